This is an optimization exercise on Yosys and OpenROAD, whose aim is small area, a short achievable clock period and few clock cycles per item, not a production implementation. The RTL was checked by simulation tests, not by an equivalence proof against the original design. The runs stand in the order in which they began. Some may have run side by side, so a run need not build on the results above it, and the first need not be the original design. The series may have gaps, and a smaller design here may also do less where the tests do not look.

`flow/design.v`:
```
module xv_pivot (
    input  wire        clk,
    input  wire        rst,
    input  wire        in_valid,
    output wire        in_ready,
    input  wire [63:0] in_p,        
    input  wire [63:0] in_th,       
    input  wire [7:0]  in_fs,       
    input  wire [7:0]  in_fd,       
    input  wire        in_sx32,     
    input  wire        in_dx32,     
    input  wire        in_rsq,      
    input  wire        in_sat,      
    output reg         out_valid,
    output reg  [63:0] out_q,       
    output reg  [3:0]  out_flags    
);
    localparam [2:0] S_IDLE = 3'd0,
                     S_PREP = 3'd1,
                     S_DIV  = 3'd2,
                     S_SQRT = 3'd3,
                     S_DONE = 3'd4;
    reg [2:0] state;
    reg signed [63:0] p_i, t_i;
    reg               p_nar, t_nar;
    reg signed [9:0]  fs, fd;
    reg               dx32, rsq, sat;
    reg        [62:0]  divisor;      
    reg        [63:0]  rem;          
    reg        [125:0] quo;          
    reg signed [9:0]   ex;           
    reg        [7:0]   kbit;         
    reg        [5:0]   sbit;         
    reg        [66:0]  srem;         
    reg        [62:0]  root;
    assign in_ready = (state == S_IDLE);
    wire [6:0] w_bits = dx32 ? 7'd31 : 7'd63;     
    wire [7:0] z_bits = rsq ? {w_bits, 1'b0} : {1'b0, w_bits};    
    wire signed [9:0] e_rcp = fd + fs;
    wire signed [9:0] e_rsq = fd + fd + fs;
    wire signed [9:0] e_sel = rsq ? e_rsq : e_rcp;
    wire signed [9:0] e_over = e_sel - $signed({2'b00, z_bits});    
    wire over = !e_over[9] && ((e_over >= 10'sd63) || ({1'b0, p_i[62:0]} <= (64'd1 << e_over[5:0])));
    wire [64:0] rem2    = {rem, (ex == $signed({2'b00, kbit}))};
    wire [64:0] rem_sub = rem2 - {2'b00, divisor};
    wire        q_one   = !rem_sub[64];
    wire [1:0]  xbits     = quo[{sbit, 1'b1} -: 2];
    wire [66:0] srem2     = {srem[64:0], xbits};
    wire [66:0] trial     = {2'b00, root, 2'b01};
    wire [66:0] srem_sub  = srem2 - trial;
    wire        r_one     = (srem2 >= trial);
    wire [63:0] rem_next  = q_one ? rem_sub[63:0] : rem2[63:0];
    wire [62:0] quo_last  = {quo[61:0], q_one};
    wire        div_nx    = (rem_next != 64'd0);
    wire [66:0] srem_next = r_one ? srem_sub : srem2;
    wire [62:0] root_last = {root[61:0], r_one};
    wire        sqrt_nx   = (rem != 64'd0) || (srem_next != 67'd0);
    wire [63:0] nar_code = dx32 ? 64'h0000_0000_8000_0000 : 64'h8000_0000_0000_0000;
    wire [63:0] max_code = dx32 ? 64'h0000_0000_7FFF_FFFF : 64'h7FFF_FFFF_FFFF_FFFF;
    always @(posedge clk) begin
        if (rst) begin
            state     <= S_IDLE;
            out_valid <= 1'b0;
            out_q     <= 64'd0;
            out_flags <= 4'd0;
        end else begin
            out_valid <= 1'b0;
            case (state)
                S_IDLE: begin
                    if (in_valid) begin
                        if (in_sx32) begin
                            p_i   <= {{32{in_p[31]}}, in_p[31:0]};
                            t_i   <= {{32{in_th[31]}}, in_th[31:0]};
                            p_nar <= (in_p[31:0] == 32'h8000_0000);
                            t_nar <= (in_th[31:0] == 32'h8000_0000);
                        end else begin
                            p_i   <= in_p;
                            t_i   <= in_th;
                            p_nar <= (in_p == 64'h8000_0000_0000_0000);
                            t_nar <= (in_th == 64'h8000_0000_0000_0000);
                        end
                        fs    <= {{2{in_fs[7]}}, in_fs};
                        fd    <= {{2{in_fd[7]}}, in_fd};
                        dx32  <= in_dx32;
                        rsq   <= in_rsq;
                        sat   <= in_sat;
                        state <= S_PREP;
                    end
                end
                S_PREP: begin
                    divisor <= p_i[62:0];
                    ex      <= e_sel;
                    quo     <= 126'd0;
                    srem    <= 67'd0;
                    root    <= 63'd0;
                    kbit    <= z_bits - 8'd1;
                    sbit    <= w_bits[5:0] - 6'd1;
                    rem     <= e_over[9] ? 64'd0 : (64'd1 << e_over[5:0]);
                    if (p_nar || t_nar) begin
                        out_q     <= nar_code;
                        out_flags <= 4'b0000;
                        state     <= S_DONE;
                    end else if (p_i <= 64'sd0 || p_i < t_i) begin
                        out_q     <= nar_code;
                        out_flags <= 4'b1000;                  
                        state     <= S_DONE;
                    end else if (e_sel[9]) begin
                        out_q     <= 64'd0;                    
                        out_flags <= 4'b0110;                  
                        state     <= S_DONE;
                    end else if (over) begin
                        out_q     <= sat ? nar_code : max_code;
                        out_flags <= 4'b0101;                  
                        state     <= S_DONE;
                    end else begin
                        state     <= S_DIV;
                    end
                end
                S_DIV: begin
                    quo <= {quo[124:0], q_one};
                    rem <= rem_next;
                    if (kbit == 8'd0) begin
                        if (rsq)
                            state <= S_SQRT;
                        else begin
                            out_q     <= {1'b0, quo_last};
                            out_flags <= {1'b0, div_nx, div_nx && (quo_last == 63'd0), 1'b0};
                            state     <= S_DONE;
                        end
                    end
                    kbit <= kbit - 8'd1;
                end
                S_SQRT: begin
                    root <= {root[61:0], r_one};
                    srem <= srem_next;
                    if (sbit == 6'd0) begin
                        out_q     <= {1'b0, root_last};
                        out_flags <= {1'b0, sqrt_nx, sqrt_nx && (root_last == 63'd0), 1'b0};
                        state     <= S_DONE;
                    end
                    sbit <= sbit - 6'd1;
                end
                S_DONE: begin
                    out_valid <= 1'b1;
                    state     <= S_IDLE;
                end
                default: state <= S_IDLE;
            endcase
        end
    end
endmodule
```
`flow/run.sh`:
```
#!/bin/bash
# synth_recipe.tcl (not shown) runs the flow's synth.tcl, then flattens the netlist and writes it again
# the make line also repeats each setting of config.mk as NAME=value (left out here)
make -C /OpenROAD-flow-scripts/flow DESIGN_CONFIG=/design/flow/config.mk WORK_HOME=/design/flow/orfs CLKGATE_MAP_FILE= SYNTH_SCRIPT=/design/flow/synth_recipe.tcl finish
```
`flow/config.mk`:
```
export PLATFORM = sky130hd
export DESIGN_NAME = xv_pivot
export DESIGN_NICKNAME = xv_pivot
export VERILOG_FILES = /design/flow/design.v
export SDC_FILE = /design/flow/constraint.sdc
export NUM_CORES = 4
export LEC_CHECK = 0
export CAP_MARGIN = 20
export CORE_MARGIN = 2
export CORE_UTILIZATION = 40
export SLEW_MARGIN = 20
```
`flow/constraint.sdc`:
```
create_clock -name core_clock -period 9.0 [get_ports {clk}]
set_input_delay 1.8000 -clock core_clock [delete_from_list [all_inputs] [get_ports {clk}]]
set_output_delay 1.8000 -clock core_clock [all_outputs]
set_load 0.01 [all_outputs]
```
==> results of run 1 <==
[cell type report]
| class | count | share of cell area |
|---|---|---|
| Clock buffer | 89 | 0.04391 |
| Sequential cell | 626 | 0.3948 |
| Multi-Input combinational cell | 2971 | 0.4296 |
| Clock inverter | 44 | 0.01057 |
| Tap cell | 1287 | 0.03516 |
| Inverter | 388 | 0.03180 |
| Timing Repair Buffer | 255 | 0.05415 |
[path summary, 6_finish.rpt]
kind / endpoint / depth (start not counted)
hold reg to reg: out_q[63]$_SDFFE_PP0P_ / 2
hold / removal: out_q[63]$_SDFFE_PP0P_ / 2
setup reg to reg: out_flags[2]$_SDFFE_PP0P_ / 29
setup / recovery: out_flags[2]$_SDFFE_PP0P_ / 29
[cells by family after synthesis]
group	synth area share
adders and majority gates	0.08857
muxes	0.03272
AOI/OAI and AO/OA	0.1694
DFF	0.4528
xor gates and xnor gates	0.02852
and+or+nand+nor	0.1713
buffers and inverters	0.05663
[through the flow]
stage	hold slack [ns]	instances	instance area (um2)
6_report	0.4695	5660	45800
3_5_place_dp	0.4589	5527	43290
3_3_place_gp	0.4443	5527	43290
2_1_floorplan	0.4646	4184	39930
5_1_grt	0.4866	5660	45800
4_1_cts	0.4703	5660	45790
[layout by cell type (no fill, tap or decap), types with 102 or more instances in the layout]
cell / instances
sky130_fd_sc_hd__o21ai_0: 207
sky130_fd_sc_hd__ha_1: 277
sky130_fd_sc_hd__nor2_1: 372
sky130_fd_sc_hd__nand2_1: 370
sky130_fd_sc_hd__a21oi_1: 294
sky130_fd_sc_hd__inv_1: 387
sky130_fd_sc_hd__clkdlybuf4s50_1: 219
sky130_fd_sc_hd__nor4_1: 128
sky130_fd_sc_hd__and3_1: 146
sky130_fd_sc_hd__nand4_1: 102
sky130_fd_sc_hd__a21o_1: 127
sky130_fd_sc_hd__edfxtp_1: 554
[critical path: cells and delay by family, from the launching register on]
kind,cells,cell delay (ns)
adders and majority gates,5,1.81
xor gates and xnor gates,2,0.64
buffers and inverters,2,0.92
and+or+nand+nor,6,1.21
DFF,1,0.45
AOI/OAI and AO/OA,14,2.38
[flip-flops by register name, indices dropped and copies added (netlist names), 3 cells and up]
| register | flops |
|---|---|
| sbit | 6 |
| t_i | 64 |
| rem | 64 |
| ex | 10 |
| p_i | 64 |
| state | 3 |
| out_flags | 4 |
| kbit | 8 |
| srem | 65 |
| fs | 8 |
| divisor | 63 |
| root | 63 |
| out_q | 64 |
| fd | 8 |
| quo | 126 |
[per-layer routing]
metal | up-vias | track usage
met5 | - | 0
met4 | 2 | 0.05509
met3 | 169 | 0.04407
met2 | 1491 | 0.3679
met1 | 16153 | 0.3816
li1 | 15783 | -
==> results.sh, run 1 <==
export IMPL_detail_route_wl_per_cell_um=23.13
export IMPL_fin_worst_skew_ns=0.03174
export IMPL_route_vias_total=33598
export IMPL_yosysTopAreaCellShare=0.4167
export IMPL_setup_repair_after_global_routing_missed_its_margin="false"
export IMPL_synth_seq_area_share=0.4528
export IMPL_setup_viols_final=0
export IMPL_synthesis_instances=4184
export IMPL_mappedNetlistArea_mm2=0.03992
export IMPL_max_slew_margin=0.2289
export IMPL_synth_enable_flop_cells=554
export IMPL_critPathArrivalTime_ns=8.09
export IMPL_ctsLongestPathBuffers=3
export IMPL_nNetsFinal=4745
export IMPL_cts_tree="done"
export IMPL_crit_reg2reg_launch="fs[1]$_DFFE_PP_"
export IMPL_final_max_slew_violation_count=0
export IMPL_clock_root_buffer="sky130_fd_sc_hd__clkbuf_16"
export IMPL_async_reset_ff_frac=0
export IMPL_drt_wl_total_um=130900
export IMPL_final_antenna_net_count=0
export IMPL_grt_overflow_total=0
export IMPL_antenna_diode_count=0
export IMPL_antenna_found_initial=1
export IMPL_residual_drc_count=0
export IMPL_top_cells_by_area_in_the_synthesized_netlist="sky130_fd_sc_hd__edfxtp_1 (42%), sky130_fd_sc_hd__ha_1 (8.7%), sky130_fd_sc_hd__a21oi_1 (3.7%), sky130_fd_sc_hd__inv_1 (3.6%), sky130_fd_sc_hd__dfxtp_1 (3.6%)"
export IMPL_postSynthRegisterBits=626
export IMPL_cp_start_kind="register"
export IMPL_initial_utilization=0.4044
export IMPL_synth_top_cells_by_count="sky130_fd_sc_hd__edfxtp_1 (554), sky130_fd_sc_hd__inv_1 (387), sky130_fd_sc_hd__nor2_1 (374)"
export IMPL_pre_cts_ws_ns=1.535
export IMPL_cts_sinks=626
export IMPL_final_core_util=0.4640
export IMPL_mean_syn_cell_area_um2=9.542
export IMPL_run_status="finished clean"
export IMPL_routed_wl_met2_um=55260
export IMPL_dp_final_hpwl_um=100500
export IMPL_max_clock_freq_mhz=132.3
export IMPL_drt_iter0_drc=3739
export IMPL_critical_path_required_ns=9.53
export IMPL_multi_input_comb_area_mm2=0.01967
export IMPL_syn_nets=4615
export IMPL_share_of_the_cycle_needed_by_the_critical_path_after_routing=0.8399
export IMPL_crit_path_max_fanout=44
export IMPL_post_synth_top_area_cell="sky130_fd_sc_hd__edfxtp_1"
export IMPL_core_box_area_mm2=0.09871
export IMPL_grt_pass1_wl_um=197700
export IMPL_min_delay_start="out_q[63]$_SDFFE_PP0P_"
export IMPL_io_buffers=220
export IMPL_timing_critical_path_slowest_cell_delay_ns=0.49
export IMPL_cts_setup_buffers=0
export IMPL_met3_length_um=11880
export IMPL_layout_setup_ws_ns=1.441
export IMPL_die_area_mm2=0.1023
export IMPL_clkSlewWorstSetupHoldPaths_ns=0.06
export IMPL_dominantRegCellSynth="sky130_fd_sc_hd__edfxtp_1"
export IMPL_layout_drive_gt1_share=0.04779
export IMPL_dieHeight_um=319.9
export IMPL_detail_route_wirelength_met1_um=61140
export IMPL_gp_congestion=0.9808
export IMPL_crit_path_start="fs[1]$_DFFE_PP_"
export IMPL_final_hold_violation_count=0
export IMPL_cts_buffers=72
export IMPL_cpMostUsedCell="sky130_fd_sc_hd__a21o_1"
export IMPL_reg2reg_setup_slack_ns=1.44
export IMPL_drt_pass1_iter_count=6
export IMPL_num_io_pins=221
export IMPL_grt_start_max_net_pins=170
export IMPL_worst_hold_path_type="reg -> reg"
export IMPL_seqCellArea_mm2=0.01808
export IMPL_ctsResizeCount=0
export IMPL_ys_warnings=1
export IMPL_num_rows=115
export IMPL_floorplan_die_width_um=319.9
export IMPL_setup_total_negative_slack_ns=0
export IMPL_num_fill_cells=9502
export IMPL_clk_insertion_delay_late_ns=0.65
export IMPL_number_of_global_route_vias_before_repair=31457
export IMPL_timing_setup_critical_path_class="reg -> reg"
export IMPL_dr_max_layer_used="met5"
export IMPL_tightestPinTransition_ns=1.157
export IMPL_detail_route_vias_per_cell=5.936
export IMPL_number_of_max_cap_violations=0
export IMPL_ys_types=89
export IMPL_timing_critical_path_slowest_stage_cell="sky130_fd_sc_hd__buf_4"
export IMPL_area_growth_pct=14.71
export IMPL_global_route_usage_total=0.2504
export IMPL_h_tree_depth=3
export IMPL_finalWorstPathRequiredPeriod_ns=7.559
export IMPL_total_of_hold_buffers_inserted_after_clock_tree_synthesis=0
export IMPL_leading_cell_type_by_number_of_instances_after_synthesis="sky130_fd_sc_hd__edfxtp_1"
export IMPL_sort_of_element_at_the_end_of_the_critical_path="register"
Testbench counts, summed over its fixed seeds: cycles 150,856, items 1,600.
Power of run 1 is not shown: the default activity estimate is doubtful for this run.
==> run 2, diff against run 1 <==
==> flow/design.v (replaced) <==
module xv_pivot (
    input  wire        clk,
    input  wire        rst,
    input  wire        in_valid,
    output wire        in_ready,
    input  wire [63:0] in_p,
    input  wire [63:0] in_th,
    input  wire [7:0]  in_fs,
    input  wire [7:0]  in_fd,
    input  wire        in_sx32,
    input  wire        in_dx32,
    input  wire        in_rsq,
    input  wire        in_sat,
    output wire        out_valid,
    output wire [63:0] out_q,
    output wire [3:0]  out_flags
);
    localparam [1:0] S_IDLE = 2'd0, S_PREP = 2'd1, S_DIV = 2'd2, S_DONE = 2'd3;
    reg [1:0]  state;
    reg        sqf;           
    reg        bad;           
    reg        nv;
    reg        dx32, rsq, sat;
    reg signed [9:0] e;
    reg [62:0] d;             
    reg [63:0] rem;           
    reg [6:0]  k;             
    reg [1:0]  qb;            
    reg        sq_en;         
    reg [64:0] srem;          
    reg [63:0] res;           
    reg        spec;
    reg [3:0]  sfl;
    assign in_ready  = (state == S_IDLE) || (state == S_DONE);
    assign out_valid = (state == S_DONE);
    assign out_q     = res;
    wire   nx        = (rem != 64'd0) || (srem != 65'd0);
    assign out_flags = spec ? sfl : {1'b0, nx, nx && (res == 64'd0), 1'b0};
    wire [63:0] pi = in_sx32 ? {{32{in_p[31]}},  in_p[31:0]}  : in_p;
    wire [63:0] ti = in_sx32 ? {{32{in_th[31]}}, in_th[31:0]} : in_th;
    wire p_nar = in_sx32 ? (in_p[31:0]  == 32'h8000_0000) : (in_p  == 64'h8000_0000_0000_0000);
    wire t_nar = in_sx32 ? (in_th[31:0] == 32'h8000_0000) : (in_th == 64'h8000_0000_0000_0000);
    wire a_nv  = ($signed(pi) <= 64'sd0) || ($signed(pi) < $signed(ti));
    wire signed [9:0] fs10 = {{2{in_fs[7]}}, in_fs};
    wire signed [9:0] fd10 = {{2{in_fd[7]}}, in_fd};
    wire signed [9:0] a_e  = (in_rsq ? fd10 + fd10 : fd10) + fs10;
    reg [5:0] msb;
    integer b;
    always @* begin
        msb = 6'd0;
        for (b = 0; b < 63; b = b + 1)
            if (d[b]) msb = b[5:0];
    end
    wire pow2 = ((d & (d - 63'd1)) == 63'd0);
    wire signed [9:0] s   = e - $signed({4'd0, msb});            
    wire signed [9:0] kk  = rsq ? (dx32 ? 10'sd61 : 10'sd125) : (dx32 ? 10'sd30 : 10'sd62);
    wire under = s[9];
    wire over  = (s > kk + 10'sd1) || ((s == kk + 10'sd1) && pow2);
    wire signed [9:0] k0  = (s < kk) ? s : kk;
    wire [9:0] sh  = e - k0;
    wire [63:0] nar_code = dx32 ? 64'h0000_0000_8000_0000 : 64'h8000_0000_0000_0000;
    wire [63:0] max_code = dx32 ? 64'h0000_0000_7FFF_FFFF : 64'h7FFF_FFFF_FFFF_FFFF;
    wire [64:0] rem_sub = {1'b0, rem} - {2'b00, d};
    wire        q_one   = !rem_sub[64];
    wire [63:0] rem_nx  = q_one ? rem_sub[63:0] : rem;
    wire [66:0] srem2    = {srem, qb};
    wire [66:0] trial    = {1'b0, res[63:0], 2'b01};
    wire [67:0] srem_sub = {1'b0, srem2} - {1'b0, trial};
    wire        r_one    = !srem_sub[67];
    wire [64:0] srem_nx  = r_one ? srem_sub[64:0] : srem2[64:0];
    always @(posedge clk) begin
        if (rst) begin
            state <= S_IDLE;
            sqf   <= 1'b0;
            sq_en <= 1'b0;
        end else begin
            sq_en <= 1'b0;
            case (state)
                S_IDLE, S_DONE: begin
                    if (in_valid) begin
                        d     <= pi[62:0];
                        bad   <= p_nar || t_nar || a_nv;
                        nv    <= !(p_nar || t_nar);
                        e     <= a_e;
                        dx32  <= in_dx32;
                        rsq   <= in_rsq;
                        sat   <= in_sat;
                        state <= S_PREP;
                    end else
                        state <= S_IDLE;
                end
                S_PREP: begin
                    rem  <= 64'd1 << sh[5:0];
                    k    <= k0[6:0];
                    qb   <= 2'b00;
                    srem <= 65'd0;
                    spec <= 1'b1;
                    if (bad) begin
                        res   <= nar_code;
                        sfl   <= {nv, 3'b000};
                        state <= S_DONE;
                    end else if (under) begin
                        res   <= 64'd0;
                        sfl   <= 4'b0110;
                        state <= S_DONE;
                    end else if (over) begin
                        res   <= sat ? nar_code : max_code;
                        sfl   <= 4'b0101;
                        state <= S_DONE;
                    end else begin
                        res   <= 64'd0;
                        spec  <= 1'b0;
                        state <= S_DIV;
                    end
                end
                S_DIV: begin
                    if (!sqf) begin
                        rem <= {rem_nx[62:0], 1'b0};
                        k   <= k - 7'd1;
                        qb  <= {qb[0], q_one};
                        sq_en <= rsq && !k[0];
                        if (!rsq)
                            res <= {res[62:0], q_one};
                        if (k == 7'd0) begin
                            if (rsq) sqf <= 1'b1;
                            else     state <= S_DONE;
                        end
                    end else begin
                        sqf   <= 1'b0;
                        state <= S_DONE;
                    end
                    if (sq_en) begin
                        srem <= srem_nx;
                        res  <= {res[62:0], r_one};
                    end
                end
            endcase
        end
    end
endmodule
==> run 2 against run 1 <==
- final cell count is 35% lower
- clock skew is 0.012 ns lower
- worst hold slack improved by 0.0046 ns
- global-route usage increased by 0.68 points
- synthesized cell count down 35%
- clock-buffer cell count is 50 lower
- via count is 33% lower
- area after synthesis decreased by 38%
- die area is 38% lower
- setup slack got worse by 0.36 ns
- wire length down 36%
- critical path type unchanged
- critical endpoint is now rem[8]$_DFFE_PP_
- largest cell class unchanged
==> results.sh, run 2 <==
export IMPL_min_delay_start="sqf$_SDFFE_PP0P_"
export IMPL_antenna_found_initial=0
export IMPL_synth_compound_area_frac=0.2274
export IMPL_synthSimpleGateAreaFrac=0.1576
export IMPL_area_growth_pct=16.45
export IMPL_floorplan_die_width_um=252.0
export IMPL_total_of_hold_buffers_inserted_after_clock_tree_synthesis=0
export IMPL_ctsResizeCount=0
export IMPL_share_of_the_cycle_needed_by_the_critical_path_after_routing=0.8803
export IMPL_drt_iter0_drc=1817
export IMPL_critical_path_required_ns=9.28
export IMPL_largest_register_ff_count=65
export IMPL_cts_buffers=36
export IMPL_setup_total_negative_slack_ns=0
export IMPL_cpMostUsedCell="sky130_fd_sc_hd__ha_1"
export IMPL_die_area_mm2=0.06352
export IMPL_grt_start_max_net_pins=106
export IMPL_detail_route_vias_per_cell=6.052
export IMPL_hold_path_endpoint="sqf$_SDFFE_PP0P_"
export IMPL_nNetsFinal=3273
export IMPL_max_slew_margin=0.2218
export IMPL_cts_setup_buffers=0
export IMPL_ctsLongestPathBuffers=3
export IMPL_ys_warnings=1
export IMPL_worst_hold_path_type="reg -> reg"
export IMPL_crit_path_max_fanout=16
export IMPL_num_fill_cells=5838
export IMPL_fin_worst_skew_ns=0.01927
export IMPL_timing_critical_path_slowest_cell_delay_ns=0.58
export IMPL_h_tree_depth=2
export IMPL_tightestPinTransition_ns=1.157
export IMPL_yosys_mux_area_fraction=0.04317
export IMPL_run_status="finished clean"
export IMPL_met3_length_um=4429
export IMPL_final_antenna_net_count=0
export IMPL_dieHeight_um=252.0
export IMPL_timing_hold_worst_path_depth=2
export IMPL_timing_reg2reg_worst_path_depth=32
export IMPL_synthesis_instances=2721
export IMPL_top_cells_by_area_in_the_synthesized_netlist="sky130_fd_sc_hd__edfxtp_1 (35%), sky130_fd_sc_hd__ha_1 (11%), sky130_fd_sc_hd__o21ai_0 (4.5%), sky130_fd_sc_hd__mux2i_1 (3.9%), sky130_fd_sc_hd__a21oi_1 (3.8%)"
export IMPL_clkSlewWorstSetupHoldPaths_ns=0.06
export IMPL_dominantRegCellSynth="sky130_fd_sc_hd__edfxtp_1"
export IMPL_max_clock_freq_mhz=126.2
export IMPL_drt_pass1_iter_count=6
export IMPL_route_vias_total=22421
export IMPL_ys_types=92
export IMPL_core_box_area_mm2=0.06058
export IMPL_leading_cell_type_by_number_of_instances_after_synthesis="sky130_fd_sc_hd__edfxtp_1"
export IMPL_grt_overflow_total=0
export IMPL_timing_critical_path_slowest_stage_cell="sky130_fd_sc_hd__or3b_1"
export IMPL_layout_drive_gt1_share=0.04276
export IMPL_num_io_pins=221
export IMPL_mappedNetlistArea_mm2=0.02461
export IMPL_registers_top_by_ff_count="srem"
export IMPL_syn_nets=3096
export IMPL_setup_viols_final=0
export IMPL_sort_of_element_at_the_end_of_the_critical_path="register"
export IMPL_antenna_diode_count=0
export IMPL_residual_drc_count=0
export IMPL_dominant_combinational_cell_family_by_area_after_synthesis="compound AO/OA/AOI/OAI gates"
export IMPL_cts_sinks=289
export IMPL_setup_repair_after_global_routing_missed_its_margin="false"
export IMPL_clock_root_buffer="sky130_fd_sc_hd__clkbuf_16"
export IMPL_final_hold_violation_count=0
export IMPL_drt_wl_total_um=83790
export IMPL_mean_syn_cell_area_um2=9.044
export IMPL_clk_insertion_delay_late_ns=0.57
export IMPL_dr_max_layer_used="met4"
export IMPL_num_rows=90
export IMPL_postSynthRegisterBits=289
export IMPL_yosysTopAreaCellShare=0.3478
export IMPL_cts_tree="done"
export IMPL_number_of_max_cap_violations=0
export IMPL_synth_top_cells_by_count="sky130_fd_sc_hd__edfxtp_1 (285), sky130_fd_sc_hd__inv_1 (247), sky130_fd_sc_hd__o21ai_0 (222)"
export IMPL_io_buffers=220
export IMPL_number_of_global_route_vias_before_repair=21766
export IMPL_dp_final_hpwl_um=67220
export IMPL_global_route_usage_total=0.2573
export IMPL_critPathArrivalTime_ns=8.20
export IMPL_reg2reg_setup_slack_ns=1.08
export IMPL_layout_common_cells="sky130_fd_sc_hd__edfxtp_1 (285), sky130_fd_sc_hd__inv_1 (247), sky130_fd_sc_hd__o21ai_0 (222), sky130_fd_sc_hd__ha_1 (220), sky130_fd_sc_hd__clkdlybuf4s50_1 (220)"
export IMPL_crit_reg2reg_launch="d[6]$_DFFE_PP_"
export IMPL_initial_utilization=0.4062
export IMPL_synth_seq_area_share=0.3510
export IMPL_grt_pass1_wl_um=127500
export IMPL_rr_endpoint="rem[8]$_DFFE_PP_"
export IMPL_post_synth_top_area_cell="sky130_fd_sc_hd__edfxtp_1"
export IMPL_detail_route_wirelength_met1_um=36820
export IMPL_cp_start_kind="register"
export IMPL_gp_congestion=0.9808
export IMPL_synth_enable_flop_cells=285
export IMPL_synth_adder_area_share=0.1160
export IMPL_routed_wl_met2_um=39660
export IMPL_largestRegisters="srem (65), rem (64), res (64)"
export IMPL_finalWorstPathRequiredPeriod_ns=7.922
export IMPL_detail_route_wl_per_cell_um=22.61
export IMPL_async_reset_ff_frac=0
export IMPL_timing_setup_critical_path_class="reg -> reg"
export IMPL_final_max_slew_violation_count=0
export IMPL_yosys_area_share_xor_xnor=0.04967
export IMPL_final_common_cell="sky130_fd_sc_hd__edfxtp_1"
run 2: cell count changes after synthesis, sizes merged, moves of 39 or more:
cell    change
edfxtp    -269
nand2     -221
nor2      -184
inv       -140
and3      -127
a21oi     -108
clkbuf     -89
dfxtp      -68
a221oi     -62
ha         -56
nand4      -39
run 2: kinds of logic after synthesis:
logic type,count (synthesis)
multiplexers,105
AO/OA/AOI/OAI,856
XOR/XNOR,138
buffers and inverters,347
adder cells (fa/ha/maj),227
AND/OR/NAND/NOR,759
flip-flops,289
run 2: per-layer routing:
metal / track usage / vias to the layer above
li1: - / 10690
met5: 0 / -
met3: 0.02961 / 131
met1: 0.3396 / 10833
met2: 0.4354 / 767
met4: 0.09079 / 0
run 2: critical path: cells and delay by family (launching register included):
family / cells / cell delay (ns)
compound gates: 18 / 4.17
simple gates: 8 / 1.72
fa+ha+maj: 4 / 0.85
flops: 1 / 0.45
mux: 1 / 0.34
buf+inv: 1 / 0.06
run 2: cell type report:
cell class / count / area, um2 / area share
Clock inverter: 24 / 180.2 / 0.006287
Multi-Input combinational cell: 2085 / 14680 / 0.5122
Sequential cell: 289 / 8638 / 0.3014
Tap cell: 782 / 978.4 / 0.03414
Timing Repair Buffer: 237 / 2330 / 0.08130
Inverter: 249 / 939.7 / 0.03279
Clock buffer: 39 / 912.1 / 0.03183
run 2: how the worst max path moves through the flow:
stage / start / end
6_report: d[6]$_DFFE_PP_ / rem[8]$_DFFE_PP_
3_5_place_dp: d[6]$_DFFE_PP_ / rem[10]$_DFFE_PP_
4_1_cts: d[6]$_DFFE_PP_ / rem[8]$_DFFE_PP_
2_1_floorplan: d[6]$_DFFE_PP_ / rem[47]$_DFFE_PP_
5_1_grt: d[6]$_DFFE_PP_ / rem[8]$_DFFE_PP_
3_3_place_gp: d[6]$_DFFE_PP_ / rem[7]$_DFFE_PP_
run 2: metrics by stage:
step	cell area (um2)	setup WS (ns)	hold WS, ns	util	cells
finish	28660	1.078	0.4741	0.4730	3705
global route	28660	0.4545	0.4937	0.4730	3705
global placement	27550	1.388	0.4609	0.4548	3642
floorplan	24610	2.227	0.4446	-	2721
CTS	28650	1.120	0.4673	0.4729	3705
detailed placement	27560	1.127	0.4581	0.4549	3642
Testbench counts for the RTL of run 2, summed over its fixed seeds: cycles 104,066, items 1,600.
Power of run 2 is not shown: the default activity estimate is doubtful for this run.
==> run 3, diff against run 2 <==
--- a/flow/design.v
+++ b/flow/design.v
@@ -24,6 +24,6 @@
     reg signed [9:0] e;
     reg [62:0] d;             
-    reg [63:0] rem;           
-    reg [6:0]  k;             
+    reg [64:0] rem;           
+    reg [5:0]  k;             
     reg [1:0]  qb;            
     reg        sq_en;         
@@ -35,5 +35,5 @@
     assign out_valid = (state == S_DONE);
     assign out_q     = res;
-    wire   nx        = (rem != 64'd0) || (srem != 65'd0);
+    wire   nx        = (rem != 65'd0) || (srem != 65'd0);
     assign out_flags = spec ? sfl : {1'b0, nx, nx && (res == 64'd0), 1'b0};
     wire [63:0] pi = in_sx32 ? {{32{in_p[31]}},  in_p[31:0]}  : in_p;
@@ -45,23 +45,37 @@
     wire signed [9:0] fd10 = {{2{in_fd[7]}}, in_fd};
     wire signed [9:0] a_e  = (in_rsq ? fd10 + fd10 : fd10) + fs10;
-    reg [5:0] msb;
+    reg [62:0] above;         
     integer b;
     always @* begin
+        above[62] = 1'b0;
+        for (b = 61; b >= 0; b = b - 1)
+            above[b] = above[b + 1] | d[b + 1];
+    end
+    wire [62:0] lead = d & ~above;
+    reg [5:0] msb;
+    integer c;
+    always @* begin
         msb = 6'd0;
-        for (b = 0; b < 63; b = b + 1)
-            if (d[b]) msb = b[5:0];
+        for (c = 0; c < 63; c = c + 1)
+            msb = msb | (lead[c] ? c[5:0] : 6'd0);
     end
     wire pow2 = ((d & (d - 63'd1)) == 63'd0);
-    wire signed [9:0] s   = e - $signed({4'd0, msb});            
-    wire signed [9:0] kk  = rsq ? (dx32 ? 10'sd61 : 10'sd125) : (dx32 ? 10'sd30 : 10'sd62);
+    wire signed [9:0] s  = e - $signed({4'd0, msb});
+    wire signed [9:0] kk = rsq ? (dx32 ? 10'sd61 : 10'sd125) : (dx32 ? 10'sd30 : 10'sd62);
     wire under = s[9];
     wire over  = (s > kk + 10'sd1) || ((s == kk + 10'sd1) && pow2);
-    wire signed [9:0] k0  = (s < kk) ? s : kk;
-    wire [9:0] sh  = e - k0;
     wire [63:0] nar_code = dx32 ? 64'h0000_0000_8000_0000 : 64'h8000_0000_0000_0000;
     wire [63:0] max_code = dx32 ? 64'h0000_0000_7FFF_FFFF : 64'h7FFF_FFFF_FFFF_FFFF;
-    wire [64:0] rem_sub = {1'b0, rem} - {2'b00, d};
-    wire        q_one   = !rem_sub[64];
-    wire [63:0] rem_nx  = q_one ? rem_sub[63:0] : rem;
+    wire [65:0] x3  = {1'b0, rem};
+    wire [65:0] y3  = ~{2'b00, d, 1'b0};
+    wire [65:0] z3  = ~{3'b000, d};
+    wire [65:0] s3  = x3 ^ y3 ^ z3;
+    wire [65:0] c3  = {(x3[64:0] & y3[64:0]) | (x3[64:0] & z3[64:0]) | (y3[64:0] & z3[64:0]), 1'b1};
+    wire [65:0] r3  = s3 + c3 + 66'd1;
+    wire [65:0] r1  = {1'b0, rem} - {3'b000, d};
+    wire [65:0] r2  = {1'b0, rem} - {2'b00, d, 1'b0};
+    wire        ge1 = !r1[65], ge2 = !r2[65], ge3 = !r3[65];
+    wire [1:0]  qd  = ge3 ? 2'd3 : ge2 ? 2'd2 : {1'b0, ge1};
+    wire [62:0] rem_nx = ge3 ? r3[62:0] : ge2 ? r2[62:0] : ge1 ? r1[62:0] : rem[62:0];
     wire [66:0] srem2    = {srem, qb};
     wire [66:0] trial    = {1'b0, res[63:0], 2'b01};
@@ -79,5 +93,5 @@
                 S_IDLE, S_DONE: begin
                     if (in_valid) begin
-                        d     <= pi[62:0];
+                        d     <= {in_sx32 ? 32'd0 : in_p[62:31], in_p[30:0]};
                         bad   <= p_nar || t_nar || a_nv;
                         nv    <= !(p_nar || t_nar);
@@ -91,6 +105,6 @@
                 end
                 S_PREP: begin
-                    rem  <= 64'd1 << sh[5:0];
-                    k    <= k0[6:0];
+                    rem  <= s[0] ? {1'b0, lead, 1'b0} : {2'b00, lead};
+                    k    <= s[6:1];
                     qb   <= 2'b00;
                     srem <= 65'd0;
@@ -116,11 +130,11 @@
                 S_DIV: begin
                     if (!sqf) begin
-                        rem <= {rem_nx[62:0], 1'b0};
-                        k   <= k - 7'd1;
-                        qb  <= {qb[0], q_one};
-                        sq_en <= rsq && !k[0];
+                        rem <= {rem_nx, 2'b00};
+                        k   <= k - 6'd1;
+                        qb  <= qd;
+                        sq_en <= rsq;
                         if (!rsq)
-                            res <= {res[62:0], q_one};
-                        if (k == 7'd0) begin
+                            res <= {res[61:0], qd};
+                        if (k == 6'd0) begin
                             if (rsq) sqf <= 1'b1;
                             else     state <= S_DONE;
==> run 3 against run 2 <==
- final cell count rose by 53%
- wire length rose by 71%
- critical endpoint is now res[54]$_DFFE_PP_
- largest cell class unchanged
- utilization decreased by 1.8 points
- synthesized cell count grew 61%
- maximum frequency is 1.8% lower
- area after synthesis is 45% higher
- die area is 44% higher
- worst hold slack gained 0.013 ns
- clock skew rose by 0.040 ns
- still clean on timing, DRC and antenna
- clock-buffer cell count rose by 15
- sequential cell count stayed put
- setup slack lost 0.15 ns
==> results.sh, run 3 <==
export IMPL_num_io_pins=221
export IMPL_final_common_cell="sky130_fd_sc_hd__a21oi_1"
export IMPL_worst_hold_path_type="reg -> reg"
export IMPL_drt_iter0_drc=3928
export IMPL_gp_congestion=0.9720
export IMPL_dieHeight_um=302.9
export IMPL_postSynthRegisterBits=289
export IMPL_top_cells_by_area_in_the_synthesized_netlist="sky130_fd_sc_hd__edfxtp_1 (24%), sky130_fd_sc_hd__ha_1 (12%), sky130_fd_sc_hd__a21oi_1 (6.8%), sky130_fd_sc_hd__a21o_1 (4.9%), sky130_fd_sc_hd__fa_1 (3.8%)"
export IMPL_leading_cell_type_by_number_of_instances_after_synthesis="sky130_fd_sc_hd__a21oi_1"
export IMPL_clkSlewWorstSetupHoldPaths_ns=0.06
export IMPL_timing_critical_path_slowest_stage_cell="sky130_fd_sc_hd__or4_1"
export IMPL_floorplan_die_width_um=302.9
export IMPL_timing_critical_path_slowest_cell_delay_ns=0.61
export IMPL_setup_repair_after_global_routing_missed_its_margin="false"
export IMPL_cp_start_kind="register"
export IMPL_area_growth_pct=12.76
export IMPL_num_rows=109
export IMPL_async_reset_ff_frac=0
export IMPL_groute_layer_met2_usage=0.4614
export IMPL_cts_sinks=289
export IMPL_mappedNetlistArea_mm2=0.03573
export IMPL_fin_worst_skew_ns=0.05930
export IMPL_crit_path_start="d[47]$_SDFFCE_PP0P_"
export IMPL_synthesis_instances=4377
export IMPL_ys_types=88
export IMPL_grt_overflow_total=0
export IMPL_layout_drive_gt1_share=0.04117
export IMPL_dominantRegCellSynth="sky130_fd_sc_hd__edfxtp_1"
export IMPL_critPathArrivalTime_ns=8.47
export IMPL_cts_setup_buffers=0
export IMPL_max_slew_margin=0.1636
export IMPL_post_synth_top_area_cell="sky130_fd_sc_hd__edfxtp_1"
export IMPL_dp_final_hpwl_um=113700
export IMPL_syn_nets=4940
export IMPL_clock_root_buffer="sky130_fd_sc_hd__clkbuf_16"
export IMPL_share_of_the_cycle_needed_by_the_critical_path_after_routing=0.8965
export IMPL_initial_utilization=0.4037
export IMPL_crit_path_max_fanout=33
export IMPL_io_buffers=220
export IMPL_ctsLongestPathBuffers=3
export IMPL_core_box_area_mm2=0.08851
export IMPL_nNetsFinal=5027
export IMPL_grt_start_max_net_pins=81
export IMPL_ctsResizeCount=0
export IMPL_grt_most_used_layer="met2"
export IMPL_yosysTopAreaCellShare=0.2395
export IMPL_number_of_global_route_vias_before_repair=33244
export IMPL_h_tree_depth=2
export IMPL_synth_enable_flop_cells=285
export IMPL_clk_insertion_delay_late_ns=0.60
export IMPL_residual_drc_count=0
export IMPL_min_delay_start="sqf$_SDFFE_PP0P_"
export IMPL_finalWorstPathRequiredPeriod_ns=8.068
export IMPL_setup_viols_final=0
export IMPL_run_status="finished clean"
export IMPL_die_area_mm2=0.09173
export IMPL_timing_setup_critical_path_class="reg -> reg"
export IMPL_drt_wl_total_um=143000
export IMPL_grt_util_met3=0.04225
export IMPL_final_hold_violation_count=0
export IMPL_sort_of_element_at_the_end_of_the_critical_path="register"
export IMPL_cts_buffers=40
export IMPL_synth_top_cells_by_count="sky130_fd_sc_hd__a21oi_1 (482), sky130_fd_sc_hd__nand2_1 (354), sky130_fd_sc_hd__ha_1 (345)"
export IMPL_global_route_usage_total=0.3017
export IMPL_final_max_slew_violation_count=0
export IMPL_antenna_found_initial=3
export IMPL_route_vias_total=35987
export IMPL_synth_seq_area_share=0.2418
export IMPL_number_of_max_cap_violations=0
export IMPL_largestRegisters="rem (65), srem (65), res (64)"
export IMPL_drt_pass1_iter_count=8
export IMPL_antenna_diode_count=0
export IMPL_final_antenna_net_count=0
export IMPL_critical_path_required_ns=9.40
export IMPL_grt_pass1_wl_um=211300
export IMPL_layout_common_cells="sky130_fd_sc_hd__a21oi_1 (479), sky130_fd_sc_hd__nand2_1 (353), sky130_fd_sc_hd__ha_1 (343), sky130_fd_sc_hd__edfxtp_1 (285), sky130_fd_sc_hd__o21ai_0 (262)"
export IMPL_met1_track_utilization_from_global_routing=0.4433
export IMPL_tightestPinTransition_ns=1.243
export IMPL_setup_total_negative_slack_ns=0
export IMPL_crit_reg2reg_launch="d[47]$_SDFFCE_PP0P_"
export IMPL_detail_route_wl_per_cell_um=25.26
export IMPL_mean_syn_cell_area_um2=8.163
export IMPL_cts_tree="done"
export IMPL_ys_warnings=1
export IMPL_total_of_hold_buffers_inserted_after_clock_tree_synthesis=0
export IMPL_detail_route_vias_per_cell=6.359
export IMPL_max_clock_freq_mhz=123.9
run 3: cell families (layout without fill, tap and decap cells):
logic type	count (synthesis)	after routing	share of synthesized area
AOI/OAI and AO/OA	1496	1496	0.2677
xor gates and xnor gates	225	225	0.05515
and+or+nand+nor	1367	1367	0.1940
DFF	289	289	0.2418
buffers and inverters	475	592	0.05046
adders and majority gates	416	416	0.1595
muxes	109	109	0.03145
run 3: area by class of cell:
type                            instances  area [um2]
Inverter                              260       978.4
Fill cell                            8848       48220
Timing Repair Buffer                  260        2497
Clock inverter                         18       205.2
Clock buffer                           54        1085
Multi-Input combinational cell       3613       25420
Tap cell                             1165        1458
Sequential cell                       289        8642
run 3: final timing paths:
| path | cells past startpoint | to | slack [ns] |
|---|---|---|---|
| worst max-delay path | 30 | res[54]$_DFFE_PP_ | 0.93 |
| worst max register to register | 30 | res[54]$_DFFE_PP_ | 0.93 |
| worst min-delay path | 2 | sqf$_SDFFE_PP0P_ | 0.49 |
| worst min register to register | 2 | sqf$_SDFFE_PP0P_ | 0.49 |
run 3: worst max-delay path: cells and delay by family, from the launching register on:
| family | cells | cell delay, ns |
|---|---|---|
| AOI/OAI and AO/OA | 7 | 1.64 |
| xor gates and xnor gates | 1 | 0.16 |
| adders and majority gates | 3 | 0.73 |
| buffers and inverters | 2 | 0.51 |
| DFF | 1 | 0.60 |
| and+or+nand+nor | 17 | 4.18 |
run 3: through the flow:
stage | setup WS (ns) | instances | utilization | cell area (um2) | hold slack, ns
floorplan | 2.122 | 4377 | - | 35730 | 0.4328
global placement | 1.215 | 5587 | 0.4406 | 39000 | 0.4544
detailed placement | 1.086 | 5587 | 0.4406 | 39000 | 0.4729
CTS | 1.033 | 5659 | 0.4552 | 40290 | 0.4813
global route | 0.4317 | 5659 | 0.4552 | 40290 | 0.5153
finish | 0.9318 | 5659 | 0.4552 | 40290 | 0.4873
run 3: metal layers:
metal	share of wire	vias up
met3	0.086	186
li1	-	16752
met4	0.027	2
met2	0.44	1610
met5	0.00013	-
met1	0.45	17437
Testbench counts for the RTL of run 3, summed over its fixed seeds: cycles 54,442, items 1,600.
Power of run 3 is not shown: the default activity estimate is doubtful for this run.
==> run 4, diff against run 3 <==
--- a/flow/design.v
+++ b/flow/design.v
@@ -12,9 +12,9 @@
     input  wire        in_rsq,
     input  wire        in_sat,
-    output wire        out_valid,
+    output reg         out_valid,
     output wire [63:0] out_q,
-    output wire [3:0]  out_flags
+    output reg  [3:0]  out_flags
 );
-    localparam [1:0] S_IDLE = 2'd0, S_PREP = 2'd1, S_DIV = 2'd2, S_DONE = 2'd3;
+    localparam [1:0] S_IDLE = 2'd0, S_PREP = 2'd1, S_DIV = 2'd2, S_FIN = 2'd3;
     reg [1:0]  state;
     reg        sqf;           
@@ -32,9 +32,7 @@
     reg        spec;
     reg [3:0]  sfl;
-    assign in_ready  = (state == S_IDLE) || (state == S_DONE);
-    assign out_valid = (state == S_DONE);
+    assign in_ready  = (state == S_IDLE) || (state == S_FIN);
     assign out_q     = res;
     wire   nx        = (rem != 65'd0) || (srem != 65'd0);
-    assign out_flags = spec ? sfl : {1'b0, nx, nx && (res == 64'd0), 1'b0};
     wire [63:0] pi = in_sx32 ? {{32{in_p[31]}},  in_p[31:0]}  : in_p;
     wire [63:0] ti = in_sx32 ? {{32{in_th[31]}}, in_th[31:0]} : in_th;
@@ -85,11 +83,15 @@
     always @(posedge clk) begin
         if (rst) begin
-            state <= S_IDLE;
-            sqf   <= 1'b0;
-            sq_en <= 1'b0;
+            state     <= S_IDLE;
+            sqf       <= 1'b0;
+            sq_en     <= 1'b0;
+            out_valid <= 1'b0;
         end else begin
-            sq_en <= 1'b0;
+            sq_en     <= 1'b0;
+            out_valid <= (state == S_FIN);
+            if (state == S_FIN)
+                out_flags <= spec ? sfl : {1'b0, nx, nx && (res == 64'd0), 1'b0};
             case (state)
-                S_IDLE, S_DONE: begin
+                S_IDLE, S_FIN: begin
                     if (in_valid) begin
                         d     <= {in_sx32 ? 32'd0 : in_p[62:31], in_p[30:0]};
@@ -113,13 +115,13 @@
                         res   <= nar_code;
                         sfl   <= {nv, 3'b000};
-                        state <= S_DONE;
+                        state <= S_FIN;
                     end else if (under) begin
                         res   <= 64'd0;
                         sfl   <= 4'b0110;
-                        state <= S_DONE;
+                        state <= S_FIN;
                     end else if (over) begin
                         res   <= sat ? nar_code : max_code;
                         sfl   <= 4'b0101;
-                        state <= S_DONE;
+                        state <= S_FIN;
                     end else begin
                         res   <= 64'd0;
@@ -138,9 +140,9 @@
                         if (k == 6'd0) begin
                             if (rsq) sqf <= 1'b1;
-                            else     state <= S_DONE;
+                            else     state <= S_FIN;
                         end
                     end else begin
                         sqf   <= 1'b0;
-                        state <= S_DONE;
+                        state <= S_FIN;
                     end
                     if (sq_en) begin
==> run 4 against run 3 <==
- area after synthesis down 1.2%
- clock skew down 0.022 ns
- synthesized cell count down 1.1%
- register-to-register slack better by 0.16 ns
- largest cell class unchanged
- still clean on timing, DRC and antenna
- setup slack better by 0.16 ns
- clock-buffer cell count down 7
- final cell count down 0.90%
- first-iteration DRC count up 7.1%
- die area down 1.2%
- worst hold slack worse by 0.012 ns
- wire length down 1.3%
- via count down 2.1%
==> results.sh, run 4 <==
export IMPL_run_status="finished clean"
export IMPL_dominantRegCellSynth="sky130_fd_sc_hd__edfxtp_1"
export IMPL_pre_cts_ws_ns=1.340
export IMPL_final_core_util=0.4564
export IMPL_finalWorstPathRequiredPeriod_ns=7.911
export IMPL_cts_sinks=294
export IMPL_drt_wl_total_um=141100
export IMPL_layout_common_cells="sky130_fd_sc_hd__a21oi_1 (521), sky130_fd_sc_hd__nand2_1 (371), sky130_fd_sc_hd__ha_1 (343), sky130_fd_sc_hd__o21ai_0 (295), sky130_fd_sc_hd__edfxtp_1 (289)"
export IMPL_max_slew_margin=0.2510
export IMPL_critical_path_required_ns=9.39
export IMPL_largestRegisters="rem (65), srem (65), res (64)"
export IMPL_number_of_global_route_vias_before_repair=33045
export IMPL_drt_iter0_drc=4206
export IMPL_share_of_the_cycle_needed_by_the_critical_path_after_routing=0.8790
export IMPL_leading_cell_type_by_number_of_instances_after_synthesis="sky130_fd_sc_hd__a21oi_1"
export IMPL_drt_pass1_iter_count=9
export IMPL_num_rows=108
export IMPL_cts_buffers=39
export IMPL_sort_of_element_at_the_end_of_the_critical_path="register"
export IMPL_initial_utilization=0.4051
export IMPL_route_vias_total=35237
export IMPL_num_io_pins=221
export IMPL_ys_types=90
export IMPL_layout_setup_ws_ns=1.089
export IMPL_top_cells_by_area_in_the_synthesized_netlist="sky130_fd_sc_hd__edfxtp_1 (25%), sky130_fd_sc_hd__ha_1 (12%), sky130_fd_sc_hd__a21oi_1 (7.4%), sky130_fd_sc_hd__o21ai_0 (4.2%), sky130_fd_sc_hd__nand2_1 (3.9%)"
export IMPL_grt_overflow_total=0
export IMPL_timing_critical_path_slowest_cell_delay_ns=0.63
export IMPL_clk_insertion_delay_late_ns=0.58
export IMPL_area_growth_pct=12.66
export IMPL_global_route_usage_total=0.3009
export IMPL_critical_path_buffer_and_inverter_count=1
export IMPL_mean_syn_cell_area_um2=8.154
export IMPL_detail_route_wl_per_cell_um=25.16
export IMPL_synth_enable_flop_cells=289
export IMPL_synthesis_instances=4330
export IMPL_number_of_max_cap_violations=0
export IMPL_ys_warnings=1
export IMPL_h_tree_depth=2
export IMPL_cts_tree="done"
export IMPL_fin_worst_skew_ns=0.03695
export IMPL_detail_route_vias_per_cell=6.283
export IMPL_crit_path_max_fanout=31
export IMPL_postSynthRegisterBits=294
export IMPL_critical_path_top_delay_family="simple AND/OR/NAND/NOR gates"
export IMPL_synth_top_cells_by_count="sky130_fd_sc_hd__a21oi_1 (524), sky130_fd_sc_hd__nand2_1 (371), sky130_fd_sc_hd__ha_1 (345)"
export IMPL_antenna_found_initial=11
export IMPL_setup_repair_after_global_routing_missed_its_margin="false"
export IMPL_final_max_slew_violation_count=0
export IMPL_grt_start_max_net_pins=92
export IMPL_io_buffers=220
export IMPL_critPathArrivalTime_ns=8.31
export IMPL_dieHeight_um=301.1
export IMPL_ctsLongestPathBuffers=3
export IMPL_max_clock_freq_mhz=126.4
export IMPL_setup_viols_final=0
export IMPL_yosysTopAreaCellShare=0.2458
export IMPL_timing_critical_path_slowest_stage_cell="sky130_fd_sc_hd__or4_1"
export IMPL_layout_drive_gt1_share=0.03801
export IMPL_syn_nets=4893
export IMPL_cp_start_kind="register"
export IMPL_residual_drc_count=0
export IMPL_async_reset_ff_frac=0
export IMPL_timing_setup_critical_path_class="reg -> reg"
export IMPL_final_common_cell="sky130_fd_sc_hd__a21oi_1"
export IMPL_worst_hold_path_type="reg -> reg"
export IMPL_die_area_mm2=0.09066
export IMPL_cts_setup_buffers=0
export IMPL_post_synth_top_area_cell="sky130_fd_sc_hd__edfxtp_1"
export IMPL_total_of_hold_buffers_inserted_after_clock_tree_synthesis=0
export IMPL_tightestPinTransition_ns=1.113
export IMPL_final_hold_violation_count=0
export IMPL_final_antenna_net_count=0
export IMPL_clkSlewWorstSetupHoldPaths_ns=0.06
export IMPL_core_box_area_mm2=0.08716
export IMPL_mappedNetlistArea_mm2=0.03531
export IMPL_gp_congestion=0.9958
export IMPL_setup_total_negative_slack_ns=0
export IMPL_synth_seq_area_share=0.2486
export IMPL_clock_root_buffer="sky130_fd_sc_hd__clkbuf_16"
export IMPL_dp_final_hpwl_um=112200
export IMPL_nNetsFinal=4980
export IMPL_ctsResizeCount=0
export IMPL_grt_pass1_wl_um=209300
export IMPL_floorplan_die_width_um=301.1
run 4: logic make-up after synthesis:
| family | share of synthesized area |
|---|---|
| adder cells (fa/ha/maj) | 0.1608 |
| multiplexers | 0.03147 |
| AND/OR/NAND/NOR | 0.1883 |
| buffers and inverters | 0.04957 |
| XOR/XNOR | 0.05978 |
| flip-flops | 0.2486 |
| AO/OA/AOI/OAI | 0.2615 |
run 4: cell type report:
cell class / count / area, um2
Fill cell: 8703 / 47380
Timing Repair Buffer: 256 / 2467
Inverter: 253 / 952.2
Clock inverter: 23 / 191.4
Clock buffer: 47 / 1016
Antenna cell: 7 / 17.52
Sequential cell: 294 / 8782
Tap cell: 1155 / 1445
Multi-Input combinational cell: 3573 / 24910
run 4: worst paths after layout:
path,end,slack [ns],cells after the start,startpoint
max,res[21]$_DFFE_PP_,1.09,27,d[45]$_SDFFCE_PP0P_
min reg2reg,sqf$_SDFFE_PP0P_,0.48,2,sqf$_SDFFE_PP0P_
min,sqf$_SDFFE_PP0P_,0.48,2,sqf$_SDFFE_PP0P_
max reg2reg,res[21]$_DFFE_PP_,1.09,27,d[45]$_SDFFCE_PP0P_
run 4: per-stage QoR:
stage	std cells	hold slack [ns]	area (um2)
5_1_grt	5606	0.5020	39770
2_1_floorplan	4330	0.4329	35310
4_1_cts	5601	0.4805	39760
3_3_place_gp	5531	0.4513	38550
3_5_place_dp	5531	0.4663	38550
6_report	5608	0.4758	39780
run 4: worst register-to-register path, stage by stage, from the launching register on:
cell and delay [ns]:
sky130_fd_sc_hd__edfxtp_1 0.54, sky130_fd_sc_hd__or4_1 0.63, sky130_fd_sc_hd__nor4_2 0.39, sky130_fd_sc_hd__nand3_1 0.32, sky130_fd_sc_hd__nor2_1 0.52, sky130_fd_sc_hd__nand2_1 0.22
sky130_fd_sc_hd__nor4_1 0.50, sky130_fd_sc_hd__nand3_1 0.29, sky130_fd_sc_hd__nor3_1 0.31, sky130_fd_sc_hd__a32o_1 0.22, sky130_fd_sc_hd__nor2_1 0.08, sky130_fd_sc_hd__and4_1 0.18
sky130_fd_sc_hd__ha_1 0.27, sky130_fd_sc_hd__nor2b_1 0.12, sky130_fd_sc_hd__o21ai_0 0.24, sky130_fd_sc_hd__a21boi_0 0.14, sky130_fd_sc_hd__o21a_1 0.19, sky130_fd_sc_hd__nor2_1 0.11
sky130_fd_sc_hd__xnor2_1 0.10, sky130_fd_sc_hd__ha_1 0.28, sky130_fd_sc_hd__or3b_2 0.46, sky130_fd_sc_hd__o41ai_1 0.38, sky130_fd_sc_hd__a21o_1 0.20, sky130_fd_sc_hd__nand3_1 0.09
sky130_fd_sc_hd__o211ai_2 0.31, sky130_fd_sc_hd__nand4_1 0.14, sky130_fd_sc_hd__buf_4 0.29, sky130_fd_sc_hd__o21ai_0 0.16
run 4: per-layer routing:
metal,routed length (um),global-route usage,up-vias
li1,-,-,16467
met4,5295,0.1055,8
met3,12440,0.06102,274
met2,62520,0.4714,1590
met5,50,0.005291,-
met1,60790,0.4105,16898
Testbench counts for the RTL of run 4, summed over its fixed seeds: cycles 54,450, items 1,600.
Power of run 4 is not shown: the default activity estimate is doubtful for this run.
==> run 5, diff against run 4 <==
--- a/flow/config.mk
+++ b/flow/config.mk
@@ -9,3 +9,4 @@
 export CORE_MARGIN = 2
 export CORE_UTILIZATION = 40
+export SETUP_SLACK_MARGIN = 4
 export SLEW_MARGIN = 20
==> run 5 against run 4 <==
- clock-buffer cell count increased by 1
- utilization increased by 3.1 points
- clock skew increased by 0.0067 ns
- sequential share of layout area decreased by 1.4 points
==> results.sh, run 5 <==
export IMPL_max_slew_margin=0.2507
export IMPL_min_delay_start="sqf$_SDFFE_PP0P_"
export IMPL_clock_root_buffer="sky130_fd_sc_hd__clkbuf_16"
export IMPL_grt_overflow_total=0
export IMPL_core_box_area_mm2=0.08716
export IMPL_timing_setup_critical_path_class="reg -> reg"
export IMPL_worst_hold_path_type="reg -> reg"
export IMPL_layout_setup_ws_ns=2.899
export IMPL_timing_reg2reg_worst_path_depth=27
export IMPL_share_of_the_cycle_needed_by_the_critical_path_after_routing=0.6779
export IMPL_final_hold_violation_count=0
export IMPL_dp_final_hpwl_um=113800
export IMPL_crit_path_max_fanout=8
export IMPL_reg2reg_setup_slack_ns=2.90
export IMPL_timing_critical_path_slowest_cell_delay_ns=0.61
export IMPL_setup_repair_after_global_routing_missed_its_margin="true"
export IMPL_postSynthRegisterBits=294
export IMPL_route_vias_total=36726
export IMPL_run_status="finished clean"
export IMPL_residual_drc_count=0
export IMPL_drt_iter0_drc=4270
export IMPL_final_max_slew_violation_count=0
export IMPL_async_reset_ff_frac=0
export IMPL_total_of_hold_buffers_inserted_after_clock_tree_synthesis=0
export IMPL_hold_path_endpoint="sqf$_SDFFE_PP0P_"
export IMPL_timing_critical_path_slowest_stage_cell="sky130_fd_sc_hd__or4_4"
export IMPL_crit_reg2reg_launch="d[39]$_SDFFCE_PP0P_"
export IMPL_detail_route_wl_per_cell_um=25.71
export IMPL_top_cells_by_area_in_the_synthesized_netlist="sky130_fd_sc_hd__edfxtp_1 (25%), sky130_fd_sc_hd__ha_1 (12%), sky130_fd_sc_hd__a21oi_1 (7.4%), sky130_fd_sc_hd__o21ai_0 (4.2%), sky130_fd_sc_hd__nand2_1 (3.9%)"
export IMPL_fin_area_mm2=0.04247
export IMPL_final_antenna_net_count=0
export IMPL_critical_path_required_ns=9.43
export IMPL_num_rows=108
export IMPL_leading_cell_type_by_number_of_instances_after_synthesis="sky130_fd_sc_hd__a21oi_1"
export IMPL_ys_warnings=1
export IMPL_synthesis_instances=4330
export IMPL_h_tree_depth=2
export IMPL_rr_endpoint="res[10]$_DFFE_PP_"
export IMPL_post_synth_top_area_cell="sky130_fd_sc_hd__edfxtp_1"
export IMPL_final_core_util=0.4872
export IMPL_yosysTopAreaCellShare=0.2458
export IMPL_area_growth_pct=20.27
export IMPL_critical_path_top_delay_family="simple AND/OR/NAND/NOR gates"
export IMPL_antenna_found_initial=11
export IMPL_layout_common_cells="sky130_fd_sc_hd__a21oi_1 (510), sky130_fd_sc_hd__nand2_1 (361), sky130_fd_sc_hd__ha_1 (329), sky130_fd_sc_hd__edfxtp_1 (289), sky130_fd_sc_hd__o21ai_0 (236)"
export IMPL_cp_start_kind="register"
export IMPL_max_clock_freq_mhz=163.9
export IMPL_finalWorstPathRequiredPeriod_ns=6.101
export IMPL_detail_route_vias_per_cell=6.334
export IMPL_critical_path_buffer_and_inverter_count=2
export IMPL_placed_cell_area_mm2=0.03870
export IMPL_layout_drive_gt1_share=0.1099
export IMPL_tightestPinTransition_ns=1.114
export IMPL_initial_utilization=0.4051
export IMPL_dominantRegCellSynth="sky130_fd_sc_hd__edfxtp_1"
export IMPL_cts_sinks=294
export IMPL_num_io_pins=221
export IMPL_floorplan_die_width_um=301.1
export IMPL_grt_start_max_net_pins=88
export IMPL_number_of_global_route_vias_before_repair=34288
export IMPL_die_area_mm2=0.09066
export IMPL_setup_total_negative_slack_ns=0
export IMPL_global_route_usage_total=0.3139
export IMPL_synth_seq_area_share=0.2486
export IMPL_synth_enable_flop_cells=289
export IMPL_critPathArrivalTime_ns=6.54
export IMPL_ys_types=90
export IMPL_drt_wl_total_um=149100
export IMPL_timing_hold_worst_path_depth=2
export IMPL_sort_of_element_at_the_end_of_the_critical_path="register"
export IMPL_ctsLongestPathBuffers=3
export IMPL_mappedNetlistArea_mm2=0.03531
export IMPL_dieHeight_um=301.1
export IMPL_crit_path_start="d[39]$_SDFFCE_PP0P_"
export IMPL_cts_buffers=39
export IMPL_io_buffers=220
export IMPL_synth_top_cells_by_count="sky130_fd_sc_hd__a21oi_1 (524), sky130_fd_sc_hd__nand2_1 (371), sky130_fd_sc_hd__ha_1 (345)"
export IMPL_gp_congestion=0.9875
export IMPL_grt_pass1_wl_um=218300
export IMPL_syn_nets=4893
export IMPL_clk_insertion_delay_late_ns=0.60
export IMPL_setup_viols_final=0
export IMPL_fin_worst_skew_ns=0.04369
export IMPL_number_of_max_cap_violations=0
export IMPL_final_common_cell="sky130_fd_sc_hd__a21oi_1"
export IMPL_drt_pass1_iter_count=8
export IMPL_pre_cts_ws_ns=2.473
export IMPL_nNetsFinal=5171
export IMPL_mean_syn_cell_area_um2=8.154
export IMPL_cts_tree="done"
export IMPL_clkSlewWorstSetupHoldPaths_ns=0.06
export IMPL_largestRegisters="rem (65), srem (65), res (64)"
run 5: worst max path at each step:
stage | to | depth (start not counted)
after floorplan | sfl[0]$_SDFFCE_PP0P_ | 27
after global placement | res[29]$_DFFE_PP_ | 27
after detailed placement | res[30]$_DFFE_PP_ | 27
after CTS | res[30]$_DFFE_PP_ | 28
after global routing | res[29]$_DFFE_PP_ | 28
final | res[10]$_DFFE_PP_ | 27
run 5: timing repair:
| action | 4_1_cts | 5_1_grt |
|---|---|---|
| setup endpoints to repair | 195 | 172 |
| setup buffers | 104 | 74 |
| resized for setup | 123 | 127 |
| pin swaps | 35 | 31 |
| gates cloned | 5 | 4 |
run 5: worst reg2reg max path, stage by stage (launching register included):
cell and delay [ns]:
sky130_fd_sc_hd__edfxtp_1 0.46, sky130_fd_sc_hd__or4_4 0.61, sky130_fd_sc_hd__nor4_4 0.32, sky130_fd_sc_hd__nand3_4 0.18, sky130_fd_sc_hd__nor2_4 0.25, sky130_fd_sc_hd__nand2_4 0.09
sky130_fd_sc_hd__nor2_1 0.36, sky130_fd_sc_hd__a32oi_1 0.24, sky130_fd_sc_hd__o211ai_1 0.16, sky130_fd_sc_hd__nor2_2 0.07, sky130_fd_sc_hd__and4_1 0.15, sky130_fd_sc_hd__ha_1 0.26
sky130_fd_sc_hd__nor2b_4 0.13, sky130_fd_sc_hd__o21ai_2 0.13, sky130_fd_sc_hd__a21boi_1 0.08, sky130_fd_sc_hd__o21a_1 0.19, sky130_fd_sc_hd__nor2_2 0.12, sky130_fd_sc_hd__xnor2_2 0.08
sky130_fd_sc_hd__ha_1 0.28, sky130_fd_sc_hd__or3b_4 0.38, sky130_fd_sc_hd__o41ai_2 0.20, sky130_fd_sc_hd__a21o_1 0.19, sky130_fd_sc_hd__nand3_2 0.09, sky130_fd_sc_hd__o211ai_4 0.24
sky130_fd_sc_hd__nand4_1 0.15, sky130_fd_sc_hd__buf_6 0.24, sky130_fd_sc_hd__clkbuf_16 0.19, sky130_fd_sc_hd__o21ai_1 0.09
run 5: per-layer routing:
| metal | part of all wire | up-vias | GRT usage |
|---|---|---|---|
| li1 | - | 16863 | - |
| met1 | 0.42 | 17610 | 0.4311 |
| met2 | 0.44 | 1839 | 0.4889 |
| met3 | 0.091 | 398 | 0.05482 |
| met4 | 0.049 | 16 | 0.1245 |
| met5 | 0.00071 | - | 0 |
run 5: area by class of cell:
class / count / area, um2
Antenna cell: 4 / 10.01
Clock buffer: 48 / 1052
Clock inverter: 24 / 145.1
Fill cell: 8438 / 44690
Inverter: 253 / 1022
Multi-Input combinational cell: 3576 / 25760
Sequential cell: 294 / 8782
Tap cell: 1155 / 1445
Timing Repair Buffer: 444 / 4253
run 5: through the flow:
step | instances | hold slack [ns]
floorplan | 4330 | 0.4329
global placement | 5535 | 0.4537
detailed placement | 5535 | 0.4701
CTS | 5716 | 0.4820
global route | 5794 | 0.5197
finish | 5798 | 0.4828
run 5: cells by family (layout without fill, tap and decap cells):
group,Yosys count,count (layout),share of synthesized area
DFF,294,294,0.2486
adders and majority gates,414,414,0.1608
muxes,108,108,0.03147
and+or+nand+nor,1328,1331,0.1883
other,0,4,0
AOI/OAI and AO/OA,1482,1482,0.2615
buffers and inverters,463,769,0.04957
xor gates and xnor gates,241,241,0.05978
Power of run 5 is not shown: the default activity estimate is doubtful for this run.
==> run 6, diff against run 5 <==
--- a/flow/design.v
+++ b/flow/design.v
@@ -16,11 +16,13 @@
     output reg  [3:0]  out_flags
 );
-    localparam [1:0] S_IDLE = 2'd0, S_PREP = 2'd1, S_DIV = 2'd2, S_FIN = 2'd3;
+    localparam [1:0] S_IDLE = 2'd0, S_DIV = 2'd2, S_FIN = 2'd3;
     reg [1:0]  state;
+    reg        first;         
     reg        sqf;           
     reg        bad;           
     reg        nv;
     reg        dx32, rsq, sat;
-    reg signed [9:0] e;
+    reg signed [9:0] s;       
+    reg        pow2;
     reg [62:0] d;             
     reg [64:0] rem;           
@@ -43,21 +45,21 @@
     wire signed [9:0] fd10 = {{2{in_fd[7]}}, in_fd};
     wire signed [9:0] a_e  = (in_rsq ? fd10 + fd10 : fd10) + fs10;
-    reg [62:0] above;         
-    integer b;
-    always @* begin
-        above[62] = 1'b0;
-        for (b = 61; b >= 0; b = b - 1)
-            above[b] = above[b + 1] | d[b + 1];
-    end
-    wire [62:0] lead = d & ~above;
-    reg [5:0] msb;
+    wire [62:0] a_d  = {in_sx32 ? 32'd0 : in_p[62:31], in_p[30:0]};
+    wire [62:0] sm1  = a_d | (a_d >> 1);
+    wire [62:0] sm2  = sm1 | (sm1 >> 2);
+    wire [62:0] sm4  = sm2 | (sm2 >> 4);
+    wire [62:0] sm8  = sm4 | (sm4 >> 8);
+    wire [62:0] sm16 = sm8 | (sm8 >> 16);
+    wire [62:0] sm32 = sm16 | (sm16 >> 32);
+    wire [62:0] above = sm32 >> 1;            
+    wire [62:0] lead  = a_d & ~above;
+    reg  [5:0]  a_msb;
     integer c;
     always @* begin
-        msb = 6'd0;
+        a_msb = 6'd0;
         for (c = 0; c < 63; c = c + 1)
-            msb = msb | (lead[c] ? c[5:0] : 6'd0);
+            a_msb = a_msb | (lead[c] ? c[5:0] : 6'd0);
     end
-    wire pow2 = ((d & (d - 63'd1)) == 63'd0);
-    wire signed [9:0] s  = e - $signed({4'd0, msb});
+    wire signed [9:0] a_s = a_e - $signed({4'd0, a_msb});
     wire signed [9:0] kk = rsq ? (dx32 ? 10'sd61 : 10'sd125) : (dx32 ? 10'sd30 : 10'sd62);
     wire under = s[9];
@@ -95,38 +97,20 @@
                 S_IDLE, S_FIN: begin
                     if (in_valid) begin
-                        d     <= {in_sx32 ? 32'd0 : in_p[62:31], in_p[30:0]};
+                        d     <= a_d;
                         bad   <= p_nar || t_nar || a_nv;
                         nv    <= !(p_nar || t_nar);
-                        e     <= a_e;
+                        s     <= a_s;
+                        pow2  <= ((a_d & above) == 63'd0);
                         dx32  <= in_dx32;
                         rsq   <= in_rsq;
                         sat   <= in_sat;
-                        state <= S_PREP;
+                        rem   <= a_s[0] ? {1'b0, lead, 1'b0} : {2'b00, lead};
+                        k     <= a_s[6:1];
+                        qb    <= 2'b00;
+                        srem  <= 65'd0;
+                        first <= 1'b1;
+                        state <= S_DIV;
                     end else
                         state <= S_IDLE;
-                end
-                S_PREP: begin
-                    rem  <= s[0] ? {1'b0, lead, 1'b0} : {2'b00, lead};
-                    k    <= s[6:1];
-                    qb   <= 2'b00;
-                    srem <= 65'd0;
-                    spec <= 1'b1;
-                    if (bad) begin
-                        res   <= nar_code;
-                        sfl   <= {nv, 3'b000};
-                        state <= S_FIN;
-                    end else if (under) begin
-                        res   <= 64'd0;
-                        sfl   <= 4'b0110;
-                        state <= S_FIN;
-                    end else if (over) begin
-                        res   <= sat ? nar_code : max_code;
-                        sfl   <= 4'b0101;
-                        state <= S_FIN;
-                    end else begin
-                        res   <= 64'd0;
-                        spec  <= 1'b0;
-                        state <= S_DIV;
-                    end
                 end
                 S_DIV: begin
@@ -150,5 +134,29 @@
                         res  <= {res[62:0], r_one};
                     end
+                    if (first) begin
+                        first <= 1'b0;
+                        spec  <= 1'b1;
+                        if (bad) begin
+                            res   <= nar_code;
+                            sfl   <= {nv, 3'b000};
+                            sqf   <= 1'b0;
+                            state <= S_FIN;
+                        end else if (under) begin
+                            res   <= 64'd0;
+                            sfl   <= 4'b0110;
+                            sqf   <= 1'b0;
+                            state <= S_FIN;
+                        end else if (over) begin
+                            res   <= sat ? nar_code : max_code;
+                            sfl   <= 4'b0101;
+                            sqf   <= 1'b0;
+                            state <= S_FIN;
+                        end else begin
+                            res   <= rsq ? 64'd0 : {62'd0, qd};
+                            spec  <= 1'b0;
+                        end
+                    end
                 end
+                default: state <= S_IDLE;
             endcase
         end
--- a/flow/config.mk
+++ b/flow/config.mk
@@ -9,4 +9,3 @@
 export CORE_MARGIN = 2
 export CORE_UTILIZATION = 40
-export SETUP_SLACK_MARGIN = 4
 export SLEW_MARGIN = 20
==> run 6 against run 5 <==
- still clean
- area after synthesis down 0.69%
- setup slack worse by 1.7 ns
- worst hold slack better by 0.050 ns
- design area down 6.8%
- clock skew down 0.015 ns
- sequential cell count up 2
- die area down 0.68%
- clock-buffer cell count down 1
- critical path depth down 4
- critical endpoint is now s[9]$_DFFE_PP_
- largest cell class unchanged
==> results.sh, run 6 <==
export IMPL_grt_start_max_net_pins=73
export IMPL_sort_of_element_at_the_end_of_the_critical_path="register"
export IMPL_crit_path_max_fanout=11
export IMPL_detail_route_wl_per_cell_um=23.14
export IMPL_num_fill_cells=8701
export IMPL_post_synth_top_area_cell="sky130_fd_sc_hd__edfxtp_1"
export IMPL_die_area_mm2=0.09005
export IMPL_run_status="finished clean"
export IMPL_mean_syn_cell_area_um2=8.113
export IMPL_synth_top_cells_by_count="sky130_fd_sc_hd__a21oi_1 (486), sky130_fd_sc_hd__nor2_1 (358), sky130_fd_sc_hd__ha_1 (342)"
export IMPL_total_of_hold_buffers_inserted_after_clock_tree_synthesis=0
export IMPL_cp_start_kind="input port"
export IMPL_min_delay_start="sfl[1]$_SDFFCE_PP0P_"
export IMPL_crit_reg2reg_launch="d[1]$_DFFE_PP_"
export IMPL_critical_path_required_ns=9.32
export IMPL_async_reset_ff_frac=0
export IMPL_cts_setup_buffers=0
export IMPL_reg2reg_setup_slack_ns=2.73
export IMPL_tightestPinTransition_ns=1.185
export IMPL_core_box_area_mm2=0.08689
export IMPL_grt_pass1_wl_um=197200
export IMPL_detail_route_vias_per_cell=6.061
export IMPL_synth_seq_area_share=0.2521
export IMPL_rr_endpoint="rem[32]$_DFFE_PP_"
export IMPL_ys_types=91
export IMPL_timing_critical_path_slowest_cell_delay_ns=0.67
export IMPL_final_antenna_net_count=0
export IMPL_route_vias_total=33928
export IMPL_number_of_max_cap_violations=0
export IMPL_largestRegisters="rem (65), srem (65), res (64)"
export IMPL_setup_total_negative_slack_ns=0
export IMPL_dpl_cell_count=5527
export IMPL_residual_drc_count=0
export IMPL_floorplan_die_width_um=300.1
export IMPL_gp_congestion=0.9647
export IMPL_h_tree_depth=2
export IMPL_final_common_cell="sky130_fd_sc_hd__a21oi_1"
export IMPL_ctsLongestPathBuffers=3
export IMPL_setup_viols_final=0
export IMPL_layout_common_cells="sky130_fd_sc_hd__a21oi_1 (486), sky130_fd_sc_hd__nor2_1 (355), sky130_fd_sc_hd__ha_1 (340), sky130_fd_sc_hd__nand2_1 (339), sky130_fd_sc_hd__o21ai_0 (312)"
export IMPL_worst_hold_path_type="reg -> reg"
export IMPL_clkSlewWorstSetupHoldPaths_ns=0.06
export IMPL_final_hold_violation_count=0
export IMPL_num_rows=108
export IMPL_final_max_slew_violation_count=0
export IMPL_nNetsFinal=4977
export IMPL_antenna_found_initial=2
export IMPL_share_of_the_cycle_needed_by_the_critical_path_after_routing=0.8647
export IMPL_mappedNetlistArea_mm2=0.03507
export IMPL_crit_path_start="in_p[59]"
export IMPL_top_cells_by_area_in_the_synthesized_netlist="sky130_fd_sc_hd__edfxtp_1 (25%), sky130_fd_sc_hd__ha_1 (12%), sky130_fd_sc_hd__a21oi_1 (6.9%), sky130_fd_sc_hd__o21ai_0 (4.5%), sky130_fd_sc_hd__fa_1 (4.1%)"
export IMPL_initial_utilization=0.4036
export IMPL_setup_repair_after_global_routing_missed_its_margin="false"
export IMPL_max_clock_freq_mhz=128.5
export IMPL_leading_cell_type_by_number_of_instances_after_synthesis="sky130_fd_sc_hd__a21oi_1"
export IMPL_hold_path_endpoint="out_flags[1]$_DFFE_PP_"
export IMPL_syn_nets=4886
export IMPL_timing_reg2reg_worst_path_depth=18
export IMPL_dp_final_hpwl_um=102700
export IMPL_max_slew_margin=0.1896
export IMPL_critPathArrivalTime_ns=8.10
export IMPL_area_growth_pct=12.86
export IMPL_grt_overflow_total=0
export IMPL_cpMostUsedCell="sky130_fd_sc_hd__a21oi_1"
export IMPL_global_route_usage_total=0.2821
export IMPL_cts_sinks=296
export IMPL_yosysTopAreaCellShare=0.2492
export IMPL_timing_critical_path_slowest_stage_cell="sky130_fd_sc_hd__or4_4"
export IMPL_antenna_diode_count=0
export IMPL_drt_iter0_drc=3081
export IMPL_clk_insertion_delay_late_ns=0.60
export IMPL_drt_wl_total_um=129600
export IMPL_synth_enable_flop_cells=291
export IMPL_stdcell_count=5598
export IMPL_cts_buffers=39
export IMPL_ctsResizeCount=0
export IMPL_ys_warnings=1
export IMPL_postSynthRegisterBits=296
export IMPL_layout_drive_gt1_share=0.03466
export IMPL_cts_tree="done"
export IMPL_drt_pass1_iter_count=7
export IMPL_num_io_pins=221
export IMPL_synthesis_instances=4322
export IMPL_clock_root_buffer="sky130_fd_sc_hd__clkbuf_16"
export IMPL_io_buffers=220
export IMPL_number_of_global_route_vias_before_repair=32714
export IMPL_dieHeight_um=300.1
export IMPL_timing_critical_path_cells="clkdlybuf4s50_1 -> or4_4 -> nand4b_4 -> nor4_2 -> nand3_1 -> nor2_1 -> nand2_1 -> nor3_1 -> nor2_1 -> nor2b_1 -> a2111oi_0 -> and4_1 -> fa_1 -> ha_1 -> a21o_1 -> a21oi_1 -> o21bai_1 -> a21oi_1 -> o21bai_1 -> a21oi_1 -> o21bai_1 -> a21oi_1 -> xor2_1"
export IMPL_timing_setup_critical_path_class="in -> reg"
export IMPL_timing_hold_worst_path_depth=2
export IMPL_finalWorstPathRequiredPeriod_ns=7.783
export IMPL_fin_worst_skew_ns=0.02869
export IMPL_dominantRegCellSynth="sky130_fd_sc_hd__edfxtp_1"
==> run 6: cell count changes after synthesis, sizes merged, moves of 14 or more <==
cell,change
nor2,+119
o21a,+20
nand2b,+14
a211oi,+16
inv,+44
mux2,-20
nand2,-31
a21oi,-38
nand3,+14
o21ai,+14
nor3,-65
nor2b,-29
nor4,-34
==> run 6: logic make-up after synthesis <==
logic type,synth area share
buffers and inverters,0.05431
muxes,0.02840
DFF,0.2521
adders and majority gates,0.1628
xor gates and xnor gates,0.05870
AOI/OAI and AO/OA,0.2625
and+or+nand+nor,0.1812
==> run 6: final cells by class <==
class / instances / area [um2] / area share
flip-flops and latches: 296 / 8842 / 0.2234
clock buffers: 47 / 1016 / 0.02567
well taps: 1155 / 1445 / 0.03652
clock inverters: 24 / 239.0 / 0.006039
inverters: 296 / 1112 / 0.02811
repair buffers: 259 / 2502 / 0.06323
multi-input cells: 3521 / 24420 / 0.6170
==> run 6: through the flow <==
stage	utilization	hold WS, ns	setup slack [ns]	area (um2)
global placement	0.4410	0.5219	0.8074	38320
detailed placement	0.4410	0.5190	0.7409	38320
CTS	0.4555	0.5344	1.312	39580
floorplan	-	0.4848	0.8710	35070
global route	0.4555	0.5733	0.8544	39580
finish	0.4555	0.5330	1.217	39580
==> run 6: worst max path at each step <==
stage,endpoint,slack [ns],cells after the start
after detailed placement,s[9]$_DFFE_PP_,0.74,23
final,s[9]$_DFFE_PP_,1.22,23
after global routing,s[9]$_DFFE_PP_,0.85,23
after floorplan,k[0]$_DFFE_PP_,0.87,3
after CTS,s[9]$_DFFE_PP_,1.31,23
after global placement,s[9]$_DFFE_PP_,0.81,23
==> run 6: critical path: cells and delay by family <==
| kind | cells | cell delay, ns |
|---|---|---|
| simple gates | 10 | 3.28 |
| compound gates | 9 | 1.52 |
| fa+ha+maj | 2 | 0.79 |
| buf+inv | 1 | 0.61 |
| xor+xnor | 1 | 0.10 |
==> run 6: routing by layer <==
| metal | global-route usage | wire length (um) |
|---|---|---|
| met1 | 0.3863 | 57390 |
| met4 | 0.1033 | 5164 |
| met2 | 0.4521 | 57690 |
| met3 | 0.04039 | 9290 |
| met5 | 0 | 13 |
Testbench counts for the RTL of run 6, summed over its fixed seeds: cycles 53,002, items 1,600.
Power of run 6 is not shown: the default activity estimate is doubtful for this run.
==> run 7, diff against run 6 <==
--- a/flow/design.v
+++ b/flow/design.v
@@ -23,5 +23,6 @@
     reg        nv;
     reg        dx32, rsq, sat;
-    reg signed [9:0] s;       
+    reg signed [9:0] e;
+    reg [5:0]  msb;           
     reg        pow2;
     reg [62:0] d;             
@@ -37,9 +38,15 @@
     assign out_q     = res;
     wire   nx        = (rem != 65'd0) || (srem != 65'd0);
-    wire [63:0] pi = in_sx32 ? {{32{in_p[31]}},  in_p[31:0]}  : in_p;
-    wire [63:0] ti = in_sx32 ? {{32{in_th[31]}}, in_th[31:0]} : in_th;
-    wire p_nar = in_sx32 ? (in_p[31:0]  == 32'h8000_0000) : (in_p  == 64'h8000_0000_0000_0000);
+    wire lo_z  = (in_p[30:0] == 31'd0);
+    wire hi_z  = (in_p[62:32] == 31'd0);
+    wire lt31  = (in_p[30:0] < in_th[30:0]);
+    wire lt32s = (in_p[31] & ~in_th[31]) | ((in_p[31] == in_th[31]) & lt31);    
+    wire lt32u = (~in_p[31] & in_th[31]) | ((in_p[31] == in_th[31]) & lt31);    
+    wire lthi  = ($signed(in_p[63:32]) < $signed(in_th[63:32]));
+    wire lt64  = lthi | ((in_p[63:32] == in_th[63:32]) & lt32u);
+    wire p_nar = in_sx32 ? (in_p[31] & lo_z) : (in_p[63] & hi_z & ~in_p[31] & lo_z);
     wire t_nar = in_sx32 ? (in_th[31:0] == 32'h8000_0000) : (in_th == 64'h8000_0000_0000_0000);
-    wire a_nv  = ($signed(pi) <= 64'sd0) || ($signed(pi) < $signed(ti));
+    wire a_nv  = in_sx32 ? (in_p[31] | lo_z | lt32s)
+                         : (in_p[63] | (hi_z & ~in_p[31] & lo_z) | lt64);
     wire signed [9:0] fs10 = {{2{in_fs[7]}}, in_fs};
     wire signed [9:0] fd10 = {{2{in_fd[7]}}, in_fd};
@@ -61,5 +68,15 @@
             a_msb = a_msb | (lead[c] ? c[5:0] : 6'd0);
     end
-    wire signed [9:0] a_s = a_e - $signed({4'd0, a_msb});
+    wire [64:0] a_rem;
+    genvar g;
+    generate
+        for (g = 0; g < 65; g = g + 1) begin : g_rem
+            wire up = (g >= 1 && g <= 63) ? lead[g - 1] : 1'b0;
+            wire at = (g <= 62) ? lead[g] : 1'b0;
+            assign a_rem[g] = (g % 2 == 0 ? !a_e[0] : a_e[0]) & (at | up);
+        end
+    endgenerate
+    wire signed [9:0] s  = e - $signed({4'd0, msb});
+    wire [5:0]  kc = first ? s[6:1] : k;      
     wire signed [9:0] kk = rsq ? (dx32 ? 10'sd61 : 10'sd125) : (dx32 ? 10'sd30 : 10'sd62);
     wire under = s[9];
@@ -100,11 +117,11 @@
                         bad   <= p_nar || t_nar || a_nv;
                         nv    <= !(p_nar || t_nar);
-                        s     <= a_s;
+                        e     <= a_e;
+                        msb   <= a_msb;
                         pow2  <= ((a_d & above) == 63'd0);
                         dx32  <= in_dx32;
                         rsq   <= in_rsq;
                         sat   <= in_sat;
-                        rem   <= a_s[0] ? {1'b0, lead, 1'b0} : {2'b00, lead};
-                        k     <= a_s[6:1];
+                        rem   <= a_rem;
                         qb    <= 2'b00;
                         srem  <= 65'd0;
@@ -117,10 +134,10 @@
                     if (!sqf) begin
                         rem <= {rem_nx, 2'b00};
-                        k   <= k - 6'd1;
+                        k   <= kc - 6'd1;
                         qb  <= qd;
                         sq_en <= rsq;
                         if (!rsq)
                             res <= {res[61:0], qd};
-                        if (k == 6'd0) begin
+                        if (kc == 6'd0) begin
                             if (rsq) sqf <= 1'b1;
                             else     state <= S_FIN;
--- a/flow/config.mk
+++ b/flow/config.mk
@@ -9,3 +9,4 @@
 export CORE_MARGIN = 2
 export CORE_UTILIZATION = 40
+export SETUP_SLACK_MARGIN = 4
 export SLEW_MARGIN = 20
==> run 7 against run 6 <==
- synthesized cell count shrank 1.5%
- critical path depth shrank 12
- clock skew is 0.0085 ns higher
- via count rose by 0.45%
- wire length grew 1.2%
- clock-buffer cell count fell by 2
- register-to-register slack improved by 1.4 ns
- global-route usage hardly changed
- setup slack better by 2.9 ns
- sequential cell count grew 6
- die area shrank 0.22%
==> results.sh, run 7 <==
export IMPL_run_status="finished clean"
export IMPL_gp_congestion=1.019
export IMPL_h_tree_depth=2
export IMPL_fin_worst_skew_ns=0.03722
export IMPL_grt_overflow_total=0
export IMPL_pre_cts_ws_ns=3.111
export IMPL_worst_hold_path_type="reg -> reg"
export IMPL_floorplan_die_width_um=299.8
export IMPL_antenna_found_initial=5
export IMPL_dieHeight_um=299.8
export IMPL_layout_setup_ws_ns=4.129
export IMPL_synth_enable_flop_cells=297
export IMPL_number_of_global_route_vias_before_repair=32435
export IMPL_groute_layer_met2_usage=0.4441
export IMPL_leading_cell_type_by_number_of_instances_after_synthesis="sky130_fd_sc_hd__a21oi_1"
export IMPL_grt_start_max_net_pins=78
export IMPL_cts_buffers=39
export IMPL_postSynthRegisterBits=302
export IMPL_sort_of_element_at_the_end_of_the_critical_path="register"
export IMPL_layout_common_cells="sky130_fd_sc_hd__a21oi_1 (447), sky130_fd_sc_hd__nand2_1 (369), sky130_fd_sc_hd__ha_1 (345), sky130_fd_sc_hd__inv_1 (311)"
export IMPL_largestRegisters="rem (65), srem (65), res (64)"
export IMPL_syn_nets=4819
export IMPL_max_slew_margin=0.2378
export IMPL_critPathArrivalTime_ns=5.30
export IMPL_setup_total_negative_slack_ns=0
export IMPL_grt_util_met3=0.04227
export IMPL_initial_utilization=0.4033
export IMPL_drt_iter0_drc=3380
export IMPL_grt_most_used_layer="met2"
export IMPL_clkSlewWorstSetupHoldPaths_ns=0.06
export IMPL_drt_wl_total_um=131100
export IMPL_final_common_cell="sky130_fd_sc_hd__a21oi_1"
export IMPL_global_route_usage_total=0.2826
export IMPL_mean_syn_cell_area_um2=8.221
export IMPL_synth_seq_area_share=0.2578
export IMPL_residual_drc_count=0
export IMPL_nNetsFinal=4948
export IMPL_top_cells_by_area_in_the_synthesized_netlist="sky130_fd_sc_hd__edfxtp_1 (25%), sky130_fd_sc_hd__ha_1 (12%), sky130_fd_sc_hd__a21oi_1 (6.4%), sky130_fd_sc_hd__o21ai_0 (4.2%), sky130_fd_sc_hd__nand2_1 (4.0%)"
export IMPL_synthesis_instances=4256
export IMPL_mappedNetlistArea_mm2=0.03499
export IMPL_cts_sinks=302
export IMPL_clk_insertion_delay_late_ns=0.60
export IMPL_ctsLongestPathBuffers=3
export IMPL_met1_track_utilization_from_global_routing=0.3978
export IMPL_layout_drive_gt1_share=0.04260
export IMPL_ys_types=96
export IMPL_core_box_area_mm2=0.08675
export IMPL_final_max_slew_violation_count=0
export IMPL_cp_start_kind="input port"
export IMPL_yosysTopAreaCellShare=0.2549
export IMPL_route_vias_total=34081
export IMPL_ys_warnings=1
export IMPL_tightestPinTransition_ns=1.143
export IMPL_post_synth_top_area_cell="sky130_fd_sc_hd__edfxtp_1"
export IMPL_critical_path_required_ns=9.43
export IMPL_num_rows=108
export IMPL_async_reset_ff_frac=0
export IMPL_clock_root_buffer="sky130_fd_sc_hd__clkbuf_16"
export IMPL_dp_final_hpwl_um=104000
export IMPL_grt_pass1_wl_um=196900
export IMPL_number_of_max_cap_violations=0
export IMPL_finalWorstPathRequiredPeriod_ns=4.871
export IMPL_setup_viols_final=0
export IMPL_detail_route_vias_per_cell=6.119
export IMPL_detail_route_wl_per_cell_um=23.54
export IMPL_share_of_the_cycle_needed_by_the_critical_path_after_routing=0.5412
export IMPL_crit_path_max_fanout=8
export IMPL_synth_top_cells_by_count="sky130_fd_sc_hd__a21oi_1 (449), sky130_fd_sc_hd__nand2_1 (372), sky130_fd_sc_hd__ha_1 (345)"
export IMPL_max_clock_freq_mhz=205.3
export IMPL_final_antenna_net_count=0
export IMPL_drt_pass1_iter_count=5
export IMPL_cts_tree="done"
export IMPL_num_io_pins=221
export IMPL_setup_repair_after_global_routing_missed_its_margin="true"
export IMPL_final_hold_violation_count=0
export IMPL_area_growth_pct=13.89
export IMPL_dominantRegCellSynth="sky130_fd_sc_hd__edfxtp_1"
export IMPL_die_area_mm2=0.08985
export IMPL_timing_setup_critical_path_class="in -> reg"
export IMPL_io_buffers=220
export IMPL_num_fill_cells=8776
==> run 7: worst paths after layout <==
| check | from | end | slack, ns | cells after the start |
|---|---|---|---|---|
| setup / recovery | in_p[54] | rem[24]$_DFFE_PP_ | 4.13 | 11 |
| hold / removal | sfl[0]$_SDFFCE_PP0P_ | out_flags[0]$_SDFFCE_PN0P_ | 0.53 | 1 |
| setup reg to reg | d[1]$_DFFE_PP_ | rem[46]$_DFFE_PP_ | 4.16 | 19 |
| hold reg to reg | sfl[0]$_SDFFCE_PP0P_ | out_flags[0]$_SDFFCE_PN0P_ | 0.53 | 1 |
==> run 7: logic make-up (layout without fill, tap and decap cells) <==
logic type	count (synthesis)	after routing	share of synthesized area
mux	89	89	0.02582
compound gates	1410	1410	0.2568
other cells	0	2	0
buf+inv	490	646	0.05393
flops	302	302	0.2578
fa+ha+maj	413	413	0.1620
simple gates	1327	1328	0.1873
xor+xnor	225	225	0.05632
==> run 7: critical path, cell delays in order <==
cell                              delay (ns)
sky130_fd_sc_hd__clkdlybuf4s50_1        0.58
sky130_fd_sc_hd__nor4_2                 0.43
sky130_fd_sc_hd__a41oi_4                0.27
sky130_fd_sc_hd__nor4_4                 0.39
sky130_fd_sc_hd__and2_2                 0.31
sky130_fd_sc_hd__nand2_1                0.14
sky130_fd_sc_hd__or3_1                  0.39
sky130_fd_sc_hd__or3_1                  0.38
sky130_fd_sc_hd__nor4_1                 0.38
sky130_fd_sc_hd__a21oi_1                0.13
sky130_fd_sc_hd__o221ai_1               0.09
==> run 7: final cells by class <==
class,count,area (um2),share of cell area
repair buffers,260,2567,0.06443
inverters,317,1199,0.03008
well taps,1155,1445,0.03627
multi-input cells,3465,24270,0.6092
clock inverters,24,336.6,0.008447
flip-flops and latches,302,9022,0.2264
diodes,2,5.005,0.0001256
clock buffers,45,998.5,0.02506
==> run 7: through the flow <==
stage / util / instances / hold slack [ns] / area (um2)
3_5_place_dp: 0.4408 / 5488 / 0.5236 / 38240
2_1_floorplan: - / 4256 / 0.4869 / 35000
4_1_cts: 0.4574 / 5562 / 0.5363 / 39680
6_report: 0.4593 / 5570 / 0.5339 / 39850
5_1_grt: 0.4593 / 5569 / 0.5640 / 39840
3_3_place_gp: 0.4405 / 5486 / 0.5193 / 38220
==> run 7: what timing repair did <==
action	4_1_cts	5_1_grt
endpoints found under the setup margin	61	82
gates cloned	0	2
pin swaps	3	4
hold buffers	0	0
gates resized for setup	15	30
setup buffers	5	4
==> run 7: metal layers <==
layer	share of wire	wire length, um
met5	0.00017	22
met4	0.035	4654
met3	0.079	10380
met2	0.44	57950
met1	0.44	58140
Testbench counts for the RTL of run 7, summed over its fixed seeds: cycles 53,002, items 1,600.
Power of run 7 is not shown: the default activity estimate is doubtful for this run.
==> run 8, diff against run 7 <==
--- a/flow/config.mk
+++ b/flow/config.mk
@@ -9,4 +9,4 @@
 export CORE_MARGIN = 2
 export CORE_UTILIZATION = 40
-export SETUP_SLACK_MARGIN = 4
+export SETUP_SLACK_MARGIN = 5
 export SLEW_MARGIN = 20
==> run 8 against run 7 <==
- still clean
- setup slack improved by 0.39 ns
- non-clock buffer count up 185
- sequential share of layout area decreased by 2.2 points
- critical endpoint is now rem[47]$_DFFE_PP_
==> results.sh, run 8 <==
export IMPL_grt_util_met3=0.05145
export IMPL_timing_setup_critical_path_class="reg -> reg"
export IMPL_final_common_cell="sky130_fd_sc_hd__a21oi_1"
export IMPL_cts_buffers=40
export IMPL_ys_types=96
export IMPL_setup_total_negative_slack_ns=0
export IMPL_nNetsFinal=5137
export IMPL_antenna_found_initial=4
export IMPL_global_route_usage_total=0.2962
export IMPL_worst_hold_path_type="reg -> reg"
export IMPL_stdcell_count=5758
export IMPL_number_of_max_cap_violations=0
export IMPL_max_clock_freq_mhz=223.2
export IMPL_clock_root_buffer="sky130_fd_sc_hd__clkbuf_16"
export IMPL_drt_iter0_drc=3624
export IMPL_dpl_cell_count=5489
export IMPL_num_io_pins=221
export IMPL_final_antenna_net_count=0
export IMPL_synth_top_cells_by_count="sky130_fd_sc_hd__a21oi_1 (449), sky130_fd_sc_hd__nand2_1 (372), sky130_fd_sc_hd__ha_1 (345)"
export IMPL_syn_nets=4819
export IMPL_cts_sinks=302
export IMPL_num_fill_cells=8345
export IMPL_num_rows=108
export IMPL_synth_enable_flop_cells=297
export IMPL_clkSlewWorstSetupHoldPaths_ns=0.06
export IMPL_met1_track_utilization_from_global_routing=0.4023
export IMPL_setup_repair_after_global_routing_missed_its_margin="true"
export IMPL_ys_warnings=1
export IMPL_postSynthRegisterBits=302
export IMPL_cts_tree="done"
export IMPL_share_of_the_cycle_needed_by_the_critical_path_after_routing=0.4978
export IMPL_groute_layer_met2_usage=0.4668
export IMPL_synthesis_instances=4256
export IMPL_mean_syn_cell_area_um2=8.221
export IMPL_clk_insertion_delay_late_ns=0.61
export IMPL_top_cells_by_area_in_the_synthesized_netlist="sky130_fd_sc_hd__edfxtp_1 (25%), sky130_fd_sc_hd__ha_1 (12%), sky130_fd_sc_hd__a21oi_1 (6.4%), sky130_fd_sc_hd__o21ai_0 (4.2%), sky130_fd_sc_hd__nand2_1 (4.0%)"
export IMPL_fin_worst_skew_ns=0.04747
export IMPL_dieHeight_um=299.8
export IMPL_largestRegisters="rem (65), srem (65), res (64)"
export IMPL_core_box_area_mm2=0.08675
export IMPL_grt_pass1_wl_um=205800
export IMPL_dominantRegCellSynth="sky130_fd_sc_hd__edfxtp_1"
export IMPL_die_area_mm2=0.08985
export IMPL_final_max_slew_violation_count=0
export IMPL_route_vias_total=35710
export IMPL_ctsLongestPathBuffers=3
export IMPL_grt_most_used_layer="met2"
export IMPL_crit_path_max_fanout=8
export IMPL_post_synth_top_area_cell="sky130_fd_sc_hd__edfxtp_1"
export IMPL_detail_route_vias_per_cell=6.202
export IMPL_tightestPinTransition_ns=1.178
export IMPL_layout_drive_gt1_share=0.1551
export IMPL_dp_final_hpwl_um=104900
export IMPL_drt_wl_total_um=141700
export IMPL_floorplan_die_width_um=299.8
export IMPL_initial_utilization=0.4033
export IMPL_grt_start_max_net_pins=77
export IMPL_area_growth_pct=25.92
export IMPL_yosysTopAreaCellShare=0.2549
export IMPL_mappedNetlistArea_mm2=0.03499
export IMPL_antenna_diode_count=0
export IMPL_synth_seq_area_share=0.2578
export IMPL_final_hold_violation_count=0
export IMPL_sort_of_element_at_the_end_of_the_critical_path="register"
export IMPL_detail_route_wl_per_cell_um=24.60
export IMPL_run_status="finished clean"
export IMPL_max_slew_margin=0.2147
export IMPL_grt_overflow_total=0
export IMPL_leading_cell_type_by_number_of_instances_after_synthesis="sky130_fd_sc_hd__a21oi_1"
export IMPL_drt_pass1_iter_count=6
export IMPL_number_of_global_route_vias_before_repair=33823
export IMPL_cp_start_kind="register"
export IMPL_finalWorstPathRequiredPeriod_ns=4.481
export IMPL_setup_viols_final=0
export IMPL_layout_common_cells="sky130_fd_sc_hd__a21oi_1 (412), sky130_fd_sc_hd__nand2_1 (360), sky130_fd_sc_hd__ha_1 (316), sky130_fd_sc_hd__edfxtp_1 (297), sky130_fd_sc_hd__inv_1 (276)"
export IMPL_critPathArrivalTime_ns=4.91
export IMPL_async_reset_ff_frac=0
export IMPL_gp_congestion=1.015
export IMPL_residual_drc_count=0
export IMPL_io_buffers=220
export IMPL_h_tree_depth=2
export IMPL_critical_path_required_ns=9.43
## run 8: changes by cell type in the layout (fill, tap and decap cells not counted), moves of 23 or more
| cell | previous run | this run |
|---|---|---|
| sky130_fd_sc_hd__buf_6 | 6 | 35 |
| sky130_fd_sc_hd__o21ai_1 | 3 | 35 |
| sky130_fd_sc_hd__o21ai_0 | 297 | 195 |
| sky130_fd_sc_hd__buf_12 | 1 | 24 |
| sky130_fd_sc_hd__inv_2 | 3 | 31 |
| sky130_fd_sc_hd__dlymetal6s2s_1 | 1 | 24 |
| sky130_fd_sc_hd__buf_4 | 30 | 140 |
| sky130_fd_sc_hd__dlygate4sd2_1 | 0 | 25 |
| sky130_fd_sc_hd__clkdlybuf4s50_1 | 218 | 155 |
| sky130_fd_sc_hd__inv_1 | 311 | 276 |
| sky130_fd_sc_hd__o21ai_2 | 0 | 67 |
| sky130_fd_sc_hd__ha_1 | 345 | 316 |
| sky130_fd_sc_hd__a21oi_1 | 447 | 412 |
| sky130_fd_sc_hd__nor2_1 | 288 | 264 |
## run 8: final cells by class
class | count | area (um2) | share of cell area
clock buffers | 45 | 1020 | 0.02314
clock inverters | 26 | 281.5 | 0.006390
inverters | 317 | 1229 | 0.02789
multi-input cells | 3468 | 26300 | 0.5969
flip-flops and latches | 302 | 9022 | 0.2048
well taps | 1155 | 1445 | 0.03280
repair buffers | 445 | 4765 | 0.1081
## run 8: path summary, 6_finish.rpt
| kind | start | cells past startpoint | to | slack [ns] |
|---|---|---|---|---|
| max | d[0]$_DFFE_PP_ | 19 | rem[47]$_DFFE_PP_ | 4.52 |
| min | sfl[0]$_SDFFCE_PP0P_ | 1 | out_flags[0]$_SDFFCE_PN0P_ | 0.54 |
| max reg2reg | d[0]$_DFFE_PP_ | 19 | rem[47]$_DFFE_PP_ | 4.52 |
| min reg2reg | sfl[0]$_SDFFCE_PP0P_ | 1 | out_flags[0]$_SDFFCE_PN0P_ | 0.54 |
## run 8: stage by stage
step	util	worst slack [ns]	instance area, um2	hold slack [ns]
after floorplan	-	4.625	35150	0.4869
after global placement	0.4419	3.201	38340	0.5239
after detailed placement	0.4421	3.122	38360	0.5254
after CTS	0.4808	4.537	41710	0.5457
after global routing	0.5079	4.387	44060	0.5478
final	0.5079	4.519	44060	0.5387
## run 8: what timing repair did
| action | 4_1_cts | 5_1_grt |
|---|---|---|
| endpoints found under the setup margin | 231 | 210 |
| hold buffers | 0 | 0 |
| setup buffers | 84 | 86 |
| pin swaps | 81 | 93 |
| gates resized for setup | 325 | 407 |
| cloned | 11 | 17 |
## run 8: kinds of logic (layout without fill, tap and decap cells)
| group | count (synthesis) | in the layout | share of synthesized area |
|---|---|---|---|
| AO/OA/AOI/OAI | 1410 | 1410 | 0.2568 |
| AND/OR/NAND/NOR | 1327 | 1331 | 0.1873 |
| buffers and inverters | 490 | 833 | 0.05393 |
| adder cells (fa/ha/maj) | 413 | 413 | 0.1620 |
| flip-flops | 302 | 302 | 0.2578 |
| XOR/XNOR | 225 | 225 | 0.05632 |
| multiplexers | 89 | 89 | 0.02582 |
## run 8: worst max-delay path: stages (launching register included)
cell and delay, ns:
sky130_fd_sc_hd__edfxtp_1 0.44, sky130_fd_sc_hd__inv_2 0.10, sky130_fd_sc_hd__fa_1 0.41, sky130_fd_sc_hd__inv_1 0.07
sky130_fd_sc_hd__ha_2 0.17, sky130_fd_sc_hd__inv_2 0.04, sky130_fd_sc_hd__fa_2 0.33, sky130_fd_sc_hd__a21o_1 0.20
sky130_fd_sc_hd__a221oi_4 0.33, sky130_fd_sc_hd__nor4b_4 0.37, sky130_fd_sc_hd__nor3_4 0.10, sky130_fd_sc_hd__o211ai_1 0.17
sky130_fd_sc_hd__buf_4 0.16, sky130_fd_sc_hd__a21oi_4 0.07, sky130_fd_sc_hd__o22a_4 0.26, sky130_fd_sc_hd__buf_12 0.15
sky130_fd_sc_hd__or2_4 0.28, sky130_fd_sc_hd__buf_12 0.16, sky130_fd_sc_hd__a311o_1 0.38, sky130_fd_sc_hd__o221ai_2 0.08
## run 8: layer usage
layer / part of all wire / routed length, um
met1: 0.42 / 59070
met2: 0.44 / 62910
met3: 0.087 / 12340
met4: 0.052 / 7299
met5: 0.00021 / 30
Power of run 8 is not shown: the default activity estimate is doubtful for this run.
==> run 9, diff against run 8 <==
--- a/flow/config.mk
+++ b/flow/config.mk
@@ -8,5 +8,5 @@
 export CAP_MARGIN = 20
 export CORE_MARGIN = 2
-export CORE_UTILIZATION = 40
-export SETUP_SLACK_MARGIN = 5
+export CORE_UTILIZATION = 60
+export SETUP_SLACK_MARGIN = 4
 export SLEW_MARGIN = 20
==> run 9 against run 8 <==
- setup slack lost 0.42 ns
- critical path depth is 4 lower
- worst hold slack got worse by 0.0078 ns
- final cell count decreased by 10%
- first-iteration DRC count up 8.4%
- largest cell class unchanged
- highest routed layer unchanged
==> results.sh, run 9 <==
export IMPL_cts_buffers=38
export IMPL_final_hold_violation_count=0
export IMPL_syn_nets=4819
export IMPL_number_of_global_route_vias_before_repair=32508
export IMPL_worst_hold_path_type="reg -> reg"
export IMPL_clk_insertion_delay_late_ns=0.59
export IMPL_dominantRegCellSynth="sky130_fd_sc_hd__edfxtp_1"
export IMPL_top_cells_by_area_in_the_synthesized_netlist="sky130_fd_sc_hd__edfxtp_1 (25%), sky130_fd_sc_hd__ha_1 (12%), sky130_fd_sc_hd__a21oi_1 (6.4%), sky130_fd_sc_hd__o21ai_0 (4.2%), sky130_fd_sc_hd__nand2_1 (4.0%)"
export IMPL_dominant_combinational_cell_family_by_area_after_synthesis="compound AO/OA/AOI/OAI gates"
export IMPL_drt_iter0_drc=3930
export IMPL_drt_pass1_iter_count=7
export IMPL_final_max_slew_violation_count=0
export IMPL_core_box_area_mm2=0.05770
export IMPL_yosys_area_share_xor_xnor=0.05632
export IMPL_sort_of_element_at_the_end_of_the_critical_path="register"
export IMPL_rr_endpoint="rem[46]$_DFFE_PP_"
export IMPL_layout_drive_gt1_share=0.04334
export IMPL_grt_overflow_total=0
export IMPL_number_of_max_cap_violations=0
export IMPL_tightestPinTransition_ns=1.127
export IMPL_dieHeight_um=245.5
export IMPL_timing_hold_worst_path_depth=2
export IMPL_final_common_cell="sky130_fd_sc_hd__a21oi_1"
export IMPL_synth_compound_area_frac=0.2568
export IMPL_floorplan_die_width_um=245.5
export IMPL_synthSimpleGateAreaFrac=0.1873
export IMPL_setup_repair_after_global_routing_missed_its_margin="false"
export IMPL_post_synth_top_area_cell="sky130_fd_sc_hd__edfxtp_1"
export IMPL_synthesis_instances=4256
export IMPL_mean_syn_cell_area_um2=8.221
export IMPL_grt_start_max_net_pins=78
export IMPL_timing_critical_path_slowest_stage_cell="sky130_fd_sc_hd__a2111oi_2"
export IMPL_pre_cts_ws_ns=3.193
export IMPL_run_status="finished clean"
export IMPL_max_clock_freq_mhz=204.0
export IMPL_largestRegisters="rem (65), srem (65), res (64)"
export IMPL_cpMostUsedCell="sky130_fd_sc_hd__buf_6"
export IMPL_reg2reg_setup_slack_ns=4.10
export IMPL_synth_top_cells_by_count="sky130_fd_sc_hd__a21oi_1 (449), sky130_fd_sc_hd__nand2_1 (372), sky130_fd_sc_hd__ha_1 (345)"
export IMPL_yosysTopAreaCellShare=0.2549
export IMPL_num_rows=88
export IMPL_die_area_mm2=0.06026
export IMPL_grt_pass1_wl_um=188000
export IMPL_synth_seq_area_share=0.2578
export IMPL_critPathArrivalTime_ns=5.19
export IMPL_route_vias_total=34956
export IMPL_detail_route_vias_per_cell=6.757
export IMPL_io_buffers=220
export IMPL_cts_tree="done"
export IMPL_ctsLongestPathBuffers=3
export IMPL_ys_warnings=1
export IMPL_timing_reg2reg_worst_path_depth=15
export IMPL_share_of_the_cycle_needed_by_the_critical_path_after_routing=0.5446
export IMPL_clock_root_buffer="sky130_fd_sc_hd__clkbuf_16"
export IMPL_detail_route_wl_per_cell_um=24.02
export IMPL_leading_cell_type_by_number_of_instances_after_synthesis="sky130_fd_sc_hd__a21oi_1"
export IMPL_residual_drc_count=0
export IMPL_antenna_found_initial=3
export IMPL_crit_reg2reg_launch="d[54]$_DFFE_PP_"
export IMPL_fin_worst_skew_ns=0.03697
export IMPL_cp_start_kind="register"
export IMPL_global_route_usage_total=0.4013
export IMPL_nNetsFinal=4940
export IMPL_gp_congestion=1.035
export IMPL_hold_path_endpoint="state[0]$_SDFF_PP0_"
export IMPL_postSynthRegisterBits=302
export IMPL_cts_sinks=302
export IMPL_min_delay_start="state[0]$_SDFF_PP0_"
export IMPL_layout_common_cells="sky130_fd_sc_hd__a21oi_1 (447), sky130_fd_sc_hd__nand2_1 (370), sky130_fd_sc_hd__ha_1 (345), sky130_fd_sc_hd__inv_1 (312), sky130_fd_sc_hd__edfxtp_1 (297)"
export IMPL_area_growth_pct=12.41
export IMPL_timing_critical_path_cells="inv_1 -> fa_1 -> ha_1 -> nand3_1 -> nor2_1 -> nand2_1 -> a21o_1 -> a2111oi_2 -> o22a_1 -> buf_6 -> nor2_4 -> buf_6 -> nand2_2 -> a211oi_1 -> or4_1"
export IMPL_mappedNetlistArea_mm2=0.03499
export IMPL_crit_path_max_fanout=32
export IMPL_final_antenna_net_count=0
export IMPL_timing_setup_critical_path_class="reg -> reg"
export IMPL_num_io_pins=221
export IMPL_synth_adder_area_share=0.1620
export IMPL_dp_final_hpwl_um=98290
export IMPL_synth_enable_flop_cells=297
export IMPL_async_reset_ff_frac=0
export IMPL_yosys_mux_area_fraction=0.02582
export IMPL_layout_setup_ws_ns=4.099
export IMPL_finalWorstPathRequiredPeriod_ns=4.901
export IMPL_drt_wl_total_um=124300
export IMPL_h_tree_depth=2
export IMPL_clkSlewWorstSetupHoldPaths_ns=0.06
export IMPL_initial_utilization=0.6064
export IMPL_num_fill_cells=4886
export IMPL_ys_types=96
export IMPL_timing_critical_path_slowest_cell_delay_ns=0.62
export IMPL_setup_total_negative_slack_ns=0
export IMPL_max_slew_margin=0.2292
export IMPL_critical_path_required_ns=9.29
export IMPL_setup_viols_final=0
## run 9: cells by family after synthesis
family | after synthesis
compound gates | 1410
mux | 89
flops | 302
xor+xnor | 225
simple gates | 1327
fa+ha+maj | 413
buf+inv | 490
## run 9: stage by stage
| step | instances | area [um2] | hold slack [ns] | utilization |
|---|---|---|---|---|
| 4_1_cts | 5167 | 39160 | 0.5336 | 0.6788 |
| 3_3_place_gp | 5094 | 37720 | 0.5141 | 0.6539 |
| 5_1_grt | 5172 | 39330 | 0.5747 | 0.6816 |
| 2_1_floorplan | 4256 | 35000 | 0.4869 | - |
| 6_report | 5173 | 39330 | 0.5309 | 0.6817 |
| 3_5_place_dp | 5095 | 37740 | 0.5218 | 0.6541 |
## run 9: area by class of cell
type / instances / area (um2) / area share
tap: 765 / 957.2 / 0.02434
sequential: 302 / 9022 / 0.2294
antenna: 1 / 2.502 / 0.00006363
clock inverter: 26 / 372.9 / 0.009480
inverter: 317 / 1195 / 0.03038
clock buffer: 44 / 994.7 / 0.02529
multi-input combinational: 3466 / 24300 / 0.6179
timing repair buffer: 252 / 2484 / 0.06315
## run 9: critical path, delay by kind of cell, from the launching register on
family	cells	cell delay, ns
AOI/OAI and AO/OA	4	1.14
buffers and inverters	3	0.77
and+or+nand+nor	6	1.39
adders and majority gates	2	0.93
DFF	1	0.37
## run 9: repair_timing
action / CTS / global route
resized for setup: 19 / 30
gates cloned: 0 / 2
pin swaps: 2 / 5
setup buffers: 2 / 3
hold buffers: 0 / 0
setup endpoints to repair: 41 / 59
## run 9: layer usage
| layer | track usage | up-vias | part of all wire |
|---|---|---|---|
| li1 | - | 16169 | - |
| met1 | 0.5406 | 16342 | 0.40 |
| met2 | 0.6306 | 2126 | 0.44 |
| met3 | 0.07880 | 317 | 0.11 |
| met4 | 0.1663 | 2 | 0.049 |
| met5 | 0 | - | 0.00015 |
## run 9: worst max path at each step
stage	end	start	cells after the start
2_1_floorplan	pow2$_DFFE_PP_	in_p[61]	11
3_3_place_gp	pow2$_DFFE_PP_	in_sx32	13
3_5_place_dp	pow2$_DFFE_PP_	in_p[62]	11
4_1_cts	rem[46]$_DFFE_PP_	d[1]$_DFFE_PP_	19
5_1_grt	rem[46]$_DFFE_PP_	d[1]$_DFFE_PP_	19
6_report	rem[46]$_DFFE_PP_	d[54]$_DFFE_PP_	15
Power of run 9 is not shown: the default activity estimate is doubtful for this run.
==> run 10, diff against run 9 <==
--- a/flow/design.v
+++ b/flow/design.v
@@ -31,5 +31,5 @@
     reg [1:0]  qb;            
     reg        sq_en;         
-    reg [64:0] srem;          
+    reg [63:0] srem;          
     reg [63:0] res;           
     reg        spec;
@@ -37,5 +37,5 @@
     assign in_ready  = (state == S_IDLE) || (state == S_FIN);
     assign out_q     = res;
-    wire   nx        = (rem != 65'd0) || (srem != 65'd0);
+    wire   nx        = (rem != 65'd0) || (srem != 64'd0);
     wire lo_z  = (in_p[30:0] == 31'd0);
     wire hi_z  = (in_p[62:32] == 31'd0);
@@ -61,4 +61,17 @@
     wire [62:0] above = sm32 >> 1;            
     wire [62:0] lead  = a_d & ~above;
+    reg  [63:0] t_any, t_mul;
+    integer    lv, ix;
+    reg        a_multi;
+    always @* begin
+        t_any = {1'b0, a_d};
+        t_mul = 64'd0;
+        for (lv = 1; lv < 64; lv = lv * 2)
+            for (ix = 0; ix + lv < 64; ix = ix + 2 * lv) begin
+                t_mul[ix] = t_mul[ix] | t_mul[ix + lv] | (t_any[ix] & t_any[ix + lv]);
+                t_any[ix] = t_any[ix] | t_any[ix + lv];
+            end
+        a_multi = t_mul[0];
+    end
     reg  [5:0]  a_msb;
     integer c;
@@ -95,9 +108,9 @@
     wire [1:0]  qd  = ge3 ? 2'd3 : ge2 ? 2'd2 : {1'b0, ge1};
     wire [62:0] rem_nx = ge3 ? r3[62:0] : ge2 ? r2[62:0] : ge1 ? r1[62:0] : rem[62:0];
-    wire [66:0] srem2    = {srem, qb};
-    wire [66:0] trial    = {1'b0, res[63:0], 2'b01};
-    wire [67:0] srem_sub = {1'b0, srem2} - {1'b0, trial};
-    wire        r_one    = !srem_sub[67];
-    wire [64:0] srem_nx  = r_one ? srem_sub[64:0] : srem2[64:0];
+    wire [65:0] srem2    = {srem, qb};
+    wire [65:0] trial    = {res[63:0], 2'b01};
+    wire [66:0] srem_sub = {1'b0, srem2} - {1'b0, trial};
+    wire        r_one    = !srem_sub[66];
+    wire [63:0] srem_nx  = r_one ? srem_sub[63:0] : srem2[63:0];
     always @(posedge clk) begin
         if (rst) begin
@@ -119,5 +132,5 @@
                         e     <= a_e;
                         msb   <= a_msb;
-                        pow2  <= ((a_d & above) == 63'd0);
+                        pow2  <= !a_multi;
                         dx32  <= in_dx32;
                         rsq   <= in_rsq;
@@ -125,5 +138,5 @@
                         rem   <= a_rem;
                         qb    <= 2'b00;
-                        srem  <= 65'd0;
+                        srem  <= 64'd0;
                         first <= 1'b1;
                         state <= S_DIV;
==> flow/flow/run.sh (new file) <==
#!/bin/bash
# The standard layout, with plain buffers (instead of delay cells) on the ports.
set -euo pipefail
bash standard.sh "BUFFER_PORTS_ARGS=-buffer_cell sky130_fd_sc_hd__buf_2" finish > standard_make.log 2>&1
==> flow/standard.sh (new file) <==
#!/bin/bash
# synth_recipe.tcl (not shown) runs the flow's synth.tcl, then flattens the netlist and writes it again
# the make line also repeats each setting of config.mk as NAME=value (left out here)
make -C /OpenROAD-flow-scripts/flow DESIGN_CONFIG=/design/flow/config.mk WORK_HOME=/design/flow/orfs CLKGATE_MAP_FILE= SYNTH_SCRIPT=/design/flow/synth_recipe.tcl "${@:-finish}"
--- a/flow/config.mk
+++ b/flow/config.mk
@@ -8,5 +8,5 @@
 export CAP_MARGIN = 20
 export CORE_MARGIN = 2
-export CORE_UTILIZATION = 60
+export CORE_UTILIZATION = 40
 export SETUP_SLACK_MARGIN = 4
 export SLEW_MARGIN = 20
removed: flow/run.sh
==> run 10 against run 9 <==
- still clean
- first-iteration DRC count is 9.4% lower
- register-to-register slack got worse by 0.08 ns
- via count is 4.2% lower
- sequential cell count fell by 1
- area after synthesis is 1.3% lower
- critical endpoint is now rem[48]$_DFFE_PP_
- highest routed layer is now met4
==> results.sh, run 10 <==
export IMPL_run_status="finished clean"
export IMPL_synth_seq_area_share=0.2602
export IMPL_share_of_the_cycle_needed_by_the_critical_path_after_routing=0.5529
export IMPL_rr_endpoint="rem[48]$_DFFE_PP_"
export IMPL_tightestPinTransition_ns=1.155
export IMPL_reg2reg_setup_slack_ns=4.02
export IMPL_setup_repair_after_global_routing_missed_its_margin="false"
export IMPL_max_clock_freq_mhz=201.0
export IMPL_die_area_mm2=0.08873
export IMPL_clkSlewWorstSetupHoldPaths_ns=0.06
export IMPL_final_common_cell="sky130_fd_sc_hd__a21oi_1"
export IMPL_num_fill_cells=8765
export IMPL_number_of_max_cap_violations=0
export IMPL_sort_of_element_at_the_end_of_the_critical_path="register"
export IMPL_detail_route_wl_per_cell_um=23.81
export IMPL_synth_enable_flop_cells=296
export IMPL_global_route_usage_total=0.2810
export IMPL_residual_drc_count=0
export IMPL_postSynthRegisterBits=301
export IMPL_leading_cell_type_by_number_of_instances_after_synthesis="sky130_fd_sc_hd__a21oi_1"
export IMPL_final_hold_violation_count=0
export IMPL_mappedNetlistArea_mm2=0.03455
export IMPL_crit_path_end="rem[48]$_DFFE_PP_"
export IMPL_ys_types=108
export IMPL_critical_path_required_ns=9.31
export IMPL_route_vias_total=33481
export IMPL_post_synth_top_area_cell="sky130_fd_sc_hd__edfxtp_1"
export IMPL_ys_warnings=1
export IMPL_fin_worst_skew_ns=0.06101
export IMPL_crit_reg2reg_launch="d[0]$_DFFE_PP_"
export IMPL_drt_pass1_iter_count=6
export IMPL_largest_register_ff_count=65
export IMPL_initial_utilization=0.4045
export IMPL_dominantRegCellSynth="sky130_fd_sc_hd__edfxtp_1"
export IMPL_layout_common_cells="sky130_fd_sc_hd__a21oi_1 (429), sky130_fd_sc_hd__nand2_1 (357), sky130_fd_sc_hd__ha_1 (345), sky130_fd_sc_hd__nor2_1 (297), sky130_fd_sc_hd__edfxtp_1 (296)"
export IMPL_floorplan_die_width_um=297.9
export IMPL_cp_start_kind="register"
export IMPL_cts_sinks=301
export IMPL_syn_nets=4707
export IMPL_multi_input_comb_area_mm2=0.02388
export IMPL_num_io_pins=221
export IMPL_grt_overflow_total=0
export IMPL_cts_tree="done"
export IMPL_timing_reg2reg_worst_path_depth=14
export IMPL_crit_path_max_fanout=3
export IMPL_synthesis_instances=4144
export IMPL_antenna_found_initial=0
export IMPL_area_growth_pct=10.36
export IMPL_detail_route_wirelength_met1_um=56940
export IMPL_mean_syn_cell_area_um2=8.337
export IMPL_grt_start_max_net_pins=77
export IMPL_finalWorstPathRequiredPeriod_ns=4.976
export IMPL_core_box_area_mm2=0.08541
export IMPL_timing_setup_critical_path_class="reg -> reg"
export IMPL_drt_iter0_drc=3560
export IMPL_max_slew_margin=0.2237
export IMPL_layout_drive_gt1_share=0.09909
export IMPL_seqCellArea_mm2=0.008992
export IMPL_grt_pass1_wl_um=193800
export IMPL_routed_wl_met2_um=58620
export IMPL_critPathArrivalTime_ns=5.28
export IMPL_final_max_slew_violation_count=0
export IMPL_setup_viols_final=0
export IMPL_cts_buffers=41
export IMPL_dieHeight_um=297.9
export IMPL_num_rows=107
export IMPL_clock_root_buffer="sky130_fd_sc_hd__clkbuf_16"
export IMPL_dr_max_layer_used="met4"
export IMPL_worst_hold_path_type="reg -> reg"
export IMPL_largestRegisters="rem (65), res (64), srem (64)"
export IMPL_setup_total_negative_slack_ns=0
export IMPL_synth_top_cells_by_count="sky130_fd_sc_hd__a21oi_1 (430), sky130_fd_sc_hd__nand2_1 (361), sky130_fd_sc_hd__ha_1 (345)"
export IMPL_nNetsFinal=4831
export IMPL_drt_wl_total_um=129600
export IMPL_top_cells_by_area_in_the_synthesized_netlist="sky130_fd_sc_hd__edfxtp_1 (26%), sky130_fd_sc_hd__ha_1 (12%), sky130_fd_sc_hd__a21oi_1 (6.2%), sky130_fd_sc_hd__nand2_1 (3.9%), sky130_fd_sc_hd__fa_1 (3.9%)"
export IMPL_io_buffers=220
export IMPL_detail_route_vias_per_cell=6.150
export IMPL_dp_final_hpwl_um=102800
export IMPL_crit_path_start="d[0]$_DFFE_PP_"
export IMPL_ctsLongestPathBuffers=3
export IMPL_registers_top_by_ff_count="rem"
export IMPL_met3_length_um=8750
export IMPL_yosysTopAreaCellShare=0.2573
export IMPL_async_reset_ff_frac=0
export IMPL_gp_congestion=0.9717
export IMPL_h_tree_depth=2
export IMPL_total_of_hold_buffers_inserted_after_clock_tree_synthesis=0
export IMPL_final_antenna_net_count=0
export IMPL_clk_insertion_delay_late_ns=0.60
export IMPL_number_of_global_route_vias_before_repair=31403
## run 10: cell count changes after synthesis, sizes merged, moves of 14 or more
| cell | previous run | this run |
|---|---|---|
| nor2 | 291 | 306 |
| inv | 316 | 292 |
| nor3 | 99 | 77 |
| a21oi | 449 | 432 |
| and2 | 34 | 20 |
| nand3 | 89 | 72 |
| buf | 34 | 53 |
| a21o | 164 | 178 |
## run 10: layer usage
layer / track usage / vias to the layer above
met5: 0 / -
met4: 0.09955 / 0
met3: 0.03376 / 217
met2: 0.4536 / 1421
met1: 0.3871 / 16161
li1: - / 15682
## run 10: critical path, cell delays in order, from the launching register on
cell and delay [ns]:
sky130_fd_sc_hd__edfxtp_1 0.42, sky130_fd_sc_hd__ha_1 0.27, sky130_fd_sc_hd__fa_1 0.40, sky130_fd_sc_hd__nand2b_1 0.21
sky130_fd_sc_hd__a21oi_1 0.36, sky130_fd_sc_hd__nor2_1 0.17, sky130_fd_sc_hd__o21ai_0 0.75, sky130_fd_sc_hd__a31oi_1 0.37
sky130_fd_sc_hd__o21ai_0 0.54, sky130_fd_sc_hd__a21oi_1 0.21, sky130_fd_sc_hd__o21bai_1 0.19, sky130_fd_sc_hd__a21oi_1 0.10
sky130_fd_sc_hd__xor2_1 0.35, sky130_fd_sc_hd__o21ai_1 0.10, sky130_fd_sc_hd__a31o_2 0.24
## run 10: cell families after synthesis
logic type      count (synthesis)  share of synthesized area
compound gates               1361                     0.2534
simple gates                 1272                     0.1824
buf+inv                       472                    0.05418
fa+ha+maj                     413                     0.1641
flops                         301                     0.2602
xor+xnor                      241                    0.06110
mux                            84                    0.02470
## run 10: area by class of cell
class                           instances  area share
Multi-Input combinational cell       3371      0.6263
Sequential cell                       301      0.2359
Timing Repair Buffer                  261     0.03790
Tap cell                             1144     0.03754
Inverter                              292     0.02875
Clock buffer                           47     0.02750
Clock inverter                         27    0.006104
Antenna cell                            1  0.00006563
## run 10: through the flow
| step | hold slack [ns] | area [um2] | setup WS (ns) | std cells | utilization |
|---|---|---|---|---|---|
| floorplan | 0.4731 | 34560 | 4.464 | 4144 | - |
| global placement | 0.4920 | 36600 | 3.089 | 5359 | 0.4284 |
| global route | 0.5484 | 38120 | 3.999 | 5443 | 0.4463 |
| finish | 0.5232 | 38130 | 4.024 | 5444 | 0.4464 |
| CTS | 0.5220 | 37950 | 3.998 | 5435 | 0.4444 |
| detailed placement | 0.5057 | 36600 | 3.044 | 5359 | 0.4284 |
## run 10: how the worst min path moves through the flow
stage	start	end	slack, ns	depth (start not counted)
after detailed placement	state[1]$_SDFF_PP0_	state[1]$_SDFF_PP0_	0.51	2
final	state[0]$_SDFF_PP0_	state[0]$_SDFF_PP0_	0.52	2
after global placement	state[1]$_SDFF_PP0_	state[1]$_SDFF_PP0_	0.49	2
after floorplan	state[0]$_SDFF_PP0_	state[0]$_SDFF_PP0_	0.47	2
after global routing	state[0]$_SDFF_PP0_	state[0]$_SDFF_PP0_	0.55	2
after CTS	state[1]$_SDFF_PP0_	state[1]$_SDFF_PP0_	0.52	2
## run 10: what timing repair did
item	CTS	global route
gates cloned	0	0
pin swaps	1	3
resized for setup	14	21
setup endpoints to repair	64	67
setup buffers	2	8
hold endpoints to repair	0	0
Testbench counts for the RTL of run 10, summed over its fixed seeds: cycles 53,002, items 1,600.
Power of run 10 is not shown: the default activity estimate is doubtful for this run.
==> run 11, diff against run 10 <==
==> flow/flow/run.sh (replaced) <==
#!/bin/bash
# The standard layout, with plain buffers (instead of delay cells) on the ports, and timing
# repair free to resize cells across footprints.
set -euo pipefail
bash standard.sh "BUFFER_PORTS_ARGS=-buffer_cell sky130_fd_sc_hd__buf_2" "MATCH_CELL_FOOTPRINT=0" finish > standard_make.log 2>&1
==> run 11 against run 10 <==
- still clean on timing, DRC and antenna
- critical path depth did not move
- clock skew did not move
- utilization did not move
- worst hold slack did not move
- largest cell class unchanged
==> results.sh, run 11 <==
export IMPL_run_status="finished clean"
export IMPL_stdcell_count=5444
export IMPL_timing_setup_critical_path_class="reg -> reg"
export IMPL_detail_route_vias_per_cell=6.150
export IMPL_synthesis_instances=4144
export IMPL_syn_nets=4707
export IMPL_clock_root_buffer="sky130_fd_sc_hd__clkbuf_16"
export IMPL_global_route_usage_total=0.2810
export IMPL_dr_max_layer_used="met4"
export IMPL_worst_hold_path_type="reg -> reg"
export IMPL_min_delay_start="state[0]$_SDFF_PP0_"
export IMPL_h_tree_depth=2
export IMPL_setup_repair_after_global_routing_missed_its_margin="false"
export IMPL_max_slew_margin=0.2237
export IMPL_cts_sinks=301
export IMPL_number_of_max_cap_violations=0
export IMPL_largestRegisters="rem (65), res (64), srem (64)"
export IMPL_num_io_pins=221
export IMPL_gp_congestion=0.9717
export IMPL_async_reset_ff_frac=0
export IMPL_cts_tree="done"
export IMPL_route_vias_total=33481
export IMPL_max_clock_freq_mhz=201.0
export IMPL_reg2reg_setup_slack_ns=4.02
export IMPL_grt_start_max_net_pins=77
export IMPL_postSynthRegisterBits=301
export IMPL_top_cells_by_area_in_the_synthesized_netlist="sky130_fd_sc_hd__edfxtp_1 (26%), sky130_fd_sc_hd__ha_1 (12%), sky130_fd_sc_hd__a21oi_1 (6.2%), sky130_fd_sc_hd__nand2_1 (3.9%), sky130_fd_sc_hd__fa_1 (3.9%)"
export IMPL_setup_viols_final=0
export IMPL_ys_warnings=1
export IMPL_final_antenna_net_count=0
export IMPL_yosysTopAreaCellShare=0.2573
export IMPL_dpl_cell_count=5359
export IMPL_floorplan_die_width_um=297.9
export IMPL_final_common_cell="sky130_fd_sc_hd__a21oi_1"
export IMPL_final_hold_violation_count=0
export IMPL_nNetsFinal=4831
export IMPL_cpMostUsedCell="sky130_fd_sc_hd__a21oi_1"
export IMPL_synth_enable_flop_cells=296
export IMPL_setup_total_negative_slack_ns=0
export IMPL_antenna_found_initial=0
export IMPL_drt_pass1_iter_count=6
export IMPL_met3_length_um=8750
export IMPL_layout_drive_gt1_share=0.09909
export IMPL_grt_pass1_wl_um=193800
export IMPL_critPathArrivalTime_ns=5.28
export IMPL_num_fill_cells=8765
export IMPL_io_buffers=220
export IMPL_number_of_logic_stages_on_the_critical_path_including_buffering=14
export IMPL_synth_compound_area_frac=0.2534
export IMPL_crit_reg2reg_launch="d[0]$_DFFE_PP_"
export IMPL_detail_route_wirelength_met1_um=56940
export IMPL_mean_syn_cell_area_um2=8.337
export IMPL_crit_path_start="d[0]$_DFFE_PP_"
export IMPL_dp_final_hpwl_um=102800
export IMPL_ctsLongestPathBuffers=3
export IMPL_yosys_mux_area_fraction=0.02470
export IMPL_sort_of_element_at_the_end_of_the_critical_path="register"
export IMPL_mappedNetlistArea_mm2=0.03455
export IMPL_detail_route_wl_per_cell_um=23.81
export IMPL_post_synth_top_area_cell="sky130_fd_sc_hd__edfxtp_1"
export IMPL_synth_seq_area_share=0.2602
export IMPL_core_box_area_mm2=0.08541
export IMPL_critical_path_required_ns=9.31
export IMPL_cp_start_kind="register"
export IMPL_tightestPinTransition_ns=1.155
export IMPL_clkSlewWorstSetupHoldPaths_ns=0.06
export IMPL_area_growth_pct=10.36
export IMPL_num_rows=107
export IMPL_routed_wl_met2_um=58620
export IMPL_crit_path_end="rem[48]$_DFFE_PP_"
export IMPL_crit_path_max_fanout=3
export IMPL_ys_types=108
export IMPL_residual_drc_count=0
export IMPL_timing_critical_path_cells="ha_1 -> fa_1 -> nand2b_1 -> a21oi_1 -> nor2_1 -> o21ai_0 -> a31oi_1 -> o21ai_0 -> a21oi_1 -> o21bai_1 -> a21oi_1 -> xor2_1 -> o21ai_1 -> a31o_2"
export IMPL_timing_reg2reg_worst_path_depth=14
export IMPL_fin_worst_skew_ns=0.06101
export IMPL_leading_cell_type_by_number_of_instances_after_synthesis="sky130_fd_sc_hd__a21oi_1"
export IMPL_synth_top_cells_by_count="sky130_fd_sc_hd__a21oi_1 (430), sky130_fd_sc_hd__nand2_1 (361), sky130_fd_sc_hd__ha_1 (345)"
export IMPL_clk_insertion_delay_late_ns=0.60
export IMPL_critical_path_buffer_and_inverter_count=0
export IMPL_finalWorstPathRequiredPeriod_ns=4.976
export IMPL_synth_adder_area_share=0.1641
export IMPL_number_of_global_route_vias_before_repair=31403
export IMPL_dieHeight_um=297.9
export IMPL_dominantRegCellSynth="sky130_fd_sc_hd__edfxtp_1"
export IMPL_fin_area_mm2=0.03813
export IMPL_critical_path_top_delay_family="compound AO/OA/AOI/OAI gates"
export IMPL_drt_iter0_drc=3560
export IMPL_layout_common_cells="sky130_fd_sc_hd__a21oi_1 (429), sky130_fd_sc_hd__nand2_1 (357), sky130_fd_sc_hd__ha_1 (345), sky130_fd_sc_hd__nor2_1 (297), sky130_fd_sc_hd__edfxtp_1 (296)"
export IMPL_synthSimpleGateAreaFrac=0.1824
export IMPL_registers_top_by_ff_count="rem"
export IMPL_placed_cell_area_mm2=0.03660
export IMPL_share_of_the_cycle_needed_by_the_critical_path_after_routing=0.5529
export IMPL_timing_critical_path_slowest_stage_cell="sky130_fd_sc_hd__o21ai_0"
export IMPL_die_area_mm2=0.08873
export IMPL_timing_critical_path_slowest_cell_delay_ns=0.75
export IMPL_yosys_area_share_xor_xnor=0.06110
export IMPL_initial_utilization=0.4045
export IMPL_largest_register_ff_count=65
export IMPL_drt_wl_total_um=129600
export IMPL_final_max_slew_violation_count=0
export IMPL_cts_buffers=41
export IMPL_dominant_combinational_cell_family_by_area_after_synthesis="compound AO/OA/AOI/OAI gates"
export IMPL_grt_overflow_total=0
export IMPL_rr_endpoint="rem[48]$_DFFE_PP_"
==> run 11: cell counts in the layout (fill, tap and decap cells not counted) <==
Identical to the previous run, type by type.
==> run 11: worst min-delay path by stage <==
stage | end | slack [ns] | cells after the start
4_1_cts | state[1]$_SDFF_PP0_ | 0.52 | 2
6_report | state[0]$_SDFF_PP0_ | 0.52 | 2
3_3_place_gp | state[1]$_SDFF_PP0_ | 0.49 | 2
2_1_floorplan | state[0]$_SDFF_PP0_ | 0.47 | 2
3_5_place_dp | state[1]$_SDFF_PP0_ | 0.51 | 2
5_1_grt | state[0]$_SDFF_PP0_ | 0.55 | 2
==> run 11: area by class of cell <==
| class | instances | area (um2) | share of cell area |
|---|---|---|---|
| diodes | 1 | 2.502 | 0.00006563 |
| clock buffers | 47 | 1049 | 0.02750 |
| clock inverters | 27 | 232.7 | 0.006104 |
| inverters | 292 | 1096 | 0.02875 |
| multi-input cells | 3371 | 23880 | 0.6263 |
| flip-flops and latches | 301 | 8992 | 0.2359 |
| well taps | 1144 | 1431 | 0.03754 |
| repair buffers | 261 | 1445 | 0.03790 |
==> run 11: worst reg2reg max path: cells and delay by family (launching register included) <==
| family | cells | cell delay, ns |
|---|---|---|
| flip-flops | 1 | 0.42 |
| adder cells (fa/ha/maj) | 2 | 0.67 |
| AND/OR/NAND/NOR | 2 | 0.38 |
| AO/OA/AOI/OAI | 9 | 2.88 |
| XOR/XNOR | 1 | 0.35 |
==> run 11: cells by family (layout without fill, tap and decap cells) <==
family                   after synthesis  count (layout)
flip-flops                           301             301
AND/OR/NAND/NOR                     1272            1272
multiplexers                          84              84
adder cells (fa/ha/maj)              413             413
AO/OA/AOI/OAI                       1361            1361
buffers and inverters                472             627
other                                  0               1
XOR/XNOR                             241             241
==> run 11: stage by stage <==
stage                     hold WS, ns  setup WS [ns]    util
after floorplan                0.4731          4.464       -
after global placement         0.4920          3.089  0.4284
after detailed placement       0.5057          3.044  0.4284
after CTS                      0.5220          3.998  0.4444
after global routing           0.5484          3.999  0.4463
final                          0.5232          4.024  0.4464
==> run 11: repair_timing <==
action,4_1_cts,5_1_grt
hold buffers,0,0
pin swaps,1,3
resized for setup,14,21
setup endpoints to repair,64,67
setup buffers,2,8
==> run 11: per-layer routing <==
layer  GRT usage  vias to the layer above
li1            -                    15682
met1      0.3871                    16161
met2      0.4536                     1421
met3     0.03376                      217
met4     0.09955                        0
met5           0                        -
Power of run 11 is not shown: the default activity estimate is doubtful for this run.
==> run 12, diff against run 11 <==
==> flow/flow/run.sh (replaced) <==
#!/bin/bash
# The standard layout, with plain buffers (instead of delay cells) on the ports, timing repair
# free to resize cells across footprints, and repair aimed at the worst path only.
set -euo pipefail
bash standard.sh "BUFFER_PORTS_ARGS=-buffer_cell sky130_fd_sc_hd__buf_2" "MATCH_CELL_FOOTPRINT=0" finish > standard_make.log 2>&1
--- a/flow/config.mk
+++ b/flow/config.mk
@@ -9,4 +9,5 @@
 export CORE_MARGIN = 2
 export CORE_UTILIZATION = 40
-export SETUP_SLACK_MARGIN = 4
+export SETUP_SLACK_MARGIN = 5
 export SLEW_MARGIN = 20
+export TNS_END_PERCENT = 0
==> run 12 against run 11 <==
- register-to-register slack improved by 0.77 ns
- design area increased by 7.7%
- global-route usage increased by 1.5 points
- clock skew decreased by 0.016 ns
- utilization increased by 3.4 points
- via count increased by 3.2%
- sequential share of layout area decreased by 1.7 points
- critical endpoint is now rem[42]$_DFFE_PP_
==> results.sh, run 12 <==
export IMPL_dominant_combinational_cell_family_by_area_after_synthesis="compound AO/OA/AOI/OAI gates"
export IMPL_io_buffers=220
export IMPL_timing_critical_path_cells="buf_2 -> nor3_4 -> and2_2 -> nand4_1 -> or3_1 -> nor3b_1 -> o21ai_0 -> o211ai_1"
export IMPL_postSynthRegisterBits=301
export IMPL_die_area_mm2=0.08873
export IMPL_sort_of_element_at_the_end_of_the_critical_path="register"
export IMPL_layout_drive_gt1_share=0.1807
export IMPL_core_box_area_mm2=0.08541
export IMPL_reg2reg_setup_slack_ns=4.79
export IMPL_synth_top_cells_by_count="sky130_fd_sc_hd__a21oi_1 (430), sky130_fd_sc_hd__nand2_1 (361), sky130_fd_sc_hd__ha_1 (345)"
export IMPL_tightestPinTransition_ns=1.082
export IMPL_ys_warnings=1
export IMPL_post_synth_top_area_cell="sky130_fd_sc_hd__edfxtp_1"
export IMPL_placed_cell_area_mm2=0.03660
export IMPL_layout_common_cells="sky130_fd_sc_hd__a21oi_1 (400), sky130_fd_sc_hd__nand2_1 (354), sky130_fd_sc_hd__ha_1 (302), sky130_fd_sc_hd__edfxtp_1 (296), sky130_fd_sc_hd__nor2_1 (289)"
export IMPL_finalWorstPathRequiredPeriod_ns=4.245
export IMPL_critPathArrivalTime_ns=4.66
export IMPL_cts_buffers=39
export IMPL_synth_adder_area_share=0.1641
export IMPL_yosys_mux_area_fraction=0.02470
export IMPL_run_status="finished clean"
export IMPL_detail_route_wl_per_cell_um=24.37
export IMPL_grt_start_max_net_pins=73
export IMPL_crit_path_start="in_p[61]"
export IMPL_dp_final_hpwl_um=102800
export IMPL_critical_path_required_ns=9.41
export IMPL_clock_root_buffer="sky130_fd_sc_hd__clkbuf_16"
export IMPL_crit_path_max_fanout=7
export IMPL_floorplan_die_width_um=297.9
export IMPL_drt_iter0_drc=4107
export IMPL_final_hold_violation_count=0
export IMPL_number_of_global_route_vias_before_repair=32844
export IMPL_nNetsFinal=4997
export IMPL_synthSimpleGateAreaFrac=0.1824
export IMPL_residual_drc_count=0
export IMPL_synth_seq_area_share=0.2602
export IMPL_num_rows=107
export IMPL_synth_compound_area_frac=0.2534
export IMPL_route_vias_total=34554
export IMPL_timing_critical_path_slowest_stage_cell="sky130_fd_sc_hd__nor3b_1"
export IMPL_fin_area_mm2=0.04105
export IMPL_final_antenna_net_count=0
export IMPL_max_slew_margin=0.2719
export IMPL_syn_nets=4707
export IMPL_yosysTopAreaCellShare=0.2573
export IMPL_mean_syn_cell_area_um2=8.337
export IMPL_area_growth_pct=18.83
export IMPL_total_of_hold_buffers_inserted_after_clock_tree_synthesis=0
export IMPL_antenna_found_initial=2
export IMPL_detail_route_vias_per_cell=6.162
export IMPL_setup_viols_final=0
export IMPL_leading_cell_type_by_number_of_instances_after_synthesis="sky130_fd_sc_hd__a21oi_1"
export IMPL_multi_input_comb_area_mm2=0.02506
export IMPL_top_cells_by_area_in_the_synthesized_netlist="sky130_fd_sc_hd__edfxtp_1 (26%), sky130_fd_sc_hd__ha_1 (12%), sky130_fd_sc_hd__a21oi_1 (6.2%), sky130_fd_sc_hd__nand2_1 (3.9%), sky130_fd_sc_hd__fa_1 (3.9%)"
export IMPL_clkSlewWorstSetupHoldPaths_ns=0.06
export IMPL_yosys_area_share_xor_xnor=0.06110
export IMPL_final_max_slew_violation_count=0
export IMPL_ctsLongestPathBuffers=3
export IMPL_min_delay_start="state[1]$_SDFF_PP0_"
export IMPL_cts_sinks=301
export IMPL_cts_tree="done"
export IMPL_grt_pass1_wl_um=203200
export IMPL_dominantRegCellSynth="sky130_fd_sc_hd__edfxtp_1"
export IMPL_share_of_the_cycle_needed_by_the_critical_path_after_routing=0.4717
export IMPL_critical_path_buffer_and_inverter_count=1
export IMPL_setup_repair_after_global_routing_missed_its_margin="true"
export IMPL_num_fill_cells=8418
export IMPL_registers_top_by_ff_count="rem"
export IMPL_gp_congestion=1.003
export IMPL_timing_critical_path_slowest_cell_delay_ns=0.86
export IMPL_mappedNetlistArea_mm2=0.03455
export IMPL_max_clock_freq_mhz=235.6
export IMPL_crit_reg2reg_launch="rem[1]$_SDFFCE_PP0P_"
export IMPL_timing_setup_critical_path_class="in -> reg"
export IMPL_setup_total_negative_slack_ns=0
export IMPL_drt_wl_total_um=136700
export IMPL_drt_pass1_iter_count=7
export IMPL_largestRegisters="rem (65), res (64), srem (64)"
export IMPL_initial_utilization=0.4045
export IMPL_synth_enable_flop_cells=296
export IMPL_final_common_cell="sky130_fd_sc_hd__a21oi_1"
export IMPL_cp_start_kind="input port"
export IMPL_async_reset_ff_frac=0
export IMPL_grt_overflow_total=0
export IMPL_dieHeight_um=297.9
export IMPL_number_of_max_cap_violations=0
export IMPL_critical_path_top_delay_family="simple AND/OR/NAND/NOR gates"
export IMPL_num_io_pins=221
export IMPL_clk_insertion_delay_late_ns=0.61
export IMPL_global_route_usage_total=0.2959
export IMPL_fin_worst_skew_ns=0.04504
export IMPL_ys_types=108
export IMPL_synthesis_instances=4144
export IMPL_h_tree_depth=2
export IMPL_largest_register_ff_count=65
export IMPL_worst_hold_path_type="reg -> reg"
export IMPL_seqCellArea_mm2=0.008992
## run 12: cells by family after synthesis
family | Yosys count
AO/OA/AOI/OAI | 1361
AND/OR/NAND/NOR | 1272
buffers and inverters | 472
adder cells (fa/ha/maj) | 413
flip-flops | 301
XOR/XNOR | 241
multiplexers | 84
## run 12: metal layers
metal / vias to the layer above / wire length [um] / global-route usage
li1: 16029 / - / -
met1: 16642 / 56410 / 0.3922
met2: 1606 / 62700 / 0.4851
met3: 275 / 11460 / 0.04419
met4: 2 / 6081 / 0.1149
met5: - / 15 / 0
## run 12: worst paths after layout
check	end	cells past startpoint
min reg2reg	state[1]$_SDFF_PP0_	2
max reg2reg	rem[53]$_DFFE_PP_	20
max	rem[42]$_DFFE_PP_	8
min	state[1]$_SDFF_PP0_	2
## run 12: worst reg2reg max path, delay by kind of cell, from the launching register on
family                   cells  cell delay (ns)
AND/OR/NAND/NOR              2             0.22
buffers and inverters        7             0.81
adder cells (fa/ha/maj)      3             0.90
flip-flops                   1             0.45
AO/OA/AOI/OAI                8             1.57
## run 12: stage by stage
stage	std cells	worst slack [ns]	util	hold WS, ns
final	5608	4.755	0.4806	0.5093
after global routing	5604	4.658	0.4805	0.5472
after CTS	5573	4.884	0.4729	0.5111
after detailed placement	5358	3.412	0.4285	0.5019
after global placement	5358	3.546	0.4284	0.4998
after floorplan	4144	4.561	-	0.4731
## run 12: what timing repair did
item	CTS	global route
pin swaps	51	36
cloned	10	3
setup endpoints to repair	208	208
gates resized for setup	287	85
setup buffers	138	28
## run 12: final cells by class
| cell class | count | share of cell area |
|---|---|---|
| Inverter | 292 | 0.02780 |
| Sequential cell | 301 | 0.2190 |
| Clock inverter | 21 | 0.006919 |
| Timing Repair Buffer | 427 | 0.07635 |
| Tap cell | 1144 | 0.03487 |
| Multi-Input combinational cell | 3373 | 0.6104 |
| Clock buffer | 46 | 0.02441 |
| Antenna cell | 4 | 0.0002438 |
Power of run 12 is not shown: the default activity estimate is doubtful for this run.
==> run 13, diff against run 12 <==
==> flow/flow/run.sh (replaced) <==
#!/bin/bash
# The standard layout, with plain buffers (instead of delay cells) on the ports, timing repair
# free to resize cells across footprints and aimed 6 ns below the clock period.
set -euo pipefail
bash standard.sh "BUFFER_PORTS_ARGS=-buffer_cell sky130_fd_sc_hd__buf_2" "MATCH_CELL_FOOTPRINT=0" "SETUP_SLACK_MARGIN=6" finish > standard_make.log 2>&1
==> run 13 against run 12 <==
- still clean on timing, DRC and antenna
- register-to-register slack worse by 0.06 ns
- non-clock buffer count shrank 88
- sequential share of layout area up 0.64 points
- global-route usage decreased by 0.75 points
- utilization shrank 1.4 points
- sequential cell count stayed put
- clock-buffer cell count fell by 6
- largest cell class unchanged
==> results.sh, run 13 <==
export IMPL_cts_tree="done"
export IMPL_route_vias_total=33986
export IMPL_synthesis_instances=4144
export IMPL_residual_drc_count=0
export IMPL_global_route_usage_total=0.2884
export IMPL_number_of_max_cap_violations=0
export IMPL_fin_worst_skew_ns=0.06484
export IMPL_setup_repair_after_global_routing_missed_its_margin="true"
export IMPL_synth_enable_flop_cells=296
export IMPL_largestRegisters="rem (65), res (64), srem (64)"
export IMPL_grt_start_max_net_pins=77
export IMPL_nNetsFinal=4908
export IMPL_timing_critical_path_slowest_cell_delay_ns=0.50
export IMPL_timing_critical_path_cells="ha_1 -> a21o_1 -> or3_1 -> o21ai_4 -> a21oi_1 -> a41oi_2 -> o41ai_4 -> o22ai_4 -> o21a_1 -> buf_12 -> o211ai_1 -> a22oi_2 -> o31ai_1"
export IMPL_crit_path_max_fanout=38
export IMPL_clk_insertion_delay_late_ns=0.62
export IMPL_share_of_the_cycle_needed_by_the_critical_path_after_routing=0.4743
export IMPL_setup_viols_final=0
export IMPL_sort_of_element_at_the_end_of_the_critical_path="register"
export IMPL_dp_final_hpwl_um=102000
export IMPL_cts_buffers=38
export IMPL_initial_utilization=0.4045
export IMPL_ys_warnings=1
export IMPL_h_tree_depth=2
export IMPL_run_status="finished clean"
export IMPL_io_buffers=220
export IMPL_layout_setup_ws_ns=4.732
export IMPL_mappedNetlistArea_mm2=0.03455
export IMPL_max_slew_margin=0.2383
export IMPL_yosysTopAreaCellShare=0.2573
export IMPL_critical_path_required_ns=9.35
export IMPL_cp_start_kind="register"
export IMPL_synth_top_cells_by_count="sky130_fd_sc_hd__a21oi_1 (430), sky130_fd_sc_hd__nand2_1 (361), sky130_fd_sc_hd__ha_1 (345)"
export IMPL_async_reset_ff_frac=0
export IMPL_clock_root_buffer="sky130_fd_sc_hd__clkbuf_16"
export IMPL_max_clock_freq_mhz=234.3
export IMPL_cts_sinks=301
export IMPL_number_of_global_route_vias_before_repair=32247
export IMPL_final_max_slew_violation_count=0
export IMPL_drt_wl_total_um=132500
export IMPL_die_area_mm2=0.08873
export IMPL_timing_critical_path_slowest_stage_cell="sky130_fd_sc_hd__edfxtp_1"
export IMPL_num_io_pins=221
export IMPL_final_hold_violation_count=0
export IMPL_layout_drive_gt1_share=0.1511
export IMPL_mean_syn_cell_area_um2=8.337
export IMPL_clkSlewWorstSetupHoldPaths_ns=0.06
export IMPL_num_fill_cells=8511
export IMPL_total_of_hold_buffers_inserted_after_clock_tree_synthesis=0
export IMPL_ys_types=108
export IMPL_detail_route_vias_per_cell=6.156
export IMPL_detail_route_wl_per_cell_um=24.00
export IMPL_final_core_util=0.4670
export IMPL_num_rows=107
export IMPL_largest_register_ff_count=65
export IMPL_postSynthRegisterBits=301
export IMPL_tightestPinTransition_ns=1.133
export IMPL_registers_top_by_ff_count="rem"
export IMPL_gp_congestion=1.011
export IMPL_setup_total_negative_slack_ns=0
export IMPL_drt_pass1_iter_count=6
export IMPL_core_box_area_mm2=0.08541
export IMPL_finalWorstPathRequiredPeriod_ns=4.268
export IMPL_ctsLongestPathBuffers=3
export IMPL_drt_iter0_drc=3787
export IMPL_seqCellArea_mm2=0.008992
export IMPL_leading_cell_type_by_number_of_instances_after_synthesis="sky130_fd_sc_hd__a21oi_1"
export IMPL_floorplan_die_width_um=297.9
export IMPL_post_synth_top_area_cell="sky130_fd_sc_hd__edfxtp_1"
export IMPL_dominantRegCellSynth="sky130_fd_sc_hd__edfxtp_1"
export IMPL_layout_common_cells="sky130_fd_sc_hd__a21oi_1 (411), sky130_fd_sc_hd__nand2_1 (355), sky130_fd_sc_hd__ha_1 (319), sky130_fd_sc_hd__edfxtp_1 (296), sky130_fd_sc_hd__nor2_1 (291)"
export IMPL_final_common_cell="sky130_fd_sc_hd__a21oi_1"
export IMPL_syn_nets=4707
export IMPL_final_antenna_net_count=0
export IMPL_multi_input_comb_area_mm2=0.02472
export IMPL_dieHeight_um=297.9
export IMPL_critPathArrivalTime_ns=4.61
export IMPL_worst_hold_path_type="reg -> reg"
export IMPL_grt_pass1_wl_um=198300
export IMPL_pre_cts_ws_ns=3.131
export IMPL_synth_seq_area_share=0.2602
export IMPL_top_cells_by_area_in_the_synthesized_netlist="sky130_fd_sc_hd__edfxtp_1 (26%), sky130_fd_sc_hd__ha_1 (12%), sky130_fd_sc_hd__a21oi_1 (6.2%), sky130_fd_sc_hd__nand2_1 (3.9%), sky130_fd_sc_hd__fa_1 (3.9%)"
export IMPL_area_growth_pct=15.47
export IMPL_grt_overflow_total=0
export IMPL_timing_setup_critical_path_class="reg -> reg"
export IMPL_antenna_found_initial=3
-- run 13: cell counts after synthesis --
Identical to the previous run, type by type.
-- run 13: cells by family (layout without fill, tap and decap cells) --
family | after synthesis | in the layout | share of synthesized area
other cells | 0 | 2 | 0
mux | 84 | 84 | 0.02470
simple gates | 1272 | 1272 | 0.1824
compound gates | 1361 | 1363 | 0.2534
xor+xnor | 241 | 241 | 0.06110
fa+ha+maj | 413 | 413 | 0.1641
flops | 301 | 301 | 0.2602
buf+inv | 472 | 701 | 0.05418
-- run 13: repair_timing --
item                       4_1_cts  5_1_grt
setup endpoints to repair      468      468
pin swaps                       39        7
setup buffers                   84        5
gates resized for setup        230       35
cloned                           5        0
-- run 13: critical path, delay by kind of cell (launching register included) --
| kind | cells | cell delay (ns) |
|---|---|---|
| AO/OA/AOI/OAI | 10 | 2.47 |
| adder cells (fa/ha/maj) | 1 | 0.39 |
| buffers and inverters | 1 | 0.26 |
| flip-flops | 1 | 0.50 |
| AND/OR/NAND/NOR | 1 | 0.35 |
-- run 13: final cells by class --
cell class / instances / share of cell area
clock inverter: 30 / 0.01154
antenna: 2 / 0.0001255
tap: 1144 / 0.03588
clock buffer: 40 / 0.02403
multi-input combinational: 3373 / 0.6198
timing repair buffer: 339 / 0.05545
inverter: 292 / 0.02776
sequential: 301 / 0.2254
-- run 13: final timing paths --
kind	startpoint	endpoint	cells past startpoint	slack, ns
max	rem[4]$_DFFE_PP_	rem[47]$_DFFE_PP_	13	4.73
min reg2reg	state[1]$_SDFF_PP0_	state[1]$_SDFF_PP0_	2	0.52
max reg2reg	rem[4]$_DFFE_PP_	rem[47]$_DFFE_PP_	13	4.73
min	state[1]$_SDFF_PP0_	state[1]$_SDFF_PP0_	2	0.52
-- run 13: stage by stage --
step / cells / hold slack [ns] / cell area (um2)
CTS: 5514 / 0.5177 / 39700
global route: 5519 / 0.5480 / 39890
finish: 5521 / 0.5174 / 39890
detailed placement: 5355 / 0.5089 / 36600
floorplan: 4144 / 0.4731 / 34600
global placement: 5355 / 0.4947 / 36590
-- run 13: metal layers --
layer	vias up	routed length (um)	GRT usage
met5	-	0	0
met4	0	6011	0.1188
met3	226	10950	0.04339
met2	1625	59700	0.4621
met1	16285	55870	0.3883
li1	15850	-	-
Power of run 13 is not shown: the default activity estimate is doubtful for this run.
==> run 14, diff against run 13 <==
==> flow/flow/run.sh (replaced) <==
#!/bin/bash
# The standard layout, with plain buffers (instead of delay cells) on the ports, timing repair
# free to resize cells across footprints and aimed 6 ns below the clock period; clock tree of clkbuf_8.
set -euo pipefail
bash standard.sh "BUFFER_PORTS_ARGS=-buffer_cell sky130_fd_sc_hd__buf_2" "MATCH_CELL_FOOTPRINT=0" "SETUP_SLACK_MARGIN=6" finish > standard_make.log 2>&1
--- a/flow/config.mk
+++ b/flow/config.mk
@@ -9,4 +9,5 @@
 export CORE_MARGIN = 2
 export CORE_UTILIZATION = 40
+export CTS_BUF_LIST = sky130_fd_sc_hd__clkbuf_8
 export SETUP_SLACK_MARGIN = 5
 export SLEW_MARGIN = 20
==> run 14 against run 13 <==
- non-clock buffer count grew 2
- highest routed layer is now met5
- register-to-register slack gained 0.02 ns
- sequential share of layout area grew 0.068 points
- critical endpoint unchanged
==> results.sh, run 14 <==
export IMPL_run_status="finished clean"
export IMPL_detail_route_wirelength_met1_um=56410
export IMPL_drt_pass1_iter_count=6
export IMPL_num_fill_cells=8551
export IMPL_seqCellArea_mm2=0.008992
export IMPL_stdcell_count=5555
export IMPL_detail_route_wl_per_cell_um=23.97
export IMPL_worst_hold_path_type="reg -> reg"
export IMPL_async_reset_ff_frac=0
export IMPL_die_area_mm2=0.08873
export IMPL_io_buffers=220
export IMPL_synth_top_cells_by_count="sky130_fd_sc_hd__a21oi_1 (430), sky130_fd_sc_hd__nand2_1 (361), sky130_fd_sc_hd__ha_1 (345)"
export IMPL_dpl_cell_count=5355
export IMPL_synth_enable_flop_cells=296
export IMPL_residual_drc_count=0
export IMPL_num_rows=107
export IMPL_registers_top_by_ff_count="rem"
export IMPL_leading_cell_type_by_number_of_instances_after_synthesis="sky130_fd_sc_hd__a21oi_1"
export IMPL_crit_path_max_fanout=38
export IMPL_layout_common_cells="sky130_fd_sc_hd__a21oi_1 (406), sky130_fd_sc_hd__nand2_1 (353), sky130_fd_sc_hd__ha_1 (316), sky130_fd_sc_hd__edfxtp_1 (296), sky130_fd_sc_hd__nor2_1 (291)"
export IMPL_initial_utilization=0.4045
export IMPL_setup_repair_after_global_routing_missed_its_margin="true"
export IMPL_antenna_found_initial=6
export IMPL_postSynthRegisterBits=301
export IMPL_critical_path_required_ns=9.46
export IMPL_cts_tree="done"
export IMPL_cts_sinks=301
export IMPL_syn_nets=4707
export IMPL_final_antenna_net_count=0
export IMPL_dp_final_hpwl_um=102000
export IMPL_sort_of_element_at_the_end_of_the_critical_path="register"
export IMPL_clk_insertion_delay_late_ns=0.74
export IMPL_final_max_slew_violation_count=0
export IMPL_num_io_pins=221
export IMPL_share_of_the_cycle_needed_by_the_critical_path_after_routing=0.4724
export IMPL_layout_drive_gt1_share=0.1579
export IMPL_min_delay_start="state[1]$_SDFF_PP0_"
export IMPL_timing_setup_critical_path_class="reg -> reg"
export IMPL_core_box_area_mm2=0.08541
export IMPL_cts_buffers=56
export IMPL_clock_root_buffer="sky130_fd_sc_hd__clkbuf_8"
export IMPL_global_route_usage_total=0.2891
export IMPL_max_slew_margin=0.2562
export IMPL_drt_wl_total_um=133100
export IMPL_mappedNetlistArea_mm2=0.03455
export IMPL_yosysTopAreaCellShare=0.2573
export IMPL_number_of_global_route_vias_before_repair=32399
export IMPL_dieHeight_um=297.9
export IMPL_area_growth_pct=15.12
export IMPL_hold_path_endpoint="state[1]$_SDFF_PP0_"
export IMPL_dominantRegCellSynth="sky130_fd_sc_hd__edfxtp_1"
export IMPL_floorplan_die_width_um=297.9
export IMPL_synth_seq_area_share=0.2602
export IMPL_clkSlewWorstSetupHoldPaths_ns=0.06
export IMPL_grt_start_max_net_pins=77
export IMPL_grt_pass1_wl_um=199000
export IMPL_ys_types=108
export IMPL_mean_syn_cell_area_um2=8.337
export IMPL_ys_warnings=1
export IMPL_rr_endpoint="rem[47]$_DFFE_PP_"
export IMPL_top_cells_by_area_in_the_synthesized_netlist="sky130_fd_sc_hd__edfxtp_1 (26%), sky130_fd_sc_hd__ha_1 (12%), sky130_fd_sc_hd__a21oi_1 (6.2%), sky130_fd_sc_hd__nand2_1 (3.9%), sky130_fd_sc_hd__fa_1 (3.9%)"
export IMPL_max_clock_freq_mhz=235.2
export IMPL_fin_worst_skew_ns=0.08216
export IMPL_drt_iter0_drc=3544
export IMPL_grt_overflow_total=0
export IMPL_reg2reg_setup_slack_ns=4.75
export IMPL_setup_total_negative_slack_ns=0
export IMPL_crit_reg2reg_launch="rem[4]$_DFFE_PP_"
export IMPL_largestRegisters="rem (65), res (64), srem (64)"
export IMPL_nNetsFinal=4929
export IMPL_tightestPinTransition_ns=1.105
export IMPL_finalWorstPathRequiredPeriod_ns=4.252
export IMPL_h_tree_depth=2
export IMPL_routed_wl_met2_um=59900
export IMPL_timing_reg2reg_worst_path_depth=14
export IMPL_critPathArrivalTime_ns=4.71
export IMPL_number_of_max_cap_violations=0
export IMPL_cp_start_kind="register"
export IMPL_synthesis_instances=4144
export IMPL_met3_length_um=10590
export IMPL_detail_route_vias_per_cell=6.138
export IMPL_dr_max_layer_used="met5"
export IMPL_gp_congestion=1.011
export IMPL_multi_input_comb_area_mm2=0.02483
export IMPL_post_synth_top_area_cell="sky130_fd_sc_hd__edfxtp_1"
export IMPL_route_vias_total=34097
export IMPL_timing_hold_worst_path_depth=2
export IMPL_ctsLongestPathBuffers=3
export IMPL_largest_register_ff_count=65
export IMPL_final_hold_violation_count=0
export IMPL_final_common_cell="sky130_fd_sc_hd__a21oi_1"
export IMPL_setup_viols_final=0
[run 14: changes by cell type in the layout (fill, tap and decap cells not counted), sizes merged]
cell | previous run | this run
bufinv | 10 | 7
clkinv | 13 | 23
buf | 335 | 338
nor2 | 306 | 307
inv | 293 | 306
clkinvlp | 6 | 1
clkbuf | 44 | 59
[run 14: worst max path at each step]
stage                     start                end  slack [ns]  cells past startpoint
2_1_floorplan          in_p[60]  rem[16]$_DFFE_PP_        4.73                     13
6_report       rem[4]$_DFFE_PP_  rem[47]$_DFFE_PP_        4.75                     14
3_5_place_dp     d[1]$_DFFE_PP_  rem[61]$_DFFE_PP_        3.13                     19
5_1_grt        rem[4]$_DFFE_PP_  rem[47]$_DFFE_PP_        4.67                     14
3_3_place_gp     d[1]$_DFFE_PP_  rem[61]$_DFFE_PP_        3.17                     19
4_1_cts          d[1]$_DFFE_PP_  rem[28]$_DFFE_PP_        4.85                     18
[run 14: layer usage]
layer	vias to the layer above	global-route usage
met3	269	0.04864
li1	15898	-
met4	2	0.1180
met5	-	0
met2	1518	0.4633
met1	16410	0.3864
[run 14: critical path: stages, from the launching register on]
cell and delay, ns:
sky130_fd_sc_hd__edfxtp_1 0.51, sky130_fd_sc_hd__ha_1 0.39, sky130_fd_sc_hd__a21o_1 0.21, sky130_fd_sc_hd__or3_1 0.35, sky130_fd_sc_hd__o21ai_4 0.31, sky130_fd_sc_hd__a21oi_2 0.20
sky130_fd_sc_hd__a41oi_2 0.27, sky130_fd_sc_hd__o41ai_4 0.11, sky130_fd_sc_hd__buf_4 0.17, sky130_fd_sc_hd__o22ai_4 0.22, sky130_fd_sc_hd__o21a_1 0.30, sky130_fd_sc_hd__buf_12 0.26
sky130_fd_sc_hd__o211ai_1 0.24, sky130_fd_sc_hd__a22oi_2 0.29, sky130_fd_sc_hd__o31ai_1 0.12
[run 14: kinds of logic after synthesis]
logic type,after synthesis,synth area share
AOI/OAI and AO/OA,1361,0.2534
xor gates and xnor gates,241,0.06110
adders and majority gates,413,0.1641
buffers and inverters,472,0.05418
DFF,301,0.2602
muxes,84,0.02470
and+or+nand+nor,1272,0.1824
[run 14: what timing repair did]
| item | in CTS | in global routing |
|---|---|---|
| setup buffers | 84 | 8 |
| endpoints found under the hold margin | 0 | 0 |
| setup endpoints to repair | 472 | 472 |
| cloned | 5 | 0 |
| pin swaps | 41 | 17 |
| hold buffers | 0 | 0 |
| gates resized for setup | 231 | 58 |
[run 14: cell type report]
type / count / area share
clock buffers: 56 / 0.01938
well taps: 1144 / 0.03599
diodes: 2 / 0.0001258
multi-input cells: 3374 / 0.6243
repair buffers: 341 / 0.05565
clock inverters: 45 / 0.01060
inverters: 292 / 0.02781
flip-flops and latches: 301 / 0.2261
[run 14: metrics by stage]
| stage | worst slack [ns] | instance area (um2) | utilization | hold slack [ns] |
|---|---|---|---|---|
| floorplan | 4.726 | 34600 | - | 0.4731 |
| global placement | 3.167 | 36590 | 0.4284 | 0.4947 |
| detailed placement | 3.131 | 36600 | 0.4284 | 0.5089 |
| CTS | 4.848 | 39450 | 0.4618 | 0.5179 |
| global route | 4.672 | 39770 | 0.4656 | 0.5479 |
| finish | 4.748 | 39770 | 0.4656 | 0.5171 |
Power of run 14 is not shown: the default activity estimate is doubtful for this run.
==> run 15, diff against run 14 <==
==> flow/flow/run.sh (replaced) <==
#!/bin/bash
# The standard layout, with plain buffers (instead of delay cells) on the ports, timing repair
# free to resize cells across footprints and aimed 6 ns below the clock period; clock tree of clkbuf_8, denser placement.
set -euo pipefail
bash standard.sh "BUFFER_PORTS_ARGS=-buffer_cell sky130_fd_sc_hd__buf_2" "MATCH_CELL_FOOTPRINT=0" "SETUP_SLACK_MARGIN=6" finish > standard_make.log 2>&1
--- a/flow/config.mk
+++ b/flow/config.mk
@@ -6,9 +6,9 @@
 export NUM_CORES = 4
 export LEC_CHECK = 0
-export CAP_MARGIN = 20
+export CAP_MARGIN = 10
 export CORE_MARGIN = 2
-export CORE_UTILIZATION = 40
+export CORE_UTILIZATION = 55
 export CTS_BUF_LIST = sky130_fd_sc_hd__clkbuf_8
 export SETUP_SLACK_MARGIN = 5
-export SLEW_MARGIN = 20
+export SLEW_MARGIN = 10
 export TNS_END_PERCENT = 0
==> run 15 against run 14 <==
- still clean
- clock-buffer cell count rose by 2
- utilization rose by 18 points
- design area rose by 0.25%
- first-iteration DRC count rose by 26%
- register-to-register slack improved by 0.03 ns
- sequential cell count did not move
- synthesized cell count did not move
- clock skew fell by 0.0020 ns
- via count rose by 3.1%
- non-clock buffer count rose by 26
- critical path depth rose by 1
- setup slack improved by 0.031 ns
- critical path type unchanged
- highest routed layer unchanged
==> results.sh, run 15 <==
export IMPL_run_status="finished clean"
export IMPL_synth_top_cells_by_count="sky130_fd_sc_hd__a21oi_1 (430), sky130_fd_sc_hd__nand2_1 (361), sky130_fd_sc_hd__ha_1 (345)"
export IMPL_worst_hold_path_type="reg -> reg"
export IMPL_synth_compound_area_frac=0.2534
export IMPL_global_route_usage_total=0.4189
export IMPL_grt_overflow_total=0
export IMPL_met1_track_utilization_from_global_routing=0.5575
export IMPL_synth_enable_flop_cells=296
export IMPL_max_clock_freq_mhz=236.9
export IMPL_dominantRegCellSynth="sky130_fd_sc_hd__edfxtp_1"
export IMPL_setup_viols_final=0
export IMPL_cts_tree="done"
export IMPL_mappedNetlistArea_mm2=0.03455
export IMPL_grt_util_met3=0.1126
export IMPL_layout_common_cells="sky130_fd_sc_hd__a21oi_1 (407), sky130_fd_sc_hd__nand2_1 (356), sky130_fd_sc_hd__ha_1 (308), sky130_fd_sc_hd__edfxtp_1 (296), sky130_fd_sc_hd__nor2_1 (291)"
export IMPL_detail_route_wl_per_cell_um=26.24
export IMPL_h_tree_depth=2
export IMPL_die_area_mm2=0.06483
export IMPL_number_of_max_cap_violations=0
export IMPL_num_io_pins=221
export IMPL_multi_input_comb_area_mm2=0.02497
export IMPL_timing_reg2reg_worst_path_depth=15
export IMPL_sort_of_element_at_the_end_of_the_critical_path="register"
export IMPL_drt_iter0_drc=4454
export IMPL_syn_nets=4707
export IMPL_async_reset_ff_frac=0
export IMPL_seqCellArea_mm2=0.008992
export IMPL_detail_route_vias_per_cell=6.656
export IMPL_leading_cell_type_by_number_of_instances_after_synthesis="sky130_fd_sc_hd__a21oi_1"
export IMPL_registers_top_by_ff_count="rem"
export IMPL_setup_repair_after_global_routing_missed_its_margin="true"
export IMPL_largest_register_ff_count=65
export IMPL_max_slew_margin=0.2337
export IMPL_mean_syn_cell_area_um2=8.337
export IMPL_dpl_cell_count=5051
export IMPL_crit_path_max_fanout=6
export IMPL_yosys_area_share_xor_xnor=0.06110
export IMPL_ys_types=108
export IMPL_drt_wl_total_um=138600
export IMPL_largestRegisters="rem (65), res (64), srem (64)"
export IMPL_tightestPinTransition_ns=1.149
export IMPL_dominant_combinational_cell_family_by_area_after_synthesis="compound AO/OA/AOI/OAI gates"
export IMPL_dp_final_hpwl_um=102900
export IMPL_route_vias_total=35165
export IMPL_drt_pass1_iter_count=8
export IMPL_fin_worst_skew_ns=0.08011
export IMPL_timing_hold_worst_path_depth=2
export IMPL_synthesis_instances=4144
export IMPL_synth_adder_area_share=0.1641
export IMPL_core_box_area_mm2=0.06194
export IMPL_finalWorstPathRequiredPeriod_ns=4.220
export IMPL_critical_path_required_ns=9.44
export IMPL_grt_most_used_layer="met2"
export IMPL_cp_start_kind="register"
export IMPL_number_of_global_route_vias_before_repair=33038
export IMPL_residual_drc_count=0
export IMPL_final_common_cell="sky130_fd_sc_hd__a21oi_1"
export IMPL_postSynthRegisterBits=301
export IMPL_gp_congestion=1.042
export IMPL_groute_layer_met2_usage=0.6209
export IMPL_layout_drive_gt1_share=0.1676
export IMPL_initial_utilization=0.5578
export IMPL_io_buffers=220
export IMPL_floorplan_die_width_um=254.6
export IMPL_top_cells_by_area_in_the_synthesized_netlist="sky130_fd_sc_hd__edfxtp_1 (26%), sky130_fd_sc_hd__ha_1 (12%), sky130_fd_sc_hd__a21oi_1 (6.2%), sky130_fd_sc_hd__nand2_1 (3.9%), sky130_fd_sc_hd__fa_1 (3.9%)"
export IMPL_yosys_mux_area_fraction=0.02470
export IMPL_ctsLongestPathBuffers=3
export IMPL_cts_buffers=58
export IMPL_post_synth_top_area_cell="sky130_fd_sc_hd__edfxtp_1"
export IMPL_yosysTopAreaCellShare=0.2573
export IMPL_nNetsFinal=4959
export IMPL_final_hold_violation_count=0
export IMPL_critPathArrivalTime_ns=4.66
export IMPL_area_growth_pct=15.41
export IMPL_ys_warnings=1
export IMPL_timing_setup_critical_path_class="reg -> reg"
export IMPL_stdcell_count=5283
export IMPL_total_of_hold_buffers_inserted_after_clock_tree_synthesis=0
export IMPL_grt_pass1_wl_um=204400
export IMPL_grt_start_max_net_pins=75
export IMPL_final_antenna_net_count=0
export IMPL_final_max_slew_violation_count=0
export IMPL_clk_insertion_delay_late_ns=0.76
export IMPL_synth_seq_area_share=0.2602
export IMPL_fin_worst_hold_slack_ns=0.5130
export IMPL_num_rows=91
export IMPL_share_of_the_cycle_needed_by_the_critical_path_after_routing=0.4689
export IMPL_antenna_found_initial=3
export IMPL_clkSlewWorstSetupHoldPaths_ns=0.07
export IMPL_synthSimpleGateAreaFrac=0.1824
export IMPL_clock_root_buffer="sky130_fd_sc_hd__clkbuf_8"
export IMPL_num_fill_cells=5462
export IMPL_cts_sinks=301
export IMPL_dieHeight_um=254.6
export IMPL_setup_total_negative_slack_ns=0
-- run 15: changes by cell type in the layout (fill, tap and decap cells not counted), sizes merged --
cell      delta
a221o        +1
buf         +25
clkbuf       +3
clkinv       +9
clkinvlp     +6
inv         -10
nand2        +2
nor2         -1
-- run 15: routing by layer --
layer	routed length, um	vias up
met3	16280	412
met4	8821	4
met2	58250	2095
li1	-	15971
met1	55250	16683
met5	27	-
-- run 15: critical path, cell delays in order (launching register included) --
cell                       delay (ns)
sky130_fd_sc_hd__edfxtp_1        0.47
sky130_fd_sc_hd__buf_4           0.18
sky130_fd_sc_hd__ha_1            0.36
sky130_fd_sc_hd__a21oi_2         0.20
sky130_fd_sc_hd__o21ai_1         0.11
sky130_fd_sc_hd__a221oi_2        0.29
sky130_fd_sc_hd__nor2_1          0.16
sky130_fd_sc_hd__o41ai_4         0.46
sky130_fd_sc_hd__nand3_2         0.18
sky130_fd_sc_hd__buf_4           0.18
sky130_fd_sc_hd__o31ai_2         0.36
sky130_fd_sc_hd__o31ai_2         0.14
sky130_fd_sc_hd__a31oi_1         0.22
sky130_fd_sc_hd__xor2_1          0.30
sky130_fd_sc_hd__a221oi_1        0.15
sky130_fd_sc_hd__a21o_1          0.17
-- run 15: stage by stage --
| step | setup slack [ns] | utilization | instance area, um2 |
|---|---|---|---|
| after detailed placement | 3.225 | 0.5846 | 36210 |
| after global placement | 3.301 | 0.5846 | 36210 |
| after floorplan | 4.726 | - | 34600 |
| final | 4.780 | 0.6437 | 39870 |
| after CTS | 4.937 | 0.6393 | 39600 |
| after global routing | 4.685 | 0.6436 | 39870 |
-- run 15: final timing paths --
path | startpoint | to | slack, ns
max | rem[16]$_DFFE_PP_ | rem[57]$_DFFE_PP_ | 4.78
min | state[1]$_SDFF_PP0_ | state[1]$_SDFF_PP0_ | 0.51
max reg2reg | rem[16]$_DFFE_PP_ | rem[57]$_DFFE_PP_ | 4.78
min reg2reg | state[1]$_SDFF_PP0_ | state[1]$_SDFF_PP0_ | 0.51
-- run 15: logic make-up (layout without fill, tap and decap cells) --
kind of cell | count (synthesis) | in the layout
buf+inv | 472 | 767
simple gates | 1272 | 1274
mux | 84 | 84
other cells | 0 | 2
fa+ha+maj | 413 | 413
compound gates | 1361 | 1364
flops | 301 | 301
xor+xnor | 241 | 241
-- run 15: timing repair --
item,in CTS,in global routing
gates resized for setup,282,40
endpoints found under the setup margin,407,442
cloned,8,1
setup buffers,104,9
pin swaps,53,12
-- run 15: final cells by class --
| type | count | share of cell area |
|---|---|---|
| multi-input cells | 3376 | 0.6263 |
| well taps | 837 | 0.02627 |
| repair buffers | 367 | 0.06220 |
| clock buffers | 58 | 0.02002 |
| flip-flops and latches | 301 | 0.2255 |
| diodes | 2 | 0.0001255 |
| clock inverters | 50 | 0.01130 |
| inverters | 292 | 0.02828 |
Power of run 15 is not shown: the default activity estimate is doubtful for this run.
==> run 16, diff against run 15 <==
==> flow/flow/run.sh (replaced) <==
#!/bin/bash
# The standard layout, with plain buffers (instead of delay cells) on the ports and timing
# repair free to resize cells across footprints.
set -euo pipefail
bash standard.sh "BUFFER_PORTS_ARGS=-buffer_cell sky130_fd_sc_hd__buf_2" "MATCH_CELL_FOOTPRINT=0" finish > standard_make.log 2>&1
--- a/flow/config.mk
+++ b/flow/config.mk
@@ -6,9 +6,9 @@
 export NUM_CORES = 4
 export LEC_CHECK = 0
-export CAP_MARGIN = 10
+export CAP_MARGIN = 20
 export CORE_MARGIN = 2
-export CORE_UTILIZATION = 55
+export CORE_UTILIZATION = 40
 export CTS_BUF_LIST = sky130_fd_sc_hd__clkbuf_8
 export SETUP_SLACK_MARGIN = 5
-export SLEW_MARGIN = 10
+export SLEW_MARGIN = 20
 export TNS_END_PERCENT = 0
==> run 16 against run 15 <==
- global-route usage fell by 12 points
- worst hold slack got worse by 0.0045 ns
- clock skew fell by 0.0011 ns
- setup slack got worse by 0.035 ns
- via count fell by 1.8%
- sequential cell count did not move
- critical endpoint is now pow2$_DFFE_PP_
- area after synthesis did not move
- still clean on timing, DRC and antenna
- design area rose by 1.4%
- clock-buffer cell count rose by 2
- register-to-register slack barely moved
==> results.sh, run 16 <==
export IMPL_largestRegisters="rem (65), res (64), srem (64)"
export IMPL_dp_final_hpwl_um=102800
export IMPL_fin_area_mm2=0.04042
export IMPL_largest_register_ff_count=65
export IMPL_synth_top_cells_by_count="sky130_fd_sc_hd__a21oi_1 (430), sky130_fd_sc_hd__nand2_1 (361), sky130_fd_sc_hd__ha_1 (345)"
export IMPL_layout_common_cells="sky130_fd_sc_hd__a21oi_1 (405), sky130_fd_sc_hd__nand2_1 (353), sky130_fd_sc_hd__ha_1 (303), sky130_fd_sc_hd__edfxtp_1 (296), sky130_fd_sc_hd__nor2_1 (291)"
export IMPL_residual_drc_count=0
export IMPL_route_vias_total=34521
export IMPL_rr_endpoint="rem[47]$_DFFE_PP_"
export IMPL_hold_path_endpoint="state[1]$_SDFF_PP0_"
export IMPL_synthesis_instances=4144
export IMPL_h_tree_depth=2
export IMPL_global_route_usage_total=0.2950
export IMPL_cts_sinks=301
export IMPL_postSynthRegisterBits=301
export IMPL_run_status="finished clean"
export IMPL_critical_path_required_ns=9.49
export IMPL_grt_overflow_total=0
export IMPL_yosysTopAreaCellShare=0.2573
export IMPL_area_growth_pct=16.99
export IMPL_mean_syn_cell_area_um2=8.337
export IMPL_final_common_cell="sky130_fd_sc_hd__a21oi_1"
export IMPL_top_cells_by_area_in_the_synthesized_netlist="sky130_fd_sc_hd__edfxtp_1 (26%), sky130_fd_sc_hd__ha_1 (12%), sky130_fd_sc_hd__a21oi_1 (6.2%), sky130_fd_sc_hd__nand2_1 (3.9%), sky130_fd_sc_hd__fa_1 (3.9%)"
export IMPL_reg2reg_setup_slack_ns=4.78
export IMPL_grt_start_max_net_pins=73
export IMPL_detail_route_vias_per_cell=6.159
export IMPL_finalWorstPathRequiredPeriod_ns=4.255
export IMPL_nNetsFinal=4974
export IMPL_max_clock_freq_mhz=235.0
export IMPL_ys_types=108
export IMPL_dominantRegCellSynth="sky130_fd_sc_hd__edfxtp_1"
export IMPL_async_reset_ff_frac=0
export IMPL_share_of_the_cycle_needed_by_the_critical_path_after_routing=0.4728
export IMPL_timing_setup_critical_path_class="in -> reg"
export IMPL_synth_enable_flop_cells=296
export IMPL_layout_setup_ws_ns=4.745
export IMPL_worst_hold_path_type="reg -> reg"
export IMPL_setup_total_negative_slack_ns=0
export IMPL_cp_start_kind="input port"
export IMPL_drt_iter0_drc=4046
export IMPL_critPathArrivalTime_ns=4.75
export IMPL_crit_reg2reg_launch="rem[47]$_DFFE_PP_"
export IMPL_num_io_pins=221
export IMPL_number_of_global_route_vias_before_repair=32829
export IMPL_dieHeight_um=297.9
export IMPL_crit_path_max_fanout=9
export IMPL_sort_of_element_at_the_end_of_the_critical_path="register"
export IMPL_ctsLongestPathBuffers=3
export IMPL_clk_insertion_delay_late_ns=0.73
export IMPL_drt_pass1_iter_count=6
export IMPL_num_rows=107
export IMPL_cts_tree="done"
export IMPL_tightestPinTransition_ns=1.071
export IMPL_setup_viols_final=0
export IMPL_final_hold_violation_count=0
export IMPL_timing_reg2reg_worst_path_depth=16
export IMPL_ys_warnings=1
export IMPL_post_synth_top_area_cell="sky130_fd_sc_hd__edfxtp_1"
export IMPL_grt_pass1_wl_um=202800
export IMPL_syn_nets=4707
export IMPL_timing_hold_worst_path_depth=2
export IMPL_io_buffers=220
export IMPL_cts_buffers=57
export IMPL_total_of_hold_buffers_inserted_after_clock_tree_synthesis=0
export IMPL_drt_wl_total_um=135700
export IMPL_gp_congestion=1.003
export IMPL_final_max_slew_violation_count=0
export IMPL_fin_worst_skew_ns=0.07902
export IMPL_die_area_mm2=0.08873
export IMPL_final_antenna_net_count=0
export IMPL_max_slew_margin=0.2792
export IMPL_registers_top_by_ff_count="rem"
export IMPL_core_box_area_mm2=0.08541
export IMPL_clock_root_buffer="sky130_fd_sc_hd__clkbuf_8"
export IMPL_number_of_max_cap_violations=0
export IMPL_min_delay_start="state[1]$_SDFF_PP0_"
export IMPL_layout_drive_gt1_share=0.1736
export IMPL_placed_cell_area_mm2=0.03660
export IMPL_floorplan_die_width_um=297.9
export IMPL_initial_utilization=0.4045
export IMPL_detail_route_wl_per_cell_um=24.21
export IMPL_leading_cell_type_by_number_of_instances_after_synthesis="sky130_fd_sc_hd__a21oi_1"
export IMPL_antenna_found_initial=2
export IMPL_clkSlewWorstSetupHoldPaths_ns=0.07
export IMPL_setup_repair_after_global_routing_missed_its_margin="true"
export IMPL_pre_cts_ws_ns=3.412
export IMPL_fin_worst_hold_slack_ns=0.5085
export IMPL_synth_seq_area_share=0.2602
export IMPL_mappedNetlistArea_mm2=0.03455
run 16: cell counts after synthesis:
Identical to the previous run, type by type.
run 16: cell families after synthesis:
group           after synthesis  synth area share
xor+xnor                    241           0.06110
simple gates               1272            0.1824
compound gates             1361            0.2534
mux                          84           0.02470
buf+inv                     472           0.05418
fa+ha+maj                   413            0.1641
flops                       301            0.2602
run 16: routing by layer:
layer / vias to the layer above / global-route usage / wire length [um]
met2: 1604 / 0.4811 / 61870
met3: 272 / 0.04434 / 11410
li1: 15995 / - / -
met1: 16650 / 0.3936 / 56470
met5: - / 0 / 0
met4: 0 / 0.1131 / 5941
run 16: how the worst max path moves through the flow:
stage	startpoint	to	slack [ns]	cells past startpoint
2_1_floorplan	in_valid	qb[0]$_SDFFCE_PN0P_	4.56	3
3_3_place_gp	d[1]$_DFFE_PP_	rem[21]$_DFFE_PP_	3.55	19
3_5_place_dp	d[1]$_DFFE_PP_	rem[58]$_DFFE_PP_	3.41	18
4_1_cts	msb[0]$_DFFE_PP_	sfl[1]$_SDFFCE_PP0P_	4.91	18
5_1_grt	d[39]$_DFFE_PP_	rem[23]$_DFFE_PP_	4.69	14
6_report	in_p[15]	pow2$_DFFE_PP_	4.74	7
run 16: what timing repair did:
item	in CTS	in global routing
setup buffers	102	27
pin swaps	54	34
endpoints found under the setup margin	206	206
cloned	9	0
resized for setup	269	63
endpoints found under the hold margin	0	0
run 16: cell type report:
type,count,area [um2]
Multi-Input combinational cell,3373,24930
Inverter,292,1132
Clock inverter,47,404.1
Timing Repair Buffer,386,2694
Tap cell,1144,1431
Fill cell,8491,45000
Sequential cell,301,8992
Clock buffer,60,825.8
Antenna cell,2,5.005
run 16: worst max-delay path: stages:
cell,delay (ns)
sky130_fd_sc_hd__buf_2,0.20
sky130_fd_sc_hd__nor2_1,0.60
sky130_fd_sc_hd__nand2_1,0.36
sky130_fd_sc_hd__a221o_1,0.42
sky130_fd_sc_hd__a2111oi_0,0.76
sky130_fd_sc_hd__nand3_1,0.15
sky130_fd_sc_hd__nor4b_1,0.46
run 16: through the flow:
stage               cells    util
global placement     5358  0.4284
CTS                  5576  0.4675
detailed placement   5358  0.4285
global route         5604  0.4731
finish               5605  0.4732
floorplan            4144       -
Power of run 16 is not shown: the default activity estimate is doubtful for this run.
==> run 17, diff against run 16 <==
--- a/flow/design.v
+++ b/flow/design.v
@@ -14,5 +14,5 @@
     output reg         out_valid,
     output wire [63:0] out_q,
-    output reg  [3:0]  out_flags
+    output wire [3:0]  out_flags
 );
     localparam [1:0] S_IDLE = 2'd0, S_DIV = 2'd2, S_FIN = 2'd3;
@@ -35,7 +35,12 @@
     reg        spec;
     reg [3:0]  sfl;
-    assign in_ready  = (state == S_IDLE) || (state == S_FIN);
+    reg [3:0]  fl_r;          
+    reg        fl_c;          
+    reg        divnz;         
+    assign in_ready  = (state == S_IDLE) || (state == S_FIN) || ((state == S_DIV) && sqf);
     assign out_q     = res;
     wire   nx        = (rem != 65'd0) || (srem != 64'd0);
+    wire   nx_c      = divnz || (srem != 64'd0);
+    assign out_flags = fl_c ? {1'b0, nx_c, nx_c && (res == 64'd0), 1'b0} : fl_r;
     wire lo_z  = (in_p[30:0] == 31'd0);
     wire hi_z  = (in_p[62:32] == 31'd0);
@@ -121,9 +126,14 @@
         end else begin
             sq_en     <= 1'b0;
-            out_valid <= (state == S_FIN);
-            if (state == S_FIN)
-                out_flags <= spec ? sfl : {1'b0, nx, nx && (res == 64'd0), 1'b0};
-            case (state)
-                S_IDLE, S_FIN: begin
+            out_valid <= (state == S_FIN) || ((state == S_DIV) && sqf);
+            if (state == S_FIN) begin
+                fl_r <= spec ? sfl : {1'b0, nx, nx && (res == 64'd0), 1'b0};
+                fl_c <= 1'b0;
+            end
+            if ((state == S_DIV) && sqf) begin
+                divnz <= (rem != 65'd0);
+                fl_c  <= 1'b1;
+            end
+            if (in_ready) begin
                     if (in_valid) begin
                         d     <= a_d;
@@ -138,10 +148,10 @@
                         rem   <= a_rem;
                         qb    <= 2'b00;
-                        srem  <= 64'd0;
                         first <= 1'b1;
                         state <= S_DIV;
                     end else
                         state <= S_IDLE;
-                end
+            end
+            case (state)
                 S_DIV: begin
                     if (!sqf) begin
@@ -156,8 +166,6 @@
                             else     state <= S_FIN;
                         end
-                    end else begin
+                    end else
                         sqf   <= 1'b0;
-                        state <= S_FIN;
-                    end
                     if (sq_en) begin
                         srem <= srem_nx;
@@ -166,4 +174,5 @@
                     if (first) begin
                         first <= 1'b0;
+                        srem  <= 64'd0;
                         spec  <= 1'b1;
                         if (bad) begin
@@ -188,5 +197,5 @@
                     end
                 end
-                default: state <= S_IDLE;
+                default: ;
             endcase
         end
==> flow/flow/run.sh (replaced) <==
#!/bin/bash
# The standard layout, with plain buffers (instead of delay cells) on the ports, timing repair
# free to resize cells across footprints and aimed 6 ns below the clock period; clock tree of clkbuf_8.
set -euo pipefail
bash standard.sh "BUFFER_PORTS_ARGS=-buffer_cell sky130_fd_sc_hd__buf_2" "MATCH_CELL_FOOTPRINT=0" "SETUP_SLACK_MARGIN=6" finish > standard_make.log 2>&1
==> run 17 against run 16 <==
- still clean
- utilization down 2.2 points
- non-clock buffer count down 85
- wire length up 1.5%
- critical endpoint is now rem[63]$_DFFE_PN_
- worst hold slack worse by 0.011 ns
- largest cell class unchanged
- via count up 2.4%
- first-iteration DRC count down 5.2%
- sequential cell count up 2
- highest routed layer is now met5
- setup slack worse by 0.39 ns
==> results.sh, run 17 <==
export IMPL_mappedNetlistArea_mm2=0.03546
export IMPL_timing_critical_path_slowest_stage_cell="sky130_fd_sc_hd__nor2_4"
export IMPL_max_slew_margin=0.1377
export IMPL_crit_reg2reg_launch="d[22]$_DFFE_PP_"
export IMPL_number_of_max_cap_violations=0
export IMPL_fin_worst_skew_ns=0.05722
export IMPL_synthesis_instances=4297
export IMPL_global_route_usage_total=0.2926
export IMPL_crit_path_end="rem[63]$_DFFE_PN_"
export IMPL_clk_insertion_delay_late_ns=0.73
export IMPL_die_area_mm2=0.09104
export IMPL_num_io_pins=221
export IMPL_registers_top_by_ff_count="rem"
export IMPL_cts_tree="done"
export IMPL_cts_buffers=57
export IMPL_dp_final_hpwl_um=107400
export IMPL_post_synth_top_area_cell="sky130_fd_sc_hd__edfxtp_1"
export IMPL_top_cells_by_area_in_the_synthesized_netlist="sky130_fd_sc_hd__edfxtp_1 (25%), sky130_fd_sc_hd__ha_1 (12%), sky130_fd_sc_hd__a21oi_1 (6.0%), sky130_fd_sc_hd__nor2_1 (4.3%), sky130_fd_sc_hd__o21ai_0 (4.1%)"
export IMPL_drt_pass1_iter_count=9
export IMPL_area_growth_pct=12.09
export IMPL_synth_top_cells_by_count="sky130_fd_sc_hd__a21oi_1 (423), sky130_fd_sc_hd__nor2_1 (404), sky130_fd_sc_hd__ha_1 (344)"
export IMPL_clock_root_buffer="sky130_fd_sc_hd__clkbuf_8"
export IMPL_grt_overflow_total=0
export IMPL_core_box_area_mm2=0.08810
export IMPL_io_buffers=220
export IMPL_num_fill_cells=8928
export IMPL_grt_start_max_net_pins=91
export IMPL_floorplan_die_width_um=301.7
export IMPL_met3_length_um=12850
export IMPL_clkSlewWorstSetupHoldPaths_ns=0.07
export IMPL_mean_syn_cell_area_um2=8.251
export IMPL_detail_route_wl_per_cell_um=24.17
export IMPL_fin_worst_hold_slack_ns=0.4974
export IMPL_cts_sinks=303
export IMPL_tightestPinTransition_ns=1.275
export IMPL_share_of_the_cycle_needed_by_the_critical_path_after_routing=0.5157
export IMPL_final_antenna_net_count=0
export IMPL_routed_wl_met2_um=60330
export IMPL_final_common_cell="sky130_fd_sc_hd__a21oi_1"
export IMPL_h_tree_depth=2
export IMPL_max_clock_freq_mhz=215.4
export IMPL_syn_nets=4859
export IMPL_yosysTopAreaCellShare=0.2524
export IMPL_critical_path_required_ns=9.49
export IMPL_final_max_slew_violation_count=0
export IMPL_setup_total_negative_slack_ns=0
export IMPL_postSynthRegisterBits=303
export IMPL_gp_congestion=0.9670
export IMPL_crit_path_start="d[22]$_DFFE_PP_"
export IMPL_multi_input_comb_area_mm2=0.02512
export IMPL_finalWorstPathRequiredPeriod_ns=4.642
export IMPL_number_of_global_route_vias_before_repair=33280
export IMPL_seqCellArea_mm2=0.009052
export IMPL_reg2reg_setup_slack_ns=4.36
export IMPL_route_vias_total=35357
export IMPL_detail_route_vias_per_cell=6.205
export IMPL_initial_utilization=0.4024
export IMPL_grt_pass1_wl_um=205500
export IMPL_dr_max_layer_used="met5"
export IMPL_crit_path_max_fanout=13
export IMPL_drt_wl_total_um=137700
export IMPL_critPathArrivalTime_ns=5.13
export IMPL_timing_reg2reg_worst_path_depth=15
export IMPL_detail_route_wirelength_met1_um=58850
export IMPL_synth_seq_area_share=0.2552
export IMPL_async_reset_ff_frac=0
export IMPL_layout_common_cells="sky130_fd_sc_hd__a21oi_1 (416), sky130_fd_sc_hd__nor2_1 (397), sky130_fd_sc_hd__ha_1 (333), sky130_fd_sc_hd__inv_1 (322), sky130_fd_sc_hd__edfxtp_1 (298)"
export IMPL_final_hold_violation_count=0
export IMPL_num_rows=109
export IMPL_dieHeight_um=301.7
export IMPL_dominantRegCellSynth="sky130_fd_sc_hd__edfxtp_1"
export IMPL_leading_cell_type_by_number_of_instances_after_synthesis="sky130_fd_sc_hd__a21oi_1"
export IMPL_drt_iter0_drc=3836
export IMPL_run_status="finished clean"
export IMPL_setup_viols_final=0
export IMPL_cp_start_kind="register"
export IMPL_ys_types=102
export IMPL_critical_path_buffer_and_inverter_count=2
export IMPL_residual_drc_count=0
export IMPL_rr_endpoint="rem[63]$_DFFE_PN_"
export IMPL_largest_register_ff_count=65
export IMPL_setup_repair_after_global_routing_missed_its_margin="true"
export IMPL_critical_path_top_delay_family="compound AO/OA/AOI/OAI gates"
export IMPL_ys_warnings=1
export IMPL_nNetsFinal=5046
export IMPL_layout_drive_gt1_share=0.1190
export IMPL_number_of_logic_stages_on_the_critical_path_including_buffering=15
export IMPL_largestRegisters="rem (65), res (64), srem (64)"
export IMPL_timing_setup_critical_path_class="reg -> reg"
export IMPL_ctsLongestPathBuffers=3
export IMPL_worst_hold_path_type="reg -> reg"
export IMPL_synth_enable_flop_cells=298
export IMPL_timing_critical_path_slowest_cell_delay_ns=0.57
export IMPL_sort_of_element_at_the_end_of_the_critical_path="register"
export IMPL_antenna_found_initial=7
export IMPL_timing_critical_path_cells="inv_1 -> fa_1 -> ha_1 -> nand4_1 -> nor2_1 -> nand4_1 -> a311o_1 -> a21o_1 -> o211ai_4 -> o21ai_1 -> buf_6 -> nor2_4 -> a32oi_1 -> o21ai_1 -> a21oi_1"
## run 17: changes by cell type after synthesis, moves of 16 or more
cell                       previous run  this run
sky130_fd_sc_hd__and2_1              20        36
sky130_fd_sc_hd__a31oi_1             41        58
sky130_fd_sc_hd__xor2_1              94       111
sky130_fd_sc_hd__xnor2_1            147       129
sky130_fd_sc_hd__nand2_1            361       278
sky130_fd_sc_hd__mux2i_1             74        91
sky130_fd_sc_hd__nor2_1             303       404
sky130_fd_sc_hd__inv_1              291       313
sky130_fd_sc_hd__o21ai_1             40        17
sky130_fd_sc_hd__o21ai_0            256       294
sky130_fd_sc_hd__a221oi_1            15        34
## run 17: what timing repair did
item	4_1_cts	5_1_grt
gates cloned	2	2
hold buffers	0	0
resized for setup	56	65
hold endpoints to repair	0	0
pin swaps	11	9
setup buffers	8	34
setup endpoints to repair	438	442
## run 17: worst register-to-register path: cells and delay by family, from the launching register on
kind            cells  cell delay, ns
compound gates      7            1.46
buf+inv             2            0.44
flops               1            0.39
simple gates        4            1.17
fa+ha+maj           2            0.94
## run 17: layout make-up
| cell class | instances | area share |
|---|---|---|
| inverters | 314 | 0.02975 |
| flip-flops and latches | 303 | 0.2278 |
| clock buffers | 58 | 0.02008 |
| repair buffers | 301 | 0.04521 |
| clock inverters | 47 | 0.008217 |
| diodes | 3 | 0.0001889 |
| multi-input cells | 3507 | 0.6321 |
| well taps | 1165 | 0.03668 |
## run 17: cells by family (layout without fill, tap and decap cells)
logic type,count (synthesis),in the layout,synth area share
flip-flops,303,303,0.2552
AND/OR/NAND/NOR,1309,1313,0.1811
other,0,3,0
multiplexers,108,108,0.03109
buffers and inverters,491,720,0.05424
adder cells (fa/ha/maj),413,413,0.1598
AO/OA/AOI/OAI,1433,1433,0.2593
XOR/XNOR,240,240,0.05928
## run 17: worst min-delay path by stage
stage / startpoint / slack (ns) / depth (start not counted) / to
2_1_floorplan: state[0]$_SDFF_PP0_ / 0.45 / 2 / state[0]$_SDFF_PP0_
3_3_place_gp: state[0]$_SDFF_PP0_ / 0.47 / 2 / state[0]$_SDFF_PP0_
3_5_place_dp: state[0]$_SDFF_PP0_ / 0.49 / 2 / state[0]$_SDFF_PP0_
4_1_cts: state[0]$_SDFF_PP0_ / 0.50 / 2 / state[0]$_SDFF_PP0_
5_1_grt: state[0]$_SDFF_PP0_ / 0.52 / 2 / state[0]$_SDFF_PP0_
6_report: state[0]$_SDFF_PP0_ / 0.50 / 2 / state[0]$_SDFF_PP0_
## run 17: metrics by stage
stage | cell area (um2) | utilization | worst slack [ns] | std cells
floorplan | 35540 | - | 4.814 | 4297
global placement | 37680 | 0.4276 | 3.218 | 5543
detailed placement | 37690 | 0.4278 | 3.503 | 5544
CTS | 39170 | 0.4446 | 4.296 | 5659
global route | 39740 | 0.4511 | 4.300 | 5696
finish | 39740 | 0.4511 | 4.358 | 5698
## run 17: metal layers
metal | vias to the layer above | global-route usage
li1 | 16442 | -
met1 | 16780 | 0.4048
met2 | 1850 | 0.4589
met3 | 281 | 0.04913
met4 | 4 | 0.1054
met5 | - | 0
Testbench counts for the RTL of run 17, summed over its fixed seeds: cycles 52,222, items 1,600.
Power of run 17 is not shown: the default activity estimate is doubtful for this run.
==> run 18, diff against run 17 <==
==> flow/design.v: back to that of run 10 <==
==> flow/run.sh (new file) <==
#!/bin/bash
# synth_recipe.tcl (not shown) runs the flow's synth.tcl, then flattens the netlist and writes it again
# the make line also repeats each setting of config.mk as NAME=value (left out here)
make -C /OpenROAD-flow-scripts/flow DESIGN_CONFIG=/design/flow/config.mk WORK_HOME=/design/flow/orfs CLKGATE_MAP_FILE= SYNTH_SCRIPT=/design/flow/synth_recipe.tcl finish
removed: flow/flow/run.sh
removed: flow/standard.sh
==> run 18 against run 17 <==
- maximum frequency grew 11%
- sequential cell count shrank 2
- highest routed layer unchanged
- critical path type unchanged
- critical path depth grew 2
- global-route usage grew 0.63 points
- area after synthesis shrank 2.6%
- sequential share of layout area shrank 1.3 points
- design area grew 5.4%
- die area shrank 2.5%
- worst hold slack gained 0.014 ns
==> results.sh, run 18 <==
export IMPL_run_status="finished clean"
export IMPL_dominantRegCellSynth="sky130_fd_sc_hd__edfxtp_1"
export IMPL_dr_max_layer_used="met5"
export IMPL_fin_worst_skew_ns=0.06517
export IMPL_post_synth_top_area_cell="sky130_fd_sc_hd__edfxtp_1"
export IMPL_timing_setup_critical_path_class="reg -> reg"
export IMPL_drt_wl_total_um=137900
export IMPL_worst_hold_path_type="reg -> reg"
export IMPL_largestRegisters="rem (65), res (64), srem (64)"
export IMPL_final_max_slew_violation_count=0
export IMPL_synth_top_cells_by_count="sky130_fd_sc_hd__a21oi_1 (430), sky130_fd_sc_hd__nand2_1 (361), sky130_fd_sc_hd__ha_1 (345)"
export IMPL_area_growth_pct=21.30
export IMPL_route_vias_total=34532
export IMPL_drt_pass1_iter_count=6
export IMPL_floorplan_die_width_um=297.9
export IMPL_die_area_mm2=0.08873
export IMPL_detail_route_wl_per_cell_um=24.55
export IMPL_mappedNetlistArea_mm2=0.03455
export IMPL_dieHeight_um=297.9
export IMPL_max_clock_freq_mhz=240.0
export IMPL_final_hold_violation_count=0
export IMPL_synthesis_instances=4144
export IMPL_critical_path_required_ns=9.44
export IMPL_top_cells_by_area_in_the_synthesized_netlist="sky130_fd_sc_hd__edfxtp_1 (26%), sky130_fd_sc_hd__ha_1 (12%), sky130_fd_sc_hd__a21oi_1 (6.2%), sky130_fd_sc_hd__nand2_1 (3.9%), sky130_fd_sc_hd__fa_1 (3.9%)"
export IMPL_ctsLongestPathBuffers=3
export IMPL_synth_enable_flop_cells=296
export IMPL_dp_final_hpwl_um=104700
export IMPL_layout_common_cells="sky130_fd_sc_hd__a21oi_1 (401), sky130_fd_sc_hd__nand2_1 (352), sky130_fd_sc_hd__ha_1 (298), sky130_fd_sc_hd__edfxtp_1 (296), sky130_fd_sc_hd__nor2_1 (284)"
export IMPL_cts_sinks=301
export IMPL_residual_drc_count=0
export IMPL_registers_top_by_ff_count="rem"
export IMPL_cts_tree="done"
export IMPL_syn_nets=4707
export IMPL_synth_seq_area_share=0.2602
export IMPL_routed_wl_met2_um=62550
export IMPL_async_reset_ff_frac=0
export IMPL_sort_of_element_at_the_end_of_the_critical_path="register"
export IMPL_grt_pass1_wl_um=204800
export IMPL_gp_congestion=1.014
export IMPL_leading_cell_type_by_number_of_instances_after_synthesis="sky130_fd_sc_hd__a21oi_1"
export IMPL_clkSlewWorstSetupHoldPaths_ns=0.07
export IMPL_num_rows=107
export IMPL_tightestPinTransition_ns=1.154
export IMPL_setup_viols_final=0
export IMPL_initial_utilization=0.4045
export IMPL_crit_path_max_fanout=8
export IMPL_final_common_cell="sky130_fd_sc_hd__a21oi_1"
export IMPL_total_of_hold_buffers_inserted_after_clock_tree_synthesis=0
export IMPL_grt_overflow_total=0
export IMPL_clock_root_buffer="sky130_fd_sc_hd__clkbuf_8"
export IMPL_global_route_usage_total=0.2989
export IMPL_critPathArrivalTime_ns=4.60
export IMPL_share_of_the_cycle_needed_by_the_critical_path_after_routing=0.4629
export IMPL_setup_repair_after_global_routing_missed_its_margin="true"
export IMPL_clk_insertion_delay_late_ns=0.74
export IMPL_finalWorstPathRequiredPeriod_ns=4.166
export IMPL_detail_route_vias_per_cell=6.150
export IMPL_final_antenna_net_count=0
export IMPL_cp_start_kind="register"
export IMPL_io_buffers=220
export IMPL_mean_syn_cell_area_um2=8.337
export IMPL_antenna_found_initial=4
export IMPL_setup_total_negative_slack_ns=0
export IMPL_postSynthRegisterBits=301
export IMPL_yosysTopAreaCellShare=0.2573
export IMPL_ys_types=108
export IMPL_grt_start_max_net_pins=77
export IMPL_ys_warnings=1
export IMPL_largest_register_ff_count=65
export IMPL_cts_buffers=59
export IMPL_num_io_pins=221
export IMPL_max_slew_margin=0.2264
export IMPL_layout_drive_gt1_share=0.1372
export IMPL_number_of_max_cap_violations=0
export IMPL_detail_route_wirelength_met1_um=56630
export IMPL_drt_iter0_drc=3765
export IMPL_met3_length_um=11310
export IMPL_h_tree_depth=2
export IMPL_nNetsFinal=4987
export IMPL_number_of_global_route_vias_before_repair=33083
export IMPL_core_box_area_mm2=0.08541
## run 18: cell types whose count changed after synthesis, sizes merged, moves of 17 or more
cell and change:
a221oi -19, and2 -17, inv -22, mux2i -17, nand2 +82, nor2 -100
o21ai -17, xnor2 +18, xor2 -17
## run 18: per-layer routing
| layer | vias to the layer above | track usage |
|---|---|---|
| met2 | 1659 | 0.4802 |
| met5 | - | 0 |
| met3 | 279 | 0.04332 |
| li1 | 16017 | - |
| met4 | 2 | 0.1395 |
| met1 | 16575 | 0.3962 |
## run 18: cells by family (layout without fill, tap and decap cells)
| kind of cell | count (synthesis) | in the layout | share of synthesized area |
|---|---|---|---|
| adder cells (fa/ha/maj) | 413 | 413 | 0.1641 |
| XOR/XNOR | 241 | 241 | 0.06110 |
| buffers and inverters | 472 | 793 | 0.05418 |
| other | 0 | 3 | 0 |
| multiplexers | 84 | 84 | 0.02470 |
| AND/OR/NAND/NOR | 1272 | 1273 | 0.1824 |
| flip-flops | 301 | 301 | 0.2602 |
| AO/OA/AOI/OAI | 1361 | 1363 | 0.2534 |
## run 18: cell type report
| class | instances | area [um2] |
|---|---|---|
| repair buffers | 396 | 3787 |
| inverters | 292 | 1144 |
| diodes | 3 | 7.507 |
| well taps | 1144 | 1431 |
| multi-input cells | 3374 | 25270 |
| fillers | 8332 | 43510 |
| clock inverters | 39 | 364.1 |
| clock buffers | 66 | 908.4 |
| flip-flops and latches | 301 | 8992 |
## run 18: critical path: stages (launching register included)
cell and delay [ns]:
sky130_fd_sc_hd__edfxtp_1 0.42, sky130_fd_sc_hd__inv_2 0.20, sky130_fd_sc_hd__fa_1 0.47, sky130_fd_sc_hd__ha_4 0.26
sky130_fd_sc_hd__a21oi_1 0.16, sky130_fd_sc_hd__o21ai_1 0.11, sky130_fd_sc_hd__a221oi_2 0.27, sky130_fd_sc_hd__o21bai_1 0.12
sky130_fd_sc_hd__a221o_1 0.40, sky130_fd_sc_hd__a32o_2 0.27, sky130_fd_sc_hd__a31oi_4 0.21, sky130_fd_sc_hd__o31ai_4 0.10
sky130_fd_sc_hd__buf_6 0.15, sky130_fd_sc_hd__buf_6 0.13, sky130_fd_sc_hd__buf_6 0.15, sky130_fd_sc_hd__a21oi_1 0.11
sky130_fd_sc_hd__o21ai_1 0.09, sky130_fd_sc_hd__a31o_2 0.24
## run 18: final timing paths
path | cells past startpoint | slack, ns | to | from
setup / recovery | 17 | 4.83 | rem[35]$_DFFE_PP_ | d[33]$_DFFE_PP_
hold / removal | 2 | 0.51 | state[0]$_SDFF_PP0_ | state[0]$_SDFF_PP0_
setup reg to reg | 17 | 4.83 | rem[35]$_DFFE_PP_ | d[33]$_DFFE_PP_
hold reg to reg | 2 | 0.51 | state[0]$_SDFF_PP0_ | state[0]$_SDFF_PP0_
## run 18: metrics by stage
stage / utilization / hold WS [ns] / setup slack [ns] / instances / cell area [um2]
2_1_floorplan: - / 0.4731 / 4.561 / 4144 / 34560
3_3_place_gp: 0.4412 / 0.4948 / 3.057 / 5358 / 37680
3_5_place_dp: 0.4413 / 0.5049 / 3.239 / 5359 / 37690
4_1_cts: 0.4807 / 0.5141 / 4.908 / 5561 / 41060
5_1_grt: 0.4906 / 0.5427 / 4.740 / 5613 / 41900
6_report: 0.4906 / 0.5114 / 4.834 / 5615 / 41910
## run 18: repair_timing
action	CTS	global route
endpoints found under the setup margin	209	211
pin swaps	57	46
gates cloned	6	0
gates resized for setup	319	97
setup buffers	91	51
Testbench counts for the RTL of run 18, summed over its fixed seeds: cycles 53,002, items 1,600.
Power of run 18 is not shown: the default activity estimate is doubtful for this run.

[afterwards: timing with drivers on the ports]
How much do the figures lean on ideal ports? The routed layouts below were timed once more, with nothing changed but the port constraints.
Step 1, drivers: a clkbuf_16 drives clk and a buf_2 each remaining input, both assumed.
Step 2 times the ports against the registers' clock, not the clock port: input delays grow and output delays shrink by t, the midpoint of the rising clock arrivals with the driver on.
Three values: ideal, step 1, step 2; two values: the first two.
run | t (ns) | setup WS [ns] | worst setup path after step 2 | worst slew at a driven data input, ns | pins driven straight from the clock port
run 1 | 0.704 | 1.441 / 1.441 / 1.441 | register to register | 0.11 | 1
run 2 | 0.623 | 1.078 / 1.078 / 1.078 | register to register | 0.07 | 1
run 3 | 0.639 | 0.932 / 0.932 / 0.932 | register to register | 0.10 | 1
run 4 | 0.629 | 1.089 / 1.089 / 1.089 | register to register | 0.12 | 1
run 5 | 0.651 | 2.899 / 2.899 / 2.899 | register to register | 0.12 | 1
run 6 | 0.643 | 1.217 / 1.255 / 0.611 | input to register | 0.06 | 1
run 7 | 0.649 | 4.129 / 4.160 / 3.529 | input to register | 0.06 | 1
run 8 | 0.651 | 4.519 / 4.519 / 4.281 | input to register | 0.06 | 1
run 9 | 0.629 | 4.099 / 4.099 / 3.504 | input to register | 0.06 | 1
run 10 | 0.643 | 4.024 / 4.024 / 3.636 | input to register | 0.04 | 1
run 11 | 0.643 | 4.024 / 4.024 / 3.636 | input to register | 0.04 | 1
run 12 | 0.649 | 4.755 / 4.792 / 4.147 | input to register | 0.04 | 1
run 13 | 0.649 | 4.732 / 4.732 / 4.146 | input to register | 0.05 | 1
run 14 | 0.768 | 4.748 / 4.748 / 4.103 | input to register | 0.05 | 1
run 15 | 0.777 | 4.780 / 4.780 / 4.112 | input to register | 0.07 | 1
run 16 | 0.756 | 4.745 / 4.779 / 4.034 | input to register | 0.04 | 1
run 17 | 0.766 | 4.358 / 4.354 / 3.638 | input to register | 0.07 | 1
run 18 | 0.774 | 4.834 / 4.834 / 4.108 | input to register | 0.04 | 1
After both steps every run listed still meets setup and hold. For run 18, which loses most, drivers alone change the setup slack by 0.000 ns; drivers and shift together by -0.726 ns.
